Context: an optimization exercise on an open-source flow, tuned for small area. The choices shown serve that exercise and are no tape-out recipe.
RTL that was checked went through simulation tests only; none was proved equivalent to the original.
The runs stand in the order in which they began. Some may have run side by side, so a run need not build on the results above it, and the first need not be the original design.
Not every run is shown, and edits may drop behaviour that the tests do not exercise.
Function not checked in runs 3 to 6 and 22: the RTL went through the layout flow alone.
Power figures rest on the tool's default switching activity, not on a simulated workload.

==> flow/config.mk <==
export PLATFORM = sky130hd
export DESIGN_NAME = scl_pulse
export DESIGN_NICKNAME = scl_pulse
export VERILOG_FILES = /design/flow/design.v
export SDC_FILE = /design/flow/constraint.sdc
export NUM_CORES = 4
export LEC_CHECK = 0
export CAP_MARGIN = 20
export CORE_MARGIN = 2
export CORE_UTILIZATION = 40
export SLEW_MARGIN = 20
==> flow/design.v <==
`default_nettype none
module scl_pulse (
    input  wire        clk,
    input  wire        rst,               
    input  wire [16:0] cfg_const,         
    input  wire        cfg_test,          
    input  wire [15:0] cfg_tick_len,      
    input  wire        tick,              
    input  wire [47:0] e_uj,              
    output reg         pls,               
    output reg  [31:0] backlog,           
    output reg         bklg_evt           
);
    localparam integer P   = 160;                        
    localparam [41:0]  KWH = 42'd3600000000000;          
    localparam [2:0] C_IDLE  = 3'd0,
                     C_DIV   = 3'd1,
                     C_SPILL = 3'd2,
                     C_TAKE  = 3'd3,
                     C_WDIV  = 3'd4,
                     C_DONE  = 3'd5;
    reg [2:0]  cstate;
    reg [95:0] acc;           
    reg [31:0] bl;            
    reg [95:0] acc_n;         
    reg [95:0] div_q;         
    reg [42:0] div_r;         
    reg [6:0]  div_cnt;
    reg [31:0] room;
    reg        evt_p;         
    reg [7:0]  n_p;           
    reg [15:0] w_div_q;       
    reg [8:0]  w_div_r;
    reg [8:0]  w_divisor;
    reg [4:0]  w_cnt;
    wire [64:0] e_c      = e_uj * cfg_const;
    wire [43:0] r_shift  = {div_r, div_q[95]};
    wire        r_ge     = (r_shift >= {2'b0, KWH});
    wire [43:0] r_sub    = r_shift - {2'b0, KWH};
    wire        k_over   = (div_q > {64'd0, room});
    wire [31:0] m        = k_over ? room : div_q[31:0];
    wire [73:0] m_kwh    = m * KWH;
    wire [31:0] bl_spill = bl + m;
    wire [7:0]  n_max    = cfg_test ? 8'd200 : 8'd4;
    wire [7:0]  n_take   = (bl < {24'd0, n_max}) ? bl[7:0] : n_max;    
    wire [9:0]  w_shift  = {w_div_r, w_div_q[15]};
    wire        w_ge     = (w_shift >= {1'b0, w_divisor});
    wire [9:0]  w_sub    = w_shift - {1'b0, w_divisor};
    reg [7:0]  since;         
    reg        since_run;
    reg [7:0]  win_n;         
    reg [15:0] win_w;         
    reg [7:0]  win_j;         
    reg [23:0] win_jl;        
    reg [23:0] win_sn;        
    reg [15:0] win_left;      
    reg        win_on;
    reg [15:0] win_s;         
    reg [7:0]  pend_n;
    reg [15:0] pend_w;
    reg [31:0] pend_bl;
    reg        pend_evt;
    wire       start_now = since_run && (since == P[7:0]);
    wire       pulse_at  = (win_j < win_n) && (win_jl < win_sn);
    always @(posedge clk) begin
        if (rst) begin
            cstate    <= C_IDLE;
            acc       <= 96'd0;
            bl        <= 32'd0;
            since     <= 8'd0;
            since_run <= 1'b0;
            win_on    <= 1'b0;
            win_n     <= 8'd0;
            win_left  <= 16'd0;
            pls       <= 1'b0;
            backlog   <= 32'd0;
            bklg_evt  <= 1'b0;
        end else begin
            case (cstate)
            C_IDLE: begin
                if (tick) begin
                    acc_n   <= acc + {31'd0, e_c};
                    room    <= ~bl;
                    div_cnt <= 7'd0;
                    cstate  <= C_DIV;
                end
            end
            C_DIV: begin
                if (div_cnt == 7'd0) begin
                    div_q   <= acc_n;
                    div_r   <= 43'd0;
                    div_cnt <= 7'd1;
                end else begin
                    div_r   <= r_ge ? r_sub[42:0] : r_shift[42:0];
                    div_q   <= {div_q[94:0], r_ge};
                    div_cnt <= div_cnt + 7'd1;
                    if (div_cnt == 7'd96)
                        cstate <= C_SPILL;
                end
            end
            C_SPILL: begin
                acc    <= acc_n - {22'd0, m_kwh};
                bl     <= bl_spill;
                evt_p  <= k_over;
                cstate <= C_TAKE;
            end
            C_TAKE: begin
                n_p       <= n_take;
                bl        <= bl - {24'd0, n_take};
                w_divisor <= (!cfg_test || n_take <= 8'd4) ? 9'd10 : {n_take, 1'b0};
                w_div_q   <= cfg_tick_len;
                w_div_r   <= 9'd0;
                w_cnt     <= 5'd0;
                cstate    <= C_WDIV;
            end
            C_WDIV: begin
                w_div_r <= w_ge ? w_sub[8:0] : w_shift[8:0];
                w_div_q <= {w_div_q[14:0], w_ge};
                w_cnt   <= w_cnt + 5'd1;
                if (w_cnt == 5'd15)
                    cstate <= C_DONE;
            end
            C_DONE: begin
                pend_n   <= n_p;
                pend_w   <= w_div_q;
                pend_bl  <= bl;
                pend_evt <= evt_p;
                cstate   <= C_IDLE;
            end
            default: cstate <= C_IDLE;
            endcase
            if (tick) begin
                since     <= 8'd1;
                since_run <= 1'b1;
            end else if (since_run) begin
                if (since == P[7:0])
                    since_run <= 1'b0;
                else
                    since <= since + 8'd1;
            end
            if (start_now) begin
                backlog  <= pend_bl;
                bklg_evt <= bklg_evt | pend_evt;
                win_on   <= 1'b1;
                win_n    <= pend_n;
                win_w    <= pend_w;
                win_s    <= 16'd0;
                if (pend_n != 8'd0) begin
                    pls      <= 1'b1;
                    win_left <= pend_w - 16'd1;
                    win_j    <= 8'd1;
                    win_jl   <= {8'd0, cfg_tick_len};
                end else begin
                    pls      <= 1'b0;
                    win_left <= 16'd0;
                    win_j    <= 8'd0;
                    win_jl   <= 24'd0;
                end
                win_sn   <= {15'd0, pend_n, 1'b0};    
            end else if (win_on) begin
                win_s  <= win_s + 16'd1;
                win_sn <= win_sn + {16'd0, win_n};
                if (pulse_at) begin
                    pls      <= 1'b1;
                    win_left <= win_w - 16'd1;
                    win_j    <= win_j + 8'd1;
                    win_jl   <= win_jl + {8'd0, cfg_tick_len};
                end else if (win_left != 16'd0) begin
                    pls      <= 1'b1;
                    win_left <= win_left - 16'd1;
                end else begin
                    pls <= 1'b0;
                end
                if (win_s == cfg_tick_len - 16'd1)
                    win_on <= 1'b0;
            end
        end
    end
endmodule
`default_nettype wire
==> flow/constraint.sdc <==
create_clock -name core_clock -period 20.0 [get_ports {clk}]
set_input_delay 4.0000 -clock core_clock [delete_from_list [all_inputs] [get_ports {clk}]]
set_output_delay 4.0000 -clock core_clock [all_outputs]
set_load 0.01 [all_outputs]
==> flow/run.sh <==
#!/bin/bash
# synth_recipe.tcl (not shown) runs the flow's synth.tcl, then flattens the netlist and writes it again
# the make line also repeats each setting of config.mk as NAME=value (left out here)
make -C /OpenROAD-flow-scripts/flow DESIGN_CONFIG=/design/flow/config.mk WORK_HOME=/design/flow/orfs CLKGATE_MAP_FILE= SYNTH_SCRIPT=/design/flow/synth_recipe.tcl finish
==> results of run 1 <==
-- cells in the final DEF (no fill, tap or decap), types with 12 or more instances in the layout --
cell type	netlist	routed
nand2_1	1460	1458
inv_1	1354	1354
fa_1	1057	1057
ha_1	772	772
a21oi_1	475	474
edfxtp_1	466	466
nor2_1	279	276
and2_1	248	246
xnor2_1	246	246
o21ai_0	218	218
dfxtp_1	199	199
xor2_1	164	164
a21o_1	158	158
nand3_1	134	134
nand4_1	108	108
clkdlybuf4s50_1	0	103
nor3_1	83	81
clkbuf_16	0	79
buf_4	0	76
a211oi_1	60	60
and3_1	56	55
nor4_1	55	54
or3_1	53	52
mux2i_1	41	41
nand2b_1	41	41
a31oi_1	34	34
o21bai_1	34	34
nor2b_1	34	33
o21a_1	28	28
o31ai_1	28	27
clkbuf_1	359	26
o211ai_1	18	18
buf_2	10	15
or4_1	13	13
a21boi_0	14	13
a22oi_1	12	12
o31a_1	12	12
-- final cells by class --
cell class | instances | area [µm²]
flip-flops and latches | 665 | 18000
well taps | 2624 | 3280
multi-input cells | 6084 | 54100
diodes | 4 | 10.0
inverters | 1354 | 5080
repair buffers | 196 | 1720
fillers | 19220 | 110000
clock inverters | 27 | 287
clock buffers | 115 | 2210
-- worst paths after layout --
| path | to | slack (ps) | cells past startpoint |
|---|---|---|---|
| setup / recovery | acc[80] | 5960 | 41 |
| hold / removal | pend_n[3] | 420 | 0 |
| setup reg to reg | acc[80] | 5960 | 41 |
| hold reg to reg | pend_n[3] | 420 | 0 |
-- critical path, delay by kind of cell (launching register included) --
family | cells | cell delay (ps)
adder cells (fa/ha/maj) | 10 | 4250
AND/OR/NAND/NOR | 10 | 3670
AO/OA/AOI/OAI | 15 | 3620
buffers and inverters | 4 | 960
multiplexers | 1 | 750
flip-flops | 1 | 390
XOR/XNOR | 1 | 260
-- power breakdown --
part,switching [W],internal [W],leakage (nW),total [W]
Sequential,0.0000755,0.00199,5.80,0.00206
Clock,0.000611,0.000799,1.20,0.00141
Combinational,0.00742,0.00494,31.1,0.0124
Total,0.00811,0.00772,38.1,0.0158
-- cells by family after synthesis --
| group | count (synthesis) | share of synthesized area (%) |
|---|---|---|
| and+or+nand+nor | 2612 | 15.1 |
| AOI/OAI and AO/OA | 1192 | 9.40 |
| adders and majority gates | 1829 | 39.2 |
| DFF | 665 | 22.9 |
| muxes | 41 | 0.523 |
| buffers and inverters | 1730 | 8.30 |
| xor gates and xnor gates | 410 | 4.57 |
-- per-layer routing --
metal	global-route usage (%)	vias up	part of all wire (%)
li1	-	27251	-
met1	32.3	29578	46
met2	37.7	1418	47
met3	1.98	234	4.4
met4	5.90	0	2.4
met5	0	-	0
-- sequential cells by signal, indices dropped and copies added, names as in the netlist, 9 cells and up --
register and count:
acc 96, room 32, div_r 43, w_div_r 9, pend_bl 32, pend_w 16
win_sn 24, backlog 32, win_jl 24, win_s 16, bl 32, w_div_q 16
win_left 16, win_w 16, div_q 96, acc_n 96
-- through the flow --
| step | hold WS (ps) | setup slack [ps] | cell area, µm² | total power [W] | instances |
|---|---|---|---|---|---|
| after global routing | 426 | 5300 | 84700 | 0.0173 | 11067 |
| after global placement | 406 | 6090 | 82200 | 0.0142 | 10921 |
| after floorplan | 400 | 8270 | 78500 | 0.0113 | 8479 |
| after detailed placement | 407 | 5970 | 82200 | 0.0143 | 10923 |
| after CTS | 421 | 5920 | 84700 | 0.0158 | 11065 |
| final | 419 | 5960 | 84700 | 0.0158 | 11069 |
==> results_dict.tcl, run 1 <==
set metrics [dict create \
    outcome "complete, no violations" \
    die-area_um2 200000 \
    core_um2 195000 \
    dieWidth_um 447 \
    cap_violations 0 \
    min_period_ps 14040 \
    max_freq_mhz 71.2 \
    num_vias 58481 \
    synth_top_cells_by_area "fa_1 27%, edfxtp_1 18%, ha_1 12%" \
    worstSetupPathType "register to register" \
    required_ps 20580 \
    ys_seq_area_share_pct 22.9 \
    clk_pin_slew_ps 70 \
    max_slew.worst_pin.slew_ps 1140 \
    io_buffers 118 \
    wl_per_cell_um 20.4 \
    hold_violations 0 \
    syn2layout_area_growth_pct 7.87 \
    track_usage_pct 22.8 \
    post-route-drc-count 0 \
    critPathMaxFanout 35 \
    leakage_nw 38.1 \
    grt_max_degree 81 \
    cts_hold_buffers 0 \
    syn_inst 8479 \
    antenna_found_initial 8 \
    r2r-start "div_q[35]" \
    die_h_um 447 \
    finalNetCount 10291 \
    vdd_drop_max_mv 0.281 \
    synthFlopType "edfxtp_1" \
    gp_congestion 0.959 \
    root_buffer "clkbuf_16" \
    htreeDepth 3 \
    clk-insertion-delay-late_ps 710 \
    drive_gt1_share_pct 2.94 \
    cpMaxStageDelayCell "mux2i_1" \
    final_util_pct 43.4 \
    cts_made_buffers 76 \
    crit_path_max_incr_delay_ps 750 \
    post_cts_buffers 0 \
    hold_class "register to register" \
    rows 162 \
    syn_area_um2 78500 \
    rsz0062_at_grt "no" \
    ys_types 82 \
    cts_tree "built" \
    finalSetupViolCount 0 \
    io_pins 119 \
    initial_core_util_pct 40.3 \
    crit_start "div_q[35]" \
    overflow 0 \
    drtPass1Iterations 6 \
    drtIter0Drc 3901 \
    synth_area_leader_cell "fa_1" \
    cts_sinks 665 \
    ys_warn_count 1 \
    slew_headroom_pct 23.8 \
    vias_per_cell 5.28 \
    dp_hpwl_mm 182 \
    ant_nets 0 \
    fin_setup_tns_ps 0 \
    syn_nets 10393 \
    ctsResizeCount 0 \
    routed_wl_mm 226 \
    hp-start "n_p[3]" \
    arrival_ps 14630 \
    yosysMostFrequentCell "nand2_1" \
    synth_edf_count 466 \
    cts_buffer_depth 3 \
    synth_area_per_cell_um2 9.26 \
    powerDensity_nw_per_um2 187 \
    fin_crit_sh_pct 70.2 \
    critPathLaunchType "register" \
    synth.top_cell.area_share_pct 26.9 \
    synth_common_cells "1460 x nand2_1, 1354 x inv_1, 1057 x fa_1" \
    async_reset_ff_share_pct 0 \
    ys_ff_latch 665 \
    grt_pass1_vias 60362 \
    grt_pass1_wl_mm 357 \
    finalMaxSlewViolations 0 \
    finClkSkew_ps 41.5 \
    cp-end-kind "register" \
]
==> run 2, diff against run 1 <==
==> flow/design.v (replaced) <==
`default_nettype none
module scl_pulse (
    input  wire        clk,
    input  wire        rst,               
    input  wire [16:0] cfg_const,         
    input  wire        cfg_test,          
    input  wire [15:0] cfg_tick_len,      
    input  wire        tick,              
    input  wire [47:0] e_uj,              
    output reg         pls,               
    output reg  [31:0] backlog,           
    output reg         bklg_evt           
);
    localparam [29:0] KD = 30'd439453125;    
    reg  [7:0]  cnt;
    wire        ph_mul  = (cnt >= 8'd1)  && (cnt <= 8'd48);
    wire        ph_div  = (cnt >= 8'd49) && (cnt <= 8'd72);
    wire        ph_tot  = (cnt >= 8'd73) && (cnt <= 8'd127);
    wire        ph_rld  = (cnt >= 8'd97) && (cnt <= 8'd138);
    wire        q_on    = (cnt <= 8'd96);             
    wire        n_on    = (cnt <= 8'd80);             
    wire        s_on    = (cnt >= 8'd105);            
    wire [2:0]  kb      = cnt[2:0] - 3'd1;            
    reg  [65:0] z;            
    reg  [41:0] r_q;          
    reg         rz;           
    reg  [54:0] t_q;          
    reg         tz;           
    reg         c1, b2;       
    reg  [7:0]  n_q;          
    reg         sat;          
    wire [7:0]  n_max = cfg_test ? 8'd200 : 8'd4;
    wire        cin   = r_q[0] & ~rz;
    wire [17:0] m_s   = {1'b0, z[64:48]} + (z[0] ? {1'b0, cfg_const} : 18'd0) + {17'd0, cin};
    wire [29:0] d_v   = z[65:36];
    wire [30:0] d_sub = {1'b0, d_v} - {1'b0, KD};
    wire        d_ge  = ~d_sub[30];
    wire [28:0] d_r   = d_ge ? d_sub[28:0] : d_v[28:0];
    wire        t_b   = t_q[0] & ~tz;
    wire        q_b   = z[0] & q_on;
    wire        s1    = t_b ^ q_b ^ c1;
    wire        c1_n  = (t_b & q_b) | (c1 & (t_b ^ q_b));
    wire        n_b   = n_on & n_max[kb];
    wire        y     = s1 ^ n_b ^ b2;
    wire        b2_n  = (~s1 & (n_b | b2)) | (n_b & b2);
    always @(posedge clk) begin
        if (tick)
            z <= {18'd0, e_uj};
        else if (ph_mul)
            z <= {1'b0, m_s[17:1], m_s[0], z[47:1]};
        else if (ph_div)
            z <= {d_r, z[35:0], d_ge};
        else
            z <= {1'b0, z[65:1]};
        if (ph_mul)
            r_q <= {1'b0, r_q[41:1]};
        else if (ph_rld)
            r_q <= {z[0], r_q[41:1]};
        if (ph_tot)
            t_q <= {y, t_q[54:1]};
        if (ph_tot) begin
            c1 <= c1_n;
            b2 <= b2_n;
        end else begin
            c1 <= 1'b0;
            b2 <= 1'b0;
        end
        if (ph_tot && n_on)
            n_q <= {s1, n_q[7:1]};
        else if (ph_tot && cnt == 8'd127 && !b2_n)
            n_q <= n_max;
        if (tick)
            sat <= 1'b0;
        else if (ph_tot && s_on && s1)
            sat <= 1'b1;
        if (rst) begin
            cnt <= 8'd0;
            rz  <= 1'b1;
            tz  <= 1'b1;
        end else begin
            if (tick)
                cnt <= 8'd1;
            else if (cnt == 8'd160)
                cnt <= 8'd0;
            else if (cnt != 8'd0)
                cnt <= cnt + 8'd1;
            if (cnt == 8'd138)
                rz <= 1'b0;
            if (ph_tot && cnt == 8'd127)
                tz <= b2_n;
        end
    end
    reg  [7:0]  win_n;
    reg  [7:0]  left;         
    reg  [16:0] dacc;         
    reg  [16:0] wc;           
    wire        load_w = (cnt == 8'd159);
    wire        start  = (left != 8'd0) && !dacc[16];
    wire [8:0]  d_w    = (cfg_test && win_n > 8'd4) ? {win_n, 1'b0} : 9'd10;
    wire [16:0] wc_b   = start ? {1'b0, cfg_tick_len} : wc;
    wire [16:0] wc_n   = wc_b - {8'd0, d_w};
    wire [16:0] da_b   = load_w ? 17'h1FFFF : dacc;
    wire [16:0] da_n   = da_b + {9'd0, win_n} - (start ? {1'b0, cfg_tick_len} : 17'd0);
    always @(posedge clk) begin
        wc   <= wc_n;
        if (load_w) begin
            win_n <= n_q;
            dacc  <= {9'd0, n_q} - 17'd1;
        end else begin
            dacc  <= da_n;
        end
        if (rst) begin
            left     <= 8'd0;
            pls      <= 1'b0;
            backlog  <= 32'd0;
            bklg_evt <= 1'b0;
        end else begin
            if (load_w)
                left <= n_q;
            else if (start)
                left <= left - 8'd1;
            pls <= start | (pls & ~wc_n[16]);
            if (cnt == 8'd160) begin
                backlog[31:8] <= {24{sat}} | ({24{~tz}} & t_q[31:8]);
                backlog[7:0]  <= sat ? ~n_max : ({8{~tz}} & t_q[7:0]);
                bklg_evt      <= bklg_evt | sat;
            end
        end
    end
endmodule
`default_nettype wire
==> run 2 against run 1 <==
Against the previous run:
- final area down 82%
- largest power group unchanged
- clock skew fell by 29 ps
- worst hold slack worse by 3.4 ps
- area after synthesis shrank 83%
- die area is 83% lower
- total power shrank 88%
==> results_dict.tcl, run 2 <==
set metrics [dict create \
    powerDensity_nw_per_um2 125 \
    syn_nets 1461 \
    seq_area_um2 6470 \
    async_reset_ff_share_pct 0 \
    largest-register "z" \
    routed_wl_mm 27.4 \
    die-area_um2 34100 \
    syn_area_um2 13100 \
    cts_tree "built" \
    rows 66 \
    top_regs "z x66, t_q x55, r_q x42" \
    ys_warn_count 1 \
    ctsResizeCount 0 \
    htreeDepth 1 \
    initial_core_util_pct 40.4 \
    grt-busiest-layer "met2" \
    final_common_cell "dfxtp_1" \
    ant_nets 0 \
    hold_class "register to register" \
    overflow 0 \
    cts_buffer_depth 3 \
    track_usage_pct 16.1 \
    io_pins 119 \
    min_period_ps 6900 \
    vdd_drop_max_mv 0.0734 \
    vias_per_cell 5.08 \
    arrival_ps 7310 \
    max_freq_mhz 145 \
    grtUsageMet2_pct 26.4 \
    leakage_nw 5.80 \
    cap_violations 0 \
    grt_max_degree 69 \
    synth_top_cells_by_area "edfxtp_1 26%, dfxtp_1 24%, ha_1 5.4%" \
    synth_compound_area_share_pct 15.7 \
    slew_headroom_pct 34.1 \
    cts_made_buffers 30 \
    outcome "complete, no violations" \
    clk-insertion-delay-late_ps 550 \
    ys_ff_latch 267 \
    yosysMostFrequentCell "dfxtp_1" \
    grt_pass1_vias 9173 \
    synth.area.mux_share_pct 3.40 \
    drive_gt1_share_pct 5.68 \
    syn_inst 1307 \
    place_ws_ps 12520 \
    post_cts_buffers 0 \
    fin_crit_sh_pct 34.5 \
    design_area_um2 15600 \
    finClkSkew_ps 13.0 \
    grt_util_met3_pct 2.83 \
    hold_violations 0 \
    fin_ws_ps 13100 \
    placed_cell_area_um2 14600 \
    finalNetCount 1557 \
    required_ps 20410 \
    gp_congestion 0.843 \
    cp-end-kind "register" \
    synth.top_cell.area_share_pct 25.7 \
    dp_hpwl_mm 18.7 \
    drtPass1Iterations 5 \
    num_vias 9489 \
    drtIter0Drc 440 \
    synth_area_per_cell_um2 10.0 \
    dieWidth_um 185 \
    finalMaxSlewViolations 0 \
    antenna_found_initial 0 \
    synth_edf_count 112 \
    synthFlopType "dfxtp_1" \
    clk_pin_slew_ps 60 \
    syn2layout_area_growth_pct 19.1 \
    rsz0062_at_grt "no" \
    io_buffers 118 \
    cts_sinks 267 \
    diodes 0 \
    fillCellCount 3058 \
    wl_per_cell_um 14.7 \
    finalSetupViolCount 0 \
    worstSetupPathType "primary input to register" \
    core_um2 32400 \
    ys_types 73 \
    synth_common_cells "155 x dfxtp_1, 137 x nor2_1, 112 x edfxtp_1" \
    critPathMaxFanout 13 \
    ys_seq_area_share_pct 49.5 \
    grt_pass1_wl_mm 45.3 \
    fin_setup_tns_ps 0 \
    synthSimpleGateAreaFrac_pct 14.7 \
    synth_fa_ha_area_share_pct 7.36 \
    root_buffer "clkbuf_16" \
    synth_comb_area_leader "compound AO/OA/AOI/OAI gates" \
    post-route-drc-count 0 \
    critPathLaunchType "primary input" \
    max_slew.worst_pin.slew_ps 987 \
    largest_reg_flops 66 \
    multi_input_area_um2 6150 \
    die_h_um 185 \
    synth_xor_area_share_pct 5.83 \
    layout_common_cells "155 x dfxtp_1, 137 x nor2_1, 116 x clkdlybuf4s50_1" \
    synth_area_leader_cell "edfxtp_1" \
    cts_hold_buffers 0 \
    grtUsageMet1_pct 21.8 \
    hold-worst-slack_ps 416 \
]
run 2: routing by layer:
| layer | vias up | wire length [µm] |
|---|---|---|
| met3 | 51 | 1210 |
| met5 | - | 0 |
| li1 | 4865 | - |
| met4 | 0 | 684 |
| met2 | 181 | 12300 |
| met1 | 4392 | 13300 |
run 2: path summary, 6_finish.rpt:
kind	to	cells after the start	slack, ps	startpoint
max	wc[11]	14	13100	cfg_test
min	t_q[46]	0	420	t_q[47]
max reg2reg	dacc[16]	18	15260	cnt[0]
min reg2reg	t_q[46]	0	420	t_q[47]
run 2: logic make-up after synthesis:
logic type      after synthesis
buf+inv                     116
simple gates                405
fa+ha+maj                    69
mux                          44
flops                       267
xor+xnor                     87
compound gates              319
run 2: final cells by class:
class,count,share of cell area [%]
Clock buffer,35,5.08
Clock inverter,21,0.965
Inverter,52,1.26
Multi-Input combinational cell,924,39.6
Sequential cell,267,41.6
Tap cell,442,3.56
Timing Repair Buffer,128,8.01
run 2: through the flow:
| stage | cells | util, % | power [W] |
|---|---|---|---|
| finish | 1869 | 48.1 | 0.00195 |
| CTS | 1868 | 48.0 | 0.00197 |
| floorplan | 1307 | - | 0.00128 |
| global route | 1869 | 48.1 | 0.00211 |
| detailed placement | 1812 | 45.1 | 0.00144 |
| global placement | 1812 | 45.1 | 0.00144 |
run 2: power by group:
part / total, W / internal (W) / switching (W)
logic: 0.000734 / 0.000342 / 0.000392
clock network: 0.000516 / 0.000296 / 0.000220
registers: 0.000698 / 0.000658 / 0.0000396
total: 0.00195 / 0.00130 / 0.000652
run 2: worst max-delay path: stages:
cell and delay, ps:
clkdlybuf4s50_1 860, nand2_1 130, or2_2 310, ha_1 200, inv_1 70, fa_1 220
a21o_1 130, a21oi_1 90, o21bai_1 190, nand3_1 100, a21boi_0 620, nor4_1 120
xnor2_1 170, mux2i_1 80
==> run 3, diff against run 2 <==
--- a/flow/design.v
+++ b/flow/design.v
@@ -16,22 +16,23 @@
     wire        ph_mul  = (cnt >= 8'd1)  && (cnt <= 8'd48);
     wire        ph_div  = (cnt >= 8'd49) && (cnt <= 8'd72);
     wire        ph_tot  = (cnt >= 8'd73) && (cnt <= 8'd127);
-    wire        ph_rld  = (cnt >= 8'd97) && (cnt <= 8'd138);
+    wire        ph_rot  = (cnt >= 8'd73) && (cnt <= 8'd114);    
+    wire        rh_mul  = (cnt >= 8'd1)  && (cnt <= 8'd25);     
+    wire        rh_ld   = (cnt >= 8'd73) && (cnt <= 8'd97);     
     wire        q_on    = (cnt <= 8'd96);             
     wire        n_on    = (cnt <= 8'd80);             
     wire        s_on    = (cnt >= 8'd105);            
     wire [2:0]  kb      = cnt[2:0] - 3'd1;            
-    reg  [65:0] z;            
-    reg  [41:0] r_q;          
+    reg  [65:0] z;
+    reg  [24:0] rh;           
     reg         rz;           
     reg  [54:0] t_q;          
     reg         tz;           
     reg         c1, b2;       
-    reg  [7:0]  n_q;          
     reg         sat;          
     wire [7:0]  n_max = cfg_test ? 8'd200 : 8'd4;
-    wire        cin   = r_q[0] & ~rz;
-    wire [17:0] m_s   = {1'b0, z[64:48]} + (z[0] ? {1'b0, cfg_const} : 18'd0) + {17'd0, cin};
+    wire        cin   = rh[0] & ~rz & rh_mul;
+    wire [18:0] m_s   = {1'b0, z[65:48]} + (z[0] ? {2'b0, cfg_const} : 19'd0) + {1'b0, cin, 17'd0};
     wire [29:0] d_v   = z[65:36];
     wire [30:0] d_sub = {1'b0, d_v} - {1'b0, KD};
     wire        d_ge  = ~d_sub[30];
@@ -44,18 +45,21 @@
     wire        y     = s1 ^ n_b ^ b2;
     wire        b2_n  = (~s1 & (n_b | b2)) | (n_b & b2);
     always @(posedge clk) begin
-        if (tick)
-            z <= {18'd0, e_uj};
-        else if (ph_mul)
-            z <= {1'b0, m_s[17:1], m_s[0], z[47:1]};
+        if (tick) begin
+            z[47:0]  <= e_uj;
+            z[65]    <= 1'b0;
+            if (rz)
+                z[64:48] <= 17'd0;
+        end else if (ph_mul)
+            z <= {m_s[18:1], m_s[0], z[47:1]};
         else if (ph_div)
             z <= {d_r, z[35:0], d_ge};
+        else if (ph_rot)
+            z <= {z[0], z[65:1]};
         else
-            z <= {1'b0, z[65:1]};
-        if (ph_mul)
-            r_q <= {1'b0, r_q[41:1]};
-        else if (ph_rld)
-            r_q <= {z[0], r_q[41:1]};
+            z[47:0] <= {1'b0, z[47:1]};
+        if (rh_mul || rh_ld)
+            rh <= {z[41], rh[24:1]};
         if (ph_tot)
             t_q <= {y, t_q[54:1]};
         if (ph_tot) begin
@@ -65,10 +69,6 @@
             c1 <= 1'b0;
             b2 <= 1'b0;
         end
-        if (ph_tot && n_on)
-            n_q <= {s1, n_q[7:1]};
-        else if (ph_tot && cnt == 8'd127 && !b2_n)
-            n_q <= n_max;
         if (tick)
             sat <= 1'b0;
         else if (ph_tot && s_on && s1)
@@ -84,12 +84,13 @@
                 cnt <= 8'd0;
             else if (cnt != 8'd0)
                 cnt <= cnt + 8'd1;
-            if (cnt == 8'd138)
+            if (cnt == 8'd114)
                 rz <= 1'b0;
             if (ph_tot && cnt == 8'd127)
                 tz <= b2_n;
         end
     end
+    wire [7:0]  n_new = tz ? (t_q[7:0] + n_max) : n_max;
     reg  [7:0]  win_n;
     reg  [7:0]  left;         
     reg  [16:0] dacc;         
@@ -104,8 +105,8 @@
     always @(posedge clk) begin
         wc   <= wc_n;
         if (load_w) begin
-            win_n <= n_q;
-            dacc  <= {9'd0, n_q} - 17'd1;
+            win_n <= n_new;
+            dacc  <= {9'd0, n_new} - 17'd1;
         end else begin
             dacc  <= da_n;
         end
@@ -116,7 +117,7 @@
             bklg_evt <= 1'b0;
         end else begin
             if (load_w)
-                left <= n_q;
+                left <= n_new;
             else if (start)
                 left <= left - 8'd1;
             pls <= start | (pls & ~wc_n[16]);
==> run 3 against run 2 <==
Against the previous run:
- via count increased by 0.30%
- sequential power is 5.4% lower
- count of clock-buffer cells in the layout stayed put
- worst hold slack worse by 0.58 ps
- clock power down 4.3%
- die area shrank 2.1%
- fmax is 9.4% lower
- synthesized cell count up 0.69%
- still clean
- combinational power rose by 16%
- area after synthesis is 2.2% lower
==> results_dict.tcl, run 3 <==
set metrics [dict create \
    outcome "complete, no violations" \
    synth_area_leader_cell "edfxtp_1" \
    grt_pass1_vias 9211 \
    ys_ff_latch 242 \
    synth_common_cells "138 x nor2_1, 137 x dfxtp_1, 112 x nand2_1" \
    finalSetupViolCount 0 \
    initial_core_util_pct 40.6 \
    r2r-start "cnt[0]" \
    drtIter0Drc 544 \
    ctsResizeCount 0 \
    arrival_ps 8070 \
    antenna_found_initial 1 \
    clk-insertion-delay-late_ps 530 \
    required_ps 20450 \
    die_h_um 183 \
    top_regs "z x66, t_q x55, backlog x32" \
    yosysMostFrequentCell "nor2_1" \
    post-route-drc-count 0 \
    clk_pin_slew_ps 60 \
    final_common_cell "nor2_1" \
    hold_violations 0 \
    ant_nets 0 \
    min_period_ps 7610 \
    p_clk_share_pct 24.6 \
    core_um2 31500 \
    io_buffers 118 \
    syn_inst 1316 \
    gp_congestion 0.867 \
    cp-end-kind "register" \
    fin_setup_tns_ps 0 \
    fin_crit_sh_pct 38.1 \
    max_freq_mhz 131 \
    overflow 0 \
    grt_max_degree 85 \
    vias_per_cell 5.19 \
    synth.top_cell.area_share_pct 24.7 \
    largest-register "z" \
    finClkSkew_ps 13.5 \
    htreeDepth 1 \
    hp-start "rh[18]" \
    fin_cells 1832 \
    syn_nets 1475 \
    slew_headroom_pct 31.3 \
    critPathLaunchType "primary input" \
    track_usage_pct 16.7 \
    drive_gt1_share_pct 5.31 \
    synth_edf_count 105 \
    design_area_um2 15200 \
    powerDensity_nw_per_um2 132 \
    cts_hold_buffers 0 \
    root_buffer "clkbuf_16" \
    critPathMaxFanout 15 \
    largest_reg_flops 66 \
    synth_top_cells_by_area "edfxtp_1 25%, dfxtp_1 21%, ha_1 6.0%" \
    cts_buffer_depth 3 \
    crit_start "cfg_test" \
    combPwrFrac_pct 42.4 \
    synthFlopType "dfxtp_1" \
    hold_depth 0 \
    p_int_w 0.00129 \
    layout_common_cells "138 x nor2_1, 137 x dfxtp_1, 116 x clkdlybuf4s50_1" \
    io_pins 119 \
    num_vias 9517 \
    grt_pass1_wl_mm 46.3 \
    diodes 0 \
    sw_frac_of_total_pct 35.4 \
    finalNetCount 1569 \
    post_cts_buffers 0 \
    hold_class "register to register" \
    cap_violations 0 \
    max_slew.worst_pin.slew_ps 1030 \
    dieWidth_um 183 \
    placed_cell_area_um2 14300 \
    routed_wl_mm 28.1 \
    finalMaxSlewViolations 0 \
    syn2layout_area_growth_pct 18.8 \
    p_seq_share_pct 32.9 \
    dp_hpwl_mm 19.0 \
    leakage_nw 5.68 \
    rows 65 \
    ys_types 71 \
    hold-worst-slack_ps 415 \
    worstRegToRegCells 17 \
    ys_warn_count 1 \
    ys_seq_area_share_pct 46.1 \
    worstSetupPathType "primary input to register" \
    cts_tree "built" \
    netSwitchingPower_w 0.000710 \
    wl_per_cell_um 15.3 \
    syn_area_um2 12800 \
    place_inst 1782 \
    cts_sinks 242 \
    rsz0062_at_grt "no" \
    synth_area_per_cell_um2 9.71 \
    vdd_drop_max_mv 0.0742 \
    drtPass1Iterations 5 \
    die-area_um2 33400 \
    async_reset_ff_share_pct 0 \
    cts_made_buffers 27 \
]
-- run 3: cell type report --
cell class	count	area (µm²)
Sequential cell	242	5900
Tap cell	402	503
Fill cell	2897	16300
Multi-Input combinational cell	952	6430
Clock buffer	35	716
Timing Repair Buffer	128	1270
Clock inverter	14	154
Inverter	59	221
-- run 3: worst max-delay path: stages --
cell and delay, ps:
clkdlybuf4s50_1 930, inv_1 170, a41o_1 260, or2_2 310, ha_1 280, nor2b_1 130
o21a_1 170, o21ai_0 240, a21oi_1 160, o31ai_1 720, nand4b_1 300, xor2_1 220
o22ai_1 160
-- run 3: power groups by stage --
stage	Clock [W]	Combinational (W)	Sequential (W)
detailed placement	0	0.000846	0.000668
CTS	0.000509	0.000854	0.000660
floorplan	0	0.000684	0.000652
global route	0.000528	0.000973	0.000669
global placement	0	0.000827	0.000667
finish	0.000494	0.000850	0.000660
-- run 3: per-layer routing --
metal	share of wire [%]	wire, µm	vias to the layer above	track usage [%]
li1	-	-	4881	-
met1	48	13500	4427	22.8
met2	47	13100	172	28.1
met3	3.8	1080	37	2.56
met4	1.6	456	0	3.32
met5	0	0	-	0
-- run 3: metrics by stage --
| stage | worst slack, ps | total power, W | utilization [%] |
|---|---|---|---|
| 2_1_floorplan | 13150 | 0.00134 | - |
| 3_3_place_gp | 12100 | 0.00149 | 45.4 |
| 3_5_place_dp | 11870 | 0.00151 | 45.4 |
| 4_1_cts | 12440 | 0.00202 | 48.1 |
| 5_1_grt | 12030 | 0.00217 | 48.2 |
| 6_report | 12390 | 0.00200 | 48.2 |
-- run 3: final timing paths --
| kind | to | slack, ps |
|---|---|---|
| setup reg to reg | dacc[15] | 14850 |
| hold reg to reg | rh[17] | 420 |
| hold / removal | rh[17] | 420 |
| setup / recovery | wc[16] | 12390 |
-- run 3: kinds of logic after synthesis --
family                   after synthesis  share of synthesized area, %
AND/OR/NAND/NOR                      408                          15.3
AO/OA/AOI/OAI                        322                          16.0
flip-flops                           242                          46.1
buffers and inverters                122                          3.80
XOR/XNOR                              91                          6.24
adder cells (fa/ha/maj)               74                          8.01
multiplexers                          57                          4.52
==> run 4, diff against run 3 <==
--- a/flow/config.mk
+++ b/flow/config.mk
@@ -5,6 +5,7 @@
 export SDC_FILE = /design/flow/constraint.sdc
 export NUM_CORES = 4
 export LEC_CHECK = 0
+export ABC_AREA = 1
 export CAP_MARGIN = 20
 export CORE_MARGIN = 2
 export CORE_UTILIZATION = 40
==> run 4 against run 3 <==
Against the previous run:
- synthesized cell count increased by 31%
- still clean on timing, DRC and antenna
- critical path type unchanged
- worst hold slack got worse by 14 ps
- area after synthesis increased by 6.1%
- total power increased by 8.3%
- flip-flop and latch count unchanged
- non-clock buffer count decreased by 3
- die area increased by 6.0%
- register-to-register slack improved by 650 ps
- combinational power increased by 17%
- first-iteration DRC count increased by 32%
- sequential share of layout area decreased by 1.9 points
==> results_dict.tcl, run 4 <==
set metrics [dict create \
    cpMaxStageDelayCell "clkdlybuf4s50_1" \
    ys_ff_latch 242 \
    rows 67 \
    cap_violations 0 \
    diodes 0 \
    overflow 0 \
    final_common_cell "nand2_1" \
    synthSimpleGateAreaFrac_pct 22.9 \
    reg2reg_to "dacc[15]" \
    max_freq_mhz 153 \
    fin_crit_sh_pct 32.7 \
    root_buffer "clkbuf_16" \
    r2r-start "cnt[4]" \
    cts_buffer_depth 3 \
    dieWidth_um 188 \
    cts_tree "built" \
    initial_core_util_pct 40.5 \
    synth_top_cells_by_area "edfxtp_1 23%, dfxtp_1 20%, nand2_1 10%" \
    htreeDepth 1 \
    cts_hold_buffers 0 \
    hold_depth 0 \
    fillCellCount 3247 \
    largest-register "z" \
    largest_reg_flops 66 \
    io_pins 119 \
    hold-worst-slack_ps 401 \
    syn_area_um2 13600 \
    grt_pass1_vias 11289 \
    path_cells "clkdlybuf4s50_1 -> nand2_1 -> inv_1 -> nand2_1 -> fa_1 -> nand3_1 -> nand2_1 -> a21oi_1 -> nor2_1 -> o21ai_0 -> nand3_1 -> nor2_1 -> nand2_1 -> xor2_1" \
    r2r_setup_slack_ps 15500 \
    seq_area_um2 5900 \
    synth_edf_count 105 \
    layout_common_cells "371 x nand2_1, 187 x nor2_1, 182 x inv_1" \
    track_usage_pct 18.6 \
    ant_nets 0 \
    synth_compound_area_share_pct 15.6 \
    cts_made_buffers 27 \
    finalSetupViolCount 0 \
    drive_gt1_share_pct 5.61 \
    synthFlopType "dfxtp_1" \
    die-area_um2 35400 \
    worstSetupPathType "primary input to register" \
    max_slew.worst_pin.slew_ps 1010 \
    num_vias 11680 \
    dp_hpwl_mm 23.7 \
    place_inst 2234 \
    ys_warn_count 1 \
    synth.top_cell.area_share_pct 23.2 \
    design_area_um2 16000 \
    grt_pass1_wl_mm 55.3 \
    hold_class "register to register" \
    antenna_found_initial 0 \
    slew_headroom_pct 32.4 \
    syn_nets 1886 \
    leakage_nw 6.76 \
    synth_area_per_cell_um2 7.85 \
    synth_area_leader_cell "edfxtp_1" \
    cts_sinks 242 \
    hp-start "rh[6]" \
    hold_violations 0 \
    fin_cells 2284 \
    crit_path_frequent_cell "nand2_1" \
    synth_fa_ha_area_share_pct 7.55 \
    io_buffers 118 \
    min_period_ps 6540 \
    post_cts_buffers 0 \
    finClkSkew_ps 20.7 \
    die_h_um 188 \
    synth_common_cells "371 x nand2_1, 188 x nor2_1, 183 x inv_1" \
    powerDensity_nw_per_um2 136 \
    vias_per_cell 5.11 \
    gp_congestion 0.883 \
    wl_per_cell_um 14.5 \
    drtPass1Iterations 5 \
    ys_types 54 \
    rsz0062_at_grt "no" \
    top_regs "z x66, t_q x55, backlog x32" \
    post-route-drc-count 0 \
    vdd_drop_max_mv 0.0800 \
    final_util_pct 47.7 \
    core_um2 33400 \
    ctsResizeCount 0 \
    arrival_ps 6970 \
    yosysMostFrequentCell "nand2_1" \
    crit_path_max_incr_delay_ps 790 \
    required_ps 20440 \
    grt_max_degree 71 \
    outcome "complete, no violations" \
    whs_endpoint "rh[5]" \
    drtIter0Drc 719 \
    routed_wl_mm 33.2 \
    synth.area.mux_share_pct 0.0738 \
    synth_xor_area_share_pct 2.32 \
    critPathMaxFanout 9 \
    finalMaxSlewViolations 0 \
    syn2layout_area_growth_pct 17.6 \
    worstRegToRegCells 16 \
    multi_input_area_um2 6580 \
    critPathLaunchType "primary input" \
    fin_setup_tns_ps 0 \
    placed_cell_area_um2 15000 \
    finalNetCount 1974 \
    ys_seq_area_share_pct 43.5 \
    clk_pin_slew_ps 60 \
    async_reset_ff_share_pct 0 \
    cp-end-kind "register" \
    clk-insertion-delay-late_ps 550 \
    synth_comb_area_leader "simple AND/OR/NAND/NOR gates" \
    syn_inst 1727 \
]
[run 4: worst max path at each step]
stage | from | to | cells past startpoint
3_5_place_dp | cfg_tick_len[1] | dacc[10] | 14
2_1_floorplan | cfg_tick_len[1] | dacc[10] | 13
5_1_grt | cfg_test | wc[15] | 14
3_3_place_gp | cfg_tick_len[1] | dacc[10] | 14
6_report | cfg_test | wc[13] | 14
4_1_cts | cfg_tick_len[1] | dacc[10] | 14
[run 4: layout make-up]
type	instances	share of cell area, %
Sequential cell	242	37.0
Clock inverter	18	1.40
Inverter	193	4.56
Multi-Input combinational cell	1226	41.2
Tap cell	448	3.51
Timing Repair Buffer	125	7.70
Clock buffer	32	4.64
[run 4: kinds of logic (layout without fill, tap and decap cells)]
kind of cell             Yosys count  after routing
AO/OA/AOI/OAI                    376            376
XOR/XNOR                          36             36
adder cells (fa/ha/maj)           74             74
buffers and inverters            259            368
flip-flops                       242            242
multiplexers                       1              1
AND/OR/NAND/NOR                  739            739
[run 4: where the power goes]
| group | switching (W) | internal (W) |
|---|---|---|
| clock network | 0.000202 | 0.000328 |
| registers | 0.0000406 | 0.000605 |
| logic | 0.000602 | 0.000392 |
| total | 0.000844 | 0.00132 |
[run 4: through the flow]
stage | power (W) | setup WS (ps)
floorplan | 0.00142 | 13650
global placement | 0.00163 | 12880
detailed placement | 0.00164 | 12870
CTS | 0.00219 | 13450
global route | 0.00236 | 13180
finish | 0.00217 | 13460
[run 4: critical path, delay by kind of cell]
| family | cells | cell delay (ps) |
|---|---|---|
| AO/OA/AOI/OAI | 2 | 490 |
| XOR/XNOR | 1 | 140 |
| adder cells (fa/ha/maj) | 1 | 450 |
| buffers and inverters | 2 | 960 |
| AND/OR/NAND/NOR | 8 | 910 |
[run 4: routing by layer]
metal	track usage, %	vias to the layer above	share of wire (%)
li1	-	5954	-
met5	0	-	0
met2	30.9	265	45
met1	25.9	5409	49
met3	2.19	52	4.1
met4	4.51	0	2.1
==> run 5, diff against run 4 <==
--- a/flow/design.v
+++ b/flow/design.v
@@ -91,22 +91,22 @@
         end
     end
     wire [7:0]  n_new = tz ? (t_q[7:0] + n_max) : n_max;
-    reg  [7:0]  win_n;
+    reg  [7:0]  win_n;        
     reg  [7:0]  left;         
-    reg  [16:0] dacc;         
-    reg  [16:0] wc;           
-    wire        load_w = (cnt == 8'd159);
+    reg  [16:0] dacc;
+    reg  [14:0] wc;
     wire        start  = (left != 8'd0) && !dacc[16];
-    wire [8:0]  d_w    = (cfg_test && win_n > 8'd4) ? {win_n, 1'b0} : 9'd10;
-    wire [16:0] wc_b   = start ? {1'b0, cfg_tick_len} : wc;
-    wire [16:0] wc_n   = wc_b - {8'd0, d_w};
-    wire [16:0] da_b   = load_w ? 17'h1FFFF : dacc;
-    wire [16:0] da_n   = da_b + {9'd0, win_n} - (start ? {1'b0, cfg_tick_len} : 17'd0);
+    wire [8:0]  da_p   = dacc[7:0] + win_n + {7'd0, start};
+    wire [16:0] da_h   = start ? {1'b1, ~cfg_tick_len} : {dacc[16:8], 8'd0};
+    wire [16:0] da_n   = da_h + {8'd0, da_p};
+    wire [7:0]  w_h    = (cfg_test && win_n > 8'd4) ? win_n : 8'd5;
+    wire [14:0] wc_b   = start ? cfg_tick_len[15:1] : wc;
+    wire [15:0] wc_n   = {1'b0, wc_b} - {8'd0, w_h};
     always @(posedge clk) begin
-        wc   <= wc_n;
-        if (load_w) begin
+        wc <= wc_n[14:0];
+        if (cnt == 8'd158) begin
             win_n <= n_new;
-            dacc  <= {9'd0, n_new} - 17'd1;
+            dacc  <= 17'h1FFFF;
         end else begin
             dacc  <= da_n;
         end
@@ -116,11 +116,11 @@
             backlog  <= 32'd0;
             bklg_evt <= 1'b0;
         end else begin
-            if (load_w)
-                left <= n_new;
+            if (cnt == 8'd159)
+                left <= win_n;
             else if (start)
                 left <= left - 8'd1;
-            pls <= start | (pls & ~wc_n[16]);
+            pls <= start | (pls & ~wc_n[15]);
             if (cnt == 8'd160) begin
                 backlog[31:8] <= {24{sat}} | ({24{~tz}} & t_q[31:8]);
                 backlog[7:0]  <= sat ? ~n_max : ({8{~tz}} & t_q[7:0]);
==> flow/flow/run.sh (new file) <==
#!/bin/bash
# Own layout flow: the standard ORFS flow (standard.sh) with
#  - synthesis: the standard synthesis script, but ABC maps with an area
#    oriented script (flow/abc.script) and Yosys's full-adder extraction is
#    off; registers, their names and cell types are as in the standard one;
#  - every port still gets a buffer, of the smallest buffer cell;
#  - clock tree synthesis without dummy loads and with smaller buffers.
# Each make run writes its full output to a log file in the work folder.
set -euo pipefail
W=$(pwd)
F=$W/flow
cat > $W/own_synth.tcl <<EOT
proc abc {args} {
  set i [lsearch -exact \$args -script]
  if {\$i >= 0} { lset args [expr {\$i + 1}] $F/abc.script }
  yosys abc {*}\$args
}
source $W/synth_recipe.tcl
EOT
CTS="-sink_clustering_enable -repair_clock_nets -dont_use_dummy_load -buf_list sky130_fd_sc_hd__clkbuf_4"
bash standard.sh SYNTH_SCRIPT=$W/own_synth.tcl ADDER_MAP_FILE= \
  "BUFFER_PORTS_ARGS=-buffer_cell sky130_fd_sc_hd__buf_1" \
  "CTS_ARGS=$CTS" finish > $W/make_finish.log 2>&1
==> flow/flow/abc.script (new file) <==
strash
&get -n
&deepsyn -T 20
&put
dch -f
amap
topo
==> flow/standard.sh (new file) <==
#!/bin/bash
# synth_recipe.tcl (not shown) runs the flow's synth.tcl, then flattens the netlist and writes it again
# the make line also repeats each setting of config.mk as NAME=value (left out here)
make -C /OpenROAD-flow-scripts/flow DESIGN_CONFIG=/design/flow/config.mk WORK_HOME=/design/flow/orfs CLKGATE_MAP_FILE= SYNTH_SCRIPT=/design/flow/synth_recipe.tcl "${@:-finish}"
--- a/flow/config.mk
+++ b/flow/config.mk
@@ -5,7 +5,6 @@
 export SDC_FILE = /design/flow/constraint.sdc
 export NUM_CORES = 4
 export LEC_CHECK = 0
-export ABC_AREA = 1
 export CAP_MARGIN = 20
 export CORE_MARGIN = 2
 export CORE_UTILIZATION = 40
removed: flow/run.sh
==> run 5 against run 4 <==
Against the previous run:
- still clean on timing, DRC and antenna
- synthesized cell count decreased by 35%
- routed wire length decreased by 30%
- largest cell class is now flip-flops and latches
- highest routed layer is now met5
- sequential power decreased by 7.0%
==> results_dict.tcl, run 5 <==
set metrics [dict create \
    finalNetCount 1410 \
    finalMaxSlewViolations 0 \
    required_ps 20530 \
    root_buffer "clkbuf_4" \
    leakage_nw 4.20 \
    critPathMaxFanout 3 \
    drtIter0Drc 582 \
    io_buffers 118 \
    critPathTopFamily "simple AND/OR/NAND/NOR gates" \
    final_util_pct 46.5 \
    synth_area_leader_cell "edfxtp_1" \
    fin_setup_tns_ps 0 \
    ys_ff_latch 241 \
    ctsResizeCount 0 \
    worst-path-buf-inv 2 \
    reg2reg_to "z[65]" \
    fin_cells 1654 \
    max_freq_mhz 99.0 \
    cp-end-kind "register" \
    syn_inst 1126 \
    routed_wl_mm 23.3 \
    die-area_um2 26800 \
    place_ws_ps 9450 \
    rows 58 \
    htreeDepth 3 \
    fillCellCount 2522 \
    vdd_drop_max_mv 0.0519 \
    grtUsageMet2_pct 27.1 \
    r2r_setup_slack_ps 12130 \
    crit_path_end "z[65]" \
    cts_buffer_depth 3 \
    rsz0062_at_grt "no" \
    synth_common_cells "251 x nor2_1, 136 x dfxtp_1, 109 x nand2_1" \
    overflow 0 \
    ys_types 36 \
    fin_ws_ps 9900 \
    synth_top_cells_by_area "edfxtp_1 31%, dfxtp_1 27%, nor2_1 9.2%" \
    synthFlopType "dfxtp_1" \
    cp.depth 49 \
    max_slew.worst_pin.slew_ps 1030 \
    drive_gt1_share_pct 6.35 \
    grtUsageMet1_pct 22.4 \
    grt_pass1_wl_mm 37.8 \
    track_usage_pct 17.3 \
    die_h_um 164 \
    min_period_ps 10100 \
    placed_cell_area_um2 11200 \
    clk-insertion-delay-late_ps 630 \
    yosysMostFrequentCell "nor2_1" \
    syn_area_um2 10200 \
    dp_hpwl_mm 15.5 \
    drtPass1Iterations 5 \
    async_reset_ff_share_pct 0 \
    powerDensity_nw_per_um2 104 \
    finClkSkew_ps 66.2 \
    worstSetupPathType "primary input to register" \
    grt_pass1_vias 7941 \
    outcome "complete, no violations" \
    clk_pin_slew_ps 60 \
    ys_warn_count 1 \
    syn_nets 1211 \
    largest-register "z" \
    wl_per_cell_um 14.1 \
    crit_path_frequent_cell "nor2_1" \
    post-route-drc-count 0 \
    finalSetupViolCount 0 \
    grt_util_met3_pct 5.58 \
    final_common_cell "nor2_1" \
    multi_input_area_um2 3960 \
    io_pins 119 \
    hold_class "register to register" \
    synth.top_cell.area_share_pct 30.9 \
    initial_core_util_pct 40.7 \
    syn2layout_area_growth_pct 14.3 \
    crit_path_max_incr_delay_ps 270 \
    cts_made_buffers 67 \
    ys_seq_area_share_pct 57.5 \
    core_um2 25100 \
    fin_crit_sh_pct 50.5 \
    hold_depth 0 \
    post_cts_buffers 0 \
    vias_per_cell 5.26 \
    dieWidth_um 164 \
    cts_sinks 241 \
    arrival_ps 10630 \
    grt_max_degree 58 \
    cap_violations 0 \
    cts_hold_buffers 0 \
    top_regs "z x66, t_q x55, backlog x32" \
    synth_area_per_cell_um2 9.07 \
    layout_common_cells "249 x nor2_1, 136 x dfxtp_1, 118 x buf_1" \
    design_area_um2 11700 \
    synth_edf_count 105 \
    critPathLaunchType "primary input" \
    largest_reg_flops 66 \
    slew_headroom_pct 30.6 \
    worstRegToRegCells 49 \
    place_inst 1586 \
    crit_start "cfg_const[0]" \
    ant_nets 0 \
    gp_congestion 0.837 \
    seq_area_um2 5880 \
    grt-busiest-layer "met2" \
    num_vias 8694 \
    cts_tree "built" \
    antenna_found_initial 2 \
    r2r-start "z[0]" \
    hold_violations 0 \
    cpMaxStageDelayCell "a311oi_1" \
]
-- run 5: cell count changes after synthesis, moves of 28 or more --
| cell | change |
|---|---|
| clkinv_1 | +105 |
| nor3_1 | +34 |
| a21oi_1 | -50 |
| nor2_1 | +63 |
| ha_1 | -61 |
| a221o_1 | +28 |
| o21ai_1 | -33 |
| nand3_1 | -97 |
| inv_1 | -183 |
| nand2_1 | -262 |
-- run 5: logic make-up (layout without fill, tap and decap cells) --
logic type | after synthesis | after routing | synth area share (%)
AND/OR/NAND/NOR | 469 | 469 | 19.2
AO/OA/AOI/OAI | 311 | 311 | 19.5
flip-flops | 241 | 241 | 57.5
other | 0 | 1 | 0
buffers and inverters | 105 | 302 | 3.86
-- run 5: cell type report --
type | count | area share (%)
Tap cell | 330 | 3.53
Sequential cell | 241 | 50.3
Antenna cell | 1 | 0.0214
Inverter | 105 | 3.37
Multi-Input combinational cell | 780 | 33.9
Timing Repair Buffer | 130 | 4.56
Clock buffer | 67 | 4.31
-- run 5: worst min-delay path by stage --
| stage | startpoint | end | slack (ps) |
|---|---|---|---|
| floorplan | rh[1] | rh[0] | 400 |
| global placement | t_q[48] | t_q[47] | 400 |
| detailed placement | rh[17] | rh[16] | 400 |
| CTS | t_q[35] | t_q[34] | 360 |
| global route | t_q[44] | t_q[43] | 380 |
| finish | t_q[35] | t_q[34] | 370 |
-- run 5: power by group --
part           switching, W  internal, W  total, W
clock network      0.000175     0.000152  0.000327
registers         0.0000261     0.000574  0.000600
logic              0.000175     0.000111  0.000286
-- run 5: routing by layer --
metal	wire, µm	part of all wire (%)
met5	13	0.056
met4	425	1.8
met3	1390	6.0
met2	10500	45
met1	11000	47
-- run 5: per-stage QoR --
| stage | total power (W) | hold WS, ps |
|---|---|---|
| after floorplan | 0.000834 | 400 |
| after global placement | 0.000887 | 403 |
| after detailed placement | 0.000896 | 405 |
| after CTS | 0.00124 | 360 |
| after global routing | 0.00131 | 377 |
| final | 0.00121 | 368 |
==> run 6, diff against run 5 <==
--- a/flow/flow/run.sh
+++ b/flow/flow/run.sh
@@ -17,7 +17,7 @@
 }
 source $W/synth_recipe.tcl
 EOT
-CTS="-sink_clustering_enable -repair_clock_nets -dont_use_dummy_load -buf_list sky130_fd_sc_hd__clkbuf_4"
+CTS="-sink_clustering_enable -repair_clock_nets -dont_use_dummy_load -buf_list sky130_fd_sc_hd__clkbuf_8 -sink_clustering_size 20 -sink_clustering_max_diameter 80"
 bash standard.sh SYNTH_SCRIPT=$W/own_synth.tcl ADDER_MAP_FILE= \
   "BUFFER_PORTS_ARGS=-buffer_cell sky130_fd_sc_hd__buf_1" \
   "CTS_ARGS=$CTS" finish > $W/make_finish.log 2>&1
==> run 6 against run 5 <==
Against the previous run:
- largest cell class unchanged
- routed wire length decreased by 2.8%
- combinational power about the same
- final area decreased by 2.3%
- total power decreased by 8.5%
- clock power decreased by 31%
- count of clock-buffer cells in the layout decreased by 50
- first-iteration DRC count decreased by 6.2%
- via count decreased by 3.1%
- worst setup slack got worse by 79 ps
- die area unchanged
==> results_dict.tcl, run 6 <==
set metrics [dict create \
    whs_endpoint "t_q[34]" \
    cts_made_buffers 17 \
    p_int_w 0.000761 \
    clk-insertion-delay-late_ps 530 \
    cp.depth 49 \
    finalSetupViolCount 0 \
    syn2layout_area_growth_pct 11.7 \
    clk_pin_slew_ps 110 \
    htreeDepth 1 \
    cts_hold_buffers 0 \
    cts_sinks 241 \
    hold_violations 0 \
    initial_core_util_pct 40.7 \
    rsz0062_at_grt "no" \
    drive_gt1_share_pct 2.67 \
    outcome "complete, no violations" \
    r2r-start "z[0]" \
    grt_pass1_wl_mm 36.6 \
    cpMaxStageDelayCell "a311oi_1" \
    largest_reg_flops 66 \
    place_inst 1586 \
    finClkSkew_ps 57.6 \
    slew_headroom_pct 32.4 \
    synthFlopType "dfxtp_1" \
    rows 58 \
    antenna_found_initial 1 \
    r2r_setup_slack_ps 12080 \
    p_seq_share_pct 53.9 \
    dieWidth_um 164 \
    hold_class "register to register" \
    syn_inst 1126 \
    synth_common_cells "251 x nor2_1, 136 x dfxtp_1, 109 x nand2_1" \
    layout_common_cells "249 x nor2_1, 136 x dfxtp_1, 118 x buf_1" \
    drtPass1Iterations 5 \
    grt_util_met3_pct 3.61 \
    worst-path-buf-inv 2 \
    sw_frac_of_total_pct 31.4 \
    post_cts_buffers 0 \
    grt_max_degree 58 \
    cap_violations 0 \
    leakage_nw 4.01 \
    synth.top_cell.area_share_pct 30.9 \
    p_clk_share_pct 20.3 \
    drtIter0Drc 546 \
    largest-register "z" \
    cp-end-kind "register" \
    required_ps 20430 \
    overflow 0 \
    finalMaxSlewViolations 0 \
    worstRegToRegCells 49 \
    yosysMostFrequentCell "nor2_1" \
    ys_seq_area_share_pct 57.5 \
    die_h_um 164 \
    syn_nets 1211 \
    synth_top_cells_by_area "edfxtp_1 31%, dfxtp_1 27%, nor2_1 9.2%" \
    io_pins 119 \
    syn_area_um2 10200 \
    root_buffer "clkbuf_8" \
    wl_per_cell_um 14.1 \
    io_buffers 118 \
    vias_per_cell 5.26 \
    hold_depth 0 \
    cts_tree "built" \
    vdd_drop_max_mv 0.0512 \
    ys_ff_latch 241 \
    critPathTopFamily "simple AND/OR/NAND/NOR gates" \
    grtUsageMet2_pct 27.1 \
    fin_setup_tns_ps 0 \
    core_um2 25100 \
    synth_edf_count 105 \
    max_freq_mhz 98.3 \
    reg2reg_to "z[65]" \
    fin_cells 1603 \
    ys_warn_count 1 \
    track_usage_pct 16.5 \
    final_common_cell "nor2_1" \
    critPathLaunchType "primary input" \
    grtUsageMet1_pct 22.6 \
    routed_wl_mm 22.6 \
    cts_buffer_depth 3 \
    grt-busiest-layer "met2" \
    combPwrFrac_pct 25.8 \
    hold-worst-slack_ps 387 \
    ys_types 36 \
    num_vias 8424 \
    worstSetupPathType "primary input to register" \
    top_regs "z x66, t_q x55, backlog x32" \
    gp_congestion 0.837 \
    grt_pass1_vias 7532 \
    synth_area_leader_cell "edfxtp_1" \
    crit_path_max_incr_delay_ps 270 \
    hp-start "t_q[35]" \
    finalNetCount 1360 \
    place_ws_ps 9450 \
    diodes 0 \
    post-route-drc-count 0 \
    synth_area_per_cell_um2 9.07 \
    dp_hpwl_mm 15.5 \
    ctsResizeCount 0 \
    fin_crit_sh_pct 50.9 \
    arrival_ps 10610 \
    ant_nets 0 \
    die-area_um2 26800 \
    crit_path_frequent_cell "nor2_1" \
    netSwitchingPower_w 0.000348 \
    fin_ws_ps 9820 \
    async_reset_ff_share_pct 0 \
    powerDensity_nw_per_um2 97.2 \
    min_period_ps 10180 \
    max_slew.worst_pin.slew_ps 1000 \
    critPathMaxFanout 3 \
]
==> run 6: cell count changes in the layout (fill, tap and decap cells not counted) <==
cell / delta
clkbuf_4: -67
diode_2: -1
clkbuf_8: +17
==> run 6: metal layers <==
layer | share of wire, % | vias up
met5 | 0.057 | -
met4 | 1.2 | 2
met3 | 5.9 | 26
met2 | 45 | 182
met1 | 48 | 3886
li1 | - | 4328
==> run 6: cell type report <==
| class | count | area [µm²] |
|---|---|---|
| repair buffers | 130 | 533 |
| well taps | 330 | 413 |
| fillers | 2524 | 13700 |
| inverters | 105 | 394 |
| flip-flops and latches | 241 | 5880 |
| multi-input cells | 780 | 3960 |
| clock buffers | 17 | 234 |
==> run 6: power groups by stage <==
stage / combinational, W / sequential, W / clock (W)
2_1_floorplan: 0.000231 / 0.000603 / 0
3_3_place_gp: 0.000279 / 0.000609 / 0
3_5_place_dp: 0.000286 / 0.000610 / 0
4_1_cts: 0.000288 / 0.000599 / 0.000238
5_1_grt: 0.000333 / 0.000606 / 0.000257
6_report: 0.000286 / 0.000598 / 0.000225
==> run 6: worst reg2reg max path: cells and delay by family, from the launching register on <==
family | cells | cell delay, ps
compound gates | 20 | 2840
buf+inv | 2 | 640
flops | 1 | 800
simple gates | 27 | 3540
==> run 6: how the worst max path moves through the flow <==
stage                  from     to  slack (ps)
5_1_grt        cfg_const[0]  z[65]        8720
3_3_place_gp   cfg_const[0]  z[65]        9720
2_1_floorplan  cfg_const[0]  z[65]       10280
3_5_place_dp   cfg_const[0]  z[65]        9450
6_report       cfg_const[0]  z[65]        9820
4_1_cts        cfg_const[0]  z[65]        9950
==> run 6: cell families after synthesis <==
group                  count (synthesis)  share of synthesized area [%]
AO/OA/AOI/OAI                        311                           19.5
AND/OR/NAND/NOR                      469                           19.2
flip-flops                           241                           57.5
buffers and inverters                105                           3.86
==> run 6: stage by stage <==
stage,power [W],util [%],cell area (µm²)
after floorplan,0.000834,-,10200
after global placement,0.000887,44.5,11200
after detailed placement,0.000896,44.5,11200
after CTS,0.00112,45.4,11400
after global routing,0.00120,45.4,11400
final,0.00111,45.4,11400
==> run 7, diff against run 6 <==
--- a/flow/design.v
+++ b/flow/design.v
@@ -13,16 +13,17 @@
 );
     localparam [29:0] KD = 30'd439453125;    
     reg  [7:0]  cnt;
-    wire        ph_mul  = (cnt >= 8'd1)  && (cnt <= 8'd48);
-    wire        ph_div  = (cnt >= 8'd49) && (cnt <= 8'd72);
-    wire        ph_tot  = (cnt >= 8'd73) && (cnt <= 8'd127);
-    wire        ph_rot  = (cnt >= 8'd73) && (cnt <= 8'd114);    
-    wire        rh_mul  = (cnt >= 8'd1)  && (cnt <= 8'd25);     
-    wire        rh_ld   = (cnt >= 8'd73) && (cnt <= 8'd97);     
-    wire        q_on    = (cnt <= 8'd96);             
-    wire        n_on    = (cnt <= 8'd80);             
-    wire        s_on    = (cnt >= 8'd105);            
-    wire [2:0]  kb      = cnt[2:0] - 3'd1;            
+    wire        ph_mul  = (cnt >= 8'd56)  && (cnt <= 8'd103);
+    wire        ph_div  = (cnt >= 8'd104) && (cnt <= 8'd127);
+    wire        ph_tot  = (cnt >= 8'd128) && (cnt <= 8'd182);   
+    wire        ph_rot  = (cnt >= 8'd128) && (cnt <= 8'd169);   
+    wire        rh_mul  = (cnt >= 8'd56)  && (cnt <= 8'd80);    
+    wire        rh_ld   = (cnt >= 8'd128) && (cnt <= 8'd152);   
+    wire        q_on    = (cnt <= 8'd151);            
+    wire        n_on    = (cnt <= 8'd135);            
+    wire        s_on    = (cnt >= 8'd160);            
+    wire [2:0]  kb      = cnt[2:0];                   
+    wire        idle    = (cnt == 8'd215);
     reg  [65:0] z;
     reg  [24:0] rh;           
     reg         rz;           
@@ -69,24 +70,22 @@
             c1 <= 1'b0;
             b2 <= 1'b0;
         end
-        if (tick)
+        if (tick || rst)
             sat <= 1'b0;
         else if (ph_tot && s_on && s1)
             sat <= 1'b1;
         if (rst) begin
-            cnt <= 8'd0;
+            cnt <= 8'd215;
             rz  <= 1'b1;
             tz  <= 1'b1;
         end else begin
             if (tick)
-                cnt <= 8'd1;
-            else if (cnt == 8'd160)
-                cnt <= 8'd0;
-            else if (cnt != 8'd0)
+                cnt <= 8'd56;
+            else if (!idle)
                 cnt <= cnt + 8'd1;
-            if (cnt == 8'd114)
+            if (cnt == 8'd169)
                 rz <= 1'b0;
-            if (ph_tot && cnt == 8'd127)
+            if (cnt == 8'd182)
                 tz <= b2_n;
         end
     end
@@ -104,7 +103,7 @@
     wire [15:0] wc_n   = {1'b0, wc_b} - {8'd0, w_h};
     always @(posedge clk) begin
         wc <= wc_n[14:0];
-        if (cnt == 8'd158) begin
+        if (cnt == 8'd213) begin
             win_n <= n_new;
             dacc  <= 17'h1FFFF;
         end else begin
@@ -116,12 +115,12 @@
             backlog  <= 32'd0;
             bklg_evt <= 1'b0;
         end else begin
-            if (cnt == 8'd159)
+            if (cnt == 8'd214)
                 left <= win_n;
             else if (start)
                 left <= left - 8'd1;
             pls <= start | (pls & ~wc_n[15]);
-            if (cnt == 8'd160) begin
+            if (idle) begin
                 backlog[31:8] <= {24{sat}} | ({24{~tz}} & t_q[31:8]);
                 backlog[7:0]  <= sat ? ~n_max : ({8{~tz}} & t_q[7:0]);
                 bklg_evt      <= bklg_evt | sat;
--- a/flow/flow/run.sh
+++ b/flow/flow/run.sh
@@ -17,7 +17,7 @@
 }
 source $W/synth_recipe.tcl
 EOT
-CTS="-sink_clustering_enable -repair_clock_nets -dont_use_dummy_load -buf_list sky130_fd_sc_hd__clkbuf_8 -sink_clustering_size 20 -sink_clustering_max_diameter 80"
+CTS="-sink_clustering_enable -repair_clock_nets -dont_use_dummy_load -buf_list sky130_fd_sc_hd__clkbuf_8 -sink_clustering_size 16 -sink_clustering_max_diameter 60"
 bash standard.sh SYNTH_SCRIPT=$W/own_synth.tcl ADDER_MAP_FILE= \
   "BUFFER_PORTS_ARGS=-buffer_cell sky130_fd_sc_hd__buf_1" \
   "CTS_ARGS=$CTS" finish > $W/make_finish.log 2>&1
==> run 7 against run 6 <==
Against the previous run:
- fmax increased by 20%
- final area is 0.64% lower
- critical endpoint is now z[64]
- die area fell by 1.5%
- area after synthesis is 1.5% lower
- non-clock buffer count is 5 lower
- global-route usage up 0.36 points
- routed wire length down 1.3%
==> results_dict.tcl, run 7 <==
set metrics [dict create \
    dieWidth_um 163 \
    hold_violations 0 \
    vdd_drop_max_mv 0.0520 \
    finClkSkew_ps 54.2 \
    total_power_w 0.00125 \
    vias_per_cell 5.33 \
    finalNetCount 1268 \
    layout_common_cells "152 x nor2_1, 136 x dfxtp_1, 131 x clkinv_1" \
    gp_congestion 0.817 \
    fin_setup_tns_ps 0 \
    cap_violations 0 \
    top_regs "z x66, t_q x55, backlog x32" \
    syn_area_um2 10100 \
    grtUsageMet2_pct 27.0 \
    drtIter0Drc 677 \
    crit_path_max_incr_delay_ps 370 \
    cts_sinks 241 \
    required_ps 20260 \
    grtUsageMet1_pct 23.8 \
    max_slew.worst_pin.slew_ps 1080 \
    r2r-start "left[0]" \
    grt-busiest-layer "met2" \
    io_buffers 118 \
    r2r_setup_slack_ps 13010 \
    worstSetupPathType "primary input to register" \
    finalSetupViolCount 0 \
    yosysMostFrequentCell "nor2_1" \
    slew_headroom_pct 27.7 \
    outcome "complete, no violations" \
    cts_tree "built" \
    syn2layout_area_growth_pct 12.7 \
    num_vias 8051 \
    dp_hpwl_mm 14.9 \
    ys_seq_area_share_pct 58.4 \
    min_period_ps 8510 \
    critPathLaunchType "primary input" \
    worstRegToRegCells 41 \
    largest_reg_flops 66 \
    initial_core_util_pct 40.3 \
    cp-end-kind "register" \
    hp-start "t_q[18]" \
    ys_warn_count 1 \
    final_common_cell "nor2_1" \
    powerDensity_nw_per_um2 110 \
    clk_pin_slew_ps 90 \
    synth_area_per_cell_um2 9.75 \
    synth_area_leader_cell "edfxtp_1" \
    antenna_found_initial 0 \
    cts_made_buffers 24 \
    largest-register "z" \
    htreeDepth 1 \
    hold_depth 0 \
    post-route-drc-count 0 \
    io_pins 119 \
    ant_nets 0 \
    synth_common_cells "158 x nor2_1, 136 x dfxtp_1, 131 x clkinv_1" \
    ys_ff_latch 241 \
    synthFlopType "dfxtp_1" \
    rsz0062_at_grt "no" \
    arrival_ps 8770 \
    cts_hold_buffers 0 \
    clk-insertion-delay-late_ps 560 \
    synth_edf_count 105 \
    post_cts_buffers 0 \
    track_usage_pct 16.9 \
    grt_util_met3_pct 2.90 \
    core_um2 25000 \
    die_h_um 163 \
    ys_types 44 \
    fin_ws_ps 11490 \
    syn_nets 1117 \
    routed_wl_mm 22.3 \
    max_freq_mhz 118 \
    die-area_um2 26400 \
    cpMaxStageDelayCell "or3_1" \
    async_reset_ff_share_pct 0 \
    leakage_nw 3.93 \
    cts_buffer_depth 3 \
    overflow 0 \
    drive_gt1_share_pct 3.39 \
    hold-worst-slack_ps 407 \
    ctsResizeCount 0 \
    synth.top_cell.area_share_pct 31.3 \
    hold_class "register to register" \
    grt_pass1_vias 7483 \
    rows 58 \
    grt_pass1_wl_mm 36.7 \
    synth_top_cells_by_area "edfxtp_1 31%, dfxtp_1 27%, nor2_1 5.9%" \
    fin_crit_sh_pct 42.5 \
    crit_path_frequent_cell "o21ai_0" \
    grt_max_degree 60 \
    syn_inst 1032 \
    drtPass1Iterations 7 \
    root_buffer "clkbuf_8" \
    wl_per_cell_um 14.8 \
    place_ws_ps 10970 \
    diodes 0 \
    critPathMaxFanout 3 \
    reg2reg_to "dacc[16]" \
    finalMaxSlewViolations 0 \
    whs_endpoint "t_q[17]" \
]
run 7: cell count changes after synthesis, moves of 7 or more:
cell      delta
a21oi_1     -16
a222oi_1    +33
a31oi_1      +9
and2_0       +7
clkinv_1    +26
nand2_1     -26
nor2_1      -93
nor3_1      -37
run 7: worst max-delay path by stage:
stage                      start  cells past startpoint     to  slack [ps]
floorplan           cfg_const[1]                     38  z[64]       11570
global placement    cfg_const[1]                     39  z[64]       11130
detailed placement  cfg_const[1]                     39  z[64]       10970
CTS                 cfg_const[1]                     39  z[64]       11490
global route        cfg_const[1]                     39  z[64]       10650
finish              cfg_const[1]                     39  z[64]       11490
run 7: power by group:
part	total, W	switching (W)	leakage [nW]	internal (W)
Combinational	0.000357	0.000220	1.63	0.000137
Clock	0.000264	0.000158	0.173	0.000107
Sequential	0.000631	0.0000378	2.12	0.000593
run 7: stage by stage:
stage / std cells / area [µm²] / utilization (%)
CTS: 1511 / 11300 / 45.4
global route: 1511 / 11300 / 45.4
detailed placement: 1487 / 11000 / 44.1
floorplan: 1032 / 10100 / -
finish: 1511 / 11300 / 45.4
global placement: 1487 / 11000 / 44.1
run 7: logic make-up after synthesis:
logic type | Yosys count | share of synthesized area [%]
flops | 241 | 58.4
simple gates | 314 | 13.3
buf+inv | 131 | 4.89
xor+xnor | 1 | 0.0871
compound gates | 345 | 23.3
run 7: layer usage:
metal	wire, µm	vias to the layer above
li1	-	4115
met1	10800	3730
met2	9960	176
met3	1160	30
met4	400	0
met5	0	-
run 7: layout make-up:
cell class | instances | area [µm²]
fill | 2457 | 13600
sequential | 241 | 5880
inverter | 131 | 492
timing repair buffer | 125 | 497
multi-input combinational | 660 | 3730
clock buffer | 24 | 330
tap | 330 | 413
run 7: critical path, delay by kind of cell:
family	cells	cell delay (ps)
AND/OR/NAND/NOR	23	2790
AO/OA/AOI/OAI	15	1900
buffers and inverters	1	90
==> run 8, diff against run 7 <==
--- a/flow/flow/run.sh
+++ b/flow/flow/run.sh
@@ -17,7 +17,7 @@
 }
 source $W/synth_recipe.tcl
 EOT
-CTS="-sink_clustering_enable -repair_clock_nets -dont_use_dummy_load -buf_list sky130_fd_sc_hd__clkbuf_8 -sink_clustering_size 16 -sink_clustering_max_diameter 60"
+CTS="-sink_clustering_enable -repair_clock_nets -dont_use_dummy_load -buf_list sky130_fd_sc_hd__clkbuf_4 -sink_clustering_size 10 -sink_clustering_max_diameter 60"
 bash standard.sh SYNTH_SCRIPT=$W/own_synth.tcl ADDER_MAP_FILE= \
   "BUFFER_PORTS_ARGS=-buffer_cell sky130_fd_sc_hd__buf_1" \
   "CTS_ARGS=$CTS" finish > $W/make_finish.log 2>&1
==> run 8 against run 7 <==
Against the previous run:
- area after synthesis stayed put
- still clean on timing, DRC and antenna
- cell count grew 0.46%
- highest routed layer is now met5
- sequential power about the same
- global-route usage barely moved
- largest cell class unchanged
- utilization fell by 0.43 points
- combinational power about the same
- worst setup slack improved by 140 ps
- worst hold slack worse by 15 ps
- die area did not move
==> results_dict.tcl, run 8 <==
set metrics [dict create \
    vdd_drop_max_mv 0.0437 \
    syn_nets 1117 \
    max_freq_mhz 119 \
    final_util_pct 45.0 \
    ant_nets 0 \
    top_regs "z x66, t_q x55, backlog x32" \
    fin_setup_tns_ps 0 \
    ys_warn_count 1 \
    required_ps 20390 \
    dp_hpwl_mm 14.9 \
    cts_made_buffers 29 \
    antenna_found_initial 2 \
    fin_cells 1518 \
    clk_pin_slew_ps 110 \
    worst-path-buf-inv 1 \
    finalSetupViolCount 0 \
    cap_violations 0 \
    place_inst 1487 \
    gp_congestion 0.817 \
    drtPass1Iterations 5 \
    routed_wl_mm 22.3 \
    cts_tree "built" \
    core_um2 25000 \
    rows 58 \
    fin_ws_ps 11630 \
    post_cts_buffers 0 \
    wl_per_cell_um 14.7 \
    ys_seq_area_share_pct 58.4 \
    worstSetupPathType "primary input to register" \
    dieWidth_um 163 \
    finClkSkew_ps 77.7 \
    yosysMostFrequentCell "nor2_1" \
    layout_common_cells "152 x nor2_1, 136 x dfxtp_1, 131 x clkinv_1" \
    die_h_um 163 \
    critPathTopFamily "simple AND/OR/NAND/NOR gates" \
    drtIter0Drc 651 \
    htreeDepth 1 \
    critPathLaunchType "primary input" \
    slew_headroom_pct 26.1 \
    synth_edf_count 105 \
    synth.top_cell.area_share_pct 31.3 \
    syn_area_um2 10100 \
    io_pins 119 \
    hold_class "register to register" \
    drive_gt1_share_pct 3.79 \
    vias_per_cell 5.34 \
    min_period_ps 8370 \
    ctsResizeCount 0 \
    track_usage_pct 16.8 \
    cts_hold_buffers 0 \
    crit_path_max_incr_delay_ps 370 \
    cts_buffer_depth 3 \
    num_vias 8101 \
    largest_reg_flops 66 \
    root_buffer "clkbuf_4" \
    die-area_um2 26400 \
    ys_ff_latch 241 \
    max_slew.worst_pin.slew_ps 1110 \
    largest-register "z" \
    hold_violations 0 \
    synth_area_per_cell_um2 9.75 \
    fin_crit_sh_pct 41.8 \
    critPathMaxFanout 3 \
    synthFlopType "dfxtp_1" \
    cp-end-kind "register" \
    finalMaxSlewViolations 0 \
    synth_top_cells_by_area "edfxtp_1 31%, dfxtp_1 27%, nor2_1 5.9%" \
    overflow 0 \
    synth_area_leader_cell "edfxtp_1" \
    grt_pass1_vias 7468 \
    outcome "complete, no violations" \
    leakage_nw 3.89 \
    syn_inst 1032 \
    post-route-drc-count 0 \
    crit_path_frequent_cell "o21ai_0" \
    rsz0062_at_grt "no" \
    clk-insertion-delay-late_ps 700 \
    io_buffers 118 \
    grt_pass1_wl_mm 36.7 \
    syn2layout_area_growth_pct 11.6 \
    async_reset_ff_share_pct 0 \
    final_common_cell "nor2_1" \
    finalNetCount 1273 \
    arrival_ps 8750 \
    grt_max_degree 60 \
    ys_types 44 \
    synth_common_cells "158 x nor2_1, 136 x dfxtp_1, 131 x clkinv_1" \
    powerDensity_nw_per_um2 108 \
    cpMaxStageDelayCell "or3_1" \
    cts_sinks 241 \
    place_ws_ps 10970 \
    initial_core_util_pct 40.3 \
]
## run 8: cell counts after synthesis
Identical to the previous run, type by type.
## run 8: cells by family after synthesis
kind of cell    after synthesis  synth area share, %
flops                       241                 58.4
compound gates              345                 23.3
buf+inv                     131                 4.89
xor+xnor                      1               0.0871
simple gates                314                 13.3
## run 8: path summary, 6_finish.rpt
path | to | slack [ps] | start | depth (start not counted)
setup / recovery | z[64] | 11630 | cfg_const[1] | 39
hold / removal | rh[20] | 390 | rh[21] | 0
setup reg to reg | dacc[16] | 12950 | left[0] | 41
hold reg to reg | rh[20] | 390 | rh[21] | 0
## run 8: per-layer routing
metal | global-route usage [%] | up-vias | wire [µm]
li1 | - | 4155 | -
met1 | 23.9 | 3724 | 10700
met2 | 26.8 | 191 | 9860
met3 | 3.39 | 29 | 1370
met4 | 3.66 | 2 | 351
met5 | 0 | - | 20
## run 8: layout make-up
cell class	instances	area, µm²
fillers	2481	13700
flip-flops and latches	241	5880
multi-input cells	660	3730
repair buffers	125	497
inverters	131	492
well taps	330	413
clock buffers	29	218
diodes	2	5.00
## run 8: metrics by stage
stage	instance area (µm²)	hold slack [ps]	total power, W
after floorplan	10100	400	0.000915
after global placement	11000	402	0.000988
after detailed placement	11000	405	0.000998
after CTS	11200	401	0.00122
after global routing	11200	385	0.00131
final	11200	392	0.00121
## run 8: power by group
part           total [W]  switching, W  leakage [nW]  internal [W]
logic           0.000357      0.000220          1.63      0.000137
registers       0.000630     0.0000376          2.12      0.000593
clock network   0.000221      0.000155         0.133     0.0000663
total            0.00121      0.000413          3.89      0.000796
==> run 9, diff against run 8 <==
--- a/flow/design.v
+++ b/flow/design.v
@@ -57,8 +57,10 @@
             z <= {d_r, z[35:0], d_ge};
         else if (ph_rot)
             z <= {z[0], z[65:1]};
-        else
-            z[47:0] <= {1'b0, z[47:1]};
+        else begin
+            z[47:0] <= z[48:1];
+            z[65]   <= z[0];
+        end
         if (rh_mul || rh_ld)
             rh <= {z[41], rh[24:1]};
         if (ph_tot)
@@ -89,7 +91,9 @@
                 tz <= b2_n;
         end
     end
-    wire [7:0]  n_new = tz ? (t_q[7:0] + n_max) : n_max;
+    wire [4:0]  n_hi  = t_q[7:3] + 5'b11001;
+    wire [7:0]  n_new = !tz     ? n_max :
+                        cfg_test ? {n_hi, t_q[2:0]} : {6'd0, t_q[1:0]};
     reg  [7:0]  win_n;        
     reg  [7:0]  left;         
     reg  [16:0] dacc;
--- a/flow/config.mk
+++ b/flow/config.mk
@@ -7,5 +7,5 @@
 export LEC_CHECK = 0
 export CAP_MARGIN = 20
 export CORE_MARGIN = 2
-export CORE_UTILIZATION = 40
+export CORE_UTILIZATION = 60
 export SLEW_MARGIN = 20
==> run 9 against run 8 <==
Against the previous run:
- via count grew 0.67%
- still clean
- clock skew grew 16 ps
- largest power group unchanged
- utilization grew 22 points
- register-to-register slack gained 150 ps
- die area shrank 33%
==> results_dict.tcl, run 9 <==
set metrics [dict create \
    io_pins 119 \
    max_freq_mhz 102 \
    yosysMostFrequentCell "nor2_1" \
    synthFlopType "dfxtp_1" \
    cts_buffer_depth 3 \
    arrival_ps 10180 \
    drtIter0Drc 464 \
    num_vias 8155 \
    finClkSkew_ps 94.1 \
    core_um2 16500 \
    vdd_drop_max_mv 0.0604 \
    cts_made_buffers 28 \
    synth_common_cells "190 x nor2_1, 136 x dfxtp_1, 105 x edfxtp_1" \
    drive_gt1_share_pct 3.56 \
    ys_seq_area_share_pct 58.7 \
    crit_path_max_incr_delay_ps 300 \
    r2r-start "z[48]" \
    synth_area_leader_cell "edfxtp_1" \
    syn2layout_area_growth_pct 10.3 \
    grt_util_met3_pct 4.15 \
    ant_nets 0 \
    cts_tree "built" \
    crit_path_frequent_cell "nor2_1" \
    cts_sinks 241 \
    synth_area_per_cell_um2 9.53 \
    finalMaxSlewViolations 0 \
    post-route-drc-count 0 \
    routed_wl_mm 21.2 \
    leakage_nw 3.87 \
    fillCellCount 1416 \
    grt_max_degree 58 \
    cts_hold_buffers 0 \
    hp-start "z[23]" \
    initial_core_util_pct 60.8 \
    dp_hpwl_mm 14.1 \
    cpMaxStageDelayCell "nor3_1" \
    fin_crit_sh_pct 48.9 \
    hold_violations 0 \
    min_period_ps 9790 \
    critPathMaxFanout 3 \
    grtUsageMet2_pct 36.7 \
    overflow 0 \
    ctsResizeCount 0 \
    fin_setup_tns_ps 0 \
    fin_cells 1429 \
    placed_cell_area_um2 10800 \
    outcome "complete, no violations" \
    vias_per_cell 5.71 \
    r2r_setup_slack_ps 13100 \
    syn_area_um2 10000 \
    track_usage_pct 23.7 \
    ys_types 41 \
    powerDensity_nw_per_um2 99.9 \
    final_common_cell "nor2_1" \
    synth_top_cells_by_area "edfxtp_1 31%, dfxtp_1 27%, nor2_1 7.1%" \
    hold_depth 2 \
    finalSetupViolCount 0 \
    grt_pass1_wl_mm 34.7 \
    worstSetupPathType "primary input to register" \
    worstRegToRegCells 39 \
    die_h_um 133 \
    layout_common_cells "188 x nor2_1, 136 x dfxtp_1, 118 x buf_1" \
    post_cts_buffers 0 \
    syn_inst 1051 \
    synth_edf_count 105 \
    wl_per_cell_um 14.8 \
    syn_nets 1136 \
    grt_pass1_vias 7286 \
    cap_violations 0 \
    reg2reg_to "z[64]" \
    io_buffers 118 \
    clk_pin_slew_ps 110 \
    grtUsageMet1_pct 34.5 \
    async_reset_ff_share_pct 0 \
    critPathLaunchType "primary input" \
    hold_class "register to register" \
    cp-end-kind "register" \
    ys_warn_count 1 \
    dieWidth_um 133 \
    max_slew.worst_pin.slew_ps 910 \
    slew_headroom_pct 39.1 \
    largest_reg_flops 66 \
    required_ps 20390 \
    largest-register "z" \
    die-area_um2 17700 \
    gp_congestion 0.853 \
    top_regs "z x66, t_q x55, backlog x32" \
    antenna_found_initial 1 \
    rsz0062_at_grt "no" \
    grt-busiest-layer "met2" \
    finalNetCount 1295 \
    synth.top_cell.area_share_pct 31.5 \
    design_area_um2 11000 \
    htreeDepth 1 \
    root_buffer "clkbuf_4" \
    ys_ff_latch 241 \
    place_inst 1400 \
    whs_endpoint "z[22]" \
    drtPass1Iterations 5 \
    clk-insertion-delay-late_ps 660 \
    rows 47 \
]
run 9: cell count changes in the layout (fill, tap and decap cells not counted), moves of 7 or more:
cell / previous run / this run
nor2b_1: 3 / 10
nor4_1: 2 / 9
o22ai_1: 18 / 51
nor3_1: 16 / 45
o221ai_1: 10 / 2
a21oi_1: 63 / 83
o21a_1: 19 / 26
o21ai_0: 98 / 75
nor2_1: 152 / 188
a31oi_1: 13 / 6
clkinv_1: 131 / 100
a22oi_1: 18 / 11
a222oi_1: 35 / 0
and2_0: 12 / 5
run 9: cell type report:
cell class	instances	area [µm²]	area share (%)
clock buffers	28	210	1.90
repair buffers	129	526	4.76
well taps	220	275	2.49
diodes	1	2.50	0.0227
flip-flops and latches	241	5880	53.2
inverters	101	380	3.44
multi-input cells	709	3780	34.2
run 9: worst max-delay path: cells and delay by family:
| kind | cells | cell delay, ps |
|---|---|---|
| simple gates | 32 | 4940 |
| compound gates | 7 | 1100 |
| buf+inv | 2 | 120 |
run 9: worst max-delay path by stage:
stage	from	endpoint	depth (start not counted)
6_report	cfg_const[0]	z[64]	41
5_1_grt	cfg_const[0]	z[64]	40
4_1_cts	cfg_const[0]	z[64]	40
3_5_place_dp	cfg_const[0]	z[64]	40
3_3_place_gp	cfg_const[0]	z[64]	40
2_1_floorplan	cfg_const[0]	z[64]	41
run 9: per-stage QoR:
| stage | utilization (%) | setup slack (ps) | hold slack (ps) | total power, W |
|---|---|---|---|---|
| 6_report | 67.1 | 10210 | 369 | 0.00110 |
| 2_1_floorplan | - | 10350 | 400 | 0.000841 |
| 3_5_place_dp | 65.8 | 9610 | 405 | 0.000904 |
| 4_1_cts | 67.1 | 10300 | 375 | 0.00111 |
| 5_1_grt | 67.1 | 9160 | 396 | 0.00118 |
| 3_3_place_gp | 65.7 | 9870 | 403 | 0.000895 |
run 9: cell families after synthesis:
family	synth area share [%]
buf+inv	3.79
compound gates	21.6
simple gates	15.9
flops	58.7
run 9: where the power goes:
group          internal (W)  switching (W)
Sequential         0.000589      0.0000361
Combinational      0.000105       0.000166
Clock             0.0000642       0.000144
Total              0.000759       0.000345
run 9: per-layer routing:
layer  up-vias  share of wire (%)
met5         -                  0
met3        30                5.7
met1      3745                 48
met4         0                2.2
met2       214                 44
li1       4166                  -
==> run 10, diff against run 9 <==
--- a/flow/config.mk
+++ b/flow/config.mk
@@ -7,5 +7,5 @@
 export LEC_CHECK = 0
 export CAP_MARGIN = 20
 export CORE_MARGIN = 2
-export CORE_UTILIZATION = 60
+export CORE_UTILIZATION = 40
 export SLEW_MARGIN = 20
==> run 10 against run 9 <==
Against the previous run:
- critical path depth down 1
- final area up 1.4%
- critical endpoint unchanged
- count of clock-buffer cells in the layout up 1
- first-iteration DRC count increased by 12%
- worst hold slack better by 40 ps
- sequential share of layout area shrank 0.72 points
- total power increased by 0.86%
- non-clock buffer count is 3 higher
- flip-flop and latch count stayed put
- largest cell class unchanged
- still clean
- cell count grew 7.6%
- largest power group unchanged
- critical path type unchanged
==> results_dict.tcl, run 10 <==
set metrics [dict create \
    synth_top_cells_by_area "edfxtp_1 31%, dfxtp_1 27%, nor2_1 7.1%" \
    io_pins 119 \
    cts_sinks 241 \
    critPathLaunchType "primary input" \
    antenna_found_initial 1 \
    min_period_ps 9880 \
    critPathTopFamily "simple AND/OR/NAND/NOR gates" \
    die-area_um2 26300 \
    max_freq_mhz 101 \
    syn_inst 1051 \
    p_int_w 0.000761 \
    overflow 0 \
    gp_congestion 0.826 \
    cp-end-kind "register" \
    top_regs "z x66, t_q x55, backlog x32" \
    finalNetCount 1299 \
    drtIter0Drc 520 \
    root_buffer "clkbuf_4" \
    clk_pin_slew_ps 100 \
    fillCellCount 2446 \
    worstSetupPathType "primary input to register" \
    initial_core_util_pct 40.9 \
    netSwitchingPower_w 0.000352 \
    drtPass1Iterations 4 \
    critPathMaxFanout 3 \
    syn_nets 1136 \
    crit_path_frequent_cell "nor2_1" \
    hold_violations 0 \
    required_ps 20410 \
    wl_per_cell_um 14.8 \
    clk-insertion-delay-late_ps 690 \
    largest-register "z" \
    hold_class "register to register" \
    ys_ff_latch 241 \
    syn2layout_area_growth_pct 11.8 \
    place_ws_ps 9490 \
    drive_gt1_share_pct 3.88 \
    cts_buffer_depth 3 \
    powerDensity_nw_per_um2 99.4 \
    rows 57 \
    ant_nets 0 \
    max_slew.worst_pin.slew_ps 1040 \
    dp_hpwl_mm 15.2 \
    core_um2 24500 \
    async_reset_ff_share_pct 0 \
    synthFlopType "dfxtp_1" \
    fin_ws_ps 10120 \
    grt-busiest-layer "met2" \
    vias_per_cell 5.31 \
    finClkSkew_ps 68.8 \
    track_usage_pct 17.2 \
    p_seq_share_pct 56.1 \
    synth_area_leader_cell "edfxtp_1" \
    seq_area_um2 5880 \
    post-route-drc-count 0 \
    worst-path-buf-inv 2 \
    finalSetupViolCount 0 \
    ys_seq_area_share_pct 58.7 \
    crit_path_max_incr_delay_ps 320 \
    cts_made_buffers 29 \
    fin_setup_tns_ps 0 \
    synth_area_per_cell_um2 9.53 \
    num_vias 8166 \
    synth_edf_count 105 \
    final_common_cell "nor2_1" \
    dieWidth_um 162 \
    syn_area_um2 10000 \
    post_cts_buffers 0 \
    cpMaxStageDelayCell "nor3_1" \
    p_clk_share_pct 19.6 \
    grtUsageMet1_pct 24.0 \
    ctsResizeCount 0 \
    grt_pass1_wl_mm 37.3 \
    grt_pass1_vias 7664 \
    grt_util_met3_pct 3.06 \
    layout_common_cells "188 x nor2_1, 136 x dfxtp_1, 118 x buf_1" \
    grt_max_degree 48 \
    die_h_um 162 \
    ys_types 41 \
    rsz0062_at_grt "no" \
    largest_reg_flops 66 \
    ys_warn_count 1 \
    outcome "complete, no violations" \
    cts_hold_buffers 0 \
    fin_crit_sh_pct 49.4 \
    cap_violations 0 \
    yosysMostFrequentCell "nor2_1" \
    combPwrFrac_pct 24.3 \
    vdd_drop_max_mv 0.0413 \
    synth_common_cells "190 x nor2_1, 136 x dfxtp_1, 105 x edfxtp_1" \
    finalMaxSlewViolations 0 \
    sw_frac_of_total_pct 31.6 \
    htreeDepth 1 \
    cts_tree "built" \
    synth.top_cell.area_share_pct 31.5 \
    grtUsageMet2_pct 27.7 \
    multi_input_area_um2 3770 \
    io_buffers 118 \
    routed_wl_mm 22.7 \
    leakage_nw 3.89 \
    arrival_ps 10290 \
    slew_headroom_pct 29.4 \
]
-- run 10: cell counts after synthesis --
Identical to the previous run, type by type.
-- run 10: cell families (layout without fill, tap and decap cells) --
logic type      after synthesis  count (layout)  share of synthesized area, %
compound gates              335             335                          21.6
buf+inv                     101             262                          3.79
flops                       241             241                          58.7
other cells                   0               1                             0
simple gates                374             374                          15.9
-- run 10: power groups by stage --
stage	combinational (W)	sequential [W]	clock, W
6_report	0.000270	0.000625	0.000218
5_1_grt	0.000318	0.000634	0.000249
4_1_cts	0.000272	0.000625	0.000231
3_5_place_dp	0.000271	0.000635	0
3_3_place_gp	0.000264	0.000635	0
2_1_floorplan	0.000215	0.000626	0
-- run 10: cell type report --
cell class / instances / share of cell area [%]
Clock buffer: 29 / 1.94
Timing Repair Buffer: 132 / 4.89
Tap cell: 324 / 3.62
Antenna cell: 1 / 0.0223
Sequential cell: 241 / 52.5
Inverter: 101 / 3.39
Multi-Input combinational cell: 709 / 33.7
-- run 10: per-stage QoR --
stage | cells | total power, W | utilization (%) | area [µm²] | hold WS, ps
after floorplan | 1051 | 0.000841 | - | 10000 | 400
after global placement | 1507 | 0.000899 | 44.9 | 11000 | 401
after detailed placement | 1507 | 0.000906 | 44.9 | 11000 | 405
after CTS | 1536 | 0.00113 | 45.8 | 11200 | 394
after global routing | 1537 | 0.00120 | 45.8 | 11200 | 412
final | 1537 | 0.00111 | 45.8 | 11200 | 409
-- run 10: routing by layer --
metal	part of all wire (%)	vias up
li1	-	4174
met1	49	3773
met2	44	181
met3	5.4	38
met4	1.8	0
met5	0	-
-- run 10: path summary, 6_finish.rpt --
path | slack, ps | endpoint | start | depth (start not counted)
worst max register to register | 12960 | z[64] | z[48] | 38
worst min-delay path | 410 | rh[21] | rh[22] | 0
worst max-delay path | 10120 | z[64] | cfg_const[0] | 40
worst min register to register | 410 | rh[21] | rh[22] | 0
==> run 11, diff against run 10 <==
--- a/flow/config.mk
+++ b/flow/config.mk
@@ -7,5 +7,5 @@
 export LEC_CHECK = 0
 export CAP_MARGIN = 20
 export CORE_MARGIN = 2
-export CORE_UTILIZATION = 40
+export CORE_UTILIZATION = 50
 export SLEW_MARGIN = 20
==> run 11 against run 10 <==
Against the previous run:
- routed wire length is 2.5% lower
- critical path depth stayed put
- highest routed layer unchanged
- via count is 0.66% lower
- largest power group unchanged
- sequential share of layout area is 0.42 points higher
- utilization is 11 points higher
- first-iteration DRC count is 3.5% lower
- die area is 20% lower
- clock skew is 25 ps lower
==> results_dict.tcl, run 11 <==
set metrics [dict create \
    outcome "complete, no violations" \
    synth.top_cell.area_share_pct 31.5 \
    core_um2 19600 \
    initial_core_util_pct 51.1 \
    cts_hold_buffers 0 \
    finalNetCount 1297 \
    fin_setup_tns_ps 0 \
    powerDensity_nw_per_um2 99.9 \
    worstRegToRegCells 38 \
    dieWidth_um 146 \
    fin_crit_sh_pct 49.0 \
    total_power_w 0.00111 \
    top_regs "z x66, t_q x55, backlog x32" \
    die-area_um2 21200 \
    cp-end-kind "register" \
    synth_area_leader_cell "edfxtp_1" \
    reg2reg_to "z[64]" \
    post-route-drc-count 0 \
    grt_pass1_wl_mm 36.8 \
    place_inst 1447 \
    cts_buffer_depth 3 \
    min_period_ps 9800 \
    overflow 0 \
    die_h_um 146 \
    arrival_ps 10210 \
    syn_nets 1136 \
    slew_headroom_pct 30.7 \
    r2r-start "z[48]" \
    clk-insertion-delay-late_ps 650 \
    syn_inst 1051 \
    multi_input_area_um2 3770 \
    ys_types 41 \
    wl_per_cell_um 15.0 \
    final_common_cell "nor2_1" \
    critPathLaunchType "primary input" \
    r2r_setup_slack_ps 13060 \
    track_usage_pct 20.7 \
    worst-path-buf-inv 2 \
    worstSetupPathType "primary input to register" \
    leakage_nw 3.88 \
    hold_violations 0 \
    whs_endpoint "t_q[38]" \
    largest_reg_flops 66 \
    hold_class "register to register" \
    required_ps 20410 \
    final_util_pct 56.7 \
    cts_sinks 241 \
    dp_hpwl_mm 14.7 \
    routed_wl_mm 22.1 \
    ys_warn_count 1 \
    drtIter0Drc 502 \
    synth_common_cells "190 x nor2_1, 136 x dfxtp_1, 105 x edfxtp_1" \
    ys_seq_area_share_pct 58.7 \
    fin_cells 1476 \
    max_freq_mhz 102 \
    root_buffer "clkbuf_4" \
    crit_path_frequent_cell "nor2_1" \
    num_vias 8112 \
    layout_common_cells "188 x nor2_1, 136 x dfxtp_1, 118 x buf_1" \
    synth_top_cells_by_area "edfxtp_1 31%, dfxtp_1 27%, nor2_1 7.1%" \
    gp_congestion 0.816 \
    vdd_drop_max_mv 0.0594 \
    crit_start "cfg_const[0]" \
    ant_nets 0 \
    synth_edf_count 105 \
    hp-start "t_q[39]" \
    clk_pin_slew_ps 120 \
    drtPass1Iterations 5 \
    critPathTopFamily "simple AND/OR/NAND/NOR gates" \
    finalMaxSlewViolations 0 \
    io_buffers 118 \
    cts_made_buffers 28 \
    antenna_found_initial 1 \
    post_cts_buffers 0 \
    cap_violations 0 \
    crit_path_max_incr_delay_ps 310 \
    async_reset_ff_share_pct 0 \
    hold_depth 0 \
    critPathMaxFanout 3 \
    ys_ff_latch 241 \
    drive_gt1_share_pct 3.72 \
    yosysMostFrequentCell "nor2_1" \
    fillCellCount 1795 \
    finalSetupViolCount 0 \
    cpMaxStageDelayCell "nor3_1" \
    syn_area_um2 10000 \
    largest-register "z" \
    io_pins 119 \
    ctsResizeCount 0 \
    synth_area_per_cell_um2 9.53 \
    htreeDepth 1 \
    grt_pass1_vias 7571 \
    grt_max_degree 47 \
    synthFlopType "dfxtp_1" \
    finClkSkew_ps 44.1 \
    rsz0062_at_grt "no" \
    max_slew.worst_pin.slew_ps 1040 \
    seq_area_um2 5880 \
    syn2layout_area_growth_pct 10.9 \
    vias_per_cell 5.50 \
    rows 51 \
    cts_tree "built" \
]
run 11: cell count changes in the layout (fill, tap and decap cells not counted), sizes merged:
cell / before / now
buf: 132 / 131
clkbuf: 29 / 28
run 11: cells by family after synthesis:
kind of cell	after synthesis	share of synthesized area, %
and+or+nand+nor	374	15.9
AOI/OAI and AO/OA	335	21.6
DFF	241	58.7
buffers and inverters	101	3.79
run 11: layout make-up:
cell class                      count  share of cell area, %
Clock buffer                       28                   1.89
Inverter                          101                   3.41
Tap cell                          265                   2.98
Timing Repair Buffer              131                   4.87
Multi-Input combinational cell    709                   33.9
Sequential cell                   241                   52.9
Antenna cell                        1                 0.0225
run 11: routing by layer:
layer	share of wire, %	GRT usage, %
met1	49	29.6
met2	45	33.0
met3	4.6	3.32
met4	2.2	5.34
met5	0	0
run 11: where the power goes:
group,leakage [nW],internal [W],switching (W)
Clock,0.129,0.0000643,0.000149
Combinational,1.63,0.000106,0.000166
Sequential,2.12,0.000589,0.0000360
run 11: through the flow:
| step | worst slack, ps | hold WS [ps] | instance area, µm² |
|---|---|---|---|
| floorplan | 10350 | 400 | 10000 |
| global placement | 9840 | 401 | 10900 |
| detailed placement | 9580 | 405 | 10900 |
| CTS | 10310 | 394 | 11100 |
| global route | 8910 | 431 | 11100 |
| finish | 10200 | 401 | 11100 |
run 11: worst max path at each step:
stage / slack (ps) / cells past startpoint / endpoint
after global routing: 8910 / 40 / z[64]
final: 10200 / 40 / z[64]
after floorplan: 10350 / 41 / z[64]
after CTS: 10310 / 40 / z[64]
after detailed placement: 9580 / 40 / z[64]
after global placement: 9840 / 40 / z[64]
==> run 12, diff against run 11 <==
==> flow/design.v (replaced) <==
`default_nettype none
module scl_pulse (
    input  wire        clk,
    input  wire        rst,               
    input  wire [16:0] cfg_const,         
    input  wire        cfg_test,          
    input  wire [15:0] cfg_tick_len,      
    input  wire        tick,              
    input  wire [47:0] e_uj,              
    output reg         pls,               
    output wire [31:0] backlog,           
    output reg         bklg_evt           
);
    localparam [29:0] KD = 30'd439453125;    
    reg  [7:0]  cnt;
    wire        ph_mul  = (cnt >= 8'd56)  && (cnt <= 8'd103);
    wire        ph_div  = (cnt >= 8'd104) && (cnt <= 8'd127);
    wire        ph_tot  = (cnt >= 8'd128) && (cnt <= 8'd182);   
    wire        ph_rot  = (cnt >= 8'd128) && (cnt <= 8'd235);   
    wire        lo_on   = (cnt <= 8'd159);            
    wire        rh_mul  = (cnt >= 8'd56)  && (cnt <= 8'd80);    
    wire        rh_ld   = (cnt >= 8'd128) && (cnt <= 8'd152);   
    wire        q_on    = (cnt <= 8'd151);            
    wire        n_on    = (cnt <= 8'd135);            
    wire        s_on    = (cnt >= 8'd160);            
    wire [2:0]  kb      = cnt[2:0];                   
    wire        idle    = (cnt == 8'd236);
    wire        w_go    = (cnt == 8'd215);            
    reg  [65:0] z;
    reg  [24:0] rh;           
    reg         rz;           
    reg  [31:0] t_lo;         
    reg  [22:0] t_hi;         
    reg         tz;           
    reg         tz_p;         
    reg         c1, b2;       
    reg         sat;          
    reg         sat_w;        
    wire [7:0]  n_max = cfg_test ? 8'd200 : 8'd4;
    wire        cin   = rh[0] & ~rz & rh_mul;
    wire [18:0] m_s   = {1'b0, z[65:48]} + (z[0] ? {2'b0, cfg_const} : 19'd0) + {1'b0, cin, 17'd0};
    wire [29:0] d_v   = z[65:36];
    wire [30:0] d_sub = {1'b0, d_v} - {1'b0, KD};
    wire        d_ge  = ~d_sub[30];
    wire [28:0] d_r   = d_ge ? d_sub[28:0] : d_v[28:0];
    wire        t_b   = (lo_on ? t_lo[cnt[4:0]] : t_hi[0]) & ~tz;
    wire        q_b   = z[0] & q_on;
    wire        s1    = t_b ^ q_b ^ c1;
    wire        c1_n  = (t_b & q_b) | (c1 & (t_b ^ q_b));
    wire        n_b   = n_on & n_max[kb];
    wire        y     = s1 ^ n_b ^ b2;
    wire        b2_n  = (~s1 & (n_b | b2)) | (n_b & b2);
    always @(posedge clk) begin
        if (tick) begin
            z[47:0]  <= e_uj;
            z[65]    <= 1'b0;
            if (rz)
                z[64:48] <= 17'd0;
        end else if (ph_mul)
            z <= {m_s[18:1], m_s[0], z[47:1]};
        else if (ph_div)
            z <= {d_r, z[35:0], d_ge};
        else if (ph_rot)
            z <= {z[0], z[65:42], (ph_tot && lo_on) ? y : z[41], z[40:1]};
        else begin
            z[47:0] <= z[48:1];
            z[65]   <= z[0];
        end
        if (rh_mul || rh_ld)
            rh <= {z[41], rh[24:1]};
        if (ph_tot && !lo_on)
            t_hi <= {y, t_hi[22:1]};
        if (ph_tot) begin
            c1 <= c1_n;
            b2 <= b2_n;
        end else begin
            c1 <= 1'b0;
            b2 <= 1'b0;
        end
        if (tick || rst)
            sat <= 1'b0;
        else if (ph_tot && s_on && s1)
            sat <= 1'b1;
        if (cnt == 8'd182)
            tz_p <= b2_n;
        if (w_go)
            t_lo <= z[51:20];                         
        if (rst) begin
            cnt   <= 8'd236;
            rz    <= 1'b1;
            tz    <= 1'b1;
            sat_w <= 1'b0;
        end else begin
            if (tick)
                cnt <= 8'd56;
            else if (!idle)
                cnt <= cnt + 8'd1;
            if (cnt == 8'd235)
                rz <= 1'b0;
            if (w_go) begin
                tz    <= tz_p;
                sat_w <= sat;
            end
        end
    end
    wire [7:0]  y_lo  = z[29:22];                    
    wire [4:0]  n_hi  = y_lo[7:3] + 5'b11001;
    wire [7:0]  n_new = !tz_p    ? n_max :
                        cfg_test ? {n_hi, y_lo[2:0]} : {6'd0, y_lo[1:0]};
    wire [4:0]  w_hi  = t_lo[7:3] + 5'b11001;
    wire [7:0]  win_n = !tz      ? n_max :
                        cfg_test ? {w_hi, t_lo[2:0]} : {6'd0, t_lo[1:0]};
    assign backlog = sat_w ? {24'hFFFFFF, ~n_max} : ({32{~tz}} & t_lo);
    reg  [7:0]  left;         
    reg  [16:0] dacc;
    reg  [14:0] wc;
    wire        start  = (left != 8'd0) && !dacc[16];
    wire [7:0]  n_w    = (cnt[7:1] == 7'd107) ? left : win_n;
    wire [8:0]  da_p   = dacc[7:0] + n_w + {7'd0, start};
    wire [16:0] da_h   = start ? {1'b1, ~cfg_tick_len} : {dacc[16:8], 8'd0};
    wire [16:0] da_n   = da_h + {8'd0, da_p};
    wire [7:0]  w_h    = (cfg_test && n_w > 8'd4) ? n_w : 8'd5;
    wire [14:0] wc_b   = start ? cfg_tick_len[15:1] : wc;
    wire [15:0] wc_n   = {1'b0, wc_b} - {8'd0, w_h};
    always @(posedge clk) begin
        wc <= wc_n[14:0];
        if (cnt == 8'd213) begin
            dacc  <= 17'h1FFFF;
        end else begin
            dacc  <= da_n;
        end
        if (rst) begin
            left     <= 8'd0;
            pls      <= 1'b0;
            bklg_evt <= 1'b0;
        end else begin
            if (cnt == 8'd213)
                left <= n_new;
            else if (start)
                left <= left - 8'd1;
            pls <= start | (pls & ~wc_n[15]);
            if (w_go)
                bklg_evt <= bklg_evt | sat;
        end
    end
endmodule
`default_nettype wire
==> run 12 against run 11 <==
Against the previous run:
- still clean on timing, DRC and antenna
- cell count rose by 2.7%
- sequential share of layout area fell by 5.3 points
- synthesized cell count increased by 6.9%
- register-to-register slack improved by 470 ps
- via count increased by 3.9%
- utilization decreased by 0.061 points
- clock skew up 6.3 ps
- worst hold slack gained 15 ps
- count of clock-buffer cells in the layout is 3 lower
- first-iteration DRC count grew 16%
- critical path type is now primary input to output port
- largest cell class unchanged
==> results_dict.tcl, run 12 <==
set metrics [dict create \
    vdd_drop_max_mv 0.0505 \
    crit_path_max_incr_delay_ps 390 \
    die_h_um 142 \
    drtIter0Drc 584 \
    root_buffer "clkbuf_4" \
    routed_wl_mm 24.2 \
    max_slew.worst_pin.slew_ps 912 \
    yosysMostFrequentCell "nor2_1" \
    hold_class "register to register" \
    cap_violations 0 \
    core_um2 18700 \
    cts_made_buffers 25 \
    cts_tree "built" \
    synth_area_per_cell_um2 8.49 \
    ys_warn_count 1 \
    slew_headroom_pct 39.0 \
    r2r-start "cnt[6]" \
    ctsResizeCount 0 \
    syn_inst 1124 \
    post_cts_buffers 0 \
    ys_ff_latch 203 \
    cts_sinks 203 \
    worstSetupPathType "primary input to output port" \
    critPathMaxFanout 10 \
    grt_max_degree 47 \
    ant_nets 0 \
    syn2layout_area_growth_pct 11.0 \
    finClkSkew_ps 50.4 \
    finalMaxSlewViolations 0 \
    arrival_ps 5190 \
    wl_per_cell_um 15.9 \
    cts_buffer_depth 3 \
    layout_common_cells "230 x nor2_1, 143 x clkinv_1, 118 x o21ai_0, 118 x buf_1, 105 x dfxtp_1" \
    synth_edf_count 98 \
    clk-insertion-delay-late_ps 670 \
    hold_depth 0 \
    io_pins 119 \
    antenna_found_initial 1 \
    outcome "complete, no violations" \
    required_ps 16000 \
    leakage_nw 3.70 \
    post-route-drc-count 0 \
    min_period_ps 9190 \
    largest-register "z" \
    final_common_cell "nor2_1" \
    gp_congestion 0.890 \
    ys_types 41 \
    syn_nets 1209 \
    vias_per_cell 5.56 \
    synth.top_cell.area_share_pct 30.8 \
    grt_pass1_wl_mm 38.7 \
    track_usage_pct 24.0 \
    synth_area_leader_cell "edfxtp_1" \
    overflow 0 \
    drive_gt1_share_pct 3.51 \
    hp-start "rh[24]" \
    fin_setup_tns_ps 0 \
    drtPass1Iterations 5 \
    syn_area_um2 9550 \
    crit_path_frequent_cell "buf_1" \
    cpMaxStageDelayCell "clkinv_1" \
    io_buffers 118 \
    finalSetupViolCount 0 \
    max_freq_mhz 109 \
    worstRegToRegCells 36 \
    synth_top_cells_by_area "edfxtp_1 31%, dfxtp_1 22%, nor2_1 9.2%" \
    rows 50 \
    r2r_setup_slack_ps 13530 \
    rsz0062_at_grt "no" \
    powerDensity_nw_per_um2 101 \
    critPathLaunchType "primary input" \
    fillCellCount 1794 \
    htreeDepth 1 \
    cp-end-kind "output port" \
    finalNetCount 1368 \
    top_regs "z x66, t_lo x32, rh x25" \
    hold_violations 0 \
    synth_common_cells "234 x nor2_1, 143 x clkinv_1, 119 x o21ai_0" \
    die-area_um2 20200 \
    ys_seq_area_share_pct 52.9 \
    initial_core_util_pct 51.0 \
    whs_endpoint "rh[23]" \
    largest_reg_flops 66 \
    reg2reg_to "dacc[16]" \
    grt_pass1_vias 7671 \
    synthFlopType "dfxtp_1" \
    fin_crit_sh_pct 46.0 \
    num_vias 8425 \
    placed_cell_area_um2 10400 \
    design_area_um2 10600 \
    dp_hpwl_mm 17.1 \
    async_reset_ff_share_pct 0 \
    clk_pin_slew_ps 90 \
    dieWidth_um 142 \
    path_cells "buf_1 -> clkinv_1 -> nand2_1 -> o21ai_0 -> buf_1" \
    cts_hold_buffers 0 \
]
[run 12: cell count changes in the layout (fill, tap and decap cells not counted), moves of 6 or more]
cell,before,now
a211oi_1,9,3
a21oi_1,83,94
a221o_1,29,2
clkinv_1,100,143
dfxtp_1,136,105
edfxtp_1,105,98
nor2_1,188,230
nor3_1,45,26
o21ai_0,75,118
[run 12: where the power goes]
group	internal (W)	total, W	switching (W)
clock	0.0000574	0.000187	0.000130
combinational	0.000130	0.000337	0.000207
sequential	0.000504	0.000541	0.0000366
total	0.000691	0.00107	0.000374
[run 12: cells by family (layout without fill, tap and decap cells)]
group                  Yosys count  after routing  share of synthesized area, %
AO/OA/AOI/OAI                  373            373                          23.7
buffers and inverters          143            300                          5.62
flip-flops                     203            203                          52.9
other                            0              1                             0
AND/OR/NAND/NOR                405            405                          17.8
[run 12: through the flow]
| stage | setup WS [ps] | instances | utilization [%] | power (W) | hold slack (ps) |
|---|---|---|---|---|---|
| after detailed placement | 10500 | 1490 | 55.6 | 0.000886 | 405 |
| after floorplan | 10680 | 1124 | - | 0.000805 | 400 |
| after global placement | 10710 | 1490 | 55.6 | 0.000879 | 403 |
| after global routing | 10260 | 1516 | 56.6 | 0.00115 | 416 |
| final | 10810 | 1516 | 56.6 | 0.00107 | 415 |
| after CTS | 10840 | 1515 | 56.6 | 0.00107 | 413 |
[run 12: critical path, delay by kind of cell]
kind / cells / cell delay [ps]
simple gates: 1 / 190
compound gates: 1 / 100
buf+inv: 3 / 900
[run 12: routing by layer]
layer	share of wire, %	vias up	GRT usage, %
met5	0	-	0
met4	1.5	0	5.26
met3	6.5	34	3.87
met2	44	232	38.5
met1	48	3810	34.4
li1	-	4349	-
[run 12: final cells by class]
| cell class | instances | area, µm² | share of cell area (%) |
|---|---|---|---|
| timing repair buffer | 132 | 548 | 5.17 |
| inverter | 143 | 537 | 5.07 |
| sequential | 203 | 5040 | 47.6 |
| antenna | 1 | 2.50 | 0.0236 |
| multi-input combinational | 778 | 3980 | 37.6 |
| tap | 234 | 293 | 2.76 |
| clock buffer | 25 | 188 | 1.77 |
[run 12: how the worst max path moves through the flow]
stage | depth (start not counted) | to | slack [ps] | start
finish | 5 | backlog[3] | 10810 | cfg_test
global route | 41 | z[65] | 10260 | cfg_const[0]
CTS | 5 | backlog[3] | 10840 | cfg_test
detailed placement | 38 | z[64] | 10500 | cfg_const[1]
global placement | 38 | z[64] | 10710 | cfg_const[1]
floorplan | 10 | z[52] | 10680 | tick
==> run 13, diff against run 12 <==
--- a/flow/design.v
+++ b/flow/design.v
@@ -107,24 +107,22 @@
     wire [4:0]  n_hi  = y_lo[7:3] + 5'b11001;
     wire [7:0]  n_new = !tz_p    ? n_max :
                         cfg_test ? {n_hi, y_lo[2:0]} : {6'd0, y_lo[1:0]};
-    wire [4:0]  w_hi  = t_lo[7:3] + 5'b11001;
-    wire [7:0]  win_n = !tz      ? n_max :
-                        cfg_test ? {w_hi, t_lo[2:0]} : {6'd0, t_lo[1:0]};
     assign backlog = sat_w ? {24'hFFFFFF, ~n_max} : ({32{~tz}} & t_lo);
+    reg  [7:0]  win_n;        
     reg  [7:0]  left;         
     reg  [16:0] dacc;
     reg  [14:0] wc;
     wire        start  = (left != 8'd0) && !dacc[16];
-    wire [7:0]  n_w    = (cnt[7:1] == 7'd107) ? left : win_n;
-    wire [8:0]  da_p   = dacc[7:0] + n_w + {7'd0, start};
+    wire [8:0]  da_p   = dacc[7:0] + win_n + {7'd0, start};
     wire [16:0] da_h   = start ? {1'b1, ~cfg_tick_len} : {dacc[16:8], 8'd0};
     wire [16:0] da_n   = da_h + {8'd0, da_p};
-    wire [7:0]  w_h    = (cfg_test && n_w > 8'd4) ? n_w : 8'd5;
+    wire [7:0]  w_h    = (cfg_test && win_n > 8'd4) ? win_n : 8'd5;
     wire [14:0] wc_b   = start ? cfg_tick_len[15:1] : wc;
     wire [15:0] wc_n   = {1'b0, wc_b} - {8'd0, w_h};
     always @(posedge clk) begin
         wc <= wc_n[14:0];
         if (cnt == 8'd213) begin
+            win_n <= n_new;
             dacc  <= 17'h1FFFF;
         end else begin
             dacc  <= da_n;
@@ -134,8 +132,8 @@
             pls      <= 1'b0;
             bklg_evt <= 1'b0;
         end else begin
-            if (cnt == 8'd213)
-                left <= n_new;
+            if (cnt == 8'd214)
+                left <= win_n;
             else if (start)
                 left <= left - 8'd1;
             pls <= start | (pls & ~wc_n[15]);
==> run 13 against run 12 <==
Against the previous run:
- first-iteration DRC count is 37% lower
- highest routed layer unchanged
- utilization is 0.098 points higher
- combinational power is 17% lower
- final area is 0.51% higher
- largest cell class unchanged
- clock skew is 4.8 ps lower
- critical endpoint is now z[63]
- worst hold slack worse by 2.2 ps
==> results_dict.tcl, run 13 <==
set metrics [dict create \
    outcome "complete, no violations" \
    crit_path_max_incr_delay_ps 380 \
    total_power_w 0.00102 \
    grt_pass1_wl_mm 36.9 \
    max_slew.worst_pin.slew_ps 997 \
    p_clk_share_pct 18.5 \
    fin_ws_ps 10300 \
    arrival_ps 10090 \
    combPwrFrac_pct 27.4 \
    syn2layout_area_growth_pct 10.7 \
    post-route-drc-count 0 \
    syn_nets 1191 \
    hold_class "register to register" \
    die-area_um2 20400 \
    r2r-start "z[48]" \
    fin_setup_tns_ps 0 \
    yosysMostFrequentCell "nor2_1" \
    htreeDepth 1 \
    dp_hpwl_mm 16.1 \
    io_pins 119 \
    async_reset_ff_share_pct 0 \
    crit_path_frequent_cell "nor2_1" \
    worstRegToRegCells 35 \
    rsz0062_at_grt "no" \
    p_int_w 0.000684 \
    syn_inst 1106 \
    reg2reg_to "z[63]" \
    final_common_cell "nor2_1" \
    io_buffers 118 \
    hp-start "t_hi[22]" \
    r2r_setup_slack_ps 13180 \
    vdd_drop_max_mv 0.0434 \
    vias_per_cell 5.54 \
    fillCellCount 1803 \
    whs_endpoint "t_hi[21]" \
    root_buffer "clkbuf_4" \
    routed_wl_mm 22.7 \
    min_period_ps 9700 \
    clk-insertion-delay-late_ps 620 \
    core_um2 18800 \
    p_seq_share_pct 54.2 \
    ys_warn_count 1 \
    worstSetupPathType "primary input to register" \
    hold_depth 0 \
    synth_top_cells_by_area "edfxtp_1 33%, dfxtp_1 22%, nor2_1 9.8%" \
    layout_common_cells "251 x nor2_1, 135 x clkinv_1, 121 x o21ai_0" \
    ctsResizeCount 0 \
    powerDensity_nw_per_um2 96.0 \
    rows 50 \
    largest-register "z" \
    ys_seq_area_share_pct 54.9 \
    synthFlopType "edfxtp_1" \
    cts_hold_buffers 0 \
    multi_input_area_um2 3860 \
    die_h_um 143 \
    place_ws_ps 9750 \
    wl_per_cell_um 15.2 \
    critPathLaunchType "primary input" \
    grt_max_degree 52 \
    dieWidth_um 143 \
    design_area_um2 10600 \
    grt_pass1_vias 7678 \
    slew_headroom_pct 32.8 \
    initial_core_util_pct 51.3 \
    finalMaxSlewViolations 0 \
    required_ps 20390 \
    synth.top_cell.area_share_pct 33.1 \
    ant_nets 0 \
    antenna_found_initial 1 \
    critPathMaxFanout 3 \
    finalNetCount 1346 \
    max_freq_mhz 103 \
    drive_gt1_share_pct 3.10 \
    synth_area_per_cell_um2 8.70 \
    overflow 0 \
    final_util_pct 56.7 \
    cts_sinks 211 \
    num_vias 8270 \
    syn_area_um2 9620 \
    drtIter0Drc 370 \
    synth_common_cells "252 x nor2_1, 135 x clkinv_1, 121 x o21ai_0" \
    leakage_nw 3.65 \
    cts_buffer_depth 3 \
    cts_made_buffers 25 \
    largest_reg_flops 66 \
    cp-end-kind "register" \
    top_regs "z x66, t_lo x32, rh x25" \
    ys_types 38 \
    drtPass1Iterations 5 \
    fin_crit_sh_pct 48.5 \
    hold_violations 0 \
    synth_area_leader_cell "edfxtp_1" \
    sw_frac_of_total_pct 33.0 \
    cpMaxStageDelayCell "or3_1" \
    track_usage_pct 22.4 \
    gp_congestion 0.861 \
    post_cts_buffers 0 \
    clk_pin_slew_ps 110 \
    synth_edf_count 106 \
    cts_tree "built" \
    finClkSkew_ps 45.6 \
    netSwitchingPower_w 0.000338 \
    finalSetupViolCount 0 \
    ys_ff_latch 211 \
    seq_area_um2 5290 \
    placed_cell_area_um2 10500 \
    cap_violations 0 \
]
run 13: worst max-delay path by stage:
stage	start	endpoint	slack (ps)	cells past startpoint
after floorplan	cfg_const[0]	z[63]	10480	35
final	cfg_const[0]	z[63]	10300	36
after global placement	cfg_const[0]	z[63]	10010	36
after CTS	cfg_const[0]	z[63]	10450	36
after detailed placement	cfg_const[0]	z[63]	9750	36
after global routing	cfg_const[0]	z[65]	9150	40
run 13: critical path: cells and delay by family:
family | cells | cell delay [ps]
AOI/OAI and AO/OA | 6 | 1160
buffers and inverters | 2 | 120
and+or+nand+nor | 28 | 4800
run 13: through the flow:
step           hold WS [ps]  cells
6_report                413   1494
5_1_grt                 435   1494
2_1_floorplan           400   1106
3_5_place_dp            405   1468
3_3_place_gp            403   1468
4_1_cts                 417   1493
run 13: area by class of cell:
| cell class | instances | share of cell area, % |
|---|---|---|
| Timing Repair Buffer | 128 | 4.86 |
| Tap cell | 234 | 2.75 |
| Inverter | 135 | 4.76 |
| Antenna cell | 1 | 0.0235 |
| Clock buffer | 25 | 1.76 |
| Sequential cell | 211 | 49.6 |
| Multi-Input combinational cell | 760 | 36.2 |
run 13: per-layer routing:
metal,vias up,track usage (%),wire (µm)
met2,213,36.5,10200
li1,4275,-,-
met4,0,4.69,389
met5,-,0,0
met3,35,3.59,1210
met1,3747,32.0,11000
run 13: logic make-up (layout without fill, tap and decap cells):
logic type / after synthesis / after routing / synth area share (%)
buffers and inverters: 135 / 288 / 5.27
DFF: 211 / 211 / 54.9
AOI/OAI and AO/OA: 348 / 348 / 21.9
and+or+nand+nor: 412 / 412 / 17.9
other: 0 / 1 / 0
run 13: power by group through the flow:
stage	logic, W	registers [W]	clock network, W
finish	0.000280	0.000554	0.000189
global route	0.000325	0.000561	0.000213
CTS	0.000282	0.000553	0.000198
detailed placement	0.000280	0.000563	0
global placement	0.000274	0.000562	0
floorplan	0.000223	0.000552	0
==> run 14, diff against run 13 <==
--- a/flow/design.v
+++ b/flow/design.v
@@ -107,22 +107,24 @@
     wire [4:0]  n_hi  = y_lo[7:3] + 5'b11001;
     wire [7:0]  n_new = !tz_p    ? n_max :
                         cfg_test ? {n_hi, y_lo[2:0]} : {6'd0, y_lo[1:0]};
+    wire [4:0]  w_hi  = t_lo[7:3] + 5'b11001;
+    wire [7:0]  win_n = !tz      ? n_max :
+                        cfg_test ? {w_hi, t_lo[2:0]} : {6'd0, t_lo[1:0]};
     assign backlog = sat_w ? {24'hFFFFFF, ~n_max} : ({32{~tz}} & t_lo);
-    reg  [7:0]  win_n;        
     reg  [7:0]  left;         
     reg  [16:0] dacc;
     reg  [14:0] wc;
     wire        start  = (left != 8'd0) && !dacc[16];
-    wire [8:0]  da_p   = dacc[7:0] + win_n + {7'd0, start};
+    wire [7:0]  n_w    = (cnt[7:1] == 7'd107) ? left : win_n;
+    wire [8:0]  da_p   = dacc[7:0] + n_w + {7'd0, start};
     wire [16:0] da_h   = start ? {1'b1, ~cfg_tick_len} : {dacc[16:8], 8'd0};
     wire [16:0] da_n   = da_h + {8'd0, da_p};
-    wire [7:0]  w_h    = (cfg_test && win_n > 8'd4) ? win_n : 8'd5;
+    wire [7:0]  w_h    = (cfg_test && n_w > 8'd4) ? n_w : 8'd5;
     wire [14:0] wc_b   = start ? cfg_tick_len[15:1] : wc;
     wire [15:0] wc_n   = {1'b0, wc_b} - {8'd0, w_h};
     always @(posedge clk) begin
         wc <= wc_n[14:0];
         if (cnt == 8'd213) begin
-            win_n <= n_new;
             dacc  <= 17'h1FFFF;
         end else begin
             dacc  <= da_n;
@@ -132,8 +134,8 @@
             pls      <= 1'b0;
             bklg_evt <= 1'b0;
         end else begin
-            if (cnt == 8'd214)
-                left <= win_n;
+            if (cnt == 8'd213)
+                left <= n_new;
             else if (start)
                 left <= left - 8'd1;
             pls <= start | (pls & ~wc_n[15]);
--- a/flow/config.mk
+++ b/flow/config.mk
@@ -7,5 +7,5 @@
 export LEC_CHECK = 0
 export CAP_MARGIN = 20
 export CORE_MARGIN = 2
-export CORE_UTILIZATION = 50
+export CORE_UTILIZATION = 70
 export SLEW_MARGIN = 20
==> run 14 against run 13 <==
Against the previous run:
- fmax up 6.0%
- flip-flop and latch count down 8
- worst setup slack better by 550 ps
- sequential power down 2%
- still clean
- critical path depth down 31
- critical endpoint is now backlog[3]
- routed wire length up 6.7%
- cell count down 2.9%
- non-clock buffer count down 2
- total power up 5.4%
- clock power down 2%
- utilization up 22 points
==> results_dict.tcl, run 14 <==
set metrics [dict create \
    outcome "complete, no violations" \
    powerDensity_nw_per_um2 103 \
    antenna_found_initial 1 \
    syn_nets 1209 \
    r2r_setup_slack_ps 13200 \
    vias_per_cell 6.18 \
    required_ps 16000 \
    ys_ff_latch 203 \
    cts_tree "built" \
    rsz0062_at_grt "no" \
    synth_area_per_cell_um2 8.49 \
    finClkSkew_ps 61.3 \
    cts_hold_buffers 0 \
    drtPass1Iterations 5 \
    rows 42 \
    layout_common_cells "231 x nor2_1, 143 x clkinv_1, 118 x o21ai_0, 118 x buf_1, 105 x dfxtp_1" \
    finalMaxSlewViolations 0 \
    io_buffers 118 \
    syn_inst 1124 \
    drtIter0Drc 801 \
    cap_violations 0 \
    grt_max_degree 46 \
    max_freq_mhz 109 \
    synth_top_cells_by_area "edfxtp_1 31%, dfxtp_1 22%, nor2_1 9.2%" \
    synthFlopType "dfxtp_1" \
    critPathLaunchType "primary input" \
    initial_core_util_pct 71.8 \
    worstSetupPathType "primary input to output port" \
    grt_pass1_vias 8142 \
    r2r-start "cnt[6]" \
    final_common_cell "nor2_1" \
    fin_crit_sh_pct 45.7 \
    io_pins 119 \
    design_area_um2 10500 \
    clk_pin_slew_ps 120 \
    syn_area_um2 9550 \
    cts_sinks 203 \
    hold_depth 0 \
    largest-register "z" \
    place_inst 1426 \
    synth_edf_count 98 \
    synth.top_cell.area_share_pct 30.8 \
    fillCellCount 941 \
    hold-worst-slack_ps 406 \
    fin_cells 1451 \
    ys_warn_count 1 \
    ys_types 41 \
    reg2reg_to "dacc[16]" \
    overflow 0 \
    wl_per_cell_um 16.7 \
    hp-start "rh[18]" \
    gp_congestion 0.969 \
    synth_area_leader_cell "edfxtp_1" \
    root_buffer "clkbuf_4" \
    htreeDepth 1 \
    arrival_ps 5150 \
    leakage_nw 3.67 \
    cts_buffer_depth 3 \
    finalNetCount 1361 \
    yosysMostFrequentCell "nor2_1" \
    vdd_drop_max_mv 0.0582 \
    syn2layout_area_growth_pct 9.79 \
    fin_setup_tns_ps 0 \
    dieWidth_um 121 \
    core_um2 13300 \
    worstRegToRegCells 38 \
    num_vias 8960 \
    ant_nets 0 \
    slew_headroom_pct 26.2 \
    routed_wl_mm 24.3 \
    final_util_pct 78.8 \
    critPathMaxFanout 10 \
    hold_violations 0 \
    max_slew.worst_pin.slew_ps 1100 \
    finalSetupViolCount 0 \
    ctsResizeCount 0 \
    dp_hpwl_mm 17.2 \
    placed_cell_area_um2 10300 \
    drive_gt1_share_pct 2.90 \
    min_period_ps 9150 \
    cts_made_buffers 24 \
    track_usage_pct 33.6 \
    hold_class "register to register" \
    clk-insertion-delay-late_ps 650 \
    async_reset_ff_share_pct 0 \
    synth_common_cells "234 x nor2_1, 143 x clkinv_1, 119 x o21ai_0" \
    post_cts_buffers 0 \
    top_regs "z x66, t_lo x32, rh x25" \
    die-area_um2 14600 \
    whs_endpoint "rh[17]" \
    cp-end-kind "output port" \
    post-route-drc-count 0 \
    die_h_um 121 \
    largest_reg_flops 66 \
    grt_pass1_wl_mm 39.1 \
    ys_seq_area_share_pct 52.9 \
]
==> run 14: worst max-delay path, stage by stage <==
cell	delay [ps]
buf_1	350
clkinv_1	350
nand2_1	200
o21ai_0	110
buf_1	140
==> run 14: routing by layer <==
| layer | up-vias | share of wire, % | global-route usage [%] |
|---|---|---|---|
| met4 | 0 | 3.3 | 12.5 |
| li1 | 4341 | - | - |
| met2 | 456 | 47 | 56.3 |
| met3 | 76 | 8.8 | 5.33 |
| met1 | 4087 | 40 | 44.4 |
| met5 | - | 0 | 0 |
==> run 14: worst max-delay path by stage <==
stage                 startpoint    endpoint  cells past startpoint
finish                  cfg_test  backlog[3]                      5
global route        cfg_const[0]       z[65]                     41
CTS                     cfg_test  backlog[3]                      5
detailed placement  cfg_const[0]       z[65]                     41
global placement    cfg_const[1]       z[64]                     38
floorplan                   tick       z[52]                     10
==> run 14: layout make-up <==
type                    count  area, µm²  area share, %
repair buffers            126        503           4.80
diodes                      1       2.50         0.0239
clock buffers              24        180           1.72
flip-flops and latches    203       5040           48.1
well taps                 176        220           2.10
inverters                 143        537           5.12
multi-input cells         778       3990           38.1
==> run 14: report_power, final <==
part           internal (W)  leakage (nW)  switching, W
registers          0.000504          1.80     0.0000388
clock network     0.0000553         0.110      0.000129
logic              0.000129          1.76      0.000221
==> run 14: stage by stage <==
stage | total power (W) | setup slack (ps)
after floorplan | 0.000805 | 10680
after global placement | 0.000868 | 10800
after detailed placement | 0.000893 | 10490
after CTS | 0.00107 | 10900
after global routing | 0.00115 | 10260
final | 0.00108 | 10850
==> run 14: logic make-up (layout without fill, tap and decap cells) <==
logic type	after synthesis	count (layout)	share of synthesized area (%)
compound gates	373	373	23.7
buf+inv	143	293	5.62
simple gates	405	405	17.8
flops	203	203	52.9
other cells	0	1	0
==> run 15, diff against run 14 <==
==> flow/config.mk (replaced) <==
export PLATFORM = sky130hd
export DESIGN_NAME = scl_pulse
export DESIGN_NICKNAME = scl_pulse
export VERILOG_FILES = /design/flow/design.v
export SDC_FILE = /design/flow/constraint.sdc
export NUM_CORES = 4
export LEC_CHECK = 0
export CAP_MARGIN = 0
export CORE_MARGIN = 2
export CORE_UTILIZATION = 50
export SLEW_MARGIN = 0
==> run 15 against run 14 <==
Against the previous run:
- clock skew decreased by 11 ps
- sequential share of layout area decreased by 0.52 points
- register-to-register slack improved by 330 ps
- worst setup slack got worse by 45 ps
- combinational power decreased by 4%
- flip-flop and latch count unchanged
- critical endpoint unchanged
==> results_dict.tcl, run 15 <==
set metrics [dict create \
    outcome "complete, no violations" \
    ys_types 41 \
    ant_nets 0 \
    clk_pin_slew_ps 90 \
    cts_buffer_depth 3 \
    finClkSkew_ps 50.4 \
    grt_pass1_vias 7671 \
    drive_gt1_share_pct 3.51 \
    synthFlopType "dfxtp_1" \
    yosysMostFrequentCell "nor2_1" \
    synth_area_per_cell_um2 8.49 \
    slew_headroom_pct 39.0 \
    synth_top_cells_by_area "edfxtp_1 31%, dfxtp_1 22%, nor2_1 9.2%" \
    post_cts_buffers 0 \
    antenna_found_initial 1 \
    ctsResizeCount 0 \
    vias_per_cell 5.56 \
    finalMaxSlewViolations 0 \
    rsz0062_at_grt "no" \
    largest-register "z" \
    largest_reg_flops 66 \
    overflow 0 \
    layout_common_cells "230 x nor2_1, 143 x clkinv_1, 118 x o21ai_0, 118 x buf_1, 105 x dfxtp_1" \
    gp_congestion 0.890 \
    wl_per_cell_um 15.9 \
    clk-insertion-delay-late_ps 670 \
    ys_ff_latch 203 \
    fin_crit_sh_pct 46.0 \
    final_common_cell "nor2_1" \
    min_period_ps 9190 \
    initial_core_util_pct 51.0 \
    hold_class "register to register" \
    critPathLaunchType "primary input" \
    grt_max_degree 47 \
    cp-end-kind "output port" \
    syn_area_um2 9550 \
    critPathMaxFanout 10 \
    num_vias 8425 \
    routed_wl_mm 24.2 \
    io_pins 119 \
    synth.top_cell.area_share_pct 30.8 \
    fillCellCount 1794 \
    placed_cell_area_um2 10400 \
    die-area_um2 20200 \
    cts_sinks 203 \
    cts_made_buffers 25 \
    dieWidth_um 142 \
    track_usage_pct 24.0 \
    syn2layout_area_growth_pct 11.0 \
    finalNetCount 1368 \
    required_ps 16000 \
    root_buffer "clkbuf_4" \
    htreeDepth 1 \
    cts_hold_buffers 0 \
    top_regs "z x66, t_lo x32, rh x25" \
    design_area_um2 10600 \
    worstSetupPathType "primary input to output port" \
    io_buffers 118 \
    grt_pass1_wl_mm 38.7 \
    ys_seq_area_share_pct 52.9 \
    arrival_ps 5190 \
    dp_hpwl_mm 17.1 \
    synth_common_cells "234 x nor2_1, 143 x clkinv_1, 119 x o21ai_0" \
    rows 50 \
    fin_setup_tns_ps 0 \
    cap_violations 0 \
    powerDensity_nw_per_um2 101 \
    syn_nets 1209 \
    max_slew.worst_pin.slew_ps 912 \
    async_reset_ff_share_pct 0 \
    synth_edf_count 98 \
    cts_tree "built" \
    post-route-drc-count 0 \
    leakage_nw 3.70 \
    die_h_um 142 \
    core_um2 18700 \
    syn_inst 1124 \
    drtIter0Drc 584 \
    vdd_drop_max_mv 0.0505 \
    synth_area_leader_cell "edfxtp_1" \
    max_freq_mhz 109 \
    hold_violations 0 \
    drtPass1Iterations 5 \
    ys_warn_count 1 \
    finalSetupViolCount 0 \
]
## run 15: cell counts after synthesis
Identical to the previous run, type by type.
## run 15: logic make-up after synthesis
group,Yosys count,synth area share (%)
compound gates,373,23.7
buf+inv,143,5.62
flops,203,52.9
simple gates,405,17.8
## run 15: area by class of cell
| cell class | instances | area (µm²) | share of cell area (%) |
|---|---|---|---|
| Sequential cell | 203 | 5040 | 47.6 |
| Antenna cell | 1 | 2.50 | 0.0236 |
| Tap cell | 234 | 293 | 2.76 |
| Multi-Input combinational cell | 778 | 3980 | 37.6 |
| Inverter | 143 | 537 | 5.07 |
| Timing Repair Buffer | 132 | 548 | 5.17 |
| Clock buffer | 25 | 188 | 1.77 |
## run 15: stage by stage
| step | setup WS [ps] | power [W] | utilization (%) | hold WS (ps) | std cells |
|---|---|---|---|---|---|
| 3_5_place_dp | 10500 | 0.000886 | 55.6 | 405 | 1490 |
| 4_1_cts | 10840 | 0.00107 | 56.6 | 413 | 1515 |
| 5_1_grt | 10260 | 0.00115 | 56.6 | 416 | 1516 |
| 3_3_place_gp | 10710 | 0.000879 | 55.6 | 403 | 1490 |
| 6_report | 10810 | 0.00107 | 56.6 | 415 | 1516 |
| 2_1_floorplan | 10680 | 0.000805 | - | 400 | 1124 |
## run 15: where the power goes
part           internal, W  switching (W)  total [W]
Combinational     0.000130       0.000207   0.000337
Clock            0.0000574       0.000130   0.000187
Sequential        0.000504      0.0000366   0.000541
## run 15: worst max-delay path: stages
cell      delay [ps]
buf_1            370
clkinv_1         390
nand2_1          190
o21ai_0          100
buf_1            140
## run 15: per-layer routing
metal,GRT usage [%],wire length [µm],vias to the layer above
met3,3.87,1560,34
met4,5.26,363,0
li1,-,-,4349
met2,38.5,10600,232
met5,0,0,-
met1,34.4,11600,3810
## run 15: worst paths after layout
path | startpoint | end | slack (ps) | depth (start not counted)
setup / recovery | cfg_test | backlog[3] | 10810 | 5
hold / removal | rh[24] | rh[23] | 420 | 0
setup reg to reg | cnt[6] | dacc[16] | 13530 | 36
hold reg to reg | rh[24] | rh[23] | 420 | 0
==> run 16, diff against run 15 <==
--- a/flow/flow/run.sh
+++ b/flow/flow/run.sh
@@ -17,7 +17,7 @@
 }
 source $W/synth_recipe.tcl
 EOT
-CTS="-sink_clustering_enable -repair_clock_nets -dont_use_dummy_load -buf_list sky130_fd_sc_hd__clkbuf_4 -sink_clustering_size 10 -sink_clustering_max_diameter 60"
+CTS="-sink_clustering_enable -repair_clock_nets -dont_use_dummy_load -buf_list sky130_fd_sc_hd__clkbuf_4 -sink_clustering_size 9 -sink_clustering_max_diameter 50"
 bash standard.sh SYNTH_SCRIPT=$W/own_synth.tcl ADDER_MAP_FILE= \
   "BUFFER_PORTS_ARGS=-buffer_cell sky130_fd_sc_hd__buf_1" \
   "CTS_ARGS=$CTS" finish > $W/make_finish.log 2>&1
--- a/flow/config.mk
+++ b/flow/config.mk
@@ -5,7 +5,7 @@
 export SDC_FILE = /design/flow/constraint.sdc
 export NUM_CORES = 4
 export LEC_CHECK = 0
-export CAP_MARGIN = 0
+export CAP_MARGIN = 20
 export CORE_MARGIN = 2
 export CORE_UTILIZATION = 50
-export SLEW_MARGIN = 0
+export SLEW_MARGIN = 20
==> run 16 against run 15 <==
Against the previous run:
- register-to-register slack better by 20 ps
- first-iteration DRC count decreased by 10%
- clock skew increased by 15 ps
- cell count increased by 0.26%
- fmax down 0.15%
- worst hold slack about the same
- global-route usage is 0.12 points higher
- worst setup slack got worse by 14 ps
- die area did not move
- highest routed layer unchanged
==> results_dict.tcl, run 16 <==
set metrics [dict create \
    hold_violations 0 \
    ant_nets 0 \
    hold_depth 0 \
    final_common_cell "nor2_1" \
    required_ps 16000 \
    syn_nets 1209 \
    arrival_ps 5210 \
    fin_setup_tns_ps 0 \
    wl_per_cell_um 16.0 \
    syn_area_um2 9550 \
    multi_input_area_um2 3980 \
    synth_common_cells "234 x nor2_1, 143 x clkinv_1, 119 x o21ai_0" \
    io_pins 119 \
    yosysMostFrequentCell "nor2_1" \
    largest-register "z" \
    r2r_setup_slack_ps 13550 \
    cap_violations 0 \
    outcome "complete, no violations" \
    reg2reg_to "dacc[16]" \
    sw_frac_of_total_pct 34.9 \
    drtIter0Drc 524 \
    routed_wl_mm 24.3 \
    post-route-drc-count 0 \
    synth_area_leader_cell "edfxtp_1" \
    drtPass1Iterations 5 \
    top_regs "z x66, t_lo x32, rh x25" \
    async_reset_ff_share_pct 0 \
    io_buffers 118 \
    vias_per_cell 5.61 \
    total_power_w 0.00108 \
    p_int_w 0.000700 \
    ys_ff_latch 203 \
    clk-insertion-delay-late_ps 660 \
    cp-end-kind "output port" \
    worstSetupPathType "primary input to output port" \
    synthFlopType "dfxtp_1" \
    ctsResizeCount 0 \
    layout_common_cells "230 x nor2_1, 143 x clkinv_1, 118 x o21ai_0, 118 x buf_1, 105 x dfxtp_1" \
    synth.top_cell.area_share_pct 30.8 \
    core_um2 18700 \
    place_inst 1490 \
    hold_class "register to register" \
    hp-start "rh[12]" \
    final_util_pct 56.8 \
    slew_headroom_pct 39.1 \
    fin_crit_sh_pct 46.0 \
    grt_max_degree 47 \
    rows 50 \
    dieWidth_um 142 \
    synth_area_per_cell_um2 8.49 \
    ys_seq_area_share_pct 52.9 \
    rsz0062_at_grt "no" \
    p_clk_share_pct 18.5 \
    initial_core_util_pct 51.0 \
    grt_pass1_vias 7698 \
    min_period_ps 9210 \
    leakage_nw 3.72 \
    die-area_um2 20200 \
    critPathLaunchType "primary input" \
    fillCellCount 1798 \
    cts_tree "built" \
    ys_warn_count 1 \
    finalNetCount 1372 \
    drive_gt1_share_pct 3.81 \
    synth_edf_count 98 \
    finalMaxSlewViolations 0 \
    largest_reg_flops 66 \
    htreeDepth 1 \
    synth_top_cells_by_area "edfxtp_1 31%, dfxtp_1 22%, nor2_1 9.2%" \
    overflow 0 \
    gp_congestion 0.890 \
    critPathMaxFanout 10 \
    powerDensity_nw_per_um2 101 \
    whs_endpoint "rh[11]" \
    finalSetupViolCount 0 \
    cts_hold_buffers 0 \
    netSwitchingPower_w 0.000376 \
    max_slew.worst_pin.slew_ps 910 \
    fin_cells 1520 \
    vdd_drop_max_mv 0.0492 \
    seq_area_um2 5040 \
    p_seq_share_pct 50.2 \
    root_buffer "clkbuf_4" \
    track_usage_pct 24.1 \
    syn_inst 1124 \
    combPwrFrac_pct 31.3 \
    clk_pin_slew_ps 90 \
    ys_types 41 \
    design_area_um2 10600 \
    antenna_found_initial 1 \
    r2r-start "cnt[6]" \
    cts_buffer_depth 3 \
    max_freq_mhz 109 \
    die_h_um 142 \
    dp_hpwl_mm 17.1 \
    cts_made_buffers 29 \
    finClkSkew_ps 65.4 \
    placed_cell_area_um2 10400 \
    num_vias 8534 \
    syn2layout_area_growth_pct 11.3 \
    post_cts_buffers 0 \
    worstRegToRegCells 36 \
    grt_pass1_wl_mm 39.0 \
    cts_sinks 203 \
]
## run 16: final cells by class
cell class / instances / area share, %
Sequential cell: 203 / 47.5
Multi-Input combinational cell: 778 / 37.5
Timing Repair Buffer: 132 / 5.16
Inverter: 143 / 5.05
Tap cell: 234 / 2.76
Clock buffer: 29 / 2.05
Antenna cell: 1 / 0.0236
## run 16: critical path, stage by stage
cell	delay [ps]
buf_1	370
clkinv_1	400
o22ai_1	250
buf_1	180
## run 16: metrics by stage
stage / worst slack, ps / hold slack (ps)
2_1_floorplan: 10680 / 400
3_3_place_gp: 10710 / 403
3_5_place_dp: 10500 / 405
4_1_cts: 10840 / 417
5_1_grt: 10220 / 418
6_report: 10790 / 415
## run 16: metal layers
layer  global-route usage, %  share of wire, %  up-vias
met3                    3.80               6.4       36
met1                    34.6                47     3864
li1                        -                 -     4364
met2                    38.6                45      270
met5                       0                 0        -
met4                    5.74               1.8        0
## run 16: kinds of logic after synthesis
| logic type | count (synthesis) | share of synthesized area [%] |
|---|---|---|
| AOI/OAI and AO/OA | 373 | 23.7 |
| buffers and inverters | 143 | 5.62 |
| and+or+nand+nor | 405 | 17.8 |
| DFF | 203 | 52.9 |
## run 16: worst max path at each step
stage / from / endpoint / slack [ps]
floorplan: tick / z[52] / 10680
global placement: cfg_const[1] / z[64] / 10710
detailed placement: cfg_const[1] / z[64] / 10500
CTS: cfg_test / backlog[3] / 10840
global route: cfg_const[0] / z[65] / 10220
finish: cfg_test / backlog[2] / 10790
## run 16: power groups by stage
stage / Combinational, W / Clock [W] / Sequential [W]
6_report: 0.000337 / 0.000199 / 0.000541
5_1_grt: 0.000393 / 0.000221 / 0.000547
4_1_cts: 0.000338 / 0.000208 / 0.000540
3_5_place_dp: 0.000337 / 0 / 0.000549
3_3_place_gp: 0.000330 / 0 / 0.000549
2_1_floorplan: 0.000266 / 0 / 0.000539
==> run 17, diff against run 16 <==
==> flow/flow/abc.script (replaced) <==
strash
&get -n
&deepsyn -T 20
&put
dch -f
amap -F 2 -A 20
topo
==> run 17 against run 16 <==
Against the previous run:
- routed wire length about the same
- flip-flop and latch count unchanged
- clock skew decreased by 24 ps
- largest cell class unchanged
- combinational power increased by 12%
- fmax decreased by 1.5%
- critical endpoint is now backlog[7]
- sequential power increased by 1%
==> results_dict.tcl, run 17 <==
set metrics [dict create \
    synth.top_cell.area_share_pct 31.1 \
    arrival_ps 5350 \
    fin_crit_sh_pct 46.7 \
    fin_setup_tns_ps 0 \
    powerDensity_nw_per_um2 106 \
    layout_common_cells "210 x nor2_1, 134 x clkinv_1, 118 x o21ai_0, 118 x buf_1, 115 x a21oi_1" \
    critPathMaxFanout 11 \
    wl_per_cell_um 16.3 \
    syn2layout_area_growth_pct 11.2 \
    async_reset_ff_share_pct 0 \
    worstSetupPathType "primary input to output port" \
    syn_inst 1095 \
    hold_depth 0 \
    r2r_setup_slack_ps 13330 \
    fillCellCount 1779 \
    slew_headroom_pct 31.0 \
    top_regs "z x66, t_lo x32, rh x25" \
    synth_common_cells "213 x nor2_1, 134 x clkinv_1, 119 x o21ai_0" \
    gp_congestion 0.851 \
    ys_types 41 \
    rows 50 \
    num_vias 8386 \
    yosysMostFrequentCell "nor2_1" \
    ant_nets 0 \
    critPathLaunchType "primary input" \
    io_pins 119 \
    grtUsageMet2_pct 39.9 \
    grt_pass1_vias 7690 \
    max_slew.worst_pin.slew_ps 1030 \
    hold_class "register to register" \
    cp-end-kind "output port" \
    hold_violations 0 \
    cts_hold_buffers 0 \
    p_int_w 0.000714 \
    post-route-drc-count 0 \
    drtPass1Iterations 6 \
    vias_per_cell 5.63 \
    post_cts_buffers 0 \
    clk-insertion-delay-late_ps 650 \
    fin_ws_ps 10650 \
    cts_sinks 203 \
    reg2reg_to "pls" \
    whs_endpoint "t_hi[14]" \
    path_cells "buf_1 -> clkinv_1 -> nand2_1 -> o21ai_0 -> buf_1" \
    core_um2 18600 \
    syn_area_um2 9450 \
    crit_path_max_incr_delay_ps 420 \
    cpMaxStageDelayCell "buf_1" \
    rsz0062_at_grt "no" \
    clk_pin_slew_ps 90 \
    dieWidth_um 141 \
    finalSetupViolCount 0 \
    root_buffer "clkbuf_4" \
    htreeDepth 1 \
    synth_area_leader_cell "edfxtp_1" \
    outcome "complete, no violations" \
    cts_made_buffers 27 \
    initial_core_util_pct 50.7 \
    r2r-start "cnt[6]" \
    hold-worst-slack_ps 421 \
    cts_tree "built" \
    final_common_cell "nor2_1" \
    netSwitchingPower_w 0.000405 \
    hp-start "t_hi[15]" \
    dp_hpwl_mm 17.2 \
    routed_wl_mm 24.3 \
    min_period_ps 9350 \
    combPwrFrac_pct 33.8 \
    p_seq_share_pct 49.0 \
    synth_edf_count 98 \
    ctsResizeCount 0 \
    die-area_um2 20000 \
    track_usage_pct 24.4 \
    finClkSkew_ps 41.1 \
    cts_buffer_depth 3 \
    synth_top_cells_by_area "edfxtp_1 31%, dfxtp_1 22%, nor2_1 8.5%" \
    ys_warn_count 1 \
    critPathTopFamily "buffers and inverters" \
    finalNetCount 1340 \
    overflow 0 \
    vdd_drop_max_mv 0.0459 \
    sw_frac_of_total_pct 36.2 \
    finalMaxSlewViolations 0 \
    leakage_nw 3.64 \
    io_buffers 118 \
    max_freq_mhz 107 \
    grt-busiest-layer "met2" \
    antenna_found_initial 1 \
    grt_max_degree 44 \
    largest-register "z" \
    ys_ff_latch 203 \
    cap_violations 0 \
    grtUsageMet1_pct 34.1 \
    worst-path-buf-inv 3 \
    crit_path_frequent_cell "buf_1" \
    place_ws_ps 10370 \
    largest_reg_flops 66 \
    drive_gt1_share_pct 3.67 \
    synthFlopType "dfxtp_1" \
    drtIter0Drc 513 \
    grt_util_met3_pct 3.41 \
    die_h_um 141 \
    syn_nets 1180 \
    worstRegToRegCells 42 \
    ys_seq_area_share_pct 53.4 \
    p_clk_share_pct 17.2 \
    required_ps 16000 \
    synth_area_per_cell_um2 8.63 \
    grt_pass1_wl_mm 39.4 \
]
run 17: cell count changes after synthesis, moves of 7 or more:
| cell | before | now |
|---|---|---|
| o32ai_1 | 11 | 4 |
| nor2_1 | 234 | 213 |
| nand2_1 | 80 | 64 |
| o22ai_1 | 53 | 67 |
| a21oi_1 | 94 | 115 |
| o21a_1 | 21 | 10 |
| clkinv_1 | 143 | 134 |
run 17: worst max-delay path by stage:
| stage | to | cells past startpoint | startpoint | slack [ps] |
|---|---|---|---|---|
| 6_report | backlog[7] | 5 | cfg_test | 10650 |
| 5_1_grt | z[64] | 40 | cfg_const[0] | 10070 |
| 4_1_cts | backlog[7] | 5 | cfg_test | 10680 |
| 3_5_place_dp | z[64] | 40 | cfg_const[0] | 10370 |
| 3_3_place_gp | z[64] | 40 | cfg_const[0] | 10570 |
| 2_1_floorplan | z[64] | 39 | cfg_const[1] | 11100 |
run 17: through the flow:
stage	cells	power [W]	cell area, µm²	utilization (%)
finish	1489	0.00112	10500	56.4
global route	1489	0.00122	10500	56.4
CTS	1487	0.00113	10500	56.3
detailed placement	1460	0.000937	10300	55.3
global placement	1460	0.000927	10300	55.3
floorplan	1095	0.000845	9450	-
run 17: logic make-up (layout without fill, tap and decap cells):
family / Yosys count / after routing / synth area share (%)
other: 0 / 2 / 0
AND/OR/NAND/NOR: 354 / 354 / 15.6
AO/OA/AOI/OAI: 403 / 403 / 25.6
XOR/XNOR: 1 / 1 / 0.0927
buffers and inverters: 134 / 292 / 5.32
flip-flops: 203 / 203 / 53.4
run 17: layer usage:
metal	share of wire [%]	up-vias
met2	46	239
li1	-	4297
met4	2.5	0
met3	5.4	45
met1	46	3805
met5	0	-
run 17: power groups by stage:
stage / logic, W / registers, W / clock network [W]
detailed placement: 0.000380 / 0.000557 / 0
global placement: 0.000370 / 0.000556 / 0
finish: 0.000378 / 0.000548 / 0.000192
global route: 0.000444 / 0.000556 / 0.000216
CTS: 0.000381 / 0.000548 / 0.000201
floorplan: 0.000300 / 0.000545 / 0
run 17: layout make-up:
| type | instances | area (µm²) | share of cell area (%) |
|---|---|---|---|
| sequential | 203 | 5040 | 48.0 |
| multi-input combinational | 758 | 3920 | 37.3 |
| timing repair buffer | 131 | 541 | 5.14 |
| inverter | 134 | 503 | 4.79 |
| tap | 234 | 293 | 2.79 |
| clock buffer | 27 | 203 | 1.93 |
| antenna | 2 | 5.00 | 0.0476 |
==> run 18, diff against run 17 <==
--- a/flow/config.mk
+++ b/flow/config.mk
@@ -8,4 +8,6 @@
 export CAP_MARGIN = 20
 export CORE_MARGIN = 2
 export CORE_UTILIZATION = 50
+export GPL_ROUTABILITY_DRIVEN = 0
+export GPL_TIMING_DRIVEN = 0
 export SLEW_MARGIN = 20
==> run 18 against run 17 <==
Against the previous run:
- combinational power about the same
- utilization rose by 0.16 points
- final area increased by 0.29%
- clock power is 3% higher
- largest power group unchanged
- register-to-register slack got worse by 40 ps
- synthesized cell count stayed put
- critical path depth is 35 higher
- worst hold slack got worse by 26 ps
- critical endpoint is now z[64]
==> results_dict.tcl, run 18 <==
set metrics [dict create \
    synth.area.mux_share_pct 0 \
    clk_pin_slew_ps 100 \
    cts_sinks 203 \
    dieWidth_um 141 \
    synthSimpleGateAreaFrac_pct 15.6 \
    synth_area_leader_cell "edfxtp_1" \
    synth_common_cells "213 x nor2_1, 134 x clkinv_1, 119 x o21ai_0" \
    synth_fa_ha_area_share_pct 0 \
    post-route-drc-count 0 \
    critPathMaxFanout 3 \
    drive_gt1_share_pct 3.61 \
    ctsResizeCount 0 \
    ant_nets 0 \
    wl_per_cell_um 16.3 \
    synth_xor_area_share_pct 0.0927 \
    top_regs "z x66, t_lo x32, rh x25" \
    io_buffers 118 \
    drtPass1Iterations 5 \
    critPathLaunchType "primary input" \
    vdd_drop_max_mv 0.0568 \
    finClkSkew_ps 34.3 \
    grt_pass1_vias 7822 \
    total_power_w 0.00112 \
    max_freq_mhz 105 \
    cts_hold_buffers 0 \
    required_ps 20370 \
    core_um2 18600 \
    fin_setup_tns_ps 0 \
    finalMaxSlewViolations 0 \
    min_period_ps 9490 \
    rsz0062_at_grt "no" \
    initial_core_util_pct 50.7 \
    powerDensity_nw_per_um2 107 \
    drtIter0Drc 461 \
    dp_hpwl_mm 17.2 \
    synth_edf_count 98 \
    ys_seq_area_share_pct 53.4 \
    clk-insertion-delay-late_ps 660 \
    die_h_um 141 \
    syn_inst 1095 \
    syn_nets 1180 \
    cts_made_buffers 28 \
    finalNetCount 1335 \
    finalSetupViolCount 0 \
    synth.top_cell.area_share_pct 31.1 \
    root_buffer "clkbuf_4" \
    post_cts_buffers 0 \
    rows 50 \
    synthFlopType "dfxtp_1" \
    worstSetupPathType "primary input to register" \
    hold_violations 0 \
    yosysMostFrequentCell "nor2_1" \
    vias_per_cell 5.69 \
    crit_path_frequent_cell "nor2_1" \
    ys_types 41 \
    antenna_found_initial 1 \
    largest_reg_flops 66 \
    cts_buffer_depth 3 \
    overflow 0 \
    ys_ff_latch 203 \
    outcome "complete, no violations" \
    cap_violations 0 \
    ys_warn_count 1 \
    synth_top_cells_by_area "edfxtp_1 31%, dfxtp_1 22%, nor2_1 8.5%" \
    cts_tree "built" \
    grt_pass1_wl_mm 39.2 \
    fin_crit_sh_pct 47.5 \
    track_usage_pct 24.2 \
    synth_compound_area_share_pct 25.6 \
    leakage_nw 3.64 \
    arrival_ps 9860 \
    htreeDepth 1 \
    synth_comb_area_leader "compound AO/OA/AOI/OAI gates" \
    final_common_cell "nor2_1" \
    cp-end-kind "register" \
    syn2layout_area_growth_pct 11.6 \
    grt_max_degree 49 \
    hp-start "t_hi[1]" \
    synth_area_per_cell_um2 8.63 \
    syn_area_um2 9450 \
    largest-register "z" \
    r2r-start "cnt[6]" \
    die-area_um2 20000 \
    async_reset_ff_share_pct 0 \
    max_slew.worst_pin.slew_ps 1010 \
    layout_common_cells "210 x nor2_1, 131 x clkinv_1, 118 x o21ai_0, 118 x buf_1, 114 x a21oi_1" \
    routed_wl_mm 24.2 \
    cpMaxStageDelayCell "nor4_1" \
    crit_start "cfg_const[0]" \
    hold_class "register to register" \
    crit_path_max_incr_delay_ps 490 \
    num_vias 8440 \
    io_pins 119 \
    slew_headroom_pct 32.7 \
]
## run 18: cell count changes in the layout (fill, tap and decap cells not counted), sizes merged
cell / before / now
clkbuf: 27 / 28
diode: 2 / 1
buf: 131 / 125
## run 18: through the flow
step	cell area, µm²	instances	util (%)	setup slack, ps	hold slack (ps)
after floorplan	9450	1095	-	11100	400
after detailed placement	10300	1454	55.4	10020	405
after CTS	10500	1482	56.5	10660	402
after global routing	10500	1483	56.5	9580	402
final	10500	1483	56.5	10510	395
after global placement	10200	1447	54.6	7750	402
## run 18: kinds of logic (layout without fill, tap and decap cells)
kind of cell	count (synthesis)	count (layout)
flip-flops	203	203
AND/OR/NAND/NOR	354	354
buffers and inverters	134	287
other	0	1
AO/OA/AOI/OAI	403	403
XOR/XNOR	1	1
## run 18: worst paths after layout
| path | end | slack [ps] | cells past startpoint |
|---|---|---|---|
| hold / removal | t_hi[0] | 390 | 0 |
| hold reg to reg | t_hi[0] | 390 | 0 |
| setup / recovery | z[64] | 10510 | 40 |
| setup reg to reg | pls | 13290 | 42 |
## run 18: cell type report
| class | instances | area (µm²) |
|---|---|---|
| Antenna cell | 1 | 2.50 |
| Clock buffer | 28 | 210 |
| Fill cell | 1762 | 8100 |
| Inverter | 134 | 507 |
| Multi-Input combinational cell | 758 | 3950 |
| Sequential cell | 203 | 5040 |
| Tap cell | 234 | 293 |
| Timing Repair Buffer | 125 | 536 |
## run 18: critical path: cells and delay by family
kind                   cells  cell delay, ps
buffers and inverters      1             110
and+or+nand+nor           22            2970
AOI/OAI and AO/OA         17            2790
## run 18: where the power goes
part | leakage (nW) | switching (W) | total (W) | internal [W]
Sequential | 1.80 | 0.0000405 | 0.000548 | 0.000507
Combinational | 1.71 | 0.000236 | 0.000379 | 0.000143
Clock | 0.129 | 0.000134 | 0.000198 | 0.0000641
## run 18: layer usage
layer	GRT usage [%]	share of wire, %
met4	7.32	2.7
met1	33.6	46
met2	39.9	46
met5	0	0
met3	3.31	5.4
==> run 19, diff against run 18 <==
--- a/flow/design.v
+++ b/flow/design.v
@@ -13,18 +13,18 @@
 );
     localparam [29:0] KD = 30'd439453125;    
     reg  [7:0]  cnt;
-    wire        ph_mul  = (cnt >= 8'd56)  && (cnt <= 8'd103);
-    wire        ph_div  = (cnt >= 8'd104) && (cnt <= 8'd127);
-    wire        ph_tot  = (cnt >= 8'd128) && (cnt <= 8'd182);   
-    wire        ph_rot  = (cnt >= 8'd128) && (cnt <= 8'd235);   
+    wire        idle    = (cnt[7:2] == 6'd59);        
+    wire        ph_mul  = (cnt < 8'd104);             
+    wire        ph_div  = !cnt[7] && (cnt >= 8'd104);      
+    wire        ph_tot  = cnt[7] && (cnt <= 8'd182);  
+    wire        ph_rot  = cnt[7] && !idle;            
     wire        lo_on   = (cnt <= 8'd159);            
-    wire        rh_mul  = (cnt >= 8'd56)  && (cnt <= 8'd80);    
-    wire        rh_ld   = (cnt >= 8'd128) && (cnt <= 8'd152);   
+    wire        rh_mul  = (cnt <= 8'd80);             
+    wire        rh_ld   = cnt[7] && (cnt <= 8'd152);  
     wire        q_on    = (cnt <= 8'd151);            
     wire        n_on    = (cnt <= 8'd135);            
     wire        s_on    = (cnt >= 8'd160);            
     wire [2:0]  kb      = cnt[2:0];                   
-    wire        idle    = (cnt == 8'd236);
     wire        w_go    = (cnt == 8'd215);            
     reg  [65:0] z;
     reg  [24:0] rh;           
--- a/flow/config.mk
+++ b/flow/config.mk
@@ -8,6 +8,4 @@
 export CAP_MARGIN = 20
 export CORE_MARGIN = 2
 export CORE_UTILIZATION = 50
-export GPL_ROUTABILITY_DRIVEN = 0
-export GPL_TIMING_DRIVEN = 0
 export SLEW_MARGIN = 20
==> run 19 against run 18 <==
Against the previous run:
- still clean on timing, DRC and antenna
- clock power about the same
- first-iteration DRC count grew 21%
- combinational power fell by 24%
- die area shrank 0.23%
- fmax grew 2.0%
- register-to-register slack worse by 780 ps
- critical endpoint is now backlog[6]
- highest routed layer unchanged
- utilization is 0.21 points lower
- critical path depth decreased by 35
- cell count increased by 0.88%
- sequential power down 3%
- non-clock buffer count grew 3
==> results_dict.tcl, run 19 <==
set metrics [dict create \
    hold_class "register to register" \
    synthFlopType "dfxtp_1" \
    hold-worst-slack_ps 425 \
    synth.top_cell.area_share_pct 31.2 \
    antenna_found_initial 1 \
    wl_per_cell_um 16.7 \
    cts_hold_buffers 0 \
    async_reset_ff_share_pct 0 \
    synth_comb_area_leader "compound AO/OA/AOI/OAI gates" \
    drtIter0Drc 560 \
    synth_area_leader_cell "edfxtp_1" \
    vias_per_cell 5.71 \
    clk_pin_slew_ps 90 \
    worstSetupPathType "primary input to output port" \
    routed_wl_mm 25.0 \
    design_area_um2 10500 \
    synth_area_per_cell_um2 8.52 \
    syn_inst 1106 \
    io_buffers 118 \
    core_um2 18600 \
    critPathMaxFanout 11 \
    synth.area.mux_share_pct 0 \
    drive_gt1_share_pct 3.49 \
    final_common_cell "nor2_1" \
    critPathLaunchType "primary input" \
    clk-insertion-delay-late_ps 660 \
    outcome "complete, no violations" \
    synth_edf_count 98 \
    syn_nets 1191 \
    synth_top_cells_by_area "edfxtp_1 31%, dfxtp_1 22%, nor2_1 9.3%" \
    ys_seq_area_share_pct 53.5 \
    dieWidth_um 141 \
    dp_hpwl_mm 17.2 \
    layout_common_cells "230 x nor2_1, 125 x o21ai_0, 121 x clkinv_1" \
    cts_sinks 203 \
    ys_types 39 \
    grt_pass1_wl_mm 40.1 \
    path_cells "buf_1 -> clkinv_1 -> nand2_1 -> o21ai_0 -> buf_1" \
    cpMaxStageDelayCell "buf_1" \
    placed_cell_area_um2 10300 \
    track_usage_pct 24.8 \
    post_cts_buffers 0 \
    synth_compound_area_share_pct 24.6 \
    yosysMostFrequentCell "nor2_1" \
    gp_congestion 0.854 \
    powerDensity_nw_per_um2 97.3 \
    ctsResizeCount 0 \
    syn_area_um2 9430 \
    die-area_um2 20000 \
    arrival_ps 5310 \
    top_regs "z x66, t_lo x32, rh x25" \
    required_ps 16000 \
    overflow 0 \
    cp-end-kind "output port" \
    ys_warn_count 1 \
    root_buffer "clkbuf_4" \
    synth_fa_ha_area_share_pct 0 \
    synth_xor_area_share_pct 0 \
    hold_violations 0 \
    leakage_nw 3.69 \
    synth_common_cells "234 x nor2_1, 125 x o21ai_0, 121 x clkinv_1" \
    finalSetupViolCount 0 \
    finalNetCount 1348 \
    max_freq_mhz 107 \
    rsz0062_at_grt "no" \
    ys_ff_latch 203 \
    finClkSkew_ps 31.0 \
    rows 50 \
    syn2layout_area_growth_pct 11.0 \
    post-route-drc-count 0 \
    cts_made_buffers 27 \
    crit_path_max_incr_delay_ps 450 \
    largest-register "z" \
    slew_headroom_pct 31.2 \
    finalMaxSlewViolations 0 \
    max_slew.worst_pin.slew_ps 1030 \
    cts_tree "built" \
    num_vias 8541 \
    drtPass1Iterations 5 \
    cap_violations 0 \
    vdd_drop_max_mv 0.0460 \
    fin_crit_sh_pct 46.5 \
    initial_core_util_pct 50.7 \
    io_pins 119 \
    grt_pass1_vias 7875 \
    largest_reg_flops 66 \
    grt_max_degree 49 \
    ant_nets 0 \
    cts_buffer_depth 3 \
    min_period_ps 9310 \
    fin_setup_tns_ps 0 \
    synthSimpleGateAreaFrac_pct 17.0 \
    die_h_um 141 \
    htreeDepth 1 \
    crit_path_frequent_cell "buf_1" \
]
[run 19: area by class of cell]
class / count / area, µm²
fillers: 1839 / 8120
flip-flops and latches: 203 / 5040
multi-input cells: 782 / 3950
repair buffers: 128 / 518
inverters: 121 / 454
well taps: 234 / 293
clock buffers: 27 / 203
diodes: 1 / 2.50
[run 19: path summary, 6_finish.rpt]
check / startpoint / to / slack (ps) / cells after the start
setup reg to reg: cnt[7] / dacc[16] / 12510 / 37
hold / removal: rh[14] / rh[13] / 420 / 0
hold reg to reg: rh[14] / rh[13] / 420 / 0
setup / recovery: cfg_test / backlog[6] / 10690 / 5
[run 19: power breakdown]
group	switching, W	internal, W
sequential	0.0000349	0.000499
combinational	0.000177	0.000112
clock	0.000133	0.0000618
[run 19: cells by family (layout without fill, tap and decap cells)]
kind of cell,Yosys count,count (layout)
and+or+nand+nor,395,395
DFF,203,203
buffers and inverters,121,276
other,0,1
AOI/OAI and AO/OA,387,387
[run 19: through the flow]
stage,util (%),setup WS [ps],std cells,total power [W]
5_1_grt,56.3,10160,1496,0.00109
6_report,56.3,10690,1496,0.00102
2_1_floorplan,-,11580,1106,0.000760
3_3_place_gp,55.2,10630,1468,0.000824
4_1_cts,56.3,10740,1495,0.00102
3_5_place_dp,55.2,10480,1468,0.000829
[run 19: per-layer routing]
metal	vias to the layer above	global-route usage (%)	share of wire, %	routed length, µm
met3	44	3.54	5.4	1340
met4	0	7.21	2.6	646
met2	231	40.4	45	11200
met5	-	0	0	0
met1	3953	34.7	47	11800
li1	4313	-	-	-
[run 19: worst max-delay path, delay by kind of cell]
family	cells	cell delay, ps
compound gates	1	100
buf+inv	3	1000
simple gates	1	200
==> run 20, diff against run 19 <==
--- a/flow/design.v
+++ b/flow/design.v
@@ -18,12 +18,12 @@
     wire        ph_div  = !cnt[7] && (cnt >= 8'd104);      
     wire        ph_tot  = cnt[7] && (cnt <= 8'd182);  
     wire        ph_rot  = cnt[7] && !idle;            
-    wire        lo_on   = (cnt <= 8'd159);            
+    wire        lo_on   = !cnt[5];                    
     wire        rh_mul  = (cnt <= 8'd80);             
     wire        rh_ld   = cnt[7] && (cnt <= 8'd152);  
-    wire        q_on    = (cnt <= 8'd151);            
-    wire        n_on    = (cnt <= 8'd135);            
-    wire        s_on    = (cnt >= 8'd160);            
+    wire        q_on    = !cnt[5] && !(cnt[4] && cnt[3]);   
+    wire        n_on    = (cnt[5:3] == 3'd0);         
+    wire        s_on    = cnt[5];                     
     wire [2:0]  kb      = cnt[2:0];                   
     wire        w_go    = (cnt == 8'd215);            
     reg  [65:0] z;
==> run 20 against run 19 <==
Against the previous run:
- routed wire length decreased by 3.5%
- first-iteration DRC count decreased by 18%
- total power decreased by 2.5%
- critical endpoint unchanged
- largest cell class unchanged
==> results_dict.tcl, run 20 <==
set metrics [dict create \
    outcome "complete, no violations" \
    synthFlopType "dfxtp_1" \
    synth_area_per_cell_um2 8.52 \
    required_ps 16000 \
    hold_violations 0 \
    grt_pass1_wl_mm 38.6 \
    post-route-drc-count 0 \
    final_common_cell "nor2_1" \
    synth_top_cells_by_area "edfxtp_1 31%, dfxtp_1 22%, nor2_1 8.8%" \
    vias_per_cell 5.62 \
    async_reset_ff_share_pct 0 \
    rsz0062_at_grt "no" \
    core_um2 18600 \
    dp_hpwl_mm 16.8 \
    clk-insertion-delay-late_ps 680 \
    cts_tree "built" \
    largest-register "z" \
    ant_nets 0 \
    finalNetCount 1344 \
    drtIter0Drc 460 \
    die-area_um2 19900 \
    arrival_ps 4980 \
    r2r-start "cnt[7]" \
    synth_common_cells "221 x nor2_1, 133 x o21ai_0, 124 x clkinv_1" \
    hold_class "register to register" \
    fin_setup_tns_ps 0 \
    grt_max_degree 48 \
    slew_headroom_pct 35.8 \
    critPathLaunchType "primary input" \
    leakage_nw 3.62 \
    ys_warn_count 1 \
    max_slew.worst_pin.slew_ps 961 \
    worstSetupPathType "primary input to output port" \
    io_buffers 118 \
    drive_gt1_share_pct 3.34 \
    grt_pass1_vias 7748 \
    yosysMostFrequentCell "nor2_1" \
    largest_reg_flops 66 \
    cap_violations 0 \
    place_ws_ps 10730 \
    cts_sinks 203 \
    critPathMaxFanout 11 \
    clk_pin_slew_ps 100 \
    finClkSkew_ps 57.7 \
    vdd_drop_max_mv 0.0447 \
    synth_edf_count 98 \
    synth_area_leader_cell "edfxtp_1" \
    routed_wl_mm 24.1 \
    ys_ff_latch 203 \
    crit_start "cfg_test" \
    root_buffer "clkbuf_4" \
    drtPass1Iterations 5 \
    overflow 0 \
    gp_congestion 0.879 \
    htreeDepth 1 \
    finalSetupViolCount 0 \
    min_period_ps 8980 \
    fillCellCount 1808 \
    syn_nets 1187 \
    ys_types 37 \
    fin_crit_sh_pct 44.9 \
    fin_ws_ps 11020 \
    cp-end-kind "output port" \
    multi_input_area_um2 3900 \
    initial_core_util_pct 50.6 \
    syn_area_um2 9390 \
    top_regs "z x66, t_lo x32, rh x25" \
    max_freq_mhz 111 \
    seq_area_um2 5040 \
    finalMaxSlewViolations 0 \
    wl_per_cell_um 16.1 \
    post_cts_buffers 0 \
    hp-start "rh[17]" \
    cts_buffer_depth 3 \
    antenna_found_initial 1 \
    synth.top_cell.area_share_pct 31.3 \
    rows 50 \
    cts_hold_buffers 0 \
    syn_inst 1102 \
    layout_common_cells "218 x nor2_1, 133 x o21ai_0, 124 x clkinv_1" \
    syn2layout_area_growth_pct 11.1 \
    powerDensity_nw_per_um2 95.1 \
    cts_made_buffers 28 \
    track_usage_pct 23.9 \
    ys_seq_area_share_pct 53.7 \
    io_pins 119 \
    ctsResizeCount 0 \
    dieWidth_um 141 \
    die_h_um 141 \
    num_vias 8392 \
]
[run 20: power by group]
| group | total, W | leakage [nW] | switching (W) | internal [W] |
|---|---|---|---|---|
| clock | 0.000196 | 0.129 | 0.000132 | 0.0000640 |
| combinational | 0.000263 | 1.69 | 0.000163 | 0.000100 |
| sequential | 0.000533 | 1.80 | 0.0000338 | 0.000499 |
| total | 0.000992 | 3.62 | 0.000329 | 0.000664 |
[run 20: per-stage QoR]
step	std cells	util, %	cell area, µm²	hold WS [ps]	power (W)
floorplan	1102	-	9390	400	0.000740
global placement	1463	54.9	10200	403	0.000798
detailed placement	1463	54.9	10200	405	0.000805
CTS	1491	56.1	10400	410	0.00100
global route	1493	56.1	10400	421	0.00107
finish	1493	56.1	10400	405	0.000992
[run 20: layer usage]
layer	share of wire, %	GRT usage [%]	vias to the layer above
li1	-	-	4303
met1	47	34.0	3804
met2	45	38.8	250
met3	6.2	3.29	35
met4	1.6	5.79	0
met5	0	0	-
[run 20: cells by family (layout without fill, tap and decap cells)]
kind of cell           Yosys count  after routing  synth area share (%)
XOR/XNOR                         1              1                0.0933
AND/OR/NAND/NOR                377            377                  16.4
other                            0              2                     0
flip-flops                     203            203                  53.7
buffers and inverters          124            279                  4.95
AO/OA/AOI/OAI                  397            397                  24.8
[run 20: area by class of cell]
class	instances	share of cell area (%)
Inverter	124	4.46
Sequential cell	203	48.4
Clock buffer	28	2.01
Tap cell	234	2.81
Timing Repair Buffer	127	4.89
Multi-Input combinational cell	775	37.4
Antenna cell	2	0.0480
[run 20: worst paths after layout]
path	end	slack (ps)	depth (start not counted)
min	rh[16]	400	0
max	backlog[6]	11020	5
min reg2reg	rh[16]	400	0
max reg2reg	dacc[16]	13770	33
[run 20: worst max-delay path, stage by stage]
cell and delay, ps:
buf_1 190, clkinv_1 350, nand2_1 210, o21ai_0 100, buf_1 130
==> run 21, diff against run 20 <==
--- a/flow/design.v
+++ b/flow/design.v
@@ -29,10 +29,9 @@
     reg  [65:0] z;
     reg  [24:0] rh;           
     reg         rz;           
-    reg  [31:0] t_lo;         
+    reg  [31:0] t_lo_n;       
     reg  [22:0] t_hi;         
     reg         tz;           
-    reg         tz_p;         
     reg         c1, b2;       
     reg         sat;          
     reg         sat_w;        
@@ -43,7 +42,7 @@
     wire [30:0] d_sub = {1'b0, d_v} - {1'b0, KD};
     wire        d_ge  = ~d_sub[30];
     wire [28:0] d_r   = d_ge ? d_sub[28:0] : d_v[28:0];
-    wire        t_b   = (lo_on ? t_lo[cnt[4:0]] : t_hi[0]) & ~tz;
+    wire        t_b   = (lo_on ? ~t_lo_n[cnt[4:0]] : t_hi[0]) & ~tz;
     wire        q_b   = z[0] & q_on;
     wire        s1    = t_b ^ q_b ^ c1;
     wire        c1_n  = (t_b & q_b) | (c1 & (t_b ^ q_b));
@@ -61,7 +60,7 @@
         else if (ph_div)
             z <= {d_r, z[35:0], d_ge};
         else if (ph_rot)
-            z <= {z[0], z[65:42], (ph_tot && lo_on) ? y : z[41], z[40:1]};
+            z <= {z[0], z[65:42], (ph_tot && lo_on) ? ~y : z[41], z[40:1]};
         else begin
             z[47:0] <= z[48:1];
             z[65]   <= z[0];
@@ -73,7 +72,7 @@
         if (ph_tot) begin
             c1 <= c1_n;
             b2 <= b2_n;
-        end else begin
+        end else if (!cnt[7]) begin
             c1 <= 1'b0;
             b2 <= 1'b0;
         end
@@ -81,10 +80,8 @@
             sat <= 1'b0;
         else if (ph_tot && s_on && s1)
             sat <= 1'b1;
-        if (cnt == 8'd182)
-            tz_p <= b2_n;
         if (w_go)
-            t_lo <= z[51:20];                         
+            t_lo_n <= z[51:20];                       
         if (rst) begin
             cnt   <= 8'd236;
             rz    <= 1'b1;
@@ -98,19 +95,20 @@
             if (cnt == 8'd235)
                 rz <= 1'b0;
             if (w_go) begin
-                tz    <= tz_p;
+                tz    <= b2;
                 sat_w <= sat;
             end
         end
     end
-    wire [7:0]  y_lo  = z[29:22];                    
+    wire [7:0]  y_lo  = ~z[29:22];                   
     wire [4:0]  n_hi  = y_lo[7:3] + 5'b11001;
-    wire [7:0]  n_new = !tz_p    ? n_max :
+    wire [7:0]  n_new = !b2      ? n_max :
                         cfg_test ? {n_hi, y_lo[2:0]} : {6'd0, y_lo[1:0]};
-    wire [4:0]  w_hi  = t_lo[7:3] + 5'b11001;
+    wire [7:0]  t_l8  = ~t_lo_n[7:0];
+    wire [4:0]  w_hi  = t_l8[7:3] + 5'b11001;
     wire [7:0]  win_n = !tz      ? n_max :
-                        cfg_test ? {w_hi, t_lo[2:0]} : {6'd0, t_lo[1:0]};
-    assign backlog = sat_w ? {24'hFFFFFF, ~n_max} : ({32{~tz}} & t_lo);
+                        cfg_test ? {w_hi, t_l8[2:0]} : {6'd0, t_l8[1:0]};
+    assign backlog = sat_w ? {24'hFFFFFF, ~n_max} : ~({32{tz}} | t_lo_n);
     reg  [7:0]  left;         
     reg  [16:0] dacc;
     reg  [14:0] wc;
==> run 21 against run 20 <==
Against the previous run:
- largest cell class unchanged
- final area shrank 0.76%
- area after synthesis shrank 1.1%
- combinational power shrank 22%
- still clean on timing, DRC and antenna
- worst setup slack got worse by 130 ps
==> results_dict.tcl, run 21 <==
set metrics [dict create \
    cap_violations 0 \
    cp-end-kind "register" \
    drtIter0Drc 595 \
    final_common_cell "nor2_1" \
    syn_nets 1155 \
    io_buffers 118 \
    crit_path_max_incr_delay_ps 410 \
    drtPass1Iterations 5 \
    arrival_ps 9680 \
    place_inst 1429 \
    ys_ff_latch 202 \
    min_period_ps 9110 \
    rows 49 \
    slew_headroom_pct 43.9 \
    critPathMaxFanout 10 \
    num_vias 8284 \
    die-area_um2 19700 \
    finalNetCount 1316 \
    synth_top_cells_by_area "edfxtp_1 32%, dfxtp_1 22%, nor2_1 8.4%" \
    finalMaxSlewViolations 0 \
    fin_cells 1459 \
    critPathLaunchType "primary input" \
    finClkSkew_ps 41.1 \
    post-route-drc-count 0 \
    fin_crit_sh_pct 45.5 \
    synth.top_cell.area_share_pct 32.0 \
    vias_per_cell 5.68 \
    drive_gt1_share_pct 3.74 \
    track_usage_pct 24.0 \
    cp.depth 35 \
    hold_depth 0 \
    max_slew.worst_pin.slew_ps 836 \
    synthFlopType "dfxtp_1" \
    fin_setup_tns_ps 0 \
    largest-register "z" \
    dieWidth_um 140 \
    powerDensity_nw_per_um2 89.1 \
    worstRegToRegCells 39 \
    io_pins 119 \
    grt_pass1_wl_mm 38.2 \
    syn2layout_area_growth_pct 11.4 \
    worst-path-buf-inv 6 \
    clk-insertion-delay-late_ps 680 \
    max_freq_mhz 110 \
    layout_common_cells "206 x nor2_1, 140 x o21ai_0, 118 x buf_1" \
    cts_sinks 202 \
    grt_max_degree 48 \
    required_ps 20570 \
    leakage_nw 3.61 \
    wl_per_cell_um 16.5 \
    vdd_drop_max_mv 0.0546 \
    ctsResizeCount 0 \
    synth_common_cells "209 x nor2_1, 141 x o21ai_0, 115 x clkinv_1" \
    dp_hpwl_mm 16.6 \
    finalSetupViolCount 0 \
    cts_hold_buffers 0 \
    cts_buffer_depth 3 \
    outcome "complete, no violations" \
    cpMaxStageDelayCell "a2111oi_0" \
    root_buffer "clkbuf_4" \
    synth_area_per_cell_um2 8.68 \
    rsz0062_at_grt "no" \
    syn_inst 1070 \
    syn_area_um2 9290 \
    worstSetupPathType "primary input to register" \
    ys_seq_area_share_pct 54.2 \
    gp_congestion 0.918 \
    cts_made_buffers 29 \
    clk_pin_slew_ps 100 \
    async_reset_ff_share_pct 0 \
    ant_nets 0 \
    largest_reg_flops 66 \
    critPathTopFamily "simple AND/OR/NAND/NOR gates" \
    ys_warn_count 1 \
    antenna_found_initial 1 \
    hold_class "register to register" \
    crit_path_frequent_cell "nand2_1" \
    overflow 0 \
    r2r-start "cnt[4]" \
    top_regs "z x66, t_lo_n x32, rh x25" \
    synth_edf_count 99 \
    ys_types 40 \
    post_cts_buffers 0 \
    routed_wl_mm 24.1 \
    crit_start "cfg_test" \
    hp-start "rh[15]" \
    hold_violations 0 \
    grt_pass1_vias 7556 \
    die_h_um 140 \
    synth_area_leader_cell "edfxtp_1" \
    core_um2 18100 \
    cts_tree "built" \
    initial_core_util_pct 51.4 \
    yosysMostFrequentCell "nor2_1" \
    htreeDepth 1 \
]
run 21: changes by cell type in the layout (fill, tap and decap cells not counted), moves of 5 or more:
cell	previous run	this run
nand2_1	95	85
o22ai_1	81	62
clkinv_1	124	115
nor2_1	218	206
o21ai_0	133	140
a22oi_1	8	19
a311o_1	0	5
run 21: cell type report:
| type | count | area, µm² |
|---|---|---|
| diodes | 1 | 2.50 |
| flip-flops and latches | 202 | 5030 |
| inverters | 115 | 432 |
| well taps | 229 | 287 |
| multi-input cells | 753 | 3850 |
| clock buffers | 29 | 218 |
| fillers | 1742 | 7730 |
| repair buffers | 130 | 533 |
run 21: cells by family after synthesis:
logic type | synth area share (%)
flip-flops | 54.2
AO/OA/AOI/OAI | 25.3
buffers and inverters | 4.65
AND/OR/NAND/NOR | 15.8
run 21: worst paths after layout:
path                            endpoint  slack (ps)
worst min-delay path              rh[14]         400
worst max-delay path            dacc[16]       10890
worst min register to register    rh[14]         400
worst max register to register  dacc[16]       12710
run 21: layer usage:
layer / global-route usage, % / vias up / routed length (µm)
met2: 37.4 / 264 / 10600
met5: 0 / - / 0
li1: - / 4221 / -
met4: 5.95 / 0 / 391
met1: 35.3 / 3764 / 11500
met3: 3.62 / 35 / 1600
run 21: power by group:
part	internal, W	switching, W
registers	0.000489	0.0000297
clock network	0.0000662	0.000131
logic	0.0000778	0.000129
total	0.000633	0.000290
run 21: stage by stage:
| stage | setup slack (ps) | total power, W | instance area (µm²) | util, % | hold WS (ps) |
|---|---|---|---|---|---|
| 6_report | 10890 | 0.000923 | 10400 | 57.2 | 400 |
| 5_1_grt | 10200 | 0.000987 | 10400 | 57.2 | 400 |
| 4_1_cts | 10970 | 0.000929 | 10300 | 57.2 | 404 |
| 3_5_place_dp | 10350 | 0.000732 | 10100 | 56.0 | 405 |
| 3_3_place_gp | 10610 | 0.000727 | 10100 | 56.0 | 400 |
| 2_1_floorplan | 10800 | 0.000677 | 9290 | - | 400 |
==> run 22, diff against run 21 <==
--- a/flow/design.v
+++ b/flow/design.v
@@ -50,7 +50,7 @@
     wire        y     = s1 ^ n_b ^ b2;
     wire        b2_n  = (~s1 & (n_b | b2)) | (n_b & b2);
     always @(posedge clk) begin
-        if (tick) begin
+        if (idle) begin
             z[47:0]  <= e_uj;
             z[65]    <= 1'b0;
             if (rz)
@@ -59,12 +59,8 @@
             z <= {m_s[18:1], m_s[0], z[47:1]};
         else if (ph_div)
             z <= {d_r, z[35:0], d_ge};
-        else if (ph_rot)
+        else
             z <= {z[0], z[65:42], (ph_tot && lo_on) ? ~y : z[41], z[40:1]};
-        else begin
-            z[47:0] <= z[48:1];
-            z[65]   <= z[0];
-        end
         if (rh_mul || rh_ld)
             rh <= {z[41], rh[24:1]};
         if (ph_tot && !lo_on)
==> run 22 against run 21 <==
Against the previous run:
- fmax fell by 0.36%
- global-route usage rose by 0.18 points
- total power rose by 43%
- final area rose by 0.13%
- critical endpoint is now z[64]
- via count barely moved
- synthesized cell count rose by 0.56%
- first-iteration DRC count fell by 7.4%
- non-clock buffer count did not move
- worst hold slack improved by 18 ps
- die area rose by 0.11%
- combinational power rose by 140%
==> results_dict.tcl, run 22 <==
set metrics [dict create \
    final_common_cell "nor2_1" \
    min_period_ps 9140 \
    max_slew.worst_pin.slew_ps 1060 \
    rsz0062_at_grt "no" \
    syn_inst 1076 \
    critPathLaunchType "primary input" \
    crit_start "cfg_const[0]" \
    final_util_pct 57.3 \
    root_buffer "clkbuf_4" \
    netSwitchingPower_w 0.000515 \
    finalMaxSlewViolations 0 \
    htreeDepth 1 \
    syn2layout_area_growth_pct 11.5 \
    crit_path_frequent_cell "nor2_1" \
    fin_crit_sh_pct 45.7 \
    synth_area_per_cell_um2 8.64 \
    grt_pass1_wl_mm 38.6 \
    ys_ff_latch 202 \
    dp_hpwl_mm 16.8 \
    critPathTopFamily "compound AO/OA/AOI/OAI gates" \
    layout_common_cells "213 x nor2_1, 123 x o21ai_0, 118 x buf_1" \
    finalSetupViolCount 0 \
    cp.depth 40 \
    routed_wl_mm 23.9 \
    cts_made_buffers 29 \
    post-route-drc-count 0 \
    cpMaxStageDelayCell "o21ai_0" \
    initial_core_util_pct 51.4 \
    syn_area_um2 9300 \
    async_reset_ff_share_pct 0 \
    track_usage_pct 24.2 \
    antenna_found_initial 1 \
    leakage_nw 3.67 \
    max_freq_mhz 109 \
    vdd_drop_max_mv 0.0692 \
    cap_violations 0 \
    combPwrFrac_pct 38.2 \
    vias_per_cell 5.66 \
    critPathMaxFanout 3 \
    seq_area_um2 5030 \
    placed_cell_area_um2 10100 \
    worstSetupPathType "primary input to register" \
    place_inst 1435 \
    fillCellCount 1721 \
    crit_path_end "z[64]" \
    worstRegToRegCells 36 \
    p_int_w 0.000801 \
    crit_path_max_incr_delay_ps 260 \
    p_clk_share_pct 15.0 \
    io_pins 119 \
    finalNetCount 1322 \
    die-area_um2 19700 \
    cts_buffer_depth 3 \
    cts_hold_buffers 0 \
    rows 49 \
    ys_types 42 \
    arrival_ps 9550 \
    hold_depth 0 \
    ys_seq_area_share_pct 54.1 \
    synth.top_cell.area_share_pct 32.0 \
    num_vias 8291 \
    clk_pin_slew_ps 100 \
    r2r-start "tz" \
    slew_headroom_pct 28.9 \
    die_h_um 140 \
    design_area_um2 10400 \
    required_ps 20400 \
    p_seq_share_pct 46.8 \
    largest_reg_flops 66 \
    drtIter0Drc 551 \
    synth_top_cells_by_area "edfxtp_1 32%, dfxtp_1 22%, nor2_1 8.8%" \
    worst-path-buf-inv 3 \
    sw_frac_of_total_pct 39.1 \
    yosysMostFrequentCell "nor2_1" \
    grt_max_degree 43 \
    cts_sinks 202 \
    core_um2 18100 \
    largest-register "z" \
    top_regs "z x66, t_lo_n x32, rh x25" \
    ctsResizeCount 0 \
    syn_nets 1161 \
    clk-insertion-delay-late_ps 680 \
    hold_class "register to register" \
    overflow 0 \
    hold_violations 0 \
    ant_nets 0 \
    reg2reg_to "dacc[16]" \
    dieWidth_um 140 \
    gp_congestion 0.859 \
    cts_tree "built" \
    wl_per_cell_um 16.3 \
    outcome "complete, no violations" \
    finClkSkew_ps 48.4 \
    multi_input_area_um2 3850 \
    drive_gt1_share_pct 3.81 \
    post_cts_buffers 0 \
    grt_pass1_vias 7868 \
    drtPass1Iterations 5 \
    ys_warn_count 1 \
    fin_cells 1465 \
    cp-end-kind "register" \
    synth_common_cells "217 x nor2_1, 123 x o21ai_0, 117 x clkinv_1" \
    synthFlopType "dfxtp_1" \
    io_buffers 118 \
    fin_setup_tns_ps 0 \
    powerDensity_nw_per_um2 127 \
    synth_area_leader_cell "edfxtp_1" \
    synth_edf_count 99 \
    r2r_setup_slack_ps 12940 \
]
[run 22: power by group through the flow]
stage	logic (W)	clock network (W)	registers, W
finish	0.000503	0.000198	0.000616
global placement	0.000492	0	0.000623
floorplan	0.000393	0	0.000602
CTS	0.000506	0.000208	0.000615
global route	0.000587	0.000222	0.000629
detailed placement	0.000504	0	0.000624
[run 22: how the worst min path moves through the flow]
stage                  start       end  slack (ps)
global placement    t_hi[16]  t_hi[15]         400
finish               t_hi[8]   t_hi[7]         420
global route         t_hi[4]   t_hi[3]         430
CTS                   rh[17]    rh[16]         420
detailed placement    rh[17]    rh[16]         400
floorplan              rh[1]     rh[0]         400
[run 22: layout make-up]
type	count	area share, %
Timing Repair Buffer	130	5.14
Clock buffer	29	2.10
Inverter	117	4.24
Antenna cell	1	0.0241
Tap cell	229	2.76
Multi-Input combinational cell	757	37.2
Sequential cell	202	48.6
[run 22: metrics by stage]
stage	hold WS, ps	power, W	setup slack, ps
2_1_floorplan	400	0.000995	11090
3_3_place_gp	402	0.00111	10550
3_5_place_dp	405	0.00113	10260
4_1_cts	421	0.00133	11000
5_1_grt	430	0.00144	10100
6_report	418	0.00132	10860
[run 22: worst register-to-register path, delay by kind of cell (launching register included)]
kind	cells	cell delay, ps
DFF	1	930
buffers and inverters	3	590
and+or+nand+nor	20	3060
AOI/OAI and AO/OA	13	2440
[run 22: cell families after synthesis]
group | synth area share (%)
AO/OA/AOI/OAI | 24.4
XOR/XNOR | 0.188
flip-flops | 54.1
buffers and inverters | 4.72
AND/OR/NAND/NOR | 16.6
[run 22: per-layer routing]
layer | vias up | share of wire, % | GRT usage (%)
li1 | 4230 | - | -
met1 | 3813 | 46 | 33.5
met2 | 222 | 46 | 39.7
met3 | 26 | 5.8 | 3.86
met4 | 0 | 1.5 | 6.38
met5 | - | 0 | 0
==> run 23, diff against run 22 <==
--- a/flow/design.v
+++ b/flow/design.v
@@ -20,7 +20,7 @@
     wire        ph_rot  = cnt[7] && !idle;            
     wire        lo_on   = !cnt[5];                    
     wire        rh_mul  = (cnt <= 8'd80);             
-    wire        rh_ld   = cnt[7] && (cnt <= 8'd152);  
+    wire        rh_sh   = (cnt <= 8'd152);            
     wire        q_on    = !cnt[5] && !(cnt[4] && cnt[3]);   
     wire        n_on    = (cnt[5:3] == 3'd0);         
     wire        s_on    = cnt[5];                     
@@ -60,8 +60,8 @@
         else if (ph_div)
             z <= {d_r, z[35:0], d_ge};
         else
-            z <= {z[0], z[65:42], (ph_tot && lo_on) ? ~y : z[41], z[40:1]};
-        if (rh_mul || rh_ld)
+            z <= {z[0], z[65:42], (!cnt[6] && !cnt[5]) ? ~y : z[41], z[40:1]};
+        if (rh_sh)
             rh <= {z[41], rh[24:1]};
         if (ph_tot && !lo_on)
             t_hi <= {y, t_hi[22:1]};
==> run 23 against run 22 <==
Against the previous run:
- non-clock buffer count decreased by 5
- critical endpoint is now backlog[2]
- sequential power down 0.6%
- die area fell by 0.58%
- combinational power is essentially flat
- critical path type is now primary input to output port
- critical path depth fell by 36
==> results_dict.tcl, run 23 <==
set metrics [dict create \
    final_util_pct 56.9 \
    initial_core_util_pct 51.3 \
    ys_ff_latch 202 \
    fin_crit_sh_pct 46.0 \
    crit_path_max_incr_delay_ps 400 \
    vdd_drop_max_mv 0.0797 \
    gp_congestion 0.892 \
    arrival_ps 5200 \
    ys_seq_area_share_pct 54.5 \
    die-area_um2 19600 \
    min_period_ps 9200 \
    die_h_um 140 \
    required_ps 16000 \
    antenna_found_initial 1 \
    io_buffers 118 \
    path_cells "buf_1 -> clkinv_1 -> o22ai_1 -> buf_1" \
    max_freq_mhz 109 \
    io_pins 119 \
    async_reset_ff_share_pct 0 \
    overflow 0 \
    dieWidth_um 140 \
    drtPass1Iterations 5 \
    synth_area_leader_cell "edfxtp_1" \
    hold-worst-slack_ps 426 \
    layout_common_cells "230 x nor2_1, 124 x o21ai_0, 118 x buf_1" \
    top_regs "z x66, t_lo_n x32, rh x25" \
    critPathLaunchType "primary input" \
    final_common_cell "nor2_1" \
    cp-end-kind "output port" \
    syn_inst 1058 \
    rows 49 \
    synth_top_cells_by_area "edfxtp_1 32%, dfxtp_1 22%, nor2_1 9.5%" \
    syn_area_um2 9250 \
    ant_nets 0 \
    syn_nets 1143 \
    hold_class "register to register" \
    cts_buffer_depth 3 \
    clk-insertion-delay-late_ps 660 \
    cts_hold_buffers 0 \
    powerDensity_nw_per_um2 127 \
    synth.top_cell.area_share_pct 32.2 \
    synth_area_per_cell_um2 8.74 \
    post_cts_buffers 0 \
    total_power_w 0.00131 \
    finalNetCount 1298 \
    outcome "complete, no violations" \
    grt_max_degree 48 \
    finClkSkew_ps 44.2 \
    rsz0062_at_grt "no" \
    critPathTopFamily "buffers and inverters" \
    synth_edf_count 99 \
    cap_violations 0 \
    hold_violations 0 \
    worst-path-buf-inv 3 \
    fin_setup_tns_ps 0 \
    cts_sinks 202 \
    track_usage_pct 23.7 \
    leakage_nw 3.59 \
    largest_reg_flops 66 \
    htreeDepth 1 \
    finalMaxSlewViolations 0 \
    crit_path_frequent_cell "buf_1" \
    vias_per_cell 5.68 \
    drive_gt1_share_pct 3.22 \
    wl_per_cell_um 16.4 \
    slew_headroom_pct 30.1 \
    ys_warn_count 1 \
    dp_hpwl_mm 16.4 \
    synth_common_cells "233 x nor2_1, 124 x o21ai_0, 103 x dfxtp_1" \
    cpMaxStageDelayCell "clkinv_1" \
    fin_ws_ps 10800 \
    clk_pin_slew_ps 90 \
    core_um2 18000 \
    critPathMaxFanout 11 \
    fillCellCount 1737 \
    largest-register "z" \
    routed_wl_mm 23.6 \
    grt_pass1_vias 7836 \
    drtIter0Drc 438 \
    finalSetupViolCount 0 \
    worstSetupPathType "primary input to output port" \
    yosysMostFrequentCell "nor2_1" \
    ys_types 41 \
    grt_pass1_wl_mm 38.4 \
    ctsResizeCount 0 \
    synthFlopType "dfxtp_1" \
    place_ws_ps 10330 \
    root_buffer "clkbuf_4" \
    syn2layout_area_growth_pct 10.9 \
    cts_tree "built" \
    cts_made_buffers 28 \
    num_vias 8189 \
    max_slew.worst_pin.slew_ps 1050 \
    post-route-drc-count 0 \
]
-- run 23: path summary, 6_finish.rpt --
| kind | from | end | cells after the start | slack, ps |
|---|---|---|---|---|
| worst max-delay path | cfg_test | backlog[2] | 4 | 10800 |
| worst min-delay path | t_hi[16] | t_hi[15] | 0 | 430 |
| worst max register to register | cnt[7] | pls | 47 | 12670 |
| worst min register to register | t_hi[16] | t_hi[15] | 0 | 430 |
-- run 23: report_power, final --
group	switching, W	internal [W]	total, W
clock network	0.000130	0.0000640	0.000194
logic	0.000306	0.000194	0.000500
registers	0.0000672	0.000545	0.000612
total	0.000503	0.000803	0.00131
-- run 23: metal layers --
layer	track usage, %	part of all wire, %	wire length [µm]
met1	33.6	47	11200
met3	3.93	5.9	1390
met4	7.00	1.8	413
met5	0	0	0
met2	37.8	45	10600
-- run 23: cell families after synthesis --
| kind of cell | synth area share [%] |
|---|---|
| flops | 54.5 |
| simple gates | 18.3 |
| compound gates | 23.7 |
| buf+inv | 3.57 |
-- run 23: stage by stage --
stage	area [µm²]	instances
final	10300	1441
after global routing	10300	1441
after CTS	10200	1440
after detailed placement	10000	1412
after global placement	10000	1412
after floorplan	9250	1058
-- run 23: cell type report --
type | count | area, µm² | share of cell area [%]
Clock buffer | 28 | 210 | 2.05
Inverter | 88 | 330 | 3.22
Sequential cell | 202 | 5030 | 49.1
Antenna cell | 1 | 2.50 | 0.0244
Multi-Input combinational cell | 768 | 3890 | 38.0
Tap cell | 229 | 287 | 2.79
Timing Repair Buffer | 125 | 495 | 4.83
-- run 23: worst register-to-register path: cells and delay by family (launching register included) --
kind	cells	cell delay [ps]
flip-flops	1	520
AO/OA/AOI/OAI	12	2140
AND/OR/NAND/NOR	29	4030
buffers and inverters	6	590
==> run 24, diff against run 23 <==
--- a/flow/config.mk
+++ b/flow/config.mk
@@ -7,5 +7,5 @@
 export LEC_CHECK = 0
 export CAP_MARGIN = 20
 export CORE_MARGIN = 2
-export CORE_UTILIZATION = 50
+export CORE_UTILIZATION = 40
 export SLEW_MARGIN = 20
==> run 24 against run 23 <==
Against the previous run:
- via count shrank 0.32%
- first-iteration DRC count grew 28%
- non-clock buffer count grew 3
- critical endpoint is now backlog[7]
- largest cell class unchanged
- still clean
- critical path type unchanged
- sequential power is essentially flat
- total power grew 0.84%
- final area grew 0.98%
- routed wire length grew 3.4%
- cell count grew 4.2%
==> results_dict.tcl, run 24 <==
set metrics [dict create \
    synth_common_cells "233 x nor2_1, 124 x o21ai_0, 103 x dfxtp_1" \
    design_area_um2 10400 \
    synth.top_cell.area_share_pct 32.2 \
    dp_hpwl_mm 16.9 \
    drive_gt1_share_pct 3.54 \
    fillCellCount 2286 \
    finalMaxSlewViolations 0 \
    multi_input_area_um2 3890 \
    powerDensity_nw_per_um2 127 \
    whs_endpoint "t_hi[5]" \
    outcome "complete, no violations" \
    largest-register "z" \
    syn_nets 1143 \
    top_regs "z x66, t_lo_n x32, rh x25" \
    routed_wl_mm 24.4 \
    async_reset_ff_share_pct 0 \
    cts_made_buffers 30 \
    final_common_cell "nor2_1" \
    yosysMostFrequentCell "nor2_1" \
    cts_sinks 202 \
    synth_area_per_cell_um2 8.74 \
    ys_seq_area_share_pct 54.5 \
    clk-insertion-delay-late_ps 690 \
    finalNetCount 1303 \
    hold_class "register to register" \
    overflow 0 \
    cap_violations 0 \
    synth_area_leader_cell "edfxtp_1" \
    r2r-start "cnt[7]" \
    cts_buffer_depth 3 \
    vias_per_cell 5.43 \
    critPathLaunchType "primary input" \
    ys_ff_latch 202 \
    largest_reg_flops 66 \
    synth_edf_count 99 \
    cts_hold_buffers 0 \
    worstRegToRegCells 47 \
    worstSetupPathType "primary input to output port" \
    core_um2 22600 \
    crit_start "cfg_test" \
    cts_tree "built" \
    ctsResizeCount 0 \
    num_vias 8163 \
    synthFlopType "dfxtp_1" \
    drtIter0Drc 561 \
    hold_depth 0 \
    seq_area_um2 5030 \
    io_pins 119 \
    hp-start "t_hi[6]" \
    grt_pass1_vias 7580 \
    rows 55 \
    min_period_ps 9190 \
    ys_types 41 \
    fin_setup_tns_ps 0 \
    clk_pin_slew_ps 100 \
    syn_inst 1058 \
    hold_violations 0 \
    dieWidth_um 156 \
    arrival_ps 5190 \
    fin_crit_sh_pct 46.0 \
    layout_common_cells "231 x nor2_1, 124 x o21ai_0, 118 x buf_1" \
    grt_pass1_wl_mm 38.8 \
    ys_warn_count 1 \
    root_buffer "clkbuf_4" \
    max_slew.worst_pin.slew_ps 1040 \
    reg2reg_to "pls" \
    syn2layout_area_growth_pct 12.0 \
    rsz0062_at_grt "no" \
    ant_nets 0 \
    antenna_found_initial 1 \
    initial_core_util_pct 40.8 \
    syn_area_um2 9250 \
    post_cts_buffers 0 \
    finalSetupViolCount 0 \
    cp-end-kind "output port" \
    placed_cell_area_um2 10100 \
    critPathMaxFanout 11 \
    required_ps 16000 \
    die_h_um 156 \
    wl_per_cell_um 16.2 \
    io_buffers 118 \
    grt_max_degree 47 \
    vdd_drop_max_mv 0.0590 \
    htreeDepth 1 \
    finClkSkew_ps 91.1 \
    max_freq_mhz 109 \
    post-route-drc-count 0 \
    r2r_setup_slack_ps 12710 \
    gp_congestion 0.874 \
    die-area_um2 24300 \
    synth_top_cells_by_area "edfxtp_1 32%, dfxtp_1 22%, nor2_1 9.5%" \
    slew_headroom_pct 30.4 \
    leakage_nw 3.61 \
    track_usage_pct 20.0 \
    drtPass1Iterations 5 \
]
==> run 24: cell counts after synthesis <==
Identical to the previous run, type by type.
==> run 24: area by class of cell <==
class,instances,share of cell area [%]
sequential,202,48.6
multi-input combinational,768,37.5
timing repair buffer,128,5.00
tap,285,3.44
inverter,88,3.19
clock buffer,30,2.17
antenna,1,0.0242
==> run 24: worst max-delay path by stage <==
stage,end,depth (start not counted)
6_report,backlog[7],5
5_1_grt,z[64],40
4_1_cts,backlog[7],5
3_5_place_dp,z[64],40
3_3_place_gp,z[64],40
2_1_floorplan,z[64],39
==> run 24: worst max-delay path, cell delays in order <==
cell      delay, ps
buf_1           250
clkinv_1        390
nand2_1         230
o21ai_0         160
buf_1           160
==> run 24: report_power, final <==
| group | total (W) | internal [W] | leakage [nW] | switching (W) |
|---|---|---|---|---|
| registers | 0.000612 | 0.000545 | 1.81 | 0.0000673 |
| clock network | 0.000201 | 0.0000682 | 0.138 | 0.000133 |
| logic | 0.000504 | 0.000196 | 1.66 | 0.000308 |
| total | 0.00132 | 0.000809 | 3.61 | 0.000509 |
==> run 24: logic make-up (layout without fill, tap and decap cells) <==
| logic type | Yosys count | count (layout) | synth area share [%] |
|---|---|---|---|
| AND/OR/NAND/NOR | 399 | 399 | 18.3 |
| flip-flops | 202 | 202 | 54.5 |
| buffers and inverters | 88 | 246 | 3.57 |
| AO/OA/AOI/OAI | 369 | 369 | 23.7 |
| other | 0 | 1 | 0 |
==> run 24: metal layers <==
layer  share of wire [%]  track usage, %
met2                  43            31.4
met5                   0               0
met3                 7.4            3.56
met1                  47            28.8
met4                 1.9            4.85
==> run 24: per-stage QoR <==
step | utilization (%) | hold WS [ps] | total power [W] | instances | setup slack [ps]
2_1_floorplan | - | 400 | 0.00100 | 1058 | 11140
3_3_place_gp | 44.7 | 403 | 0.00111 | 1471 | 10560
3_5_place_dp | 44.7 | 405 | 0.00112 | 1471 | 10350
4_1_cts | 45.7 | 391 | 0.00133 | 1501 | 10830
5_1_grt | 45.7 | 406 | 0.00143 | 1502 | 9990
6_report | 45.7 | 392 | 0.00132 | 1502 | 10810
==> run 25, diff against run 24 <==
--- a/flow/config.mk
+++ b/flow/config.mk
@@ -7,5 +7,5 @@
 export LEC_CHECK = 0
 export CAP_MARGIN = 20
 export CORE_MARGIN = 2
-export CORE_UTILIZATION = 40
+export CORE_UTILIZATION = 65
 export SLEW_MARGIN = 20
==> run 25 against run 24 <==
Against the previous run:
- still clean
- non-clock buffer count fell by 2
- sequential share of layout area up 0.75 points
- first-iteration DRC count grew 26%
- cell count down 7.3%
- fmax down 0.92%
- via count up 3.4%
- synthesized cell count is the same
- total power up 0.36%
- final area fell by 1.5%
- critical endpoint is now z[64]
==> results_dict.tcl, run 25 <==
set metrics [dict create \
    arrival_ps 9740 \
    cts_hold_buffers 0 \
    grt_pass1_vias 7761 \
    synth_edf_count 99 \
    ys_warn_count 1 \
    synth_compound_area_share_pct 23.7 \
    fin_setup_tns_ps 0 \
    layout_common_cells "230 x nor2_1, 124 x o21ai_0, 118 x buf_1" \
    seq_area_um2 5030 \
    final_common_cell "nor2_1" \
    dieWidth_um 123 \
    fillCellCount 1089 \
    synth.area.mux_share_pct 0 \
    core_um2 13900 \
    rows 43 \
    post_cts_buffers 0 \
    track_usage_pct 30.9 \
    grt_pass1_wl_mm 36.8 \
    routed_wl_mm 23.1 \
    cts_sinks 202 \
    p_int_w 0.000804 \
    required_ps 20470 \
    die-area_um2 15200 \
    finalMaxSlewViolations 0 \
    yosysMostFrequentCell "nor2_1" \
    crit_path_frequent_cell "nor2_1" \
    placed_cell_area_um2 9980 \
    synth_top_cells_by_area "edfxtp_1 32%, dfxtp_1 22%, nor2_1 9.5%" \
    sw_frac_of_total_pct 39.2 \
    dp_hpwl_mm 16.1 \
    syn_area_um2 9250 \
    largest-register "z" \
    worstSetupPathType "primary input to register" \
    synthFlopType "dfxtp_1" \
    synth_xor_area_share_pct 0 \
    vdd_drop_max_mv 0.0726 \
    ys_ff_latch 202 \
    synth_fa_ha_area_share_pct 0 \
    finalSetupViolCount 0 \
    htreeDepth 1 \
    root_buffer "clkbuf_4" \
    synthSimpleGateAreaFrac_pct 18.3 \
    grt_max_degree 48 \
    gp_congestion 0.932 \
    drtIter0Drc 708 \
    synth_area_leader_cell "edfxtp_1" \
    ys_types 41 \
    synth_common_cells "233 x nor2_1, 124 x o21ai_0, 103 x dfxtp_1" \
    overflow 0 \
    netSwitchingPower_w 0.000519 \
    hold_class "register to register" \
    die_h_um 123 \
    num_vias 8444 \
    synth_comb_area_leader "compound AO/OA/AOI/OAI gates" \
    ant_nets 0 \
    wl_per_cell_um 16.6 \
    async_reset_ff_share_pct 0 \
    io_pins 119 \
    combPwrFrac_pct 38.8 \
    critPathLaunchType "primary input" \
    critPathMaxFanout 3 \
    reg2reg_to "pls" \
    crit_start "cfg_const[0]" \
    clk-insertion-delay-late_ps 690 \
    io_buffers 118 \
    p_clk_share_pct 14.9 \
    outcome "complete, no violations" \
    cts_made_buffers 28 \
    syn2layout_area_growth_pct 10.3 \
    cap_violations 0 \
    cts_buffer_depth 3 \
    largest_reg_flops 66 \
    cts_tree "built" \
    finClkSkew_ps 72.6 \
    max_freq_mhz 108 \
    leakage_nw 3.60 \
    vias_per_cell 6.07 \
    r2r_setup_slack_ps 12420 \
    rsz0062_at_grt "no" \
    finalNetCount 1299 \
    clk_pin_slew_ps 90 \
    worstRegToRegCells 47 \
    multi_input_area_um2 3890 \
    cpMaxStageDelayCell "nor3_1" \
    hold_violations 0 \
    design_area_um2 10200 \
    top_regs "z x66, t_lo_n x32, rh x25" \
    crit_path_max_incr_delay_ps 290 \
    diodes 0 \
    drtPass1Iterations 5 \
    ctsResizeCount 0 \
    hold-worst-slack_ps 413 \
    cp-end-kind "register" \
    r2r-start "cnt[7]" \
    p_seq_share_pct 46.3 \
    synth.top_cell.area_share_pct 32.2 \
    syn_inst 1058 \
    max_slew.worst_pin.slew_ps 1060 \
    antenna_found_initial 0 \
    slew_headroom_pct 29.4 \
    synth_area_per_cell_um2 8.74 \
    initial_core_util_pct 66.6 \
    min_period_ps 9280 \
    ys_seq_area_share_pct 54.5 \
    powerDensity_nw_per_um2 130 \
    drive_gt1_share_pct 3.30 \
    post-route-drc-count 0 \
    final_util_pct 73.5 \
    fin_crit_sh_pct 46.4 \
    crit_path_end "z[64]" \
    syn_nets 1143 \
]
## run 25: area by class of cell
type,count,area share (%)
clock buffers,28,2.06
inverters,88,3.24
multi-input cells,768,38.2
flip-flops and latches,202,49.4
well taps,180,2.21
repair buffers,126,4.93
## run 25: cell families (layout without fill, tap and decap cells)
logic type,count (synthesis),after routing
AOI/OAI and AO/OA,369,369
DFF,202,202
and+or+nand+nor,399,399
buffers and inverters,88,242
## run 25: per-stage QoR
stage	total power [W]	std cells	setup WS [ps]
floorplan	0.00100	1058	11140
global placement	0.00109	1364	10620
detailed placement	0.00112	1364	10180
CTS	0.00132	1392	10840
global route	0.00143	1392	9780
finish	0.00132	1392	10720
## run 25: power groups by stage
stage                     registers, W  logic [W]  clock network, W
after global routing          0.000625   0.000592          0.000214
final                         0.000612   0.000514          0.000196
after detailed placement      0.000620   0.000504                 0
after floorplan               0.000599   0.000403                 0
after global placement        0.000616   0.000478                 0
after CTS                     0.000611   0.000507          0.000197
## run 25: how the worst min path moves through the flow
| stage | from | end | slack, ps | depth (start not counted) |
|---|---|---|---|---|
| 6_report | z[10] | z[9] | 410 | 2 |
| 5_1_grt | rh[16] | rh[15] | 420 | 0 |
| 4_1_cts | rh[16] | rh[15] | 410 | 0 |
| 3_5_place_dp | rh[16] | rh[15] | 410 | 0 |
| 3_3_place_gp | t_hi[12] | t_hi[11] | 400 | 0 |
| 2_1_floorplan | rh[1] | rh[0] | 400 | 0 |
## run 25: worst max-delay path: cells and delay by family
family / cells / cell delay, ps
buffers and inverters: 1 / 120
AOI/OAI and AO/OA: 13 / 2670
and+or+nand+nor: 26 / 2960
## run 25: routing by layer
metal  up-vias  share of wire [%]  global-route usage (%)
met5         -                  0                       0
met4         0                2.6                    10.3
met3        56                8.1                    4.29
met2       385                 47                    50.8
met1      3816                 43                    42.2
li1       4187                  -                       -
==> run 26, diff against run 25 <==
--- a/flow/design.v
+++ b/flow/design.v
@@ -17,10 +17,9 @@
     wire        ph_mul  = (cnt < 8'd104);             
     wire        ph_div  = !cnt[7] && (cnt >= 8'd104);      
     wire        ph_tot  = cnt[7] && (cnt <= 8'd182);  
-    wire        ph_rot  = cnt[7] && !idle;            
-    wire        lo_on   = !cnt[5];                    
     wire        rh_mul  = (cnt <= 8'd80);             
     wire        rh_sh   = (cnt <= 8'd152);            
+    wire        lo_on   = !cnt[5];                    
     wire        q_on    = !cnt[5] && !(cnt[4] && cnt[3]);   
     wire        n_on    = (cnt[5:3] == 3'd0);         
     wire        s_on    = cnt[5];                     
--- a/flow/config.mk
+++ b/flow/config.mk
@@ -7,5 +7,5 @@
 export LEC_CHECK = 0
 export CAP_MARGIN = 20
 export CORE_MARGIN = 2
-export CORE_UTILIZATION = 65
+export CORE_UTILIZATION = 50
 export SLEW_MARGIN = 20
==> run 26 against run 25 <==
Against the previous run:
- fmax is 3.0% higher
- count of clock-buffer cells in the layout did not move
- via count is 0.63% lower
- worst hold slack improved by 9.7 ps
- die area up 30%
- non-clock buffer count up 3
- total power fell by 17%
- clock power about the same
- final area increased by 1.6%
==> results_dict.tcl, run 26 <==
set metrics [dict create \
    worstSetupPathType "primary input to output port" \
    vdd_drop_max_mv 0.0673 \
    top_regs "z x66, t_lo_n x32, rh x25" \
    initial_core_util_pct 51.4 \
    synth_area_leader_cell "edfxtp_1" \
    synthFlopType "dfxtp_1" \
    hold_violations 0 \
    cts_tree "built" \
    ys_types 45 \
    crit_path_frequent_cell "buf_1" \
    worstRegToRegCells 37 \
    final_common_cell "nor2_1" \
    wl_per_cell_um 16.9 \
    grt_max_degree 49 \
    outcome "complete, no violations" \
    finClkSkew_ps 52.5 \
    ys_ff_latch 202 \
    ys_warn_count 1 \
    overflow 0 \
    post_cts_buffers 0 \
    track_usage_pct 24.8 \
    synth_edf_count 99 \
    cts_sinks 202 \
    antenna_found_initial 1 \
    die-area_um2 19800 \
    synth_common_cells "213 x nor2_1, 135 x o21ai_0, 116 x clkinv_1" \
    required_ps 16000 \
    cp-end-kind "output port" \
    num_vias 8391 \
    powerDensity_nw_per_um2 106 \
    max_slew.worst_pin.slew_ps 1000 \
    dp_hpwl_mm 17.3 \
    cts_hold_buffers 0 \
    vias_per_cell 5.77 \
    path_cells "buf_1 -> clkinv_1 -> nand2_1 -> o21ai_0 -> buf_1" \
    fin_crit_sh_pct 45.0 \
    largest-register "z" \
    dieWidth_um 141 \
    cts_buffer_depth 3 \
    io_buffers 118 \
    finalSetupViolCount 0 \
    syn_nets 1153 \
    r2r-start "cnt[7]" \
    drtPass1Iterations 6 \
    min_period_ps 9000 \
    syn2layout_area_growth_pct 11.2 \
    ys_seq_area_share_pct 54.0 \
    slew_headroom_pct 32.9 \
    rows 49 \
    routed_wl_mm 24.6 \
    ant_nets 0 \
    clk-insertion-delay-late_ps 680 \
    finalNetCount 1312 \
    cts_made_buffers 28 \
    crit_path_max_incr_delay_ps 310 \
    hold_class "register to register" \
    drtIter0Drc 575 \
    async_reset_ff_share_pct 0 \
    io_pins 119 \
    crit_path_end "backlog[3]" \
    drive_gt1_share_pct 3.51 \
    gp_congestion 0.857 \
    syn_inst 1068 \
    grt_pass1_vias 7731 \
    crit_start "cfg_test" \
    grt_pass1_wl_mm 39.4 \
    largest_reg_flops 66 \
    synth_top_cells_by_area "edfxtp_1 32%, dfxtp_1 22%, nor2_1 8.6%" \
    synth_area_per_cell_um2 8.73 \
    arrival_ps 5000 \
    critPathMaxFanout 10 \
    max_freq_mhz 111 \
    post-route-drc-count 0 \
    synth.top_cell.area_share_pct 31.9 \
    leakage_nw 3.63 \
    root_buffer "clkbuf_4" \
    die_h_um 141 \
    rsz0062_at_grt "no" \
    cap_violations 0 \
    htreeDepth 1 \
    core_um2 18100 \
    r2r_setup_slack_ps 12810 \
    yosysMostFrequentCell "nor2_1" \
    total_power_w 0.00110 \
    reg2reg_to "dacc[16]" \
    cpMaxStageDelayCell "clkinv_1" \
    critPathLaunchType "primary input" \
    layout_common_cells "210 x nor2_1, 135 x o21ai_0, 118 x buf_1" \
    clk_pin_slew_ps 120 \
    ctsResizeCount 0 \
    fin_setup_tns_ps 0 \
    syn_area_um2 9320 \
    hold_depth 0 \
    finalMaxSlewViolations 0 \
]
run 26: changes by cell type in the layout (fill, tap and decap cells not counted), sizes merged, moves of 6 or more:
cell and change:
clkinv +28, a21oi -24, nor2 -20, a22oi +13
o21ai +11, or2 -10, nand2 +9, o211ai +8
a21o -6
run 26: metrics by stage:
stage | hold slack [ps] | worst slack [ps] | instances | area [µm²] | util [%]
4_1_cts | 429 | 11020 | 1454 | 10400 | 57.1
5_1_grt | 437 | 10650 | 1455 | 10400 | 57.1
6_report | 423 | 11000 | 1455 | 10400 | 57.1
3_5_place_dp | 405 | 10880 | 1426 | 10100 | 55.9
3_3_place_gp | 402 | 11070 | 1426 | 10100 | 55.9
2_1_floorplan | 400 | 11630 | 1068 | 9320 | -
run 26: cells by family after synthesis:
group	Yosys count	synth area share, %
buffers and inverters	116	4.67
AO/OA/AOI/OAI	377	24.5
AND/OR/NAND/NOR	373	16.8
flip-flops	202	54.0
run 26: layer usage:
metal	global-route usage [%]	up-vias	part of all wire [%]
li1	-	4232	-
met4	5.42	0	1.9
met1	35.0	3845	47
met2	40.9	273	45
met5	0	-	0
met3	3.79	41	6.9
run 26: how the worst min path moves through the flow:
stage                  from      end  slack, ps
CTS                  rh[11]   rh[10]        430
floorplan             rh[1]    rh[0]        400
detailed placement   rh[12]   rh[11]        400
global route          rh[8]    rh[7]        440
global placement     rh[13]   rh[12]        400
finish              t_hi[4]  t_hi[3]        420
run 26: layout make-up:
cell class                 instances  area, µm²
fill                            1725       7780
sequential                       202       5030
antenna                            1       2.50
clock buffer                      28        210
timing repair buffer             129        526
inverter                         116        435
multi-input combinational        750       3870
tap                              229        287
run 26: critical path, delay by kind of cell:
kind | cells | cell delay [ps]
compound gates | 1 | 100
buf+inv | 3 | 730
simple gates | 1 | 170
run 26: where the power goes:
part / internal, W / switching (W)
clock: 0.0000640 / 0.000133
combinational: 0.000120 / 0.000189
sequential: 0.000529 / 0.0000606
total: 0.000713 / 0.000383
==> run 27, diff against run 26 <==
--- a/flow/flow/run.sh
+++ b/flow/flow/run.sh
@@ -1,7 +1,8 @@
 #!/bin/bash
 # Own layout flow: the standard ORFS flow (standard.sh) with
 #  - synthesis: the standard synthesis script, but ABC maps with an area
-#    oriented script (flow/abc.script) and Yosys's full-adder extraction is
+#    oriented script (flow/abc.script; its deepsyn stops after 500 steps without
+#    gain, so the result does not depend on machine load) and Yosys's full-adder extraction is
 #    off; registers, their names and cell types are as in the standard one;
 #  - every port still gets a buffer, of the smallest buffer cell;
 #  - clock tree synthesis without dummy loads and with smaller buffers.
==> flow/flow/abc.script (replaced) <==
strash
&get -n
&deepsyn -J 500 -T 300
&put
dch -f
amap -F 2 -A 20
topo
==> run 27 against run 26 <==
Against the previous run:
- clock power down 5%
- register-to-register slack about the same
- critical path depth unchanged
- utilization down 0.26 points
- total power up 1.4%
- routed wire length down 2.5%
- combinational power up 6.5%
- critical endpoint unchanged
- largest cell class unchanged
- largest power group unchanged
==> results_dict.tcl, run 27 <==
set metrics [dict create \
    die_h_um 140 \
    cts_sinks 202 \
    synth_top_cells_by_area "edfxtp_1 32%, dfxtp_1 22%, nor2_1 8.3%" \
    drtIter0Drc 701 \
    critPathLaunchType "primary input" \
    worstRegToRegCells 40 \
    min_period_ps 9110 \
    cts_hold_buffers 0 \
    critPathMaxFanout 11 \
    wl_per_cell_um 16.8 \
    leakage_nw 3.61 \
    core_um2 18000 \
    clk-insertion-delay-late_ps 650 \
    ys_types 44 \
    yosysMostFrequentCell "nor2_1" \
    finalNetCount 1283 \
    largest_reg_flops 66 \
    ant_nets 0 \
    synth_edf_count 99 \
    clk_pin_slew_ps 90 \
    fin_setup_tns_ps 0 \
    final_common_cell "nor2_1" \
    drive_gt1_share_pct 3.43 \
    async_reset_ff_share_pct 0 \
    hold-worst-slack_ps 422 \
    die-area_um2 19500 \
    hp-start "rh[7]" \
    largest-register "z" \
    hold_class "register to register" \
    cp-end-kind "output port" \
    synth_area_per_cell_um2 8.86 \
    synth.top_cell.area_share_pct 32.2 \
    initial_core_util_pct 51.1 \
    total_power_w 0.00111 \
    syn_inst 1041 \
    cts_buffer_depth 3 \
    ys_ff_latch 202 \
    syn2layout_area_growth_pct 11.1 \
    grt_pass1_wl_mm 38.4 \
    finalMaxSlewViolations 0 \
    ys_warn_count 1 \
    root_buffer "clkbuf_4" \
    wl_met2_mm 10.6 \
    multi_input_area_um2 3790 \
    cts_made_buffers 27 \
    htreeDepth 1 \
    final_util_pct 56.8 \
    gp_congestion 0.909 \
    grt_max_degree 45 \
    slew_headroom_pct 33.1 \
    required_ps 16000 \
    vias_per_cell 5.79 \
    hold_violations 0 \
    max_freq_mhz 110 \
    grt_pass1_vias 7604 \
    max_slew.worst_pin.slew_ps 1000 \
    top_layer "met4" \
    layout_common_cells "202 x nor2_1, 122 x o21ai_0, 118 x buf_1" \
    seq_area_um2 5030 \
    io_buffers 118 \
    num_vias 8251 \
    io_pins 119 \
    fillCellCount 1722 \
    crit_path_end "backlog[3]" \
    post-route-drc-count 0 \
    vdd_drop_max_mv 0.0712 \
    dieWidth_um 140 \
    ctsResizeCount 0 \
    synth_area_leader_cell "edfxtp_1" \
    top_regs "z x66, t_lo_n x32, rh x25" \
    syn_nets 1126 \
    worstSetupPathType "primary input to output port" \
    wl_met3_mm 1.46 \
    reg2reg_to "dacc[16]" \
    crit_start "cfg_test" \
    cap_violations 0 \
    drtPass1Iterations 7 \
    rows 49 \
    powerDensity_nw_per_um2 109 \
    track_usage_pct 24.2 \
    r2r-start "cnt[2]" \
    ys_seq_area_share_pct 54.6 \
    rsz0062_at_grt "no" \
    finalSetupViolCount 0 \
    dp_hpwl_mm 17.4 \
    finClkSkew_ps 35.2 \
    routed_wl_mm 24.0 \
    drt-met1-wl_mm 11.4 \
    cts_tree "built" \
    synth_common_cells "205 x nor2_1, 123 x o21ai_0, 109 x clkinv_1" \
    antenna_found_initial 1 \
    outcome "complete, no violations" \
    fin_ws_ps 10890 \
    overflow 0 \
    place_ws_ps 10940 \
    syn_area_um2 9220 \
    fin_crit_sh_pct 45.5 \
    post_cts_buffers 0 \
    synthFlopType "dfxtp_1" \
    r2r_setup_slack_ps 12810 \
    arrival_ps 5110 \
]
[run 27: cell types whose count changed in the layout (fill, tap and decap cells not counted), moves of 3 or more]
cell / delta
a21oi_1: +17
o21ai_0: -13
nand2_1: -9
nor2_1: -8
clkinv_1: -7
a21o_1: +6
a22oi_1: -6
and3_1: -4
o31ai_1: +4
a31oi_1: -3
nor2b_1: -3
o2111ai_1: +3
o32ai_1: +3
[run 27: worst max-delay path, cell delays in order]
cell and delay [ps]:
buf_1 280, clkinv_1 380, nand2_1 200, o21ai_0 100
buf_1 140
[run 27: power by group]
part / internal (W) / switching, W / total, W
logic: 0.000130 / 0.000199 / 0.000329
clock network: 0.0000619 / 0.000125 / 0.000187
registers: 0.000533 / 0.0000628 / 0.000596
[run 27: cell families after synthesis]
group	synth area share [%]
AO/OA/AOI/OAI	25.3
buffers and inverters	4.44
AND/OR/NAND/NOR	15.6
flip-flops	54.6
XOR/XNOR	0.0950
[run 27: per-stage QoR]
stage / std cells / area, µm²
CTS: 1425 / 10200
detailed placement: 1398 / 10000
finish: 1426 / 10200
floorplan: 1041 / 9220
global placement: 1398 / 10000
global route: 1426 / 10200
[run 27: cell type report]
class	instances	share of cell area, %
timing repair buffer	128	5.06
sequential	202	49.1
inverter	109	3.99
tap	229	2.80
multi-input combinational	730	37.0
clock buffer	27	1.98
antenna	1	0.0244
[run 27: worst min path at each step]
| stage | to | slack (ps) | depth (start not counted) |
|---|---|---|---|
| after floorplan | rh[0] | 400 | 0 |
| after global placement | rh[11] | 400 | 0 |
| after detailed placement | t_hi[21] | 400 | 0 |
| after CTS | rh[3] | 420 | 0 |
| after global routing | rh[13] | 430 | 0 |
| final | rh[6] | 420 | 0 |
[run 27: routing by layer]
layer	vias up	global-route usage, %
met5	-	0
met4	0	7.84
met3	51	3.34
met2	258	37.6
met1	3774	35.0
li1	4168	-

[afterwards: timing with drivers on the ports]
In the flow no input, the clock included, has a driving cell. The finished layouts below were timed again as built, in two steps. Step 1 sets driving cells, clkbuf_16 on the clock port and buf_2 on the other inputs (assumed; they add their load-dependent delay and slew). Step 2 times the ports against the registers' clock, not the clock port: input delays grow and output delays shrink by t, the midpoint of the rising clock arrivals with the driver on. a / b / c = no drivers / after step 1 / after step 2; a / b = the first two.
run | t (ns) | setup slack, ns | clock arrival spread, ns | slew at the worst register clock pin (ns)
run 1 | 0.753 | 5.957 / 5.957 / 5.957 | 0.044 / 0.044 | 0.07 / 0.07
run 2 | 0.589 | 13.101 / 13.119 / 12.531 | 0.013 / 0.013 | 0.07 / 0.07
run 3 | 0.576 | 12.387 / 12.402 / 11.826 | 0.015 / 0.014 | 0.06 / 0.06
run 4 | 0.587 | 13.462 / 13.461 / 12.874 | 0.021 / 0.022 | 0.06 / 0.06
run 5 | 0.641 | 9.902 / 9.897 / 9.255 | 0.071 / 0.071 | 0.06 / 0.06
run 6 | 0.539 | 9.824 / 9.819 / 9.280 | 0.058 / 0.058 | 0.12 / 0.12
run 7 | 0.573 | 11.492 / 11.516 / 10.944 | 0.054 / 0.055 | 0.10 / 0.10
run 8 | 0.707 | 11.631 / 11.652 / 10.945 | 0.080 / 0.080 | 0.11 / 0.11
run 9 | 0.660 | 10.210 / 10.233 / 9.573 | 0.101 / 0.102 | 0.12 / 0.12
run 10 | 0.697 | 10.118 / 10.137 / 9.440 | 0.076 / 0.077 | 0.12 / 0.12
run 11 | 0.669 | 10.202 / 10.221 / 9.552 | 0.051 / 0.052 | 0.12 / 0.12
run 12 | 0.691 | 10.806 / 10.781 / 10.504 | 0.050 / 0.051 | 0.12 / 0.12
run 13 | 0.645 | 10.301 / 10.323 / 9.677 | 0.049 / 0.049 | 0.12 / 0.12
run 14 | 0.658 | 10.850 / 10.824 / 10.439 | 0.061 / 0.061 | 0.12 / 0.12
run 15 | 0.691 | 10.806 / 10.781 / 10.504 | 0.050 / 0.051 | 0.12 / 0.12
run 16 | 0.674 | 10.792 / 10.767 / 10.514 | 0.072 / 0.072 | 0.11 / 0.11
run 17 | 0.670 | 10.653 / 10.616 / 10.324 | 0.042 / 0.042 | 0.11 / 0.11
run 18 | 0.680 | 10.510 / 10.526 / 9.845 | 0.035 / 0.035 | 0.11 / 0.11
run 19 | 0.688 | 10.694 / 10.658 / 10.300 | 0.037 / 0.037 | 0.11 / 0.11
run 20 | 0.697 | 11.019 / 10.978 / 10.705 | 0.058 / 0.057 | 0.11 / 0.11
run 21 | 0.700 | 10.890 / 10.881 / 10.196 | 0.041 / 0.041 | 0.10 / 0.10
run 22 | 0.688 | 10.858 / 10.878 / 10.190 | 0.062 / 0.062 | 0.11 / 0.11
run 23 | 0.678 | 10.796 / 10.756 / 10.205 | 0.044 / 0.044 | 0.11 / 0.11
run 24 | 0.686 | 10.808 / 10.778 / 10.307 | 0.092 / 0.092 | 0.10 / 0.10
run 25 | 0.686 | 10.722 / 10.736 / 10.049 | 0.073 / 0.073 | 0.11 / 0.11
run 26 | 0.694 | 10.996 / 10.969 / 10.793 | 0.053 / 0.052 | 0.12 / 0.12
run 27 | 0.677 | 10.893 / 10.869 / 10.833 | 0.039 / 0.039 | 0.10 / 0.10
After both steps setup and hold are still met in every run listed. For run 21, which loses most, drivers alone change the setup slack by -0.009 ns; drivers and shift together by -0.694 ns.
